Background: an optimization exercise with open tools, aiming at small area, a short achievable clock period and few clock cycles per item. Do not read the settings as production practice. RTL that was checked went through simulation tests only; none was proved equivalent to the original. Order is by start time. A run may have started before the one above it ended, and the first run may already hold edits. Not every run is shown, and edits may drop behaviour that the tests do not exercise. No functional check of the RTL was part of runs 1 to 3 and 7. Power figures rest on the tool's default switching activity, not on a simulated workload.

==> design.v <==
module srv_loop_block (
    input  wire        clk,
    input  wire        rst,           
    input  wire        wr_en,
    input  wire [7:0]  wr_addr,
    input  wire [31:0] wr_data,
    input  wire        run_valid,
    output wire        run_ready,
    input  wire        run_close,     
    input  wire [15:0] run_m,         
    input  wire [15:0] run_now,       
    input  wire [15:0] run_ff,        
    input  wire [15:0] run_openval,   
    output reg         done,
    output reg  [15:0] y,
    output reg  [15:0] v,
    output reg  [31:0] i_out,
    output reg         iclamp,
    output reg         aw,
    output reg         esign          
);
    localparam S_IDLE   = 3'd0,
               S_GAIN   = 3'd1,
               S_GSTORE = 3'd2,
               S_MAC    = 3'd3,
               S_SSTORE = 3'd4,
               S_INTEG  = 3'd5,
               S_OUT    = 3'd6,
               S_IMUL   = 3'd7;
    reg signed [15:0] gain;
    reg        [1:0]  gshift;
    reg signed [15:0] ki;
    reg        [3:0]  ki_shift;
    reg        [14:0] iclamp_lim;
    reg signed [15:0] limit_lo, limit_hi;
    reg        [2:0]  nn, nb;
    reg [159:0] cb0;
    reg [159:0] cb1;
    reg [159:0] cb2;
    reg [159:0] ca1;
    reg [159:0] ca2;
    reg [19:0]  csh;
    reg [159:0] sx1;
    reg [159:0] sx2;
    reg [159:0] sy1;
    reg [159:0] sy2;
    reg signed [31:0] integ;
    reg               aw_r;
    reg               esign_r;
    reg        [2:0]  state;
    reg        [3:0]  sec;
    reg        [2:0]  step;
    reg               close_r;
    reg signed [15:0] e_r;
    reg signed [15:0] ff_r;
    reg signed [15:0] run_openval_r;
    reg signed [15:0] xcur;
    reg signed [43:0] acc;
    reg               clamp_act;
    reg               clamp_neg;
    wire [2:0] nn_eff = (nn > 3'd4) ? 3'd4 : nn;
    wire [2:0] nb_eff = (nb == 3'd7) ? 3'd6 : nb;
    assign run_ready = (state == S_IDLE);
    wire [3:0] wsec = wr_addr[7] ? {2'b00, wr_addr[5:4]} : (wr_addr[7:4] + 4'd2);
    function signed [15:0] sat16;
        input signed [47:0] a;
        begin
            if (a > 48'sd32767)
                sat16 = 16'sh7fff;
            else if (a < -48'sd32768)
                sat16 = -16'sh8000;
            else
                sat16 = a[15:0];
        end
    endfunction
    function signed [15:0] store;
        input signed [43:0] a;
        input        [1:0]  s;
        reg   signed [47:0] t;
        reg   signed [47:0] q;
        begin
            t = {{4{a[43]}}, a} <<< s;
            if (t[47])
                q = -((-t + 48'sd16384) >>> 15);
            else
                q = (t + 48'sd16384) >>> 15;
            store = sat16(q);
        end
    endfunction
    reg signed [15:0] mul_a, mul_b;
    wire signed [31:0] prod = mul_a * mul_b;
    always @* begin
        mul_a = e_r;
        mul_b = gain;
        case (state)
            S_GAIN:  begin mul_a = e_r; mul_b = gain; end
            S_IMUL:  begin mul_a = e_r; mul_b = ki;   end
            S_MAC: begin
                case (step)
                    3'd0:    begin mul_a = xcur;     mul_b = cb0[sec*16 +: 16]; end
                    3'd1:    begin mul_a = sx1[sec*16 +: 16]; mul_b = cb1[sec*16 +: 16]; end
                    3'd2:    begin mul_a = sx2[sec*16 +: 16]; mul_b = cb2[sec*16 +: 16]; end
                    3'd3:    begin mul_a = sy1[sec*16 +: 16]; mul_b = ca1[sec*16 +: 16]; end
                    default: begin mul_a = sy2[sec*16 +: 16]; mul_b = ca2[sec*16 +: 16]; end
                endcase
            end
            default: ;
        endcase
    end
    wire signed [43:0] prod_ext = {{12{prod[31]}}, prod};
    wire signed [31:0] pki = acc[31:0];
    reg signed [32:0] delta;
    reg signed [32:0] pabs_sh;
    reg        [3:0]  dsh;
    always @* begin
        dsh     = ki_shift - 4'd1;
        pabs_sh = 33'sd0;
        if (ki_shift == 4'd0) begin
            delta = {pki, 1'b0};
        end else begin
            if (pki[31]) begin
                pabs_sh = ((-{pki[31], pki}) + ((33'sd1 <<< dsh) >>> 1)) >>> dsh;
                delta = -pabs_sh;
            end else begin
                pabs_sh = ({pki[31], pki} + ((33'sd1 <<< dsh) >>> 1)) >>> dsh;
                delta = pabs_sh;
            end
        end
    end
    wire        e_zero = (e_r == 16'sd0);
    wire        e_neg  = e_r[15];
    wire        aw_drop = aw_r && !e_zero && (e_neg == esign_r);
    wire        aw_keep = aw_r && (e_zero || (e_neg == esign_r));
    wire signed [16:0] open_ui = $signed({run_openval_r[15], run_openval_r}) - $signed({ff_r[15], ff_r});
    wire signed [33:0] i_unl = close_r ? $signed({open_ui[16], open_ui, 16'd0})
                                       : ($signed({{2{integ[31]}}, integ}) + (aw_drop ? 34'sd0 : {delta[32], delta}));
    wire signed [33:0] i_lim = {3'b000, iclamp_lim, 16'd0};
    wire        i_over  = i_unl > i_lim;
    wire        i_under = i_unl < -i_lim;
    wire signed [33:0] i_new = i_over ? i_lim : (i_under ? -i_lim : i_unl);
    reg signed [31:0] ui_abs;
    reg signed [15:0] ui;
    always @* begin
        if (integ[31]) begin
            ui_abs = ((-integ) + 32'sd32768) >>> 16;
            ui = -ui_abs[15:0];
        end else begin
            ui_abs = (integ + 32'sd32768) >>> 16;
            ui = ui_abs[15:0];
        end
    end
    wire signed [47:0] vsum = $signed({{32{xcur[15]}}, xcur}) + $signed({{32{ui[15]}}, ui})
                            + $signed({{32{ff_r[15]}}, ff_r});
    wire signed [15:0] v_new = sat16(vsum);
    wire signed [15:0] y_new = (v_new < limit_lo) ? ((limit_lo > limit_hi) ? limit_hi : limit_lo)
                                                  : ((v_new > limit_hi) ? limit_hi : v_new);
    wire        lim_act = (y_new != v_new);
    wire        lim_neg = (v_new < y_new);           
    wire        dir_neg = lim_act ? lim_neg : clamp_neg;
    wire        gain_neg = gain[15];
    reg        have_next;
    reg [3:0]  next_sec;
    always @* begin
        have_next = 1'b0;
        next_sec  = 4'd0;
        if (sec < 4'd4) begin
            if ({1'b0, sec[2:0]} + 4'd1 < {1'b0, nn_eff}) begin
                have_next = 1'b1; next_sec = sec + 4'd1;
            end else if (nb_eff != 3'd0) begin
                have_next = 1'b1; next_sec = 4'd4;
            end
        end else begin
            if (sec - 4'd4 + 4'd1 < {1'b0, nb_eff}) begin
                have_next = 1'b1; next_sec = sec + 4'd1;
            end
        end
    end
    wire signed [16:0] err_diff = $signed({run_now[15], run_now}) - $signed({run_m[15], run_m});
    wire signed [15:0] ssum;
    assign ssum = store(acc, csh[sec*2 +: 2]);
    always @(posedge clk) begin
        if (rst) begin
            state    <= S_IDLE;
            sec      <= 4'd0;
            step     <= 3'd0;
            close_r  <= 1'b0;
            e_r      <= 16'sd0;
            ff_r     <= 16'sd0;
            run_openval_r <= 16'sd0;
            xcur     <= 16'sd0;
            acc      <= 44'sd0;
            clamp_act <= 1'b0;
            clamp_neg <= 1'b0;
            integ    <= 32'sd0;
            aw_r     <= 1'b0;
            esign_r  <= 1'b0;
            done     <= 1'b0;
            y        <= 16'd0;
            v        <= 16'd0;
            i_out    <= 32'd0;
            iclamp   <= 1'b0;
            aw       <= 1'b0;
            esign    <= 1'b0;
            gain     <= 16'sd0;
            gshift   <= 2'd0;
            ki       <= 16'sd0;
            ki_shift <= 4'd0;
            iclamp_lim <= 15'd0;
            limit_lo <= 16'sd0;
            limit_hi <= 16'sd0;
            nn       <= 3'd0;
            nb       <= 3'd0;
            cb0 <= 160'd0; cb1 <= 160'd0; cb2 <= 160'd0;
            ca1 <= 160'd0; ca2 <= 160'd0; csh <= 20'd0;
            sx1 <= 160'd0; sx2 <= 160'd0;
            sy1 <= 160'd0; sy2 <= 160'd0;
        end else begin
            done <= 1'b0;
            if (wr_en) begin
                case (wr_addr[7:4])
                    4'h0: begin
                        case (wr_addr[3:2])
                            2'd0: begin gain <= wr_data[15:0]; gshift <= wr_data[17:16]; end
                            2'd1: begin ki <= wr_data[15:0]; ki_shift <= wr_data[19:16]; end
                            2'd2: iclamp_lim <= wr_data[14:0];
                            2'd3: begin limit_lo <= wr_data[15:0]; limit_hi <= wr_data[31:16]; end
                        endcase
                    end
                    4'h1: begin
                        if (wr_addr[3:2] == 2'd0) begin
                            nb <= wr_data[2:0];
                            nn <= wr_data[6:4];
                        end
                    end
                    4'h2, 4'h3, 4'h4, 4'h5, 4'h6, 4'h7,
                    4'h8, 4'h9, 4'ha, 4'hb: begin
                        case (wr_addr[3:2])
                            2'd0: begin cb0[wsec*16 +: 16] <= wr_data[15:0]; cb1[wsec*16 +: 16] <= wr_data[31:16]; end
                            2'd1: begin cb2[wsec*16 +: 16] <= wr_data[15:0]; ca1[wsec*16 +: 16] <= wr_data[31:16]; end
                            2'd2: begin ca2[wsec*16 +: 16] <= wr_data[15:0]; csh[wsec*2 +: 2] <= wr_data[17:16]; end
                            default: ;
                        endcase
                    end
                    default: ;
                endcase
            end
            case (state)
                S_IDLE: begin
                    if (run_valid) begin
                        close_r       <= run_close;
                        ff_r          <= run_ff;
                        run_openval_r <= run_openval;
                        if (run_close) begin
                            e_r <= 16'sd0;
                            sx1 <= 160'd0; sx2 <= 160'd0;
                            sy1 <= 160'd0; sy2 <= 160'd0;
                        end else begin
                            e_r <= sat16({{31{err_diff[16]}}, err_diff});
                        end
                        state <= S_GAIN;
                    end
                end
                S_GAIN: begin
                    acc   <= prod_ext;
                    state <= S_GSTORE;
                end
                S_GSTORE: begin
                    xcur <= store(acc, gshift);
                    step <= 3'd0;
                    if (nn_eff != 3'd0) begin
                        sec   <= 4'd0;
                        state <= S_MAC;
                    end else if (nb_eff != 3'd0) begin
                        sec   <= 4'd4;
                        state <= S_MAC;
                    end else begin
                        state <= S_IMUL;
                    end
                end
                S_MAC: begin
                    case (step)
                        3'd0:       acc <= prod_ext;
                        3'd1, 3'd2: acc <= acc + prod_ext;
                        default:    acc <= acc - prod_ext;
                    endcase
                    if (step == 3'd4) begin
                        step  <= 3'd0;
                        state <= S_SSTORE;
                    end else begin
                        step <= step + 3'd1;
                    end
                end
                S_SSTORE: begin
                    sx2[sec*16 +: 16] <= sx1[sec*16 +: 16];
                    sx1[sec*16 +: 16] <= xcur;
                    sy2[sec*16 +: 16] <= sy1[sec*16 +: 16];
                    sy1[sec*16 +: 16] <= ssum;
                    xcur     <= ssum;
                    if (have_next) begin
                        sec   <= next_sec;
                        state <= S_MAC;
                    end else begin
                        state <= S_IMUL;
                    end
                end
                S_IMUL: begin
                    acc   <= prod_ext;
                    state <= S_INTEG;
                end
                S_INTEG: begin
                    integ     <= i_new[31:0];
                    clamp_act <= i_over | i_under;
                    clamp_neg <= i_under;
                    aw_r      <= close_r ? 1'b0 : aw_keep;
                    state     <= S_OUT;
                end
                S_OUT: begin
                    if (lim_act || clamp_act) begin
                        aw_r    <= 1'b1;
                        esign_r <= dir_neg ^ gain_neg;
                        aw      <= 1'b1;
                        esign   <= dir_neg ^ gain_neg;
                    end else begin
                        aw      <= aw_r;
                        esign   <= esign_r;
                    end
                    y      <= y_new;
                    v      <= v_new;
                    i_out  <= integ;
                    iclamp <= (integ == $signed({1'b0, iclamp_lim, 16'd0})) ||
                              (integ == -$signed({1'b0, iclamp_lim, 16'd0}));
                    done   <= 1'b1;
                    state  <= S_IDLE;
                end
                default: state <= S_IDLE;
            endcase
        end
    end
endmodule
==> run.sh <==
#!/bin/bash
# synth_recipe.tcl (not shown) runs the flow's synth.tcl, then flattens the netlist and writes it again
# the make line also repeats each setting of config.mk as NAME=value (left out here)
make -C /OpenROAD-flow-scripts/flow DESIGN_CONFIG=/design/flow/config.mk WORK_HOME=/design/flow/orfs CLKGATE_MAP_FILE= SYNTH_SCRIPT=/design/flow/synth_recipe.tcl finish
==> config.mk <==
export PLATFORM = sky130hd
export DESIGN_NAME = srv_loop_block
export DESIGN_NICKNAME = srv_loop_block
export VERILOG_FILES = /design/flow/design.v
export SDC_FILE = /design/flow/constraint.sdc
export NUM_CORES = 4
export LEC_CHECK = 0
export CAP_MARGIN = 20
export CORE_MARGIN = 2
export CORE_UTILIZATION = 40
export PLACE_DENSITY = 0.6
export SLEW_MARGIN = 20
==> constraint.sdc <==
create_clock -name core_clock -period 14.0 [get_ports {clk}]
set_input_delay 2.8000 -clock core_clock [delete_from_list [all_inputs] [get_ports {clk}]]
set_output_delay 2.8000 -clock core_clock [all_outputs]
set_load 0.01 [all_outputs]
==> results.py, run 1 <==
metrics = {
    "clock_network": {
        "ctsRootBufferMaster": "clkbuf_16",
        "clockBufferDepth": 4,
        "numCtsBuffers": 196,
        "clock-sinks": 1773,
        "cts_tree": "done",
        "clock_latency_ns": 0.91,
        "htreeDepth": 4,
        "cts.clk_slew.worst_paths_ns": 0.06,
    },
    "floorplanning": {
        "coreArea_um2": 274000,
        "dieArea_um2": 280000,
        "pin_count": 178,
        "die_width_um": 529,
        "row_count": 192,
        "die_h_um": 529,
        "start_util": 0.402,
    },
    "pwr": {
        "clock_power_share": 0.285,
        "peakVddDrop_mv": 0.175,
        "combPwrFrac": 0.426,
        "pwr-share-seq": 0.289,
        "power_density_nw_per_um2": 151,
        "p_leak_nw": 45.2,
        "p_sw_mw": 7.72,
        "swShare": 0.418,
        "p_int_mw": 10.7,
    },
    "place": {
        "pre_cts_ws_ns": 0.445,
        "numPortBuffers": 175,
        "place_congestion": 0.974,
        "place_hpwl_mm": 288,
    },
    "logic_synthesis": {
        "ys_seq_area_frac": 0.322,
        "ys_top_cells_by_area": "dfxtp_1, a22oi_1, nand2_1, nor2_1, fa_1",
        "synth.avg_cell_area_um2": 8.09,
        "synth_edf_count": 0,
        "synth_top_area_frac": 0.322,
        "yosysMostFrequentCell": "nand2_1",
        "synth_area_um2": 110000,
        "syn_nets": 14400,
        "yosysWarnings": 1,
        "synthArstFlopShare": 0,
        "netlist_top_cells_count": "nand2_1, dfxtp_1, nor2_1",
        "yosys.cell_types.count": 114,
        "synthFlopType": "dfxtp_1",
        "ys_ff_latch": 1773,
        "yosys.area.top_type": "dfxtp_1",
        "syn_inst": 13600,
    },
    "layout": {
        "layout.nets": 14000,
        "nFillCells": 27400,
        "final_layout_size_suffix_gt1_frac": 0.0894,
        "area_growth_pct": 11.2,
    },
    "timing": {
        "setup_slack_ns": 0.544,
        "holdWs_ns": 0.450,
        "tns_ns": 0,
        "timing.fmax_mhz": 74.3,
        "skew_ns": 0.123,
        "min_period_ns": 13.46,
        "setup_viol": 0,
        "tightestPinTransition_ns": 1.24,
        "rsz0062_at_grt": "false",
        "finalCritPeriodShare": 0.961,
        "final_hold_viol_count": 0,
        "slew_viol_final": 0,
        "relSlewSlack": 0.173,
    },
    "setup_path": {
        "crit_path_frequent_cell": "a21oi_1",
        "arrival_ns": 14.11,
        "startpoint_type": "register",
        "crit_path_max_fanout": 16,
        "path_class": "reg -> reg",
        "cpMaxStageDelayCell": "or4_1",
        "end_kind": "register",
        "critPathRequiredTime_ns": 14.66,
        "critPathMaxStageDelay_ns": 0.64,
    },
    "grt": {
        "antenna_found_initial": 19,
        "top_usage_layer": "met2",
        "overflow": 0,
        "grt_pass1_vias": 96700,
        "grt_pass1_wl_mm": 635,
        "globalRouteTotalUtil": 0.292,
        "grt_max_degree": 218,
        "met3_usage": 0.0514,
        "use_met1": 0.407,
        "grt_use_met2": 0.442,
    },
    "status": {
        "status": "no timing/DRC/antenna violations",
    },
    "drt": {
        "totalWireLength_mm": 429,
        "drt-pass1-iter-count": 7,
        "vias": 105000,
        "drt_iter0_markers": 12900,
        "drc": 0,
        "ant_nets": 0,
        "detail_route.wl_per_cell_um": 25.2,
        "via_per_inst": 6.16,
    },
    "worst_hold_path": {
        "hold_path_class": "reg -> reg",
    },
    "flow_run": {
        "maxCapViolations": 0,
    },
}
## sequential cells by signal, summed over array words and instances (netlist names), 20 cells and up
register / count
sy2: 160
ca2: 160
ca1: 160
cb1: 160
csh: 20
sy1: 160
i_out: 32
acc: 44
cb0: 160
integ: 32
cb2: 160
sx2: 160
sx1: 160
## metrics by stage
step	utilization	power [mW]	instances	area [µm²]
3_5_place_dp	0.423	13.0	16700	116000
5_1_grt	0.448	19.2	17100	123000
3_3_place_gp	0.423	13.0	16700	116000
2_1_floorplan	-	10.5	13600	110000
4_1_cts	0.447	18.3	17000	122000
6_report	0.448	18.5	17100	123000
## power groups by stage
stage	sequential, mW	combinational [mW]	clock, mW
detailed placement	5.44	7.59	0
global route	5.33	8.41	5.50
CTS	5.33	7.64	5.32
global placement	5.44	7.60	0
finish	5.34	7.87	5.26
floorplan	5.33	5.12	0
## kinds of logic after synthesis
| kind of cell | count (synthesis) | synth area share |
|---|---|---|
| compound gates | 3858 | 0.244 |
| xor+xnor | 376 | 0.0298 |
| fa+ha+maj | 657 | 0.0940 |
| buf+inv | 1775 | 0.0613 |
| flops | 1773 | 0.322 |
| mux | 453 | 0.0583 |
| simple gates | 4738 | 0.191 |
## routing by layer
metal / vias up / share of wire / wire [µm]
met4: 8 / 0.047 / 20000
li1: 48000 / - / -
met5: - / 0.00013 / 57
met1: 51000 / 0.42 / 182000
met2: 5171 / 0.43 / 185000
met3: 864 / 0.097 / 41600
## repair_timing
action / CTS / global route
setup endpoints to repair: 0 / 40
gates resized for setup: 0 / 32
setup buffers: 0 / 2
hold buffers: 0 / 0
## layout by cell type, fill, tap and decap left out, types with 63 or more instances in the layout
| cell | instances |
|---|---|
| o22ai_1 | 99 |
| nor2_1 | 1537 |
| mux2i_1 | 248 |
| a22o_1 | 85 |
| inv_1 | 574 |
| xor2_1 | 113 |
| a221oi_1 | 245 |
| ha_1 | 369 |
| a22oi_1 | 932 |
| nand2_1 | 1778 |
| nor2b_1 | 158 |
| or3_1 | 63 |
| nand3_1 | 178 |
| clkbuf_16 | 198 |
| nor4_1 | 68 |
| and2_1 | 169 |
| mux4_2 | 146 |
| o211ai_1 | 83 |
| clkdlybuf4s50_1 | 155 |
| a21o_1 | 113 |
| xnor2_1 | 259 |
| a21oi_1 | 1019 |
| fa_1 | 286 |
| o21ai_0 | 304 |
| nand4_1 | 103 |
| nor3_1 | 235 |
| a221o_1 | 154 |
| buf_4 | 394 |
| dfxtp_1 | 1763 |
| and3_1 | 120 |
| a31oi_1 | 82 |
| a211oi_1 | 139 |
## worst paths after layout
check | start | end | slack [ns] | cells after the start
worst min register to register | ki[11]$_SDFFE_PP0P_ | ki[11]$_SDFFE_PP0P_ | 0.45 | 2
worst max register to register | step[0]$_SDFFE_PP0P_ | acc[43]$_SDFFE_PP0P_ | 0.54 | 52
worst min-delay path | ki[11]$_SDFFE_PP0P_ | ki[11]$_SDFFE_PP0P_ | 0.45 | 2
worst max-delay path | step[0]$_SDFFE_PP0P_ | acc[43]$_SDFFE_PP0P_ | 0.54 | 52
## cell type report
class	count	area, µm²	area share
Sequential cell	1773	35500	0.290
Clock buffer	273	5610	0.0457
Timing Repair Buffer	590	5050	0.0411
Antenna cell	8	20.0	0.000163
Multi-Input combinational cell	10100	68900	0.562
Clock inverter	65	778	0.00634
Tap cell	3686	4610	0.0376
Inverter	584	2190	0.0179
## worst max-delay path, delay by kind of cell (launching register included)
family / cells / cell delay, ns
AO/OA/AOI/OAI: 23 / 5.33
adder cells (fa/ha/maj): 9 / 3.79
AND/OR/NAND/NOR: 8 / 1.94
buffers and inverters: 8 / 1.02
XOR/XNOR: 3 / 0.52
flip-flops: 1 / 0.45
multiplexers: 1 / 0.20
==> inputs of run 2 (changes only) <==
==> design.v (replaced) <==
module srv_loop_block (
    input  wire        clk,
    input  wire        rst,           
    input  wire        wr_en,
    input  wire [7:0]  wr_addr,
    input  wire [31:0] wr_data,
    input  wire        run_valid,
    output wire        run_ready,
    input  wire        run_close,     
    input  wire [15:0] run_m,         
    input  wire [15:0] run_now,       
    input  wire [15:0] run_ff,        
    input  wire [15:0] run_openval,   
    output reg         done,
    output reg  [15:0] y,
    output reg  [15:0] v,
    output reg  [31:0] i_out,
    output reg         iclamp,
    output reg         aw,
    output reg         esign          
);
    function signed [15:0] sat16;
        input signed [24:0] a;
        begin
            if (a > 25'sd32767)
                sat16 = 16'sh7fff;
            else if (a < -25'sd32768)
                sat16 = -16'sh8000;
            else
                sat16 = a[15:0];
        end
    endfunction
    function signed [15:0] store;
        input signed [35:0] a;
        input        [1:0]  s;
        reg   signed [38:0] t;
        reg   signed [39:0] r;
        begin
            t = {{3{a[35]}}, a} <<< s;
            r = {t[38], t} + 40'sd16384 - {39'd0, t[38]};
            store = sat16(r[39:15]);
        end
    endfunction
    reg signed [15:0] gain;
    reg        [1:0]  gshift;
    reg signed [15:0] ki;
    reg        [3:0]  ki_shift;
    reg        [14:0] iclamp_lim;
    reg signed [15:0] limit_lo, limit_hi;
    reg        [2:0]  nn, nb;
    reg signed [15:0] cb0 [0:9];
    reg signed [15:0] cb1 [0:9];
    reg signed [15:0] cb2 [0:9];
    reg signed [15:0] ca1 [0:9];
    reg signed [15:0] ca2 [0:9];
    reg        [1:0]  csh [0:9];
    reg signed [15:0] sx1 [0:9];
    reg signed [15:0] sx2 [0:9];
    reg signed [15:0] sy1 [0:9];
    reg signed [15:0] sy2 [0:9];
    reg signed [31:0] integ;
    reg               aw_r;
    reg               esign_r;
    reg               wpend;
    reg        [5:0]  wa;           
    reg        [31:0] wd;
    reg               va;
    reg signed [15:0] a_e, a_ff, a_ov;
    reg               a_close;
    reg               vg;
    reg        [1:0]  g_ph;         
    reg signed [15:0] g_e, g_x0, g_ff, g_ov;
    reg signed [32:0] g_iv;         
    reg               g_close;
    reg               vc;
    reg        [9:0]  c_oh;         
    reg        [9:0]  p_oh;         
    reg               c_last;
    reg signed [15:0] c_x, c_ff;
    reg signed [32:0] c_iv;
    reg               c_ez, c_en, c_close;
    reg signed [34:0] p_r;
    reg signed [15:0] b0_r;
    reg        [1:0]  sh_r;
    reg               vo1;
    reg signed [15:0] o_up, o_ff;
    reg signed [32:0] o_iv;
    reg               o_ez, o_en, o_close;
    reg               vo2;
    reg signed [15:0] q_up, q_ff;
    reg signed [31:0] q_i;
    reg               q_ic, q_cact, q_cneg, q_close, q_keep;
    wire pipe_empty = !va && !vg && !vc && !vo1 && !vo2;
    assign run_ready = !va && !(wpend && !pipe_empty);
    wire accept = run_valid && run_ready;
    wire wapply = wpend && pipe_empty;
    wire [2:0] nn_eff = nn[2] ? 3'd4 : nn;
    wire [2:0] nb_eff = (nb == 3'd7) ? 3'd6 : nb;
    wire       has_n  = (nn_eff != 3'd0);
    wire       has_b  = (nb_eff != 3'd0);
    wire       s_zero = !has_n && !has_b;
    wire [9:0] act;
    assign act[0] = (nn_eff > 3'd0);
    assign act[1] = (nn_eff > 3'd1);
    assign act[2] = (nn_eff > 3'd2);
    assign act[3] = (nn_eff > 3'd3);
    assign act[4] = (nb_eff > 3'd0);
    assign act[5] = (nb_eff > 3'd1);
    assign act[6] = (nb_eff > 3'd2);
    assign act[7] = (nb_eff > 3'd3);
    assign act[8] = (nb_eff > 3'd4);
    assign act[9] = (nb_eff > 3'd5);
    wire [9:0] first_oh = has_n ? 10'b0000000001 : 10'b0000010000;
    function [9:0] next_oh;
        input [9:0] cur;
        input [9:0] a;
        reg   [9:0] sh;
        begin
            sh = {cur[8:0], 1'b0} & a;
            if (sh != 10'd0)
                next_oh = sh;
            else if ((cur[3:0] != 4'd0) && a[4])
                next_oh = 10'b0000010000;
            else
                next_oh = 10'd0;
        end
    endfunction
    wire [9:0] p_next   = next_oh(p_oh, act);
    wire [9:0] f_next   = next_oh(first_oh, act);
    wire       s_one    = (f_next == 10'd0);
    wire c_adv   = vc && !c_last;
    wire c_fin   = vc && c_last;
    wire g_rdy   = vg && (g_ph != 2'd0);
    wire take    = g_rdy && !s_zero && (!vc || (c_last && !s_one));
    wire o1_go   = vo1 && !vo2;
    wire g_bypass = g_rdy && s_zero && (!vo1 || o1_go);    
    wire g_out   = take || g_bypass;
    wire a_to_g  = va && (!vg || g_out);
    reg signed [15:0] r_b0, r_b1, r_b2, r_a1, r_a2, r_x1, r_x2, r_y1, r_y2;
    reg        [1:0]  r_sh;
    integer j;
    always @* begin
        r_b0 = 16'sd0; r_b1 = 16'sd0; r_b2 = 16'sd0; r_a1 = 16'sd0; r_a2 = 16'sd0;
        r_x1 = 16'sd0; r_x2 = 16'sd0; r_y1 = 16'sd0; r_y2 = 16'sd0; r_sh = 2'd0;
        for (j = 0; j < 10; j = j + 1) begin
            r_b0 = r_b0 | (cb0[j] & {16{p_oh[j]}});
            r_b1 = r_b1 | (cb1[j] & {16{p_oh[j]}});
            r_b2 = r_b2 | (cb2[j] & {16{p_oh[j]}});
            r_a1 = r_a1 | (ca1[j] & {16{p_oh[j]}});
            r_a2 = r_a2 | (ca2[j] & {16{p_oh[j]}});
            r_x1 = r_x1 | (sx1[j] & {16{p_oh[j]}});
            r_x2 = r_x2 | (sx2[j] & {16{p_oh[j]}});
            r_y1 = r_y1 | (sy1[j] & {16{p_oh[j]}});
            r_y2 = r_y2 | (sy2[j] & {16{p_oh[j]}});
            r_sh = r_sh | (csh[j] & {2{p_oh[j]}});
        end
    end
    wire signed [34:0] p_comb = r_b1 * r_x1 + r_b2 * r_x2 - r_a1 * r_y1 - r_a2 * r_y2;
    wire signed [31:0] cm0   = b0_r * c_x;
    wire signed [35:0] c_acc = $signed({{4{cm0[31]}}, cm0}) + $signed({p_r[34], p_r});
    wire signed [15:0] c_y   = store(c_acc, sh_r);
    wire signed [31:0] gm  = g_e * ((g_ph == 2'd0) ? gain : ki);
    wire signed [15:0] gx0 = store({{4{gm[31]}}, gm}, gshift);
    wire        [3:0]  dsh = ki_shift - 4'd1;
    reg  signed [32:0] gdelta;
    always @* begin
        if (ki_shift == 4'd0)
            gdelta = {gm, 1'b0};
        else if (ki_shift == 4'd1)
            gdelta = {gm[31], gm};
        else
            gdelta = ($signed({gm[31], gm}) + $signed(33'sd1 <<< (dsh - 4'd1))
                      - $signed({32'd0, gm[31]})) >>> dsh;
    end
    wire signed [16:0] open_ui = $signed({g_ov[15], g_ov}) - $signed({g_ff[15], g_ff});
    wire signed [32:0] g_ivn   = (g_ph == 2'd2) ? g_iv : (g_close ? {open_ui, 16'd0} : gdelta);
    wire        aw_drop = aw_r && !o_ez && (o_en == esign_r);
    wire        aw_keep = aw_r && (o_ez || (o_en == esign_r));
    wire signed [33:0] i_unl = o_close ? {o_iv[32], o_iv}
                                       : ($signed({{2{integ[31]}}, integ}) + (aw_drop ? 34'sd0 : {o_iv[32], o_iv}));
    wire signed [33:0] i_lim = {3'b000, iclamp_lim, 16'd0};
    wire        i_over  = i_unl > i_lim;
    wire        i_under = i_unl < -i_lim;
    wire signed [31:0] i_new = i_over ? i_lim[31:0] : (i_under ? -i_lim[31:0] : i_unl[31:0]);
    wire        i_ic    = (i_new == $signed({1'b0, iclamp_lim, 16'd0})) ||
                          (i_new == -$signed({1'b0, iclamp_lim, 16'd0}));
    wire signed [32:0] ui_t = {q_i[31], q_i} + 33'sd32768 - {32'd0, q_i[31]};
    wire signed [16:0] ui   = ui_t[32:16];
    wire signed [17:0] vsum = {{2{q_up[15]}}, q_up} + {ui[16], ui} + {{2{q_ff[15]}}, q_ff};
    wire signed [15:0] v_new = sat16({{7{vsum[17]}}, vsum});
    wire signed [15:0] y_new = (v_new < limit_lo) ? ((limit_lo > limit_hi) ? limit_hi : limit_lo)
                                                  : ((v_new > limit_hi) ? limit_hi : v_new);
    wire        lim_act = (y_new != v_new);
    wire        lim_neg = (v_new < y_new);
    wire        dir_neg = lim_act ? lim_neg : q_cneg;
    wire        aw_set  = lim_act | q_cact;
    wire        aw_nxt  = aw_set ? 1'b1 : (q_close ? 1'b0 : q_keep);
    wire        es_nxt  = aw_set ? (dir_neg ^ gain[15]) : esign_r;
    wire signed [16:0] err_diff = $signed({run_now[15], run_now}) - $signed({run_m[15], run_m});
    integer k;
    always @(posedge clk) begin
        if (rst) begin
            gain <= 16'sd0; gshift <= 2'd0; ki <= 16'sd0; ki_shift <= 4'd0;
            iclamp_lim <= 15'd0; limit_lo <= 16'sd0; limit_hi <= 16'sd0;
            nn <= 3'd0; nb <= 3'd0;
            for (k = 0; k < 10; k = k + 1) begin
                cb0[k] <= 16'sd0; cb1[k] <= 16'sd0; cb2[k] <= 16'sd0;
                ca1[k] <= 16'sd0; ca2[k] <= 16'sd0; csh[k] <= 2'd0;
                sx1[k] <= 16'sd0; sx2[k] <= 16'sd0; sy1[k] <= 16'sd0; sy2[k] <= 16'sd0;
            end
            integ <= 32'sd0; aw_r <= 1'b0; esign_r <= 1'b0;
            wpend <= 1'b0;
            va <= 1'b0; vg <= 1'b0; vc <= 1'b0; vo1 <= 1'b0; vo2 <= 1'b0;
            done <= 1'b0;
        end else begin
            if (wr_en) begin
                wpend <= 1'b1;
                wa    <= wr_addr[7:2];
                wd    <= wr_data;
            end else if (wapply) begin
                wpend <= 1'b0;
            end
            if (wapply) begin
                case (wa[5:2])
                    4'h0: begin
                        case (wa[1:0])
                            2'd0: begin gain <= wd[15:0]; gshift <= wd[17:16]; end
                            2'd1: begin ki <= wd[15:0]; ki_shift <= wd[19:16]; end
                            2'd2: iclamp_lim <= wd[14:0];
                            2'd3: begin limit_lo <= wd[15:0]; limit_hi <= wd[31:16]; end
                        endcase
                    end
                    4'h1: if (wa[1:0] == 2'd0) begin nb <= wd[2:0]; nn <= wd[6:4]; end
                    default: ;
                endcase
                for (k = 0; k < 10; k = k + 1) begin
                    if (wa[5:2] == ((k < 4) ? (4'h8 + k) : (4'h2 + k - 4))) begin
                        case (wa[1:0])
                            2'd0: begin cb0[k] <= wd[15:0]; cb1[k] <= wd[31:16]; end
                            2'd1: begin cb2[k] <= wd[15:0]; ca1[k] <= wd[31:16]; end
                            2'd2: begin ca2[k] <= wd[15:0]; csh[k] <= wd[17:16]; end
                            default: ;
                        endcase
                    end
                end
            end
            if (accept) begin
                va      <= 1'b1;
                a_e     <= run_close ? 16'sd0 : sat16({{8{err_diff[16]}}, err_diff});
                a_ff    <= run_ff;
                a_ov    <= run_openval;
                a_close <= run_close;
            end else if (a_to_g) begin
                va <= 1'b0;
            end
            if (a_to_g) begin
                vg      <= 1'b1;
                g_ph    <= 2'd0;
                g_e     <= a_e;
                g_ff    <= a_ff;
                g_ov    <= a_ov;
                g_close <= a_close;
            end else begin
                if (g_out)
                    vg <= 1'b0;
                if (vg && g_ph == 2'd0) begin
                    g_x0 <= gx0;
                    g_ph <= 2'd1;
                end else if (vg && g_ph == 2'd1) begin
                    g_iv <= g_ivn;
                    g_ph <= 2'd2;
                end
            end
            p_r  <= (take && g_close) ? 35'sd0 : p_comb;
            b0_r <= r_b0;
            sh_r <= r_sh;
            if (vc) begin
                for (k = 0; k < 10; k = k + 1) begin
                    if (c_oh[k]) begin
                        sx2[k] <= sx1[k];
                        sx1[k] <= c_x;
                        sy2[k] <= sy1[k];
                        sy1[k] <= c_y;
                    end
                end
            end
            if (c_adv) begin
                c_oh   <= p_oh;
                c_last <= (p_next == 10'd0);
                p_oh   <= (p_next == 10'd0) ? first_oh : p_next;
                c_x    <= c_y;
            end else if (take) begin
                c_oh   <= first_oh;
                c_last <= s_one;
                p_oh   <= s_one ? first_oh : f_next;
            end else begin
                p_oh   <= first_oh;
            end
            if (take) begin
                vc      <= 1'b1;
                c_x     <= g_x0;
                c_ff    <= g_ff;
                c_iv    <= g_ivn;
                c_ez    <= (g_e == 16'sd0);
                c_en    <= g_e[15];
                c_close <= g_close;
            end else if (c_fin) begin
                vc <= 1'b0;
            end
            if (g_out && g_close) begin
                for (k = 0; k < 10; k = k + 1) begin
                    sx1[k] <= 16'sd0; sx2[k] <= 16'sd0; sy1[k] <= 16'sd0; sy2[k] <= 16'sd0;
                end
            end
            if (c_fin) begin
                vo1     <= 1'b1;
                o_up    <= c_y;
                o_ff    <= c_ff;
                o_iv    <= c_iv;
                o_ez    <= c_ez;
                o_en    <= c_en;
                o_close <= c_close;
            end else if (g_bypass) begin
                vo1     <= 1'b1;
                o_up    <= g_x0;
                o_ff    <= g_ff;
                o_iv    <= g_ivn;
                o_ez    <= (g_e == 16'sd0);
                o_en    <= g_e[15];
                o_close <= g_close;
            end else if (o1_go) begin
                vo1 <= 1'b0;
            end
            vo2 <= o1_go;
            if (o1_go) begin
                integ   <= i_new;
                q_up    <= o_up;
                q_ff    <= o_ff;
                q_i     <= i_new;
                q_ic    <= i_ic;
                q_cact  <= i_over | i_under;
                q_cneg  <= i_under;
                q_close <= o_close;
                q_keep  <= aw_keep;
            end
            done <= vo2;
            if (vo2) begin
                aw_r    <= aw_nxt;
                esign_r <= es_nxt;
            end
            y      <= y_new;
            v      <= v_new;
            i_out  <= q_i;
            iclamp <= q_ic;
            aw     <= aw_nxt;
            esign  <= es_nxt;
        end
    end
endmodule
==> run 2 against run 1 <==
Hold slack worse by 0.034 ns. Highest routed layer unchanged. Synthesized cell count increased by 38%. Fmax is 7.2% higher. Area after synthesis up 49%. Cell area up 47%. Cell count rose by 41%. Die area up 49%. Largest cell class unchanged. Non-clock buffer count grew 10. Critical path depth down 14. Sequential cell count grew 352.
==> results.py, run 2 <==
metrics = {
    "layout": {
        "most-common-layout-cells": "nand2_1, inv_1, fa_1",
        "final_common_cell": "nand2_1",
        "final_util": 0.439,
        "multi_input_area_um2": 104000,
        "nFillCells": 40300,
        "layout.nets": 21200,
        "area_growth_pct": 9.30,
        "final_cells": 24100,
        "final_layout_size_suffix_gt1_frac": 0.0623,
        "seqCellArea_um2": 47900,
    },
    "place": {
        "place_congestion": 0.952,
        "numPortBuffers": 175,
        "dp_cells": 23600,
        "place_hpwl_mm": 412,
    },
    "logic_synthesis": {
        "synth_edf_count": 533,
        "synth_area_um2": 165000,
        "synth_fa_ha_area_frac": 0.290,
        "synthFlopType": "dfxtp_1",
        "yosysMostFrequentCell": "nand2_1",
        "synth_compound_area_frac": 0.148,
        "syn_nets": 21600,
        "yosysWarnings": 11,
        "ys_seq_area_frac": 0.291,
        "yosys.area.top_type": "fa_1",
        "synth_top_area_frac": 0.229,
        "synthArstFlopShare": 0,
        "ys_top_cells_by_area": "fa_1, dfxtp_1, nand2_1, edfxtp_1, ha_1",
        "ys_ff_latch": 2125,
        "synth_simple_gate_area_frac": 0.165,
        "synth.avg_cell_area_um2": 8.77,
        "yosys.cell_types.count": 107,
        "netlist_top_cells_count": "nand2_1, inv_1, fa_1",
        "syn_inst": 18800,
        "synth_xor_area_frac": 0.0148,
        "muxShareOfSynthArea": 0.0122,
        "synth_comb_area_leader": "adder cells",
    },
    "floorplanning": {
        "pin_count": 178,
        "row_count": 235,
        "die_h_um": 646,
        "coreArea_um2": 410000,
        "dieArea_um2": 417000,
        "die_width_um": 646,
        "start_util": 0.402,
    },
    "setup_path": {
        "crit_path_max_fanout": 18,
        "path_class": "reg -> reg",
        "end_kind": "register",
        "critPathMaxStageDelay_ns": 0.91,
        "arrival_ns": 13.30,
        "critPathRequiredTime_ns": 14.74,
        "crit_path_frequent_cell": "fa_1",
        "cpMaxStageDelayCell": "fa_1",
        "startpoint_type": "register",
    },
    "drt": {
        "ant_nets": 0,
        "vias": 135000,
        "via_per_inst": 5.59,
        "totalWireLength_mm": 567,
        "drt_iter0_markers": 13400,
        "detail_route.wl_per_cell_um": 23.6,
        "drt-pass1-iter-count": 9,
        "drc": 0,
    },
    "grt": {
        "use_met1": 0.356,
        "globalRouteTotalUtil": 0.267,
        "overflow": 0,
        "top_usage_layer": "met2",
        "grt_pass1_vias": 131000,
        "grt_use_met2": 0.431,
        "grt_max_degree": 219,
        "antenna_found_initial": 23,
        "grt_pass1_wl_mm": 846,
        "met3_usage": 0.0464,
    },
    "clock_network": {
        "ctsRootBufferMaster": "clkbuf_16",
        "clock-sinks": 2125,
        "post-cts-setup-buffer-count": 0,
        "clock_latency_ns": 0.99,
        "cts_tree": "done",
        "numCtsBuffers": 231,
        "clockBufferDepth": 4,
        "hold_buffers": 0,
        "cts.clk_slew.worst_paths_ns": 0.06,
        "htreeDepth": 4,
        "cts_resized": 0,
    },
    "timing": {
        "final_hold_viol_count": 0,
        "setup_viol": 0,
        "timing.fmax_mhz": 79.7,
        "relSlewSlack": 0.0265,
        "finalCritPeriodShare": 0.897,
        "tns_ns": 0,
        "skew_ns": 0.0997,
        "tightestPinTransition_ns": 1.46,
        "slew_viol_final": 0,
        "rsz0062_at_grt": "false",
        "min_period_ns": 12.55,
    },
    "flow_run": {
        "maxCapViolations": 0,
    },
    "worst_hold_path": {
        "hold_path_class": "reg -> reg",
    },
    "status": {
        "status": "no timing/DRC/antenna violations",
    },
}
-- run 2: critical path, delay by kind of cell (launching register included) --
kind                       cells  cell delay [ns]
and+or+nand+nor                5             1.03
DFF                            1             0.48
buffers and inverters          7             1.06
AOI/OAI and AO/OA             14             4.11
xor gates and xnor gates       1             0.23
adders and majority gates     10             4.84
muxes                          1             0.58
-- run 2: routing by layer --
metal / vias up / share of wire
li1: 60900 / -
met1: 67100 / 0.41
met2: 5673 / 0.46
met3: 941 / 0.088
met4: 4 / 0.048
met5: - / 0.00013
-- run 2: final cells by class --
cell class                      instances  share of cell area
Antenna cell                           24            0.000333
Clock buffer                          333              0.0372
Clock inverter                         96             0.00543
Inverter                             2166              0.0452
Multi-Input combinational cell      13300               0.579
Sequential cell                      2125               0.266
Tap cell                             5451              0.0379
Timing Repair Buffer                  600              0.0293
-- run 2: final timing paths --
path	depth (start not counted)	to	start	slack, ns
min reg2reg	0	g_e[12]$_DFFE_PP_	a_e[12]$_SDFFCE_PP0P_	0.42
min	0	g_e[12]$_DFFE_PP_	a_e[12]$_SDFFCE_PP0P_	0.42
max reg2reg	38	g_iv[26]$_DFFE_PP_	g_ph[1]$_SDFFCE_PN0P_	1.45
max	38	g_iv[26]$_DFFE_PP_	g_ph[1]$_SDFFCE_PN0P_	1.45
-- run 2: logic make-up after synthesis --
group,after synthesis
mux,171
flops,2125
xor+xnor,278
simple gates,6392
compound gates,3757
buf+inv,3365
fa+ha+maj,2690
-- run 2: per-stage QoR --
step	worst slack (ns)	hold WS [ns]	cell area [µm²]
detailed placement	1.66	0.405	172000
finish	1.45	0.416	180000
floorplan	2.80	0.400	165000
global route	0.780	0.423	180000
global placement	1.69	0.401	172000
CTS	1.55	0.402	180000
Power of run 2 is not shown: the default activity estimate is doubtful for this run.
==> inputs of run 3 (changes only) <==
--- a/config.mk
+++ b/config.mk
@@ -7,2 +7,3 @@
 export LEC_CHECK = 0
+export ABC_CLOCK_PERIOD_IN_PS = 8000
 export CAP_MARGIN = 20
@@ -11,2 +12,3 @@
 export PLACE_DENSITY = 0.6
+export SETUP_SLACK_MARGIN = 5
 export SLEW_MARGIN = 20
==> run 3 against run 2 <==
Register-to-register slack improved by 1.8 ns. Worst setup slack improved by 1.8 ns. First-iteration DRC count increased by 12%. Cell count increased by 3.1%. Synthesized cell count unchanged. Clock skew increased by 0.0018 ns. Fmax increased by 17%. Sequential cell count unchanged. Highest routed layer unchanged.
==> results.py, run 3 <==
metrics = {
    "timing": {
        "skew_ns": 0.101,
        "tightestPinTransition_ns": 1.25,
        "finalCritPeriodShare": 0.768,
        "relSlewSlack": 0.165,
        "slew_viol_final": 0,
        "min_period_ns": 10.75,
        "rsz0062_at_grt": "true",
        "tns_ns": 0,
        "setup_viol": 0,
        "timing.fmax_mhz": 93.0,
        "final_hold_viol_count": 0,
    },
    "layout": {
        "most-common-layout-cells": "nand2_1, inv_1, fa_1",
        "final_common_cell": "nand2_1",
        "layout.nets": 22000,
        "area_growth_pct": 18.3,
        "final_layout_size_suffix_gt1_frac": 0.144,
    },
    "setup_path": {
        "critPathMaxStageDelay_ns": 0.57,
        "critPathRequiredTime_ns": 14.63,
        "rrSetupSlack_ns": 3.25,
        "cpMaxStageDelayCell": "fa_1",
        "path_class": "reg -> reg",
        "crit_path_max_fanout": 7,
        "crit_path_frequent_cell": "fa_2",
        "end_kind": "register",
        "startpoint_type": "register",
        "critical_path.startpoint": "g_ph[1]$_SDFFCE_PN0P_",
        "critical_path.endpoint": "o_iv[16]$_DFFE_PP_",
        "rr_endpoint": "o_iv[16]$_DFFE_PP_",
        "arrival_ns": 11.38,
        "rr_worst_depth": 43,
        "rr_startpoint": "g_ph[1]$_SDFFCE_PN0P_",
    },
    "logic_synthesis": {
        "synth_fa_ha_area_frac": 0.290,
        "synth_comb_area_leader": "adder cells",
        "synth_area_um2": 165000,
        "netlist_top_cells_count": "nand2_1, inv_1, fa_1",
        "syn_nets": 21600,
        "synth_xor_area_frac": 0.0148,
        "synth_compound_area_frac": 0.148,
        "ys_seq_area_frac": 0.291,
        "synth_simple_gate_area_frac": 0.165,
        "synth_top_area_frac": 0.229,
        "yosysWarnings": 11,
        "ys_top_cells_by_area": "fa_1, dfxtp_1, nand2_1, edfxtp_1, ha_1",
        "synth_edf_count": 533,
        "ys_ff_latch": 2125,
        "yosys.area.top_type": "fa_1",
        "yosysMostFrequentCell": "nand2_1",
        "muxShareOfSynthArea": 0.0122,
        "synthArstFlopShare": 0,
        "synthFlopType": "dfxtp_1",
        "syn_inst": 18800,
        "yosys.cell_types.count": 107,
        "synth.avg_cell_area_um2": 8.77,
    },
    "floorplanning": {
        "dieArea_um2": 417000,
        "die_width_um": 646,
        "start_util": 0.402,
        "coreArea_um2": 410000,
        "die_h_um": 646,
        "pin_count": 178,
        "row_count": 235,
    },
    "grt": {
        "antenna_found_initial": 25,
        "overflow": 0,
        "grt_pass1_vias": 134000,
        "grt_pass1_wl_mm": 871,
        "grt_max_degree": 208,
        "globalRouteTotalUtil": 0.277,
    },
    "clock_network": {
        "htreeDepth": 4,
        "ctsRootBufferMaster": "clkbuf_16",
        "cts.clk_slew.worst_paths_ns": 0.06,
        "cts_tree": "done",
        "clock-sinks": 2125,
        "clock_latency_ns": 0.98,
        "clockBufferDepth": 4,
        "numCtsBuffers": 230,
    },
    "worst_hold_path": {
        "hold_path_class": "reg -> reg",
    },
    "drt": {
        "via_per_inst": 5.59,
        "drc": 0,
        "drt_iter0_markers": 15000,
        "drt-pass1-iter-count": 6,
        "totalWireLength_mm": 592,
        "ant_nets": 0,
        "vias": 139000,
        "detail_route.wl_per_cell_um": 23.9,
    },
    "place": {
        "numPortBuffers": 175,
        "place_hpwl_mm": 403,
        "place_congestion": 0.935,
    },
    "flow_run": {
        "maxCapViolations": 0,
    },
    "status": {
        "status": "no timing/DRC/antenna violations",
    },
}
run 3: cell count changes in the layout (fill, tap and decap cells not counted), sizes merged, moves of 2 or more:
cell	previous run	this run
clkbuf	333	352
diode	24	27
bufbuf	0	19
clkinvlp	10	12
inv	2181	2165
buf	426	1150
clkinv	60	55
run 3: final cells by class:
type / instances / area, µm²
sequential: 2125 / 47900
antenna: 27 / 67.6
fill: 38600 / 215000
multi-input combinational: 13300 / 110000
tap: 5451 / 6820
clock inverter: 78 / 838
timing repair buffer: 1349 / 13900
inverter: 2166 / 8200
clock buffer: 346 / 6830
run 3: how the worst min path moves through the flow:
| stage | from | end | slack [ns] | cells past startpoint |
|---|---|---|---|---|
| final | sx1[1][0]$_SDFFE_PP0P_ | sx2[1][0]$_SDFFE_PP0P_ | 0.40 | 2 |
| after global routing | o_ff[3]$_DFFE_PP_ | q_ff[3]$_DFFE_PP_ | 0.42 | 0 |
| after floorplan | a_close$_DFFE_PP_ | g_close$_DFFE_PP_ | 0.40 | 0 |
| after CTS | sx1[1][0]$_SDFFE_PP0P_ | sx2[1][0]$_SDFFE_PP0P_ | 0.40 | 2 |
| after detailed placement | a_e[11]$_SDFFCE_PP0P_ | g_e[11]$_DFFE_PP_ | 0.40 | 0 |
| after global placement | a_e[9]$_SDFFCE_PP0P_ | g_e[9]$_DFFE_PP_ | 0.40 | 0 |
run 3: metal layers:
layer	global-route usage	up-vias	wire length, µm
li1	-	62400	-
met1	0.374	69000	240000
met2	0.428	6341	263000
met3	0.0534	1128	56900
met4	0.129	16	31900
met5	0.000925	-	155
run 3: what timing repair did:
action,CTS,global route
hold buffers,0,0
pin swaps,365,413
cloned,37,5
setup endpoints to repair,354,350
setup buffers,552,183
resized for setup,888,538
run 3: critical path: cells and delay by family, from the launching register on:
family,cells,cell delay [ns]
xor gates and xnor gates,1,0.13
AOI/OAI and AO/OA,10,1.96
DFF,1,0.43
muxes,3,1.22
and+or+nand+nor,8,1.38
adders and majority gates,10,4.07
buffers and inverters,11,1.25
run 3: per-stage QoR:
step / hold WS (ns) / std cells / instance area (µm²) / util / setup slack (ns)
floorplan: 0.400 / 18800 / 167000 / - / 3.81
global placement: 0.401 / 23600 / 173000 / 0.422 / 1.75
detailed placement: 0.405 / 23600 / 173000 / 0.422 / 1.67
CTS: 0.405 / 24600 / 191000 / 0.465 / 3.39
global route: 0.420 / 24800 / 195000 / 0.475 / 2.99
finish: 0.405 / 24800 / 195000 / 0.475 / 3.25
run 3: logic make-up after synthesis:
group           after synthesis
fa+ha+maj                  2690
buf+inv                    3365
xor+xnor                    278
mux                         171
flops                      2125
compound gates             3757
simple gates               6392
Power of run 3 is not shown: default switching activity piles up to over one toggle a cycle in this logic, so the estimate is an artifact.
## Run 4: large edit since run 3, in outline
design.v: 359 -> 3153 lines; modules unchanged: 0
  srv_loop_block: edited, 359 -> 372 lines
  slb_mac_chain: new, 555 lines, not shown
  slb_mac_p: new, 1735 lines, shown in part
  slb_mac_gain: new, 491 lines
==> module srv_loop_block, changes in run 4 <==
@@ -32,11 +32,15 @@
     endfunction
-    function signed [15:0] store;
-        input signed [35:0] a;
-        input        [1:0]  s;
-        reg   signed [38:0] t;
-        reg   signed [39:0] r;
+    function signed [15:0] rsat;
+        input signed [39:0] u;
+        reg   signed [24:0] hi;
+        reg                 inc;
         begin
-            t = {{3{a[35]}}, a} <<< s;
-            r = {t[38], t} + 40'sd16384 - {39'd0, t[38]};
-            store = sat16(r[39:15]);
+            hi  = u[39:15];
+            inc = !u[39] && (&u[14:0]);
+            if (hi > 25'sd32767 || (hi == 25'sd32767 && inc))
+                rsat = 16'sh7fff;
+            else if (hi < -25'sd32768)
+                rsat = -16'sh8000;
+            else
+                rsat = hi[15:0] + {15'd0, inc};
         end
@@ -82,3 +86,3 @@
     reg signed [34:0] p_r;
-    reg signed [15:0] b0_r;
+    reg signed [18:0] b0_r;         
     reg        [1:0]  sh_r;
@@ -157,8 +161,17 @@
     end
-    wire signed [34:0] p_comb = r_b1 * r_x1 + r_b2 * r_x2 - r_a1 * r_y1 - r_a2 * r_y2;
-    wire signed [31:0] cm0   = b0_r * c_x;
-    wire signed [35:0] c_acc = $signed({{4{cm0[31]}}, cm0}) + $signed({p_r[34], p_r});
-    wire signed [15:0] c_y   = store(c_acc, sh_r);
-    wire signed [31:0] gm  = g_e * ((g_ph == 2'd0) ? gain : ki);
-    wire signed [15:0] gx0 = store({{4{gm[31]}}, gm}, gshift);
+    wire signed [34:0] p_comb;
+    slb_mac_p u_pmac (
+        .b1(r_b1), .x1(r_x1), .b2(r_b2), .x2(r_x2),
+        .a1(r_a1), .y1(r_y1), .a2(r_a2), .y2(r_y2), .out(p_comb));
+    wire signed [37:0] c_p = p_r <<< sh_r;
+    wire signed [39:0] c_u;
+    slb_mac_chain u_cmac (.a(b0_r), .x(c_x), .p(c_p), .out(c_u));
+    wire signed [15:0] c_y = rsat(c_u);
+    wire signed [18:0] gsh = gain <<< gshift;
+    wire signed [18:0] g_a = (g_ph == 2'd0) ? {{3{ki[15]}}, ki} : gsh;
+    wire        [14:0] g_c = (g_ph == 2'd0) ? 15'd0 : 15'd16383;
+    wire signed [39:0] gu;
+    slb_mac_gain u_gmac (.a(g_a), .e(g_e), .c(g_c), .out(gu));
+    wire signed [31:0] gm  = gu[31:0];
+    wire signed [15:0] gx0 = (g_ph == 2'd2) ? g_x0 : rsat(gu);
     wire        [3:0]  dsh = ki_shift - 4'd1;
@@ -175,3 +188,3 @@
     wire signed [16:0] open_ui = $signed({g_ov[15], g_ov}) - $signed({g_ff[15], g_ff});
-    wire signed [32:0] g_ivn   = (g_ph == 2'd2) ? g_iv : (g_close ? {open_ui, 16'd0} : gdelta);
+    wire signed [32:0] g_ivn   = g_close ? {open_ui, 16'd0} : gdelta;
     wire        aw_drop = aw_r && !o_ez && (o_en == esign_r);
@@ -266,6 +279,6 @@
                 if (vg && g_ph == 2'd0) begin
-                    g_x0 <= gx0;
+                    g_iv <= g_ivn;
                     g_ph <= 2'd1;
                 end else if (vg && g_ph == 2'd1) begin
-                    g_iv <= g_ivn;
+                    g_x0 <= gx0;
                     g_ph <= 2'd2;
@@ -274,3 +287,3 @@
             p_r  <= (take && g_close) ? 35'sd0 : p_comb;
-            b0_r <= r_b0;
+            b0_r <= r_b0 <<< r_sh;
             sh_r <= r_sh;
@@ -300,5 +313,5 @@
                 vc      <= 1'b1;
-                c_x     <= g_x0;
+                c_x     <= gx0;
                 c_ff    <= g_ff;
-                c_iv    <= g_ivn;
+                c_iv    <= g_iv;
                 c_ez    <= (g_e == 16'sd0);
@@ -324,5 +337,5 @@
                 vo1     <= 1'b1;
-                o_up    <= g_x0;
+                o_up    <= gx0;
                 o_ff    <= g_ff;
-                o_iv    <= g_ivn;
+                o_iv    <= g_iv;
                 o_ez    <= (g_e == 16'sd0);
==> module slb_mac_p as of run 4, first 40 of 1735 lines <==
module slb_mac_p (
    input  wire [15:0] b1,
    input  wire [15:0] x1,
    input  wire [15:0] b2,
    input  wire [15:0] x2,
    input  wire [15:0] a1,
    input  wire [15:0] y1,
    input  wire [15:0] a2,
    input  wire [15:0] y2,
    output wire [34:0] out
);
    wire n0 = x1[0] ^ 1'b0;
    wire n1 = (x1[1] & ~x1[0] & ~1'b0) | (~x1[1] & x1[0] & 1'b0);
    wire n2 = (n0 & b1[0]) ^ x1[1];
    wire n3 = ((n0 & b1[1]) | (n1 & b1[0])) ^ x1[1];
    wire n4 = ((n0 & b1[2]) | (n1 & b1[1])) ^ x1[1];
    wire n5 = ((n0 & b1[3]) | (n1 & b1[2])) ^ x1[1];
    wire n6 = ((n0 & b1[4]) | (n1 & b1[3])) ^ x1[1];
    wire n7 = ((n0 & b1[5]) | (n1 & b1[4])) ^ x1[1];
    wire n8 = ((n0 & b1[6]) | (n1 & b1[5])) ^ x1[1];
    wire n9 = ((n0 & b1[7]) | (n1 & b1[6])) ^ x1[1];
    wire n10 = ((n0 & b1[8]) | (n1 & b1[7])) ^ x1[1];
    wire n11 = ((n0 & b1[9]) | (n1 & b1[8])) ^ x1[1];
    wire n12 = ((n0 & b1[10]) | (n1 & b1[9])) ^ x1[1];
    wire n13 = ((n0 & b1[11]) | (n1 & b1[10])) ^ x1[1];
    wire n14 = ((n0 & b1[12]) | (n1 & b1[11])) ^ x1[1];
    wire n15 = ((n0 & b1[13]) | (n1 & b1[12])) ^ x1[1];
    wire n16 = ((n0 & b1[14]) | (n1 & b1[13])) ^ x1[1];
    wire n17 = ((n0 & b1[15]) | (n1 & b1[14])) ^ x1[1];
    wire n18 = ~(((n0 & b1[15]) | (n1 & b1[15])) ^ x1[1]);
    wire n19 = x1[2] ^ x1[1];
    wire n20 = (x1[3] & ~x1[2] & ~x1[1]) | (~x1[3] & x1[2] & x1[1]);
    wire n21 = (n19 & b1[0]) ^ x1[3];
    wire n22 = ((n19 & b1[1]) | (n20 & b1[0])) ^ x1[3];
    wire n23 = ((n19 & b1[2]) | (n20 & b1[1])) ^ x1[3];
    wire n24 = ((n19 & b1[3]) | (n20 & b1[2])) ^ x1[3];
    wire n25 = ((n19 & b1[4]) | (n20 & b1[3])) ^ x1[3];
    wire n26 = ((n19 & b1[5]) | (n20 & b1[4])) ^ x1[3];
    wire n27 = ((n19 & b1[6]) | (n20 & b1[5])) ^ x1[3];
    wire n28 = ((n19 & b1[7]) | (n20 & b1[6])) ^ x1[3];
==> module slb_mac_gain as of run 4 <==
module slb_mac_gain (
    input  wire [18:0] a,
    input  wire [15:0] e,
    input  wire [14:0] c,
    output wire [39:0] out
);
    wire n0 = e[0] ^ 1'b0;
    wire n1 = (e[1] & ~e[0] & ~1'b0) | (~e[1] & e[0] & 1'b0);
    wire n2 = (n0 & a[0]) ^ e[1];
    wire n3 = ((n0 & a[1]) | (n1 & a[0])) ^ e[1];
    wire n4 = ((n0 & a[2]) | (n1 & a[1])) ^ e[1];
    wire n5 = ((n0 & a[3]) | (n1 & a[2])) ^ e[1];
    wire n6 = ((n0 & a[4]) | (n1 & a[3])) ^ e[1];
    wire n7 = ((n0 & a[5]) | (n1 & a[4])) ^ e[1];
    wire n8 = ((n0 & a[6]) | (n1 & a[5])) ^ e[1];
    wire n9 = ((n0 & a[7]) | (n1 & a[6])) ^ e[1];
    wire n10 = ((n0 & a[8]) | (n1 & a[7])) ^ e[1];
    wire n11 = ((n0 & a[9]) | (n1 & a[8])) ^ e[1];
    wire n12 = ((n0 & a[10]) | (n1 & a[9])) ^ e[1];
    wire n13 = ((n0 & a[11]) | (n1 & a[10])) ^ e[1];
    wire n14 = ((n0 & a[12]) | (n1 & a[11])) ^ e[1];
    wire n15 = ((n0 & a[13]) | (n1 & a[12])) ^ e[1];
    wire n16 = ((n0 & a[14]) | (n1 & a[13])) ^ e[1];
    wire n17 = ((n0 & a[15]) | (n1 & a[14])) ^ e[1];
    wire n18 = ((n0 & a[16]) | (n1 & a[15])) ^ e[1];
    wire n19 = ((n0 & a[17]) | (n1 & a[16])) ^ e[1];
    wire n20 = ((n0 & a[18]) | (n1 & a[17])) ^ e[1];
    wire n21 = ~(((n0 & a[18]) | (n1 & a[18])) ^ e[1]);
    wire n22 = e[2] ^ e[1];
    wire n23 = (e[3] & ~e[2] & ~e[1]) | (~e[3] & e[2] & e[1]);
    wire n24 = (n22 & a[0]) ^ e[3];
    wire n25 = ((n22 & a[1]) | (n23 & a[0])) ^ e[3];
    wire n26 = ((n22 & a[2]) | (n23 & a[1])) ^ e[3];
    wire n27 = ((n22 & a[3]) | (n23 & a[2])) ^ e[3];
    wire n28 = ((n22 & a[4]) | (n23 & a[3])) ^ e[3];
    wire n29 = ((n22 & a[5]) | (n23 & a[4])) ^ e[3];
    wire n30 = ((n22 & a[6]) | (n23 & a[5])) ^ e[3];
    wire n31 = ((n22 & a[7]) | (n23 & a[6])) ^ e[3];
    wire n32 = ((n22 & a[8]) | (n23 & a[7])) ^ e[3];
    wire n33 = ((n22 & a[9]) | (n23 & a[8])) ^ e[3];
    wire n34 = ((n22 & a[10]) | (n23 & a[9])) ^ e[3];
    wire n35 = ((n22 & a[11]) | (n23 & a[10])) ^ e[3];
    wire n36 = ((n22 & a[12]) | (n23 & a[11])) ^ e[3];
    wire n37 = ((n22 & a[13]) | (n23 & a[12])) ^ e[3];
    wire n38 = ((n22 & a[14]) | (n23 & a[13])) ^ e[3];
    wire n39 = ((n22 & a[15]) | (n23 & a[14])) ^ e[3];
    wire n40 = ((n22 & a[16]) | (n23 & a[15])) ^ e[3];
    wire n41 = ((n22 & a[17]) | (n23 & a[16])) ^ e[3];
    wire n42 = ((n22 & a[18]) | (n23 & a[17])) ^ e[3];
    wire n43 = ~(((n22 & a[18]) | (n23 & a[18])) ^ e[3]);
    wire n44 = e[4] ^ e[3];
    wire n45 = (e[5] & ~e[4] & ~e[3]) | (~e[5] & e[4] & e[3]);
    wire n46 = (n44 & a[0]) ^ e[5];
    wire n47 = ((n44 & a[1]) | (n45 & a[0])) ^ e[5];
    wire n48 = ((n44 & a[2]) | (n45 & a[1])) ^ e[5];
    wire n49 = ((n44 & a[3]) | (n45 & a[2])) ^ e[5];
    wire n50 = ((n44 & a[4]) | (n45 & a[3])) ^ e[5];
    wire n51 = ((n44 & a[5]) | (n45 & a[4])) ^ e[5];
    wire n52 = ((n44 & a[6]) | (n45 & a[5])) ^ e[5];
    wire n53 = ((n44 & a[7]) | (n45 & a[6])) ^ e[5];
    wire n54 = ((n44 & a[8]) | (n45 & a[7])) ^ e[5];
    wire n55 = ((n44 & a[9]) | (n45 & a[8])) ^ e[5];
    wire n56 = ((n44 & a[10]) | (n45 & a[9])) ^ e[5];
    wire n57 = ((n44 & a[11]) | (n45 & a[10])) ^ e[5];
    wire n58 = ((n44 & a[12]) | (n45 & a[11])) ^ e[5];
    wire n59 = ((n44 & a[13]) | (n45 & a[12])) ^ e[5];
    wire n60 = ((n44 & a[14]) | (n45 & a[13])) ^ e[5];
    wire n61 = ((n44 & a[15]) | (n45 & a[14])) ^ e[5];
    wire n62 = ((n44 & a[16]) | (n45 & a[15])) ^ e[5];
    wire n63 = ((n44 & a[17]) | (n45 & a[16])) ^ e[5];
    wire n64 = ((n44 & a[18]) | (n45 & a[17])) ^ e[5];
    wire n65 = ~(((n44 & a[18]) | (n45 & a[18])) ^ e[5]);
    wire n66 = e[6] ^ e[5];
    wire n67 = (e[7] & ~e[6] & ~e[5]) | (~e[7] & e[6] & e[5]);
    wire n68 = (n66 & a[0]) ^ e[7];
    wire n69 = ((n66 & a[1]) | (n67 & a[0])) ^ e[7];
    wire n70 = ((n66 & a[2]) | (n67 & a[1])) ^ e[7];
    wire n71 = ((n66 & a[3]) | (n67 & a[2])) ^ e[7];
    wire n72 = ((n66 & a[4]) | (n67 & a[3])) ^ e[7];
    wire n73 = ((n66 & a[5]) | (n67 & a[4])) ^ e[7];
    wire n74 = ((n66 & a[6]) | (n67 & a[5])) ^ e[7];
    wire n75 = ((n66 & a[7]) | (n67 & a[6])) ^ e[7];
    wire n76 = ((n66 & a[8]) | (n67 & a[7])) ^ e[7];
    wire n77 = ((n66 & a[9]) | (n67 & a[8])) ^ e[7];
    wire n78 = ((n66 & a[10]) | (n67 & a[9])) ^ e[7];
    wire n79 = ((n66 & a[11]) | (n67 & a[10])) ^ e[7];
    wire n80 = ((n66 & a[12]) | (n67 & a[11])) ^ e[7];
    wire n81 = ((n66 & a[13]) | (n67 & a[12])) ^ e[7];
    wire n82 = ((n66 & a[14]) | (n67 & a[13])) ^ e[7];
    wire n83 = ((n66 & a[15]) | (n67 & a[14])) ^ e[7];
    wire n84 = ((n66 & a[16]) | (n67 & a[15])) ^ e[7];
    wire n85 = ((n66 & a[17]) | (n67 & a[16])) ^ e[7];
    wire n86 = ((n66 & a[18]) | (n67 & a[17])) ^ e[7];
    wire n87 = ~(((n66 & a[18]) | (n67 & a[18])) ^ e[7]);
    wire n88 = e[8] ^ e[7];
    wire n89 = (e[9] & ~e[8] & ~e[7]) | (~e[9] & e[8] & e[7]);
    wire n90 = (n88 & a[0]) ^ e[9];
    wire n91 = ((n88 & a[1]) | (n89 & a[0])) ^ e[9];
    wire n92 = ((n88 & a[2]) | (n89 & a[1])) ^ e[9];
    wire n93 = ((n88 & a[3]) | (n89 & a[2])) ^ e[9];
    wire n94 = ((n88 & a[4]) | (n89 & a[3])) ^ e[9];
    wire n95 = ((n88 & a[5]) | (n89 & a[4])) ^ e[9];
    wire n96 = ((n88 & a[6]) | (n89 & a[5])) ^ e[9];
    wire n97 = ((n88 & a[7]) | (n89 & a[6])) ^ e[9];
    wire n98 = ((n88 & a[8]) | (n89 & a[7])) ^ e[9];
    wire n99 = ((n88 & a[9]) | (n89 & a[8])) ^ e[9];
    wire n100 = ((n88 & a[10]) | (n89 & a[9])) ^ e[9];
    wire n101 = ((n88 & a[11]) | (n89 & a[10])) ^ e[9];
    wire n102 = ((n88 & a[12]) | (n89 & a[11])) ^ e[9];
    wire n103 = ((n88 & a[13]) | (n89 & a[12])) ^ e[9];
    wire n104 = ((n88 & a[14]) | (n89 & a[13])) ^ e[9];
    wire n105 = ((n88 & a[15]) | (n89 & a[14])) ^ e[9];
    wire n106 = ((n88 & a[16]) | (n89 & a[15])) ^ e[9];
    wire n107 = ((n88 & a[17]) | (n89 & a[16])) ^ e[9];
    wire n108 = ((n88 & a[18]) | (n89 & a[17])) ^ e[9];
    wire n109 = ~(((n88 & a[18]) | (n89 & a[18])) ^ e[9]);
    wire n110 = e[10] ^ e[9];
    wire n111 = (e[11] & ~e[10] & ~e[9]) | (~e[11] & e[10] & e[9]);
    wire n112 = (n110 & a[0]) ^ e[11];
    wire n113 = ((n110 & a[1]) | (n111 & a[0])) ^ e[11];
    wire n114 = ((n110 & a[2]) | (n111 & a[1])) ^ e[11];
    wire n115 = ((n110 & a[3]) | (n111 & a[2])) ^ e[11];
    wire n116 = ((n110 & a[4]) | (n111 & a[3])) ^ e[11];
    wire n117 = ((n110 & a[5]) | (n111 & a[4])) ^ e[11];
    wire n118 = ((n110 & a[6]) | (n111 & a[5])) ^ e[11];
    wire n119 = ((n110 & a[7]) | (n111 & a[6])) ^ e[11];
    wire n120 = ((n110 & a[8]) | (n111 & a[7])) ^ e[11];
    wire n121 = ((n110 & a[9]) | (n111 & a[8])) ^ e[11];
    wire n122 = ((n110 & a[10]) | (n111 & a[9])) ^ e[11];
    wire n123 = ((n110 & a[11]) | (n111 & a[10])) ^ e[11];
    wire n124 = ((n110 & a[12]) | (n111 & a[11])) ^ e[11];
    wire n125 = ((n110 & a[13]) | (n111 & a[12])) ^ e[11];
    wire n126 = ((n110 & a[14]) | (n111 & a[13])) ^ e[11];
    wire n127 = ((n110 & a[15]) | (n111 & a[14])) ^ e[11];
    wire n128 = ((n110 & a[16]) | (n111 & a[15])) ^ e[11];
    wire n129 = ((n110 & a[17]) | (n111 & a[16])) ^ e[11];
    wire n130 = ((n110 & a[18]) | (n111 & a[17])) ^ e[11];
    wire n131 = ~(((n110 & a[18]) | (n111 & a[18])) ^ e[11]);
    wire n132 = e[12] ^ e[11];
    wire n133 = (e[13] & ~e[12] & ~e[11]) | (~e[13] & e[12] & e[11]);
    wire n134 = (n132 & a[0]) ^ e[13];
    wire n135 = ((n132 & a[1]) | (n133 & a[0])) ^ e[13];
    wire n136 = ((n132 & a[2]) | (n133 & a[1])) ^ e[13];
    wire n137 = ((n132 & a[3]) | (n133 & a[2])) ^ e[13];
    wire n138 = ((n132 & a[4]) | (n133 & a[3])) ^ e[13];
    wire n139 = ((n132 & a[5]) | (n133 & a[4])) ^ e[13];
    wire n140 = ((n132 & a[6]) | (n133 & a[5])) ^ e[13];
    wire n141 = ((n132 & a[7]) | (n133 & a[6])) ^ e[13];
    wire n142 = ((n132 & a[8]) | (n133 & a[7])) ^ e[13];
    wire n143 = ((n132 & a[9]) | (n133 & a[8])) ^ e[13];
    wire n144 = ((n132 & a[10]) | (n133 & a[9])) ^ e[13];
    wire n145 = ((n132 & a[11]) | (n133 & a[10])) ^ e[13];
    wire n146 = ((n132 & a[12]) | (n133 & a[11])) ^ e[13];
    wire n147 = ((n132 & a[13]) | (n133 & a[12])) ^ e[13];
    wire n148 = ((n132 & a[14]) | (n133 & a[13])) ^ e[13];
    wire n149 = ((n132 & a[15]) | (n133 & a[14])) ^ e[13];
    wire n150 = ((n132 & a[16]) | (n133 & a[15])) ^ e[13];
    wire n151 = ((n132 & a[17]) | (n133 & a[16])) ^ e[13];
    wire n152 = ((n132 & a[18]) | (n133 & a[17])) ^ e[13];
    wire n153 = ~(((n132 & a[18]) | (n133 & a[18])) ^ e[13]);
    wire n154 = e[14] ^ e[13];
    wire n155 = (e[15] & ~e[14] & ~e[13]) | (~e[15] & e[14] & e[13]);
    wire n156 = (n154 & a[0]) ^ e[15];
    wire n157 = ((n154 & a[1]) | (n155 & a[0])) ^ e[15];
    wire n158 = ((n154 & a[2]) | (n155 & a[1])) ^ e[15];
    wire n159 = ((n154 & a[3]) | (n155 & a[2])) ^ e[15];
    wire n160 = ((n154 & a[4]) | (n155 & a[3])) ^ e[15];
    wire n161 = ((n154 & a[5]) | (n155 & a[4])) ^ e[15];
    wire n162 = ((n154 & a[6]) | (n155 & a[5])) ^ e[15];
    wire n163 = ((n154 & a[7]) | (n155 & a[6])) ^ e[15];
    wire n164 = ((n154 & a[8]) | (n155 & a[7])) ^ e[15];
    wire n165 = ((n154 & a[9]) | (n155 & a[8])) ^ e[15];
    wire n166 = ((n154 & a[10]) | (n155 & a[9])) ^ e[15];
    wire n167 = ((n154 & a[11]) | (n155 & a[10])) ^ e[15];
    wire n168 = ((n154 & a[12]) | (n155 & a[11])) ^ e[15];
    wire n169 = ((n154 & a[13]) | (n155 & a[12])) ^ e[15];
    wire n170 = ((n154 & a[14]) | (n155 & a[13])) ^ e[15];
    wire n171 = ((n154 & a[15]) | (n155 & a[14])) ^ e[15];
    wire n172 = ((n154 & a[16]) | (n155 & a[15])) ^ e[15];
    wire n173 = ((n154 & a[17]) | (n155 & a[16])) ^ e[15];
    wire n174 = ((n154 & a[18]) | (n155 & a[17])) ^ e[15];
    wire n175 = ~(((n154 & a[18]) | (n155 & a[18])) ^ e[15]);
    wire n176 = ~c[14];
    wire n177 = n16 ^ n36 ^ n56;
    wire n178 = (n16 & n36) | (n16 & n56) | (n36 & n56);
    wire n179 = n17 ^ n37;
    wire n180 = n17 & n37;
    wire n181 = n18 ^ n38;
    wire n182 = n18 & n38;
    wire n183 = n19 ^ n39;
    wire n184 = n19 & n39;
    wire n185 = n20 ^ n40;
    wire n186 = n20 & n40;
    wire n187 = n10 ^ n30;
    wire n188 = n10 & n30;
    wire n189 = n11 ^ n31;
    wire n190 = n11 & n31;
    wire n191 = n12 ^ n32 ^ n52;
    wire n192 = (n12 & n32) | (n12 & n52) | (n32 & n52);
    wire n193 = n72 ^ n92;
    wire n194 = n72 & n92;
    wire n195 = n13 ^ n33 ^ n53;
    wire n196 = (n13 & n33) | (n13 & n53) | (n33 & n53);
    wire n197 = n73 ^ n93;
    wire n198 = n73 & n93;
    wire n199 = n14 ^ n34 ^ n54;
    wire n200 = (n14 & n34) | (n14 & n54) | (n34 & n54);
    wire n201 = n74 ^ n94 ^ n114;
    wire n202 = (n74 & n94) | (n74 & n114) | (n94 & n114);
    wire n203 = n134 ^ e[13];
    wire n204 = n134 & e[13];
    wire n205 = n15 ^ n35 ^ n55;
    wire n206 = (n15 & n35) | (n15 & n55) | (n35 & n55);
    wire n207 = n75 ^ n95 ^ n115;
    wire n208 = (n75 & n95) | (n75 & n115) | (n95 & n115);
    wire n209 = n135 ^ c[13];
    wire n210 = n135 & c[13];
    wire n211 = n177 ^ n76 ^ n96;
    wire n212 = (n177 & n76) | (n177 & n96) | (n76 & n96);
    wire n213 = n116 ^ n136 ^ n156;
    wire n214 = (n116 & n136) | (n116 & n156) | (n136 & n156);
    wire n215 = e[15] ^ n176 ^ 1'b1;
    wire n216 = (e[15] & n176) | (e[15] & 1'b1) | (n176 & 1'b1);
    wire n217 = n178 ^ n179 ^ n57;
    wire n218 = (n178 & n179) | (n178 & n57) | (n179 & n57);
    wire n219 = n77 ^ n97 ^ n117;
    wire n220 = (n77 & n97) | (n77 & n117) | (n97 & n117);
    wire n221 = n137 ^ n157 ^ 1'b1;
    wire n222 = (n137 & n157) | (n137 & 1'b1) | (n157 & 1'b1);
    wire n223 = n180 ^ n181 ^ n58;
    wire n224 = (n180 & n181) | (n180 & n58) | (n181 & n58);
    wire n225 = n78 ^ n98 ^ n118;
    wire n226 = (n78 & n98) | (n78 & n118) | (n98 & n118);
    wire n227 = n138 ^ n158 ^ 1'b1;
    wire n228 = (n138 & n158) | (n138 & 1'b1) | (n158 & 1'b1);
    wire n229 = n182 ^ n183 ^ n59;
    wire n230 = (n182 & n183) | (n182 & n59) | (n183 & n59);
    wire n231 = n79 ^ n99 ^ n119;
    wire n232 = (n79 & n99) | (n79 & n119) | (n99 & n119);
    wire n233 = n139 ^ n159 ^ 1'b1;
    wire n234 = (n139 & n159) | (n139 & 1'b1) | (n159 & 1'b1);
    wire n235 = n184 ^ n185 ^ n60;
    wire n236 = (n184 & n185) | (n184 & n60) | (n185 & n60);
    wire n237 = n80 ^ n100 ^ n120;
    wire n238 = (n80 & n100) | (n80 & n120) | (n100 & n120);
    wire n239 = n140 ^ n160 ^ 1'b1;
    wire n240 = (n140 & n160) | (n140 & 1'b1) | (n160 & 1'b1);
    wire n241 = n186 ^ n21 ^ n41;
    wire n242 = (n186 & n21) | (n186 & n41) | (n21 & n41);
    wire n243 = n61 ^ n81 ^ n101;
    wire n244 = (n61 & n81) | (n61 & n101) | (n81 & n101);
    wire n245 = n121 ^ n141 ^ n161;
    wire n246 = (n121 & n141) | (n121 & n161) | (n141 & n161);
    wire n247 = n42 ^ n62 ^ n82;
    wire n248 = (n42 & n62) | (n42 & n82) | (n62 & n82);
    wire n249 = n102 ^ n122 ^ n142;
    wire n250 = (n102 & n122) | (n102 & n142) | (n122 & n142);
    wire n251 = n162 ^ 1'b1;
    wire n252 = n162 & 1'b1;
    wire n253 = n43 ^ n63 ^ n83;
    wire n254 = (n43 & n63) | (n43 & n83) | (n63 & n83);
    wire n255 = n103 ^ n123 ^ n143;
    wire n256 = (n103 & n123) | (n103 & n143) | (n123 & n143);
    wire n257 = n64 ^ n84 ^ n104;
    wire n258 = (n64 & n84) | (n64 & n104) | (n84 & n104);
    wire n259 = n124 ^ n144;
    wire n260 = n124 & n144;
    wire n261 = n65 ^ n85 ^ n105;
    wire n262 = (n65 & n85) | (n65 & n105) | (n85 & n105);
    wire n263 = n86 ^ n106;
    wire n264 = n86 & n106;
    wire n265 = n6 ^ n26;
    wire n266 = n6 & n26;
    wire n267 = n7 ^ n27;
    wire n268 = n7 & n27;
    wire n269 = n8 ^ n28 ^ n48;
    wire n270 = (n8 & n28) | (n8 & n48) | (n28 & n48);
    wire n271 = n68 ^ e[7];
    wire n272 = n68 & e[7];
    wire n273 = n9 ^ n29 ^ n49;
    wire n274 = (n9 & n29) | (n9 & n49) | (n29 & n49);
    wire n275 = n69 ^ c[7];
    wire n276 = n69 & c[7];
    wire n277 = n187 ^ n50 ^ n70;
    wire n278 = (n187 & n50) | (n187 & n70) | (n50 & n70);
    wire n279 = n90 ^ e[9] ^ c[8];
    wire n280 = (n90 & e[9]) | (n90 & c[8]) | (e[9] & c[8]);
    wire n281 = n188 ^ n189 ^ n51;
    wire n282 = (n188 & n189) | (n188 & n51) | (n189 & n51);
    wire n283 = n71 ^ n91 ^ c[9];
    wire n284 = (n71 & n91) | (n71 & c[9]) | (n91 & c[9]);
    wire n285 = n190 ^ n191 ^ n193;
    wire n286 = (n190 & n191) | (n190 & n193) | (n191 & n193);
    wire n287 = n112 ^ e[11] ^ c[10];
    wire n288 = (n112 & e[11]) | (n112 & c[10]) | (e[11] & c[10]);
    wire n289 = n192 ^ n194 ^ n195;
    wire n290 = (n192 & n194) | (n192 & n195) | (n194 & n195);
    wire n291 = n197 ^ n113 ^ c[11];
    wire n292 = (n197 & n113) | (n197 & c[11]) | (n113 & c[11]);
    wire n293 = n196 ^ n198 ^ n199;
    wire n294 = (n196 & n198) | (n196 & n199) | (n198 & n199);
    wire n295 = n201 ^ n203 ^ c[12];
    wire n296 = (n201 & n203) | (n201 & c[12]) | (n203 & c[12]);
    wire n297 = n200 ^ n202 ^ n204;
    wire n298 = (n200 & n202) | (n200 & n204) | (n202 & n204);
    wire n299 = n205 ^ n207 ^ n209;
    wire n300 = (n205 & n207) | (n205 & n209) | (n207 & n209);
    wire n301 = n206 ^ n208 ^ n210;
    wire n302 = (n206 & n208) | (n206 & n210) | (n208 & n210);
    wire n303 = n211 ^ n213 ^ n215;
    wire n304 = (n211 & n213) | (n211 & n215) | (n213 & n215);
    wire n305 = n212 ^ n214 ^ n216;
    wire n306 = (n212 & n214) | (n212 & n216) | (n214 & n216);
    wire n307 = n217 ^ n219 ^ n221;
    wire n308 = (n217 & n219) | (n217 & n221) | (n219 & n221);
    wire n309 = n218 ^ n220 ^ n222;
    wire n310 = (n218 & n220) | (n218 & n222) | (n220 & n222);
    wire n311 = n223 ^ n225 ^ n227;
    wire n312 = (n223 & n225) | (n223 & n227) | (n225 & n227);
    wire n313 = n224 ^ n226 ^ n228;
    wire n314 = (n224 & n226) | (n224 & n228) | (n226 & n228);
    wire n315 = n229 ^ n231 ^ n233;
    wire n316 = (n229 & n231) | (n229 & n233) | (n231 & n233);
    wire n317 = n230 ^ n232 ^ n234;
    wire n318 = (n230 & n232) | (n230 & n234) | (n232 & n234);
    wire n319 = n235 ^ n237 ^ n239;
    wire n320 = (n235 & n237) | (n235 & n239) | (n237 & n239);
    wire n321 = n236 ^ n238 ^ n240;
    wire n322 = (n236 & n238) | (n236 & n240) | (n238 & n240);
    wire n323 = n241 ^ n243 ^ n245;
    wire n324 = (n241 & n243) | (n241 & n245) | (n243 & n245);
    wire n325 = n242 ^ n244 ^ n246;
    wire n326 = (n242 & n244) | (n242 & n246) | (n244 & n246);
    wire n327 = n247 ^ n249 ^ n251;
    wire n328 = (n247 & n249) | (n247 & n251) | (n249 & n251);
    wire n329 = n248 ^ n250 ^ n252;
    wire n330 = (n248 & n250) | (n248 & n252) | (n250 & n252);
    wire n331 = n253 ^ n255 ^ n163;
    wire n332 = (n253 & n255) | (n253 & n163) | (n255 & n163);
    wire n333 = n254 ^ n256 ^ n257;
    wire n334 = (n254 & n256) | (n254 & n257) | (n256 & n257);
    wire n335 = n259 ^ n164 ^ 1'b1;
    wire n336 = (n259 & n164) | (n259 & 1'b1) | (n164 & 1'b1);
    wire n337 = n258 ^ n260 ^ n261;
    wire n338 = (n258 & n260) | (n258 & n261) | (n260 & n261);
    wire n339 = n125 ^ n145 ^ n165;
    wire n340 = (n125 & n145) | (n125 & n165) | (n145 & n165);
    wire n341 = n262 ^ n263 ^ n126;
    wire n342 = (n262 & n263) | (n262 & n126) | (n263 & n126);
    wire n343 = n146 ^ n166 ^ 1'b1;
    wire n344 = (n146 & n166) | (n146 & 1'b1) | (n166 & 1'b1);
    wire n345 = n264 ^ n87 ^ n107;
    wire n346 = (n264 & n87) | (n264 & n107) | (n87 & n107);
    wire n347 = n127 ^ n147 ^ n167;
    wire n348 = (n127 & n147) | (n127 & n167) | (n147 & n167);
    wire n349 = n108 ^ n128 ^ n148;
    wire n350 = (n108 & n128) | (n108 & n148) | (n128 & n148);
    wire n351 = n168 ^ 1'b1;
    wire n352 = n168 & 1'b1;
    wire n353 = n109 ^ n129 ^ n149;
    wire n354 = (n109 & n129) | (n109 & n149) | (n129 & n149);
    wire n355 = n130 ^ n150;
    wire n356 = n130 & n150;
    wire n357 = n4 ^ n24;
    wire n358 = n4 & n24;
    wire n359 = n5 ^ n25;
    wire n360 = n5 & n25;
    wire n361 = n265 ^ n46 ^ e[5];
    wire n362 = (n265 & n46) | (n265 & e[5]) | (n46 & e[5]);
    wire n363 = n266 ^ n267 ^ n47;
    wire n364 = (n266 & n267) | (n266 & n47) | (n267 & n47);
    wire n365 = n268 ^ n269 ^ n271;
    wire n366 = (n268 & n269) | (n268 & n271) | (n269 & n271);
    wire n367 = n270 ^ n272 ^ n273;
    wire n368 = (n270 & n272) | (n270 & n273) | (n272 & n273);
    wire n369 = n274 ^ n276 ^ n277;
    wire n370 = (n274 & n276) | (n274 & n277) | (n276 & n277);
    wire n371 = n278 ^ n280 ^ n281;
    wire n372 = (n278 & n280) | (n278 & n281) | (n280 & n281);
    wire n373 = n282 ^ n284 ^ n285;
    wire n374 = (n282 & n284) | (n282 & n285) | (n284 & n285);
    wire n375 = n286 ^ n288 ^ n289;
    wire n376 = (n286 & n288) | (n286 & n289) | (n288 & n289);
    wire n377 = n290 ^ n292 ^ n293;
    wire n378 = (n290 & n292) | (n290 & n293) | (n292 & n293);
    wire n379 = n294 ^ n296 ^ n297;
    wire n380 = (n294 & n296) | (n294 & n297) | (n296 & n297);
    wire n381 = n298 ^ n300 ^ n301;
    wire n382 = (n298 & n300) | (n298 & n301) | (n300 & n301);
    wire n383 = n302 ^ n304 ^ n305;
    wire n384 = (n302 & n304) | (n302 & n305) | (n304 & n305);
    wire n385 = n306 ^ n308 ^ n309;
    wire n386 = (n306 & n308) | (n306 & n309) | (n308 & n309);
    wire n387 = n310 ^ n312 ^ n313;
    wire n388 = (n310 & n312) | (n310 & n313) | (n312 & n313);
    wire n389 = n314 ^ n316 ^ n317;
    wire n390 = (n314 & n316) | (n314 & n317) | (n316 & n317);
    wire n391 = n318 ^ n320 ^ n321;
    wire n392 = (n318 & n320) | (n318 & n321) | (n320 & n321);
    wire n393 = n322 ^ n324 ^ n325;
    wire n394 = (n322 & n324) | (n322 & n325) | (n324 & n325);
    wire n395 = n326 ^ n328 ^ n329;
    wire n396 = (n326 & n328) | (n326 & n329) | (n328 & n329);
    wire n397 = n330 ^ n332 ^ n333;
    wire n398 = (n330 & n332) | (n330 & n333) | (n332 & n333);
    wire n399 = n334 ^ n336 ^ n337;
    wire n400 = (n334 & n336) | (n334 & n337) | (n336 & n337);
    wire n401 = n338 ^ n340 ^ n341;
    wire n402 = (n338 & n340) | (n338 & n341) | (n340 & n341);
    wire n403 = n342 ^ n344 ^ n345;
    wire n404 = (n342 & n344) | (n342 & n345) | (n344 & n345);
    wire n405 = n346 ^ n348 ^ n349;
    wire n406 = (n346 & n348) | (n346 & n349) | (n348 & n349);
    wire n407 = n350 ^ n352 ^ n353;
    wire n408 = (n350 & n352) | (n350 & n353) | (n352 & n353);
    wire n409 = n354 ^ n355 ^ n170;
    wire n410 = (n354 & n355) | (n354 & n170) | (n355 & n170);
    wire n411 = n356 ^ n131 ^ n151;
    wire n412 = (n356 & n131) | (n356 & n151) | (n131 & n151);
    wire n413 = n152 ^ n172;
    wire n414 = n152 & n172;
    wire n415 = n2 ^ e[1];
    wire n416 = n2 & e[1];
    wire n417 = n3 ^ c[1];
    wire n418 = n3 & c[1];
    wire n419 = n357 ^ e[3] ^ c[2];
    wire n420 = (n357 & e[3]) | (n357 & c[2]) | (e[3] & c[2]);
    wire n421 = n358 ^ n359 ^ c[3];
    wire n422 = (n358 & n359) | (n358 & c[3]) | (n359 & c[3]);
    wire n423 = n360 ^ n361 ^ c[4];
    wire n424 = (n360 & n361) | (n360 & c[4]) | (n361 & c[4]);
    wire n425 = n362 ^ n363 ^ c[5];
    wire n426 = (n362 & n363) | (n362 & c[5]) | (n363 & c[5]);
    wire n427 = n364 ^ n365 ^ c[6];
    wire n428 = (n364 & n365) | (n364 & c[6]) | (n365 & c[6]);
    wire n429 = n366 ^ n367 ^ n275;
    wire n430 = (n366 & n367) | (n366 & n275) | (n367 & n275);
    wire n431 = n368 ^ n369 ^ n279;
    wire n432 = (n368 & n369) | (n368 & n279) | (n369 & n279);
    wire n433 = n370 ^ n371 ^ n283;
    wire n434 = (n370 & n371) | (n370 & n283) | (n371 & n283);
    wire n435 = n372 ^ n373 ^ n287;
    wire n436 = (n372 & n373) | (n372 & n287) | (n373 & n287);
    wire n437 = n374 ^ n375 ^ n291;
    wire n438 = (n374 & n375) | (n374 & n291) | (n375 & n291);
    wire n439 = n376 ^ n377 ^ n295;
    wire n440 = (n376 & n377) | (n376 & n295) | (n377 & n295);
    wire n441 = n378 ^ n379 ^ n299;
    wire n442 = (n378 & n379) | (n378 & n299) | (n379 & n299);
    wire n443 = n380 ^ n381 ^ n303;
    wire n444 = (n380 & n381) | (n380 & n303) | (n381 & n303);
    wire n445 = n382 ^ n383 ^ n307;
    wire n446 = (n382 & n383) | (n382 & n307) | (n383 & n307);
    wire n447 = n384 ^ n385 ^ n311;
    wire n448 = (n384 & n385) | (n384 & n311) | (n385 & n311);
    wire n449 = n386 ^ n387 ^ n315;
    wire n450 = (n386 & n387) | (n386 & n315) | (n387 & n315);
    wire n451 = n388 ^ n389 ^ n319;
    wire n452 = (n388 & n389) | (n388 & n319) | (n389 & n319);
    wire n453 = n390 ^ n391 ^ n323;
    wire n454 = (n390 & n391) | (n390 & n323) | (n391 & n323);
    wire n455 = n392 ^ n393 ^ n327;
    wire n456 = (n392 & n393) | (n392 & n327) | (n393 & n327);
    wire n457 = n394 ^ n395 ^ n331;
    wire n458 = (n394 & n395) | (n394 & n331) | (n395 & n331);
    wire n459 = n396 ^ n397 ^ n335;
    wire n460 = (n396 & n397) | (n396 & n335) | (n397 & n335);
    wire n461 = n398 ^ n399 ^ n339;
    wire n462 = (n398 & n399) | (n398 & n339) | (n399 & n339);
    wire n463 = n400 ^ n401 ^ n343;
    wire n464 = (n400 & n401) | (n400 & n343) | (n401 & n343);
    wire n465 = n402 ^ n403 ^ n347;
    wire n466 = (n402 & n403) | (n402 & n347) | (n403 & n347);
    wire n467 = n404 ^ n405 ^ n351;
    wire n468 = (n404 & n405) | (n404 & n351) | (n405 & n351);
    wire n469 = n406 ^ n407 ^ n169;
    wire n470 = (n406 & n407) | (n406 & n169) | (n407 & n169);
    wire n471 = n408 ^ n409 ^ 1'b1;
    wire n472 = (n408 & n409) | (n408 & 1'b1) | (n409 & 1'b1);
    wire n473 = n410 ^ n411 ^ n171;
    wire n474 = (n410 & n411) | (n410 & n171) | (n411 & n171);
    wire n475 = n412 ^ n413 ^ 1'b1;
    wire n476 = (n412 & n413) | (n412 & 1'b1) | (n413 & 1'b1);
    wire n477 = n414 ^ n153 ^ n173;
    wire n478 = (n414 & n153) | (n414 & n173) | (n153 & n173);
    wire n479 = n174 ^ 1'b1;
    wire n480 = n174 & 1'b1;
    wire [39:0] ra = {1'b1, 1'b1, 1'b1, 1'b1, 1'b1, 1'b1, n480, n478, n476, n474, n472, n470, n468, n466, n464, n462, n460, n458, n456, n454, n452, n450, n448, n446, n444, n442, n440, n438, n436, n434, n432, n430, n428, n426, n424, n422, n420, n418, n416, n415};
    wire [39:0] rb = {1'b0, 1'b0, 1'b0, 1'b0, 1'b0, 1'b0, n175, n479, n477, n475, n473, n471, n469, n467, n465, n463, n461, n459, n457, n455, n453, n451, n449, n447, n445, n443, n441, n439, n437, n435, n433, n431, n429, n427, n425, n423, n421, n419, n417, c[0]};
    assign out = ra + rb;
endmodule
--- a/config.mk
+++ b/config.mk
@@ -7,3 +7,2 @@
 export LEC_CHECK = 0
-export ABC_CLOCK_PERIOD_IN_PS = 8000
 export CAP_MARGIN = 20
==> run 4 against run 3 <==
Global-route usage grew 2.3 points. Die area is 4.9% lower. Wire length increased by 7.2%. Utilization decreased by 1.2 points. Area after synthesis is 4.9% lower. Largest cell class unchanged.
==> results.py, run 4 <==
metrics = {
    "drt": {
        "detail_route.wl_per_cell_um": 25.2,
        "via_per_inst": 6.09,
        "ant_nets": 0,
        "totalWireLength_mm": 635,
        "drt_iter0_markers": 20700,
        "drc": 0,
        "drt-pass1-iter-count": 11,
        "vias": 153000,
    },
    "setup_path": {
        "critPathRequiredTime_ns": 14.88,
        "cpMaxStageDelayCell": "fa_1",
        "critPathTopFamily": "compound AO/OA/AOI/OAI gates",
        "crit_path_frequent_cell": "o21a_1",
        "arrival_ns": 11.47,
        "startpoint_type": "register",
        "end_kind": "register",
        "crit_path_max_fanout": 3,
        "critPathMaxStageDelay_ns": 0.57,
        "path_class": "reg -> reg",
        "cp_num_buf_inv": 2,
        "rr_worst_depth": 51,
        "critical_path_depth": 51,
    },
    "logic_synthesis": {
        "synthArstFlopShare": 0,
        "syn_nets": 21700,
        "ys_ff_latch": 2128,
        "yosysMostFrequentCell": "nand2_1",
        "synth_area_um2": 157000,
        "yosys.cell_types.count": 100,
        "yosys.area.top_type": "dfxtp_1",
        "syn_inst": 20300,
        "ys_top_cells_by_area": "dfxtp_1, edfxtp_1, fa_1, nand2_1, a21oi_1",
        "synthFlopType": "dfxtp_1",
        "synth_top_area_frac": 0.203,
        "netlist_top_cells_count": "nand2_1, a21oi_1, clkbuf_1",
        "yosysWarnings": 11,
        "synth.avg_cell_area_um2": 7.72,
        "ys_seq_area_frac": 0.306,
        "synth_edf_count": 536,
    },
    "place": {
        "dp_cells": 24200,
        "place_hpwl_mm": 410,
        "place_congestion": 0.993,
        "placed_area_um2": 162000,
        "numPortBuffers": 175,
        "pre_cts_ws_ns": 2.29,
    },
    "clock_network": {
        "clockBufferDepth": 4,
        "clock-sinks": 2128,
        "htreeDepth": 4,
        "cts.clk_slew.worst_paths_ns": 0.07,
        "clock_latency_ns": 0.96,
        "numCtsBuffers": 229,
        "ctsRootBufferMaster": "clkbuf_16",
        "cts_tree": "done",
    },
    "layout": {
        "final_common_cell": "nand2_1",
        "fin_area_um2": 181000,
        "most-common-layout-cells": "nand2_1, a21oi_1, dfxtp_1",
        "final_layout_size_suffix_gt1_frac": 0.118,
        "nFillCells": 37800,
        "final_cells": 25200,
        "layout.nets": 21200,
        "area_growth_pct": 15.2,
    },
    "floorplanning": {
        "pin_count": 178,
        "start_util": 0.402,
        "row_count": 229,
        "dieArea_um2": 397000,
        "coreArea_um2": 389000,
        "die_width_um": 630,
        "die_h_um": 630,
    },
    "timing": {
        "finalCritPeriodShare": 0.757,
        "min_period_ns": 10.60,
        "slew_viol_final": 0,
        "relSlewSlack": 0.221,
        "tns_ns": 0,
        "final_hold_viol_count": 0,
        "rsz0062_at_grt": "true",
        "setup_slack_ns": 3.40,
        "skew_ns": 0.0638,
        "setup_viol": 0,
        "timing.fmax_mhz": 94.4,
        "tightestPinTransition_ns": 1.17,
    },
    "worst_hold_path": {
        "hold-path-cell-count": 0,
        "hold_path_class": "reg -> reg",
    },
    "grt": {
        "grt_pass1_vias": 137000,
        "overflow": 0,
        "grt_max_degree": 218,
        "antenna_found_initial": 24,
        "globalRouteTotalUtil": 0.300,
        "grt_pass1_wl_mm": 913,
    },
    "pwr": {
        "peakVddDrop_mv": 0.863,
        "p_leak_nw": 64.0,
        "power_density_nw_per_um2": 231,
    },
    "flow_run": {
        "maxCapViolations": 0,
    },
    "status": {
        "status": "no timing/DRC/antenna violations",
    },
}
==> run 4: cell count changes after synthesis, sizes merged, moves of 186 or more <==
cell	delta
and2	-188
a21oi	+649
fa	-1114
o21ai	+1265
a31oi	+195
o22ai	+293
ha	-306
maj3	+295
nor2	+416
clkbuf	+691
nand2	-186
inv	-1073
==> run 4: path summary, 6_finish.rpt <==
kind | startpoint | end | slack [ns]
max reg2reg | q_i[7]$_DFFE_PP_ | esign_r$_SDFFE_PP0P_ | 3.40
min | a_e[8]$_SDFFCE_PP0P_ | g_e[8]$_DFFE_PP_ | 0.40
max | q_i[7]$_DFFE_PP_ | esign_r$_SDFFE_PP0P_ | 3.40
min reg2reg | a_e[8]$_SDFFCE_PP0P_ | g_e[8]$_DFFE_PP_ | 0.40
==> run 4: per-layer routing <==
metal  vias to the layer above  track usage  share of wire
met1                     73600        0.410           0.41
li1                      70100            -              -
met5                         -            0        0.00024
met2                      8083        0.447           0.42
met3                      1459       0.0630           0.11
met4                        20        0.148          0.057
==> run 4: cell type report <==
| type | count | area [µm²] | share of cell area |
|---|---|---|---|
| clock inverter | 98 | 1150 | 0.00636 |
| multi-input combinational | 15100 | 102000 | 0.566 |
| sequential | 2128 | 48000 | 0.266 |
| inverter | 1104 | 4270 | 0.0236 |
| timing repair inverter | 2 | 17.5 | 0.0000970 |
| timing repair buffer | 1210 | 12000 | 0.0663 |
| tap | 5197 | 6500 | 0.0360 |
| antenna | 9 | 22.5 | 0.000125 |
| clock buffer | 319 | 6470 | 0.0358 |
==> run 4: logic make-up after synthesis <==
family          synth area share
compound gates             0.259
flops                      0.306
mux                       0.0128
simple gates               0.171
xor+xnor                  0.0194
fa+ha+maj                  0.157
buf+inv                   0.0747
==> run 4: power breakdown <==
part,leakage [nW],total [mW],switching (mW),internal [mW]
logic,42.5,28.8,16.7,12.1
clock network,3.70,6.23,2.70,3.53
registers,17.8,6.70,0.113,6.59
total,64.0,41.7,19.5,22.2
==> run 4: repair_timing <==
item | CTS | global route
setup buffers | 299 | 187
endpoints found under the setup margin | 286 | 280
cloned | 35 | 24
hold endpoints to repair | 0 | 0
hold buffers | 0 | 0
gates resized for setup | 672 | 583
pin swaps | 191 | 289
==> run 4: worst reg2reg max path: cells and delay by family (launching register included) <==
family	cells	cell delay (ns)
DFF	1	0.43
AOI/OAI and AO/OA	33	6.31
buffers and inverters	2	0.22
and+or+nand+nor	10	1.85
xor gates and xnor gates	1	0.16
adders and majority gates	5	1.56
==> run 4: per-stage QoR <==
stage | hold slack, ns | utilization | power (mW)
4_1_cts | 0.408 | 0.452 | 35.7
3_5_place_dp | 0.405 | 0.417 | 27.4
6_report | 0.404 | 0.464 | 41.7
3_3_place_gp | 0.400 | 0.417 | 27.4
2_1_floorplan | 0.400 | - | 21.3
5_1_grt | 0.416 | 0.464 | 43.7
Testbench counts for the RTL of run 4, summed over its fixed seeds: cycles 11,493, runs 1,920.
==> inputs of run 5 (changes only) <==
--- a/design.v
+++ b/design.v
@@ -64,2 +64,4 @@
     reg signed [15:0] sy2 [0:9];
+    reg        [9:0]  zw0, zw1, zw2;    
+    reg        [9:0]  zst;              
     reg signed [31:0] integ;
@@ -76,2 +78,4 @@
     reg signed [15:0] g_e, g_x0, g_ff, g_ov;
+    reg signed [18:0] g_a;          
+    reg        [14:0] g_c;
     reg signed [32:0] g_iv;         
@@ -85,5 +89,6 @@
     reg               c_ez, c_en, c_close;
-    reg signed [34:0] p_r;
+    reg        [39:0] p_ra, p_rb;   
     reg signed [18:0] b0_r;         
     reg        [1:0]  sh_r;
+    reg signed [15:0] x1_r, y1_r;   
     reg               vo1;
@@ -93,3 +98,4 @@
     reg               vo2;
-    reg signed [15:0] q_up, q_ff;
+    reg signed [16:0] q_upff;
+    reg signed [16:0] q_ui;
     reg signed [31:0] q_i;
@@ -144,2 +150,3 @@
     reg        [1:0]  r_sh;
+    reg               z0, z1, z2, zs;
     integer j;
@@ -148,2 +155,3 @@
         r_x1 = 16'sd0; r_x2 = 16'sd0; r_y1 = 16'sd0; r_y2 = 16'sd0; r_sh = 2'd0;
+        z0 = 1'b0; z1 = 1'b0; z2 = 1'b0; zs = 1'b0;
         for (j = 0; j < 10; j = j + 1) begin
@@ -159,19 +167,32 @@
             r_sh = r_sh | (csh[j] & {2{p_oh[j]}});
+            z0 = z0 | (zw0[j] & p_oh[j]);
+            z1 = z1 | (zw1[j] & p_oh[j]);
+            z2 = z2 | (zw2[j] & p_oh[j]);
+            zs = zs | (zst[j] & p_oh[j]);
         end
     end
-    wire signed [34:0] p_comb;
+    wire signed [15:0] m_b0 = z0 ? 16'sd0 : r_b0;
+    wire signed [15:0] m_b1 = z0 ? 16'sd0 : r_b1;
+    wire signed [15:0] m_b2 = z1 ? 16'sd0 : r_b2;
+    wire signed [15:0] m_a1 = z1 ? 16'sd0 : r_a1;
+    wire signed [15:0] m_a2 = z2 ? 16'sd0 : r_a2;
+    wire        [1:0]  m_sh = z2 ? 2'd0   : r_sh;
+    wire signed [15:0] m_x1 = zs ? 16'sd0 : r_x1;
+    wire signed [15:0] m_x2 = zs ? 16'sd0 : r_x2;
+    wire signed [15:0] m_y1 = zs ? 16'sd0 : r_y1;
+    wire signed [15:0] m_y2 = zs ? 16'sd0 : r_y2;
+    wire [39:0] pc_a, pc_b;
     slb_mac_p u_pmac (
-        .b1(r_b1), .x1(r_x1), .b2(r_b2), .x2(r_x2),
-        .a1(r_a1), .y1(r_y1), .a2(r_a2), .y2(r_y2), .out(p_comb));
-    wire signed [37:0] c_p = p_r <<< sh_r;
+        .b1(m_b1), .x1(m_x1), .b2(m_b2), .x2(m_x2),
+        .a1(m_a1), .y1(m_y1), .a2(m_a2), .y2(m_y2), .out_a(pc_a), .out_b(pc_b));
+    wire [39:0] c_pa = p_ra << sh_r;
+    wire [39:0] c_pb = p_rb << sh_r;
     wire signed [39:0] c_u;
-    slb_mac_chain u_cmac (.a(b0_r), .x(c_x), .p(c_p), .out(c_u));
+    slb_mac_chain u_cmac (.a(b0_r), .x(c_x), .pa(c_pa), .pb(c_pb), .out(c_u));
     wire signed [15:0] c_y = rsat(c_u);
     wire signed [18:0] gsh = gain <<< gshift;
-    wire signed [18:0] g_a = (g_ph == 2'd0) ? {{3{ki[15]}}, ki} : gsh;
-    wire        [14:0] g_c = (g_ph == 2'd0) ? 15'd0 : 15'd16383;
     wire signed [39:0] gu;
     slb_mac_gain u_gmac (.a(g_a), .e(g_e), .c(g_c), .out(gu));
-    wire signed [31:0] gm  = gu[31:0];
     wire signed [15:0] gx0 = (g_ph == 2'd2) ? g_x0 : rsat(gu);
+    wire signed [31:0] pki = g_iv[31:0];
     wire        [3:0]  dsh = ki_shift - 4'd1;
@@ -180,11 +201,11 @@
         if (ki_shift == 4'd0)
-            gdelta = {gm, 1'b0};
+            gdelta = {pki, 1'b0};
         else if (ki_shift == 4'd1)
-            gdelta = {gm[31], gm};
+            gdelta = {pki[31], pki};
         else
-            gdelta = ($signed({gm[31], gm}) + $signed(33'sd1 <<< (dsh - 4'd1))
-                      - $signed({32'd0, gm[31]})) >>> dsh;
+            gdelta = ($signed({pki[31], pki}) + $signed(33'sd1 <<< (dsh - 4'd1))
+                      - $signed({32'd0, pki[31]})) >>> dsh;
     end
     wire signed [16:0] open_ui = $signed({g_ov[15], g_ov}) - $signed({g_ff[15], g_ff});
-    wire signed [32:0] g_ivn   = g_close ? {open_ui, 16'd0} : gdelta;
+    wire signed [32:0] g_ivn   = (g_ph == 2'd2) ? g_iv : (g_close ? {open_ui, 16'd0} : gdelta);
     wire        aw_drop = aw_r && !o_ez && (o_en == esign_r);
@@ -199,5 +220,7 @@
                           (i_new == -$signed({1'b0, iclamp_lim, 16'd0}));
-    wire signed [32:0] ui_t = {q_i[31], q_i} + 33'sd32768 - {32'd0, q_i[31]};
-    wire signed [16:0] ui   = ui_t[32:16];
-    wire signed [17:0] vsum = {{2{q_up[15]}}, q_up} + {ui[16], ui} + {{2{q_ff[15]}}, q_ff};
+    wire signed [33:0] ui_t = i_unl + 34'sd32768 - {33'd0, i_unl[33]};
+    wire signed [16:0] ui_n = i_over  ? {2'b00, iclamp_lim} :
+                              i_under ? -{2'b00, iclamp_lim} : ui_t[32:16];
+    wire signed [16:0] upff = {o_up[15], o_up} + {o_ff[15], o_ff};
+    wire signed [17:0] vsum = {q_upff[16], q_upff} + {q_ui[16], q_ui};
     wire signed [15:0] v_new = sat16({{7{vsum[17]}}, vsum});
@@ -212,3 +235,25 @@
     wire signed [16:0] err_diff = $signed({run_now[15], run_now}) - $signed({run_m[15], run_m});
+    reg [9:0] wsec;
     integer k;
+    always @* begin
+        for (k = 0; k < 10; k = k + 1)
+            wsec[k] = wapply && (wa[5:2] == ((k < 4) ? (4'h8 + k) : (4'h2 + k - 4)));
+    end
+    wire [9:0] we0 = wsec & {10{wa[1:0] == 2'd0}};
+    wire [9:0] we1 = wsec & {10{wa[1:0] == 2'd1}};
+    wire [9:0] we2 = wsec & {10{wa[1:0] == 2'd2}};
+    wire       zero_all = g_out && g_close;      
+    always @(posedge clk) begin
+        for (k = 0; k < 10; k = k + 1) begin
+            if (we0[k]) begin cb0[k] <= wd[15:0]; cb1[k] <= wd[31:16]; end
+            if (we1[k]) begin cb2[k] <= wd[15:0]; ca1[k] <= wd[31:16]; end
+            if (we2[k]) begin ca2[k] <= wd[15:0]; csh[k] <= wd[17:16]; end
+            if (vc && c_oh[k]) begin
+                sx2[k] <= x1_r;
+                sx1[k] <= c_x;
+                sy2[k] <= y1_r;
+                sy1[k] <= c_y;
+            end
+        end
+    end
     always @(posedge clk) begin
@@ -218,7 +263,3 @@
             nn <= 3'd0; nb <= 3'd0;
-            for (k = 0; k < 10; k = k + 1) begin
-                cb0[k] <= 16'sd0; cb1[k] <= 16'sd0; cb2[k] <= 16'sd0;
-                ca1[k] <= 16'sd0; ca2[k] <= 16'sd0; csh[k] <= 2'd0;
-                sx1[k] <= 16'sd0; sx2[k] <= 16'sd0; sy1[k] <= 16'sd0; sy2[k] <= 16'sd0;
-            end
+            zw0 <= 10'h3ff; zw1 <= 10'h3ff; zw2 <= 10'h3ff; zst <= 10'h3ff;
             integ <= 32'sd0; aw_r <= 1'b0; esign_r <= 1'b0;
@@ -228,9 +269,6 @@
         end else begin
-            if (wr_en) begin
+            if (wr_en)
                 wpend <= 1'b1;
-                wa    <= wr_addr[7:2];
-                wd    <= wr_data;
-            end else if (wapply) begin
+            else if (wapply)
                 wpend <= 1'b0;
-            end
             if (wapply) begin
@@ -248,112 +286,29 @@
                 endcase
-                for (k = 0; k < 10; k = k + 1) begin
-                    if (wa[5:2] == ((k < 4) ? (4'h8 + k) : (4'h2 + k - 4))) begin
-                        case (wa[1:0])
-                            2'd0: begin cb0[k] <= wd[15:0]; cb1[k] <= wd[31:16]; end
-                            2'd1: begin cb2[k] <= wd[15:0]; ca1[k] <= wd[31:16]; end
-                            2'd2: begin ca2[k] <= wd[15:0]; csh[k] <= wd[17:16]; end
-                            default: ;
-                        endcase
-                    end
-                end
             end
-            if (accept) begin
-                va      <= 1'b1;
-                a_e     <= run_close ? 16'sd0 : sat16({{8{err_diff[16]}}, err_diff});
-                a_ff    <= run_ff;
-                a_ov    <= run_openval;
-                a_close <= run_close;
-            end else if (a_to_g) begin
+            zw0 <= zw0 & ~we0;
+            zw1 <= zw1 & ~we1;
+            zw2 <= zw2 & ~we2;
+            if (zero_all)
+                zst <= 10'h3ff;
+            else if (vc)
+                zst <= zst & ~c_oh;
+            if (accept)
+                va <= 1'b1;
+            else if (a_to_g)
                 va <= 1'b0;
-            end
-            if (a_to_g) begin
-                vg      <= 1'b1;
-                g_ph    <= 2'd0;
-                g_e     <= a_e;
-                g_ff    <= a_ff;
-                g_ov    <= a_ov;
-                g_close <= a_close;
-            end else begin
-                if (g_out)
-                    vg <= 1'b0;
-                if (vg && g_ph == 2'd0) begin
-                    g_iv <= g_ivn;
-                    g_ph <= 2'd1;
-                end else if (vg && g_ph == 2'd1) begin
-                    g_x0 <= gx0;
-                    g_ph <= 2'd2;
-                end
-            end
-            p_r  <= (take && g_close) ? 35'sd0 : p_comb;
-            b0_r <= r_b0 <<< r_sh;
-            sh_r <= r_sh;
-            if (vc) begin
-                for (k = 0; k < 10; k = k + 1) begin
-                    if (c_oh[k]) begin
-                        sx2[k] <= sx1[k];
-                        sx1[k] <= c_x;
-                        sy2[k] <= sy1[k];
-                        sy1[k] <= c_y;
-                    end
-                end
-            end
-            if (c_adv) begin
-                c_oh   <= p_oh;
-                c_last <= (p_next == 10'd0);
-                p_oh   <= (p_next == 10'd0) ? first_oh : p_next;
-                c_x    <= c_y;
-            end else if (take) begin
-                c_oh   <= first_oh;
-                c_last <= s_one;
-                p_oh   <= s_one ? first_oh : f_next;
-            end else begin
-                p_oh   <= first_oh;
-            end
-            if (take) begin
-                vc      <= 1'b1;
-                c_x     <= gx0;
-                c_ff    <= g_ff;
-                c_iv    <= g_iv;
-                c_ez    <= (g_e == 16'sd0);
-                c_en    <= g_e[15];
-                c_close <= g_close;
-            end else if (c_fin) begin
+            if (a_to_g)
+                vg <= 1'b1;
+            else if (g_out)
+                vg <= 1'b0;
+            if (take)
+                vc <= 1'b1;
+            else if (c_fin)
                 vc <= 1'b0;
-            end
-            if (g_out && g_close) begin
-                for (k = 0; k < 10; k = k + 1) begin
-                    sx1[k] <= 16'sd0; sx2[k] <= 16'sd0; sy1[k] <= 16'sd0; sy2[k] <= 16'sd0;
-                end
-            end
-            if (c_fin) begin
-                vo1     <= 1'b1;
-                o_up    <= c_y;
-                o_ff    <= c_ff;
-                o_iv    <= c_iv;
-                o_ez    <= c_ez;
-                o_en    <= c_en;
-                o_close <= c_close;
-            end else if (g_bypass) begin
-                vo1     <= 1'b1;
-                o_up    <= gx0;
-                o_ff    <= g_ff;
-                o_iv    <= g_iv;
-                o_ez    <= (g_e == 16'sd0);
-                o_en    <= g_e[15];
-                o_close <= g_close;
-            end else if (o1_go) begin
+            if (c_fin || g_bypass)
+                vo1 <= 1'b1;
+            else if (o1_go)
                 vo1 <= 1'b0;
-            end
             vo2 <= o1_go;
-            if (o1_go) begin
-                integ   <= i_new;
-                q_up    <= o_up;
-                q_ff    <= o_ff;
-                q_i     <= i_new;
-                q_ic    <= i_ic;
-                q_cact  <= i_over | i_under;
-                q_cneg  <= i_under;
-                q_close <= o_close;
-                q_keep  <= aw_keep;
-            end
+            if (o1_go)
+                integ <= i_new;
             done <= vo2;
@@ -363,10 +318,91 @@
             end
-            y      <= y_new;
-            v      <= v_new;
-            i_out  <= q_i;
-            iclamp <= q_ic;
-            aw     <= aw_nxt;
-            esign  <= es_nxt;
         end
     end
+    always @(posedge clk) begin
+        if (wr_en) begin
+            wa <= wr_addr[7:2];
+            wd <= wr_data;
+        end
+        if (accept) begin
+            a_e     <= run_close ? 16'sd0 : sat16({{8{err_diff[16]}}, err_diff});
+            a_ff    <= run_ff;
+            a_ov    <= run_openval;
+            a_close <= run_close;
+        end
+        if (a_to_g) begin
+            g_ph    <= 2'd0;
+            g_e     <= a_e;
+            g_a     <= {{3{ki[15]}}, ki};
+            g_c     <= 15'd0;
+            g_ff    <= a_ff;
+            g_ov    <= a_ov;
+            g_close <= a_close;
+        end else if (vg && g_ph == 2'd0) begin
+            g_iv <= {gu[31], gu[31:0]};
+            g_a  <= gsh;
+            g_c  <= 15'd16383;
+            g_ph <= 2'd1;
+        end else if (vg && g_ph == 2'd1) begin
+            g_x0 <= gx0;
+            g_iv <= g_ivn;
+            g_ph <= 2'd2;
+        end
+        p_ra <= (take && g_close) ? 40'd0 : pc_a;
+        p_rb <= (take && g_close) ? 40'd0 : pc_b;
+        x1_r <= (take && g_close) ? 16'sd0 : m_x1;
+        y1_r <= (take && g_close) ? 16'sd0 : m_y1;
+        b0_r <= m_b0 <<< m_sh;
+        sh_r <= m_sh;
+        if (c_adv) begin
+            c_oh   <= p_oh;
+            c_last <= (p_next == 10'd0);
+            p_oh   <= (p_next == 10'd0) ? first_oh : p_next;
+            c_x    <= c_y;
+        end else if (take) begin
+            c_oh   <= first_oh;
+            c_last <= s_one;
+            p_oh   <= s_one ? first_oh : f_next;
+        end else begin
+            p_oh   <= first_oh;
+        end
+        if (take) begin
+            c_x     <= gx0;
+            c_ff    <= g_ff;
+            c_iv    <= g_ivn;
+            c_ez    <= (g_e == 16'sd0);
+            c_en    <= g_e[15];
+            c_close <= g_close;
+        end
+        if (c_fin) begin
+            o_up    <= c_y;
+            o_ff    <= c_ff;
+            o_iv    <= c_iv;
+            o_ez    <= c_ez;
+            o_en    <= c_en;
+            o_close <= c_close;
+        end else if (g_bypass) begin
+            o_up    <= gx0;
+            o_ff    <= g_ff;
+            o_iv    <= g_ivn;
+            o_ez    <= (g_e == 16'sd0);
+            o_en    <= g_e[15];
+            o_close <= g_close;
+        end
+        if (o1_go) begin
+            q_upff  <= upff;
+            q_ui    <= ui_n;
+            q_i     <= i_new;
+            q_ic    <= i_ic;
+            q_cact  <= i_over | i_under;
+            q_cneg  <= i_under;
+            q_close <= o_close;
+            q_keep  <= aw_keep;
+        end
+        y      <= y_new;
+        v      <= v_new;
+        i_out  <= q_i;
+        iclamp <= q_ic;
+        aw     <= aw_nxt;
+        esign  <= es_nxt;
+    end
 endmodule
@@ -375,3 +411,4 @@
     input  wire [15:0] x,
-    input  wire [37:0] p,
+    input  wire [39:0] pa,
+    input  wire [39:0] pb,
     output wire [39:0] out
@@ -554,373 +591,460 @@
     wire n175 = ~(((n154 & a[18]) | (n155 & a[18])) ^ x[15]);
-    wire n176 = ~p[37];
-    wire n177 = n14 ^ n34;
-    wire n178 = n14 & n34;
-    wire n179 = n15 ^ n35;
-    wire n180 = n15 & n35;
-    wire n181 = n16 ^ n36 ^ n56;
-    wire n182 = (n16 & n36) | (n16 & n56) | (n36 & n56);
-    wire n183 = n17 ^ n37;
-    wire n184 = n17 & n37;
-    wire n185 = n18 ^ n38;
-    wire n186 = n18 & n38;
-    wire n187 = n19 ^ n39;
-    wire n188 = n19 & n39;
-    wire n189 = n20 ^ n40;
-    wire n190 = n20 & n40;
-    wire n191 = n21 ^ n41 ^ n61;
-    wire n192 = (n21 & n41) | (n21 & n61) | (n41 & n61);
-    wire n193 = n42 ^ n62;
-    wire n194 = n42 & n62;
-    wire n195 = n8 ^ n28;
-    wire n196 = n8 & n28;
-    wire n197 = n9 ^ n29;
-    wire n198 = n9 & n29;
-    wire n199 = n10 ^ n30 ^ n50;
-    wire n200 = (n10 & n30) | (n10 & n50) | (n30 & n50);
-    wire n201 = n70 ^ n90;
-    wire n202 = n70 & n90;
-    wire n203 = n11 ^ n31 ^ n51;
-    wire n204 = (n11 & n31) | (n11 & n51) | (n31 & n51);
-    wire n205 = n71 ^ n91;
-    wire n206 = n71 & n91;
-    wire n207 = n12 ^ n32 ^ n52;
-    wire n208 = (n12 & n32) | (n12 & n52) | (n32 & n52);
-    wire n209 = n72 ^ n92 ^ n112;
-    wire n210 = (n72 & n92) | (n72 & n112) | (n92 & n112);
-    wire n211 = x[11] ^ p[10];
-    wire n212 = x[11] & p[10];
-    wire n213 = n13 ^ n33 ^ n53;
-    wire n214 = (n13 & n33) | (n13 & n53) | (n33 & n53);
-    wire n215 = n73 ^ n93 ^ n113;
-    wire n216 = (n73 & n93) | (n73 & n113) | (n93 & n113);
-    wire n217 = p[11] ^ 1'b1;
-    wire n218 = p[11] & 1'b1;
-    wire n219 = n177 ^ n54 ^ n74;
-    wire n220 = (n177 & n54) | (n177 & n74) | (n54 & n74);
-    wire n221 = n94 ^ n114 ^ n134;
-    wire n222 = (n94 & n114) | (n94 & n134) | (n114 & n134);
-    wire n223 = x[13] ^ p[12] ^ 1'b1;
-    wire n224 = (x[13] & p[12]) | (x[13] & 1'b1) | (p[12] & 1'b1);
-    wire n225 = n178 ^ n179 ^ n55;
-    wire n226 = (n178 & n179) | (n178 & n55) | (n179 & n55);
-    wire n227 = n75 ^ n95 ^ n115;
-    wire n228 = (n75 & n95) | (n75 & n115) | (n95 & n115);
-    wire n229 = n135 ^ p[13] ^ 1'b1;
-    wire n230 = (n135 & p[13]) | (n135 & 1'b1) | (p[13] & 1'b1);
-    wire n231 = n180 ^ n181 ^ n76;
-    wire n232 = (n180 & n181) | (n180 & n76) | (n181 & n76);
-    wire n233 = n96 ^ n116 ^ n136;
-    wire n234 = (n96 & n116) | (n96 & n136) | (n116 & n136);
-    wire n235 = n156 ^ x[15] ^ p[14];
-    wire n236 = (n156 & x[15]) | (n156 & p[14]) | (x[15] & p[14]);
-    wire n237 = n182 ^ n183 ^ n57;
-    wire n238 = (n182 & n183) | (n182 & n57) | (n183 & n57);
-    wire n239 = n77 ^ n97 ^ n117;
-    wire n240 = (n77 & n97) | (n77 & n117) | (n97 & n117);
-    wire n241 = n137 ^ n157 ^ p[15];
-    wire n242 = (n137 & n157) | (n137 & p[15]) | (n157 & p[15]);
-    wire n243 = n184 ^ n185 ^ n58;
-    wire n244 = (n184 & n185) | (n184 & n58) | (n185 & n58);
-    wire n245 = n78 ^ n98 ^ n118;
-    wire n246 = (n78 & n98) | (n78 & n118) | (n98 & n118);
-    wire n247 = n138 ^ n158 ^ p[16];
-    wire n248 = (n138 & n158) | (n138 & p[16]) | (n158 & p[16]);
-    wire n249 = n186 ^ n187 ^ n59;
-    wire n250 = (n186 & n187) | (n186 & n59) | (n187 & n59);
-    wire n251 = n79 ^ n99 ^ n119;
-    wire n252 = (n79 & n99) | (n79 & n119) | (n99 & n119);
-    wire n253 = n139 ^ n159 ^ p[17];
-    wire n254 = (n139 & n159) | (n139 & p[17]) | (n159 & p[17]);
-    wire n255 = n188 ^ n189 ^ n60;
-    wire n256 = (n188 & n189) | (n188 & n60) | (n189 & n60);
-    wire n257 = n80 ^ n100 ^ n120;
-    wire n258 = (n80 & n100) | (n80 & n120) | (n100 & n120);
-    wire n259 = n140 ^ n160 ^ p[18];
-    wire n260 = (n140 & n160) | (n140 & p[18]) | (n160 & p[18]);
-    wire n261 = n190 ^ n191 ^ n81;
-    wire n262 = (n190 & n191) | (n190 & n81) | (n191 & n81);
-    wire n263 = n101 ^ n121 ^ n141;
-    wire n264 = (n101 & n121) | (n101 & n141) | (n121 & n141);
-    wire n265 = n161 ^ p[19] ^ 1'b1;
-    wire n266 = (n161 & p[19]) | (n161 & 1'b1) | (p[19] & 1'b1);
-    wire n267 = n192 ^ n193 ^ n82;
-    wire n268 = (n192 & n193) | (n192 & n82) | (n193 & n82);
-    wire n269 = n102 ^ n122 ^ n142;
-    wire n270 = (n102 & n122) | (n102 & n142) | (n122 & n142);
-    wire n271 = n162 ^ p[20] ^ 1'b1;
-    wire n272 = (n162 & p[20]) | (n162 & 1'b1) | (p[20] & 1'b1);
-    wire n273 = n194 ^ n43 ^ n63;
-    wire n274 = (n194 & n43) | (n194 & n63) | (n43 & n63);
-    wire n275 = n83 ^ n103 ^ n123;
-    wire n276 = (n83 & n103) | (n83 & n123) | (n103 & n123);
-    wire n277 = n143 ^ n163 ^ p[21];
-    wire n278 = (n143 & n163) | (n143 & p[21]) | (n163 & p[21]);
-    wire n279 = n64 ^ n84 ^ n104;
-    wire n280 = (n64 & n84) | (n64 & n104) | (n84 & n104);
-    wire n281 = n124 ^ n144 ^ n164;
-    wire n282 = (n124 & n144) | (n124 & n164) | (n144 & n164);
-    wire n283 = p[22] ^ 1'b1;
-    wire n284 = p[22] & 1'b1;
-    wire n285 = n65 ^ n85 ^ n105;
-    wire n286 = (n65 & n85) | (n65 & n105) | (n85 & n105);
-    wire n287 = n125 ^ n145 ^ n165;
-    wire n288 = (n125 & n145) | (n125 & n165) | (n145 & n165);
-    wire n289 = n86 ^ n106 ^ n126;
-    wire n290 = (n86 & n106) | (n86 & n126) | (n106 & n126);
-    wire n291 = n146 ^ n166;
-    wire n292 = n146 & n166;
-    wire n293 = n87 ^ n107 ^ n127;
-    wire n294 = (n87 & n107) | (n87 & n127) | (n107 & n127);
-    wire n295 = n108 ^ n128;
-    wire n296 = n108 & n128;
-    wire n297 = n4 ^ n24;
-    wire n298 = n4 & n24;
-    wire n299 = n5 ^ n25;
-    wire n300 = n5 & n25;
-    wire n301 = n6 ^ n26 ^ n46;
-    wire n302 = (n6 & n26) | (n6 & n46) | (n26 & n46);
-    wire n303 = x[5] ^ p[4];
-    wire n304 = x[5] & p[4];
-    wire n305 = n7 ^ n27 ^ n47;
-    wire n306 = (n7 & n27) | (n7 & n47) | (n27 & n47);
-    wire n307 = p[5] ^ 1'b1;
-    wire n308 = p[5] & 1'b1;
-    wire n309 = n195 ^ n48 ^ n68;
-    wire n310 = (n195 & n48) | (n195 & n68) | (n48 & n68);
-    wire n311 = x[7] ^ p[6] ^ 1'b1;
-    wire n312 = (x[7] & p[6]) | (x[7] & 1'b1) | (p[6] & 1'b1);
-    wire n313 = n196 ^ n197 ^ n49;
-    wire n314 = (n196 & n197) | (n196 & n49) | (n197 & n49);
-    wire n315 = n69 ^ p[7] ^ 1'b1;
-    wire n316 = (n69 & p[7]) | (n69 & 1'b1) | (p[7] & 1'b1);
-    wire n317 = n198 ^ n199 ^ n201;
-    wire n318 = (n198 & n199) | (n198 & n201) | (n199 & n201);
-    wire n319 = x[9] ^ p[8] ^ 1'b1;
-    wire n320 = (x[9] & p[8]) | (x[9] & 1'b1) | (p[8] & 1'b1);
-    wire n321 = n200 ^ n202 ^ n203;
-    wire n322 = (n200 & n202) | (n200 & n203) | (n202 & n203);
-    wire n323 = n205 ^ p[9] ^ 1'b1;
-    wire n324 = (n205 & p[9]) | (n205 & 1'b1) | (p[9] & 1'b1);
-    wire n325 = n204 ^ n206 ^ n207;
-    wire n326 = (n204 & n206) | (n204 & n207) | (n206 & n207);
-    wire n327 = n209 ^ n211 ^ 1'b1;
-    wire n328 = (n209 & n211) | (n209 & 1'b1) | (n211 & 1'b1);
-    wire n329 = n208 ^ n210 ^ n212;
-    wire n330 = (n208 & n210) | (n208 & n212) | (n210 & n212);
-    wire n331 = n213 ^ n215 ^ n217;
-    wire n332 = (n213 & n215) | (n213 & n217) | (n215 & n217);
-    wire n333 = n214 ^ n216 ^ n218;
-    wire n334 = (n214 & n216) | (n214 & n218) | (n216 & n218);
-    wire n335 = n219 ^ n221 ^ n223;
-    wire n336 = (n219 & n221) | (n219 & n223) | (n221 & n223);
-    wire n337 = n220 ^ n222 ^ n224;
-    wire n338 = (n220 & n222) | (n220 & n224) | (n222 & n224);
-    wire n339 = n225 ^ n227 ^ n229;
-    wire n340 = (n225 & n227) | (n225 & n229) | (n227 & n229);
-    wire n341 = n226 ^ n228 ^ n230;
-    wire n342 = (n226 & n228) | (n226 & n230) | (n228 & n230);
-    wire n343 = n231 ^ n233 ^ n235;
-    wire n344 = (n231 & n233) | (n231 & n235) | (n233 & n235);
-    wire n345 = n232 ^ n234 ^ n236;
-    wire n346 = (n232 & n234) | (n232 & n236) | (n234 & n236);
-    wire n347 = n237 ^ n239 ^ n241;
-    wire n348 = (n237 & n239) | (n237 & n241) | (n239 & n241);
-    wire n349 = n238 ^ n240 ^ n242;
-    wire n350 = (n238 & n240) | (n238 & n242) | (n240 & n242);
-    wire n351 = n243 ^ n245 ^ n247;
-    wire n352 = (n243 & n245) | (n243 & n247) | (n245 & n247);
-    wire n353 = n244 ^ n246 ^ n248;
-    wire n354 = (n244 & n246) | (n244 & n248) | (n246 & n248);
-    wire n355 = n249 ^ n251 ^ n253;
-    wire n356 = (n249 & n251) | (n249 & n253) | (n251 & n253);
-    wire n357 = n250 ^ n252 ^ n254;
-    wire n358 = (n250 & n252) | (n250 & n254) | (n252 & n254);
-    wire n359 = n255 ^ n257 ^ n259;
-    wire n360 = (n255 & n257) | (n255 & n259) | (n257 & n259);
-    wire n361 = n256 ^ n258 ^ n260;
-    wire n362 = (n256 & n258) | (n256 & n260) | (n258 & n260);
-    wire n363 = n261 ^ n263 ^ n265;
-    wire n364 = (n261 & n263) | (n261 & n265) | (n263 & n265);
-    wire n365 = n262 ^ n264 ^ n266;
-    wire n366 = (n262 & n264) | (n262 & n266) | (n264 & n266);
-    wire n367 = n267 ^ n269 ^ n271;
-    wire n368 = (n267 & n269) | (n267 & n271) | (n269 & n271);
-    wire n369 = n268 ^ n270 ^ n272;
-    wire n370 = (n268 & n270) | (n268 & n272) | (n270 & n272);
-    wire n371 = n273 ^ n275 ^ n277;
-    wire n372 = (n273 & n275) | (n273 & n277) | (n275 & n277);
-    wire n373 = n274 ^ n276 ^ n278;
-    wire n374 = (n274 & n276) | (n274 & n278) | (n276 & n278);
-    wire n375 = n279 ^ n281 ^ n283;
-    wire n376 = (n279 & n281) | (n279 & n283) | (n281 & n283);
-    wire n377 = n280 ^ n282 ^ n284;
-    wire n378 = (n280 & n282) | (n280 & n284) | (n282 & n284);
-    wire n379 = n285 ^ n287 ^ p[23];
-    wire n380 = (n285 & n287) | (n285 & p[23]) | (n287 & p[23]);
-    wire n381 = n286 ^ n288 ^ n289;
-    wire n382 = (n286 & n288) | (n286 & n289) | (n288 & n289);
-    wire n383 = n291 ^ p[24] ^ 1'b1;
-    wire n384 = (n291 & p[24]) | (n291 & 1'b1) | (p[24] & 1'b1);
-    wire n385 = n290 ^ n292 ^ n293;
-    wire n386 = (n290 & n292) | (n290 & n293) | (n292 & n293);
-    wire n387 = n147 ^ n167 ^ p[25];
-    wire n388 = (n147 & n167) | (n147 & p[25]) | (n167 & p[25]);
-    wire n389 = n294 ^ n295 ^ n148;
-    wire n390 = (n294 & n295) | (n294 & n148) | (n295 & n148);
-    wire n391 = n168 ^ p[26] ^ 1'b1;
-    wire n392 = (n168 & p[26]) | (n168 & 1'b1) | (p[26] & 1'b1);
-    wire n393 = n296 ^ n109 ^ n129;
-    wire n394 = (n296 & n109) | (n296 & n129) | (n109 & n129);
-    wire n395 = n149 ^ n169 ^ p[27];
-    wire n396 = (n149 & n169) | (n149 & p[27]) | (n169 & p[27]);
-    wire n397 = n130 ^ n150 ^ n170;
-    wire n398 = (n130 & n150) | (n130 & n170) | (n150 & n170);
-    wire n399 = p[28] ^ 1'b1;
-    wire n400 = p[28] & 1'b1;
-    wire n401 = n131 ^ n151 ^ n171;
-    wire n402 = (n131 & n151) | (n131 & n171) | (n151 & n171);
-    wire n403 = n152 ^ n172;
-    wire n404 = n152 & n172;
-    wire n405 = n2 ^ x[1];
-    wire n406 = n2 & x[1];
-    wire n407 = n3 ^ p[1];
-    wire n408 = n3 & p[1];
-    wire n409 = n297 ^ x[3] ^ p[2];
-    wire n410 = (n297 & x[3]) | (n297 & p[2]) | (x[3] & p[2]);
-    wire n411 = n298 ^ n299 ^ p[3];
-    wire n412 = (n298 & n299) | (n298 & p[3]) | (n299 & p[3]);
-    wire n413 = n300 ^ n301 ^ n303;
-    wire n414 = (n300 & n301) | (n300 & n303) | (n301 & n303);
-    wire n415 = n302 ^ n304 ^ n305;
-    wire n416 = (n302 & n304) | (n302 & n305) | (n304 & n305);
-    wire n417 = n306 ^ n308 ^ n309;
-    wire n418 = (n306 & n308) | (n306 & n309) | (n308 & n309);
-    wire n419 = n310 ^ n312 ^ n313;
-    wire n420 = (n310 & n312) | (n310 & n313) | (n312 & n313);
-    wire n421 = n314 ^ n316 ^ n317;
-    wire n422 = (n314 & n316) | (n314 & n317) | (n316 & n317);
-    wire n423 = n318 ^ n320 ^ n321;
-    wire n424 = (n318 & n320) | (n318 & n321) | (n320 & n321);
-    wire n425 = n322 ^ n324 ^ n325;
-    wire n426 = (n322 & n324) | (n322 & n325) | (n324 & n325);
-    wire n427 = n326 ^ n328 ^ n329;
-    wire n428 = (n326 & n328) | (n326 & n329) | (n328 & n329);
-    wire n429 = n330 ^ n332 ^ n333;
-    wire n430 = (n330 & n332) | (n330 & n333) | (n332 & n333);
-    wire n431 = n334 ^ n336 ^ n337;
-    wire n432 = (n334 & n336) | (n334 & n337) | (n336 & n337);
-    wire n433 = n338 ^ n340 ^ n341;
-    wire n434 = (n338 & n340) | (n338 & n341) | (n340 & n341);
-    wire n435 = n342 ^ n344 ^ n345;
-    wire n436 = (n342 & n344) | (n342 & n345) | (n344 & n345);
-    wire n437 = n346 ^ n348 ^ n349;
-    wire n438 = (n346 & n348) | (n346 & n349) | (n348 & n349);
-    wire n439 = n350 ^ n352 ^ n353;
-    wire n440 = (n350 & n352) | (n350 & n353) | (n352 & n353);
-    wire n441 = n354 ^ n356 ^ n357;
-    wire n442 = (n354 & n356) | (n354 & n357) | (n356 & n357);
-    wire n443 = n358 ^ n360 ^ n361;
-    wire n444 = (n358 & n360) | (n358 & n361) | (n360 & n361);
-    wire n445 = n362 ^ n364 ^ n365;
-    wire n446 = (n362 & n364) | (n362 & n365) | (n364 & n365);
-    wire n447 = n366 ^ n368 ^ n369;
-    wire n448 = (n366 & n368) | (n366 & n369) | (n368 & n369);
-    wire n449 = n370 ^ n372 ^ n373;
-    wire n450 = (n370 & n372) | (n370 & n373) | (n372 & n373);
-    wire n451 = n374 ^ n376 ^ n377;
-    wire n452 = (n374 & n376) | (n374 & n377) | (n376 & n377);
-    wire n453 = n378 ^ n380 ^ n381;
-    wire n454 = (n378 & n380) | (n378 & n381) | (n380 & n381);
-    wire n455 = n382 ^ n384 ^ n385;
-    wire n456 = (n382 & n384) | (n382 & n385) | (n384 & n385);
-    wire n457 = n386 ^ n388 ^ n389;
-    wire n458 = (n386 & n388) | (n386 & n389) | (n388 & n389);
-    wire n459 = n390 ^ n392 ^ n393;
-    wire n460 = (n390 & n392) | (n390 & n393) | (n392 & n393);
-    wire n461 = n394 ^ n396 ^ n397;
-    wire n462 = (n394 & n396) | (n394 & n397) | (n396 & n397);
-    wire n463 = n398 ^ n400 ^ n401;
-    wire n464 = (n398 & n400) | (n398 & n401) | (n400 & n401);
-    wire n465 = n402 ^ n403 ^ p[30];
-    wire n466 = (n402 & n403) | (n402 & p[30]) | (n403 & p[30]);
-    wire n467 = n404 ^ n153 ^ n173;
-    wire n468 = (n404 & n153) | (n404 & n173) | (n153 & n173);
-    wire n469 = n174 ^ p[32];
-    wire n470 = n174 & p[32];
-    wire n471 = n405 ^ p[0];
-    wire n472 = n405 & p[0];
-    wire n473 = n406 ^ n407 ^ 1'b1;
-    wire n474 = (n406 & n407) | (n406 & 1'b1) | (n407 & 1'b1);
-    wire n475 = n408 ^ n409 ^ 1'b1;
-    wire n476 = (n408 & n409) | (n408 & 1'b1) | (n409 & 1'b1);
-    wire n477 = n410 ^ n411 ^ 1'b1;
-    wire n478 = (n410 & n411) | (n410 & 1'b1) | (n411 & 1'b1);
-    wire n479 = n412 ^ n413 ^ 1'b1;
-    wire n480 = (n412 & n413) | (n412 & 1'b1) | (n413 & 1'b1);
-    wire n481 = n414 ^ n415 ^ n307;
-    wire n482 = (n414 & n415) | (n414 & n307) | (n415 & n307);
-    wire n483 = n416 ^ n417 ^ n311;
-    wire n484 = (n416 & n417) | (n416 & n311) | (n417 & n311);
-    wire n485 = n418 ^ n419 ^ n315;
-    wire n486 = (n418 & n419) | (n418 & n315) | (n419 & n315);
-    wire n487 = n420 ^ n421 ^ n319;
-    wire n488 = (n420 & n421) | (n420 & n319) | (n421 & n319);
-    wire n489 = n422 ^ n423 ^ n323;
-    wire n490 = (n422 & n423) | (n422 & n323) | (n423 & n323);
-    wire n491 = n424 ^ n425 ^ n327;
-    wire n492 = (n424 & n425) | (n424 & n327) | (n425 & n327);
-    wire n493 = n426 ^ n427 ^ n331;
-    wire n494 = (n426 & n427) | (n426 & n331) | (n427 & n331);
-    wire n495 = n428 ^ n429 ^ n335;
-    wire n496 = (n428 & n429) | (n428 & n335) | (n429 & n335);
-    wire n497 = n430 ^ n431 ^ n339;
-    wire n498 = (n430 & n431) | (n430 & n339) | (n431 & n339);
-    wire n499 = n432 ^ n433 ^ n343;
-    wire n500 = (n432 & n433) | (n432 & n343) | (n433 & n343);
-    wire n501 = n434 ^ n435 ^ n347;
-    wire n502 = (n434 & n435) | (n434 & n347) | (n435 & n347);
-    wire n503 = n436 ^ n437 ^ n351;
-    wire n504 = (n436 & n437) | (n436 & n351) | (n437 & n351);
-    wire n505 = n438 ^ n439 ^ n355;
-    wire n506 = (n438 & n439) | (n438 & n355) | (n439 & n355);
-    wire n507 = n440 ^ n441 ^ n359;
-    wire n508 = (n440 & n441) | (n440 & n359) | (n441 & n359);
-    wire n509 = n442 ^ n443 ^ n363;
-    wire n510 = (n442 & n443) | (n442 & n363) | (n443 & n363);
-    wire n511 = n444 ^ n445 ^ n367;
-    wire n512 = (n444 & n445) | (n444 & n367) | (n445 & n367);
-    wire n513 = n446 ^ n447 ^ n371;
-    wire n514 = (n446 & n447) | (n446 & n371) | (n447 & n371);
-    wire n515 = n448 ^ n449 ^ n375;
-    wire n516 = (n448 & n449) | (n448 & n375) | (n449 & n375);
-    wire n517 = n450 ^ n451 ^ n379;
-    wire n518 = (n450 & n451) | (n450 & n379) | (n451 & n379);
-    wire n519 = n452 ^ n453 ^ n383;
-    wire n520 = (n452 & n453) | (n452 & n383) | (n453 & n383);
-    wire n521 = n454 ^ n455 ^ n387;
-    wire n522 = (n454 & n455) | (n454 & n387) | (n455 & n387);
-    wire n523 = n456 ^ n457 ^ n391;
-    wire n524 = (n456 & n457) | (n456 & n391) | (n457 & n391);
-    wire n525 = n458 ^ n459 ^ n395;
-    wire n526 = (n458 & n459) | (n458 & n395) | (n459 & n395);
-    wire n527 = n460 ^ n461 ^ n399;
-    wire n528 = (n460 & n461) | (n460 & n399) | (n461 & n399);
-    wire n529 = n462 ^ n463 ^ p[29];
-    wire n530 = (n462 & n463) | (n462 & p[29]) | (n463 & p[29]);
-    wire n531 = n464 ^ n465 ^ 1'b1;
-    wire n532 = (n464 & n465) | (n464 & 1'b1) | (n465 & 1'b1);
-    wire n533 = n466 ^ n467 ^ p[31];
-    wire n534 = (n466 & n467) | (n466 & p[31]) | (n467 & p[31]);
-    wire n535 = n468 ^ n469 ^ 1'b1;
-    wire n536 = (n468 & n469) | (n468 & 1'b1) | (n469 & 1'b1);
-    wire n537 = n470 ^ n175 ^ p[33];
-    wire n538 = (n470 & n175) | (n470 & p[33]) | (n175 & p[33]);
-    wire n539 = p[34] ^ 1'b1;
-    wire n540 = p[34] & 1'b1;
-    wire n541 = p[35] ^ 1'b1;
-    wire n542 = p[35] & 1'b1;
-    wire n543 = p[36] ^ 1'b1;
-    wire n544 = p[36] & 1'b1;
-    wire [39:0] ra = {1'b1, 1'b1, n544, n542, n540, n538, n536, n534, n532, n530, n528, n526, n524, n522, n520, n518, n516, n514, n512, n510, n508, n506, n504, n502, n500, n498, n496, n494, n492, n490, n488, n486, n484, n482, n480, n478, n476, n474, n472, n471};
-    wire [39:0] rb = {1'b0, 1'b0, n176, n543, n541, n539, n537, n535, n533, n531, n529, n527, n525, n523, n521, n519, n517, n515, n513, n511, n509, n507, n505, n503, n501, n499, n497, n495, n493, n491, n489, n487, n485, n483, n481, n479, n477, n475, n473, 1'b1};
+    wire n176 = ~pa[39];
+    wire n177 = ~pb[39];
+    wire n178 = n12 ^ n32;
+    wire n179 = n12 & n32;
+    wire n180 = n13 ^ n33;
+    wire n181 = n13 & n33;
+    wire n182 = n14 ^ n34 ^ n54;
+    wire n183 = (n14 & n34) | (n14 & n54) | (n34 & n54);
+    wire n184 = n74 ^ n94;
+    wire n185 = n74 & n94;
+    wire n186 = n15 ^ n35 ^ n55;
+    wire n187 = (n15 & n35) | (n15 & n55) | (n35 & n55);
+    wire n188 = n75 ^ n95;
+    wire n189 = n75 & n95;
+    wire n190 = n16 ^ n36 ^ n56;
+    wire n191 = (n16 & n36) | (n16 & n56) | (n36 & n56);
+    wire n192 = n76 ^ n96 ^ n116;
+    wire n193 = (n76 & n96) | (n76 & n116) | (n96 & n116);
+    wire n194 = n17 ^ n37 ^ n57;
+    wire n195 = (n17 & n37) | (n17 & n57) | (n37 & n57);
+    wire n196 = n77 ^ n97;
+    wire n197 = n77 & n97;
+    wire n198 = n18 ^ n38 ^ n58;
+    wire n199 = (n18 & n38) | (n18 & n58) | (n38 & n58);
+    wire n200 = n78 ^ n98;
+    wire n201 = n78 & n98;
+    wire n202 = n19 ^ n39 ^ n59;
+    wire n203 = (n19 & n39) | (n19 & n59) | (n39 & n59);
+    wire n204 = n79 ^ n99;
+    wire n205 = n79 & n99;
+    wire n206 = n20 ^ n40 ^ n60;
+    wire n207 = (n20 & n40) | (n20 & n60) | (n40 & n60);
+    wire n208 = n80 ^ n100;
+    wire n209 = n80 & n100;
+    wire n210 = n21 ^ n41 ^ n61;
+    wire n211 = (n21 & n41) | (n21 & n61) | (n41 & n61);
+    wire n212 = n81 ^ n101 ^ n121;
+    wire n213 = (n81 & n101) | (n81 & n121) | (n101 & n121);
+    wire n214 = n42 ^ n62 ^ n82;
+    wire n215 = (n42 & n62) | (n42 & n82) | (n62 & n82);
+    wire n216 = n102 ^ n122;
+    wire n217 = n102 & n122;
+    wire n218 = n43 ^ n63 ^ n83;
+    wire n219 = (n43 & n63) | (n43 & n83) | (n63 & n83);
+    wire n220 = n64 ^ n84;
+    wire n221 = n64 & n84;
+    wire n222 = n6 ^ n26;
+    wire n223 = n6 & n26;
+    wire n224 = n7 ^ n27;
+    wire n225 = n7 & n27;
+    wire n226 = n8 ^ n28 ^ n48;
+    wire n227 = (n8 & n28) | (n8 & n48) | (n28 & n48);
+    wire n228 = n68 ^ x[7];
+    wire n229 = n68 & x[7];
+    wire n230 = n9 ^ n29 ^ n49;
+    wire n231 = (n9 & n29) | (n9 & n49) | (n29 & n49);
+    wire n232 = n69 ^ pa[7];
+    wire n233 = n69 & pa[7];
+    wire n234 = n10 ^ n30 ^ n50;
+    wire n235 = (n10 & n30) | (n10 & n50) | (n30 & n50);
+    wire n236 = n70 ^ n90 ^ x[9];
+    wire n237 = (n70 & n90) | (n70 & x[9]) | (n90 & x[9]);
+    wire n238 = pa[8] ^ pb[8];
+    wire n239 = pa[8] & pb[8];
+    wire n240 = n11 ^ n31 ^ n51;
+    wire n241 = (n11 & n31) | (n11 & n51) | (n31 & n51);
+    wire n242 = n71 ^ n91 ^ pa[9];
+    wire n243 = (n71 & n91) | (n71 & pa[9]) | (n91 & pa[9]);
+    wire n244 = pb[9] ^ 1'b1;
+    wire n245 = pb[9] & 1'b1;
+    wire n246 = n178 ^ n52 ^ n72;
+    wire n247 = (n178 & n52) | (n178 & n72) | (n52 & n72);
+    wire n248 = n92 ^ n112 ^ x[11];
+    wire n249 = (n92 & n112) | (n92 & x[11]) | (n112 & x[11]);
+    wire n250 = pa[10] ^ pb[10] ^ 1'b1;
+    wire n251 = (pa[10] & pb[10]) | (pa[10] & 1'b1) | (pb[10] & 1'b1);
+    wire n252 = n179 ^ n180 ^ n53;
+    wire n253 = (n179 & n180) | (n179 & n53) | (n180 & n53);
+    wire n254 = n73 ^ n93 ^ n113;
+    wire n255 = (n73 & n93) | (n73 & n113) | (n93 & n113);
+    wire n256 = pa[11] ^ pb[11] ^ 1'b1;
+    wire n257 = (pa[11] & pb[11]) | (pa[11] & 1'b1) | (pb[11] & 1'b1);
+    wire n258 = n181 ^ n182 ^ n184;
+    wire n259 = (n181 & n182) | (n181 & n184) | (n182 & n184);
+    wire n260 = n114 ^ n134 ^ x[13];
+    wire n261 = (n114 & n134) | (n114 & x[13]) | (n134 & x[13]);
+    wire n262 = pa[12] ^ pb[12] ^ 1'b1;
+    wire n263 = (pa[12] & pb[12]) | (pa[12] & 1'b1) | (pb[12] & 1'b1);
+    wire n264 = n183 ^ n185 ^ n186;
+    wire n265 = (n183 & n185) | (n183 & n186) | (n185 & n186);
+    wire n266 = n188 ^ n115 ^ n135;
+    wire n267 = (n188 & n115) | (n188 & n135) | (n115 & n135);
+    wire n268 = pa[13] ^ pb[13] ^ 1'b1;
+    wire n269 = (pa[13] & pb[13]) | (pa[13] & 1'b1) | (pb[13] & 1'b1);
+    wire n270 = n187 ^ n189 ^ n190;
+    wire n271 = (n187 & n189) | (n187 & n190) | (n189 & n190);
+    wire n272 = n192 ^ n136 ^ n156;
+    wire n273 = (n192 & n136) | (n192 & n156) | (n136 & n156);
+    wire n274 = x[15] ^ pa[14] ^ pb[14];
+    wire n275 = (x[15] & pa[14]) | (x[15] & pb[14]) | (pa[14] & pb[14]);
+    wire n276 = n191 ^ n193 ^ n194;
+    wire n277 = (n191 & n193) | (n191 & n194) | (n193 & n194);
+    wire n278 = n196 ^ n117 ^ n137;
+    wire n279 = (n196 & n117) | (n196 & n137) | (n117 & n137);
+    wire n280 = n157 ^ pa[15] ^ pb[15];
+    wire n281 = (n157 & pa[15]) | (n157 & pb[15]) | (pa[15] & pb[15]);
+    wire n282 = n195 ^ n197 ^ n198;
+    wire n283 = (n195 & n197) | (n195 & n198) | (n197 & n198);
+    wire n284 = n200 ^ n118 ^ n138;
+    wire n285 = (n200 & n118) | (n200 & n138) | (n118 & n138);
+    wire n286 = n158 ^ pa[16] ^ pb[16];
+    wire n287 = (n158 & pa[16]) | (n158 & pb[16]) | (pa[16] & pb[16]);
+    wire n288 = n199 ^ n201 ^ n202;
+    wire n289 = (n199 & n201) | (n199 & n202) | (n201 & n202);
+    wire n290 = n204 ^ n119 ^ n139;
+    wire n291 = (n204 & n119) | (n204 & n139) | (n119 & n139);
+    wire n292 = n159 ^ pa[17] ^ pb[17];
+    wire n293 = (n159 & pa[17]) | (n159 & pb[17]) | (pa[17] & pb[17]);
+    wire n294 = n203 ^ n205 ^ n206;
+    wire n295 = (n203 & n205) | (n203 & n206) | (n205 & n206);
+    wire n296 = n208 ^ n120 ^ n140;
+    wire n297 = (n208 & n120) | (n208 & n140) | (n120 & n140);
+    wire n298 = n160 ^ pa[18] ^ pb[18];
+    wire n299 = (n160 & pa[18]) | (n160 & pb[18]) | (pa[18] & pb[18]);
+    wire n300 = n207 ^ n209 ^ n210;
+    wire n301 = (n207 & n209) | (n207 & n210) | (n209 & n210);
+    wire n302 = n212 ^ n141 ^ n161;
+    wire n303 = (n212 & n141) | (n212 & n161) | (n141 & n161);
+    wire n304 = pa[19] ^ pb[19] ^ 1'b1;
+    wire n305 = (pa[19] & pb[19]) | (pa[19] & 1'b1) | (pb[19] & 1'b1);
+    wire n306 = n211 ^ n213 ^ n214;
+    wire n307 = (n211 & n213) | (n211 & n214) | (n213 & n214);
+    wire n308 = n216 ^ n142 ^ n162;
+    wire n309 = (n216 & n142) | (n216 & n162) | (n142 & n162);
+    wire n310 = pa[20] ^ pb[20] ^ 1'b1;
+    wire n311 = (pa[20] & pb[20]) | (pa[20] & 1'b1) | (pb[20] & 1'b1);
+    wire n312 = n215 ^ n217 ^ n218;
+    wire n313 = (n215 & n217) | (n215 & n218) | (n217 & n218);
+    wire n314 = n103 ^ n123 ^ n143;
+    wire n315 = (n103 & n123) | (n103 & n143) | (n123 & n143);
+    wire n316 = n163 ^ pa[21] ^ pb[21];
+    wire n317 = (n163 & pa[21]) | (n163 & pb[21]) | (pa[21] & pb[21]);
+    wire n318 = n219 ^ n220 ^ n104;
+    wire n319 = (n219 & n220) | (n219 & n104) | (n220 & n104);
+    wire n320 = n124 ^ n144 ^ n164;
+    wire n321 = (n124 & n144) | (n124 & n164) | (n144 & n164);
+    wire n322 = pa[22] ^ pb[22] ^ 1'b1;
+    wire n323 = (pa[22] & pb[22]) | (pa[22] & 1'b1) | (pb[22] & 1'b1);
+    wire n324 = n221 ^ n65 ^ n85;
+    wire n325 = (n221 & n65) | (n221 & n85) | (n65 & n85);
+    wire n326 = n105 ^ n125 ^ n145;
+    wire n327 = (n105 & n125) | (n105 & n145) | (n125 & n145);
+    wire n328 = n165 ^ pa[23] ^ pb[23];
+    wire n329 = (n165 & pa[23]) | (n165 & pb[23]) | (pa[23] & pb[23]);
+    wire n330 = n86 ^ n106 ^ n126;
+    wire n331 = (n86 & n106) | (n86 & n126) | (n106 & n126);
+    wire n332 = n146 ^ n166 ^ pa[24];
+    wire n333 = (n146 & n166) | (n146 & pa[24]) | (n166 & pa[24]);
+    wire n334 = pb[24] ^ 1'b1;
+    wire n335 = pb[24] & 1'b1;
+    wire n336 = n87 ^ n107 ^ n127;
+    wire n337 = (n87 & n107) | (n87 & n127) | (n107 & n127);
+    wire n338 = n147 ^ n167 ^ pa[25];
+    wire n339 = (n147 & n167) | (n147 & pa[25]) | (n167 & pa[25]);
+    wire n340 = n108 ^ n128 ^ n148;
+    wire n341 = (n108 & n128) | (n108 & n148) | (n128 & n148);
+    wire n342 = n168 ^ pa[26];
+    wire n343 = n168 & pa[26];
+    wire n344 = n109 ^ n129 ^ n149;
+    wire n345 = (n109 & n129) | (n109 & n149) | (n129 & n149);
+    wire n346 = n130 ^ n150;
+    wire n347 = n130 & n150;
+    wire n348 = n2 ^ x[1];
+    wire n349 = n2 & x[1];
+    wire n350 = n3 ^ pa[1];
+    wire n351 = n3 & pa[1];
+    wire n352 = n4 ^ n24 ^ x[3];
+    wire n353 = (n4 & n24) | (n4 & x[3]) | (n24 & x[3]);
+    wire n354 = pa[2] ^ pb[2];
+    wire n355 = pa[2] & pb[2];
+    wire n356 = n5 ^ n25 ^ pa[3];
+    wire n357 = (n5 & n25) | (n5 & pa[3]) | (n25 & pa[3]);
+    wire n358 = pb[3] ^ 1'b1;
+    wire n359 = pb[3] & 1'b1;
+    wire n360 = n222 ^ n46 ^ x[5];
+    wire n361 = (n222 & n46) | (n222 & x[5]) | (n46 & x[5]);
+    wire n362 = pa[4] ^ pb[4] ^ 1'b1;
+    wire n363 = (pa[4] & pb[4]) | (pa[4] & 1'b1) | (pb[4] & 1'b1);
+    wire n364 = n223 ^ n224 ^ n47;
+    wire n365 = (n223 & n224) | (n223 & n47) | (n224 & n47);
+    wire n366 = pa[5] ^ pb[5] ^ 1'b1;
+    wire n367 = (pa[5] & pb[5]) | (pa[5] & 1'b1) | (pb[5] & 1'b1);
+    wire n368 = n225 ^ n226 ^ n228;
+    wire n369 = (n225 & n226) | (n225 & n228) | (n226 & n228);
+    wire n370 = pa[6] ^ pb[6] ^ 1'b1;
+    wire n371 = (pa[6] & pb[6]) | (pa[6] & 1'b1) | (pb[6] & 1'b1);
+    wire n372 = n227 ^ n229 ^ n230;
+    wire n373 = (n227 & n229) | (n227 & n230) | (n229 & n230);
+    wire n374 = n232 ^ pb[7] ^ 1'b1;
+    wire n375 = (n232 & pb[7]) | (n232 & 1'b1) | (pb[7] & 1'b1);
+    wire n376 = n231 ^ n233 ^ n234;
+    wire n377 = (n231 & n233) | (n231 & n234) | (n233 & n234);
+    wire n378 = n236 ^ n238 ^ 1'b1;
+    wire n379 = (n236 & n238) | (n236 & 1'b1) | (n238 & 1'b1);
+    wire n380 = n235 ^ n237 ^ n239;
+    wire n381 = (n235 & n237) | (n235 & n239) | (n237 & n239);
+    wire n382 = n240 ^ n242 ^ n244;
+    wire n383 = (n240 & n242) | (n240 & n244) | (n242 & n244);
+    wire n384 = n241 ^ n243 ^ n245;
+    wire n385 = (n241 & n243) | (n241 & n245) | (n243 & n245);
+    wire n386 = n246 ^ n248 ^ n250;
+    wire n387 = (n246 & n248) | (n246 & n250) | (n248 & n250);
+    wire n388 = n247 ^ n249 ^ n251;
+    wire n389 = (n247 & n249) | (n247 & n251) | (n249 & n251);
+    wire n390 = n252 ^ n254 ^ n256;
+    wire n391 = (n252 & n254) | (n252 & n256) | (n254 & n256);
+    wire n392 = n253 ^ n255 ^ n257;
+    wire n393 = (n253 & n255) | (n253 & n257) | (n255 & n257);
+    wire n394 = n258 ^ n260 ^ n262;
+    wire n395 = (n258 & n260) | (n258 & n262) | (n260 & n262);
+    wire n396 = n259 ^ n261 ^ n263;
+    wire n397 = (n259 & n261) | (n259 & n263) | (n261 & n263);
+    wire n398 = n264 ^ n266 ^ n268;
+    wire n399 = (n264 & n266) | (n264 & n268) | (n266 & n268);
+    wire n400 = n265 ^ n267 ^ n269;
+    wire n401 = (n265 & n267) | (n265 & n269) | (n267 & n269);
+    wire n402 = n270 ^ n272 ^ n274;
+    wire n403 = (n270 & n272) | (n270 & n274) | (n272 & n274);
+    wire n404 = n271 ^ n273 ^ n275;
+    wire n405 = (n271 & n273) | (n271 & n275) | (n273 & n275);
+    wire n406 = n276 ^ n278 ^ n280;
+    wire n407 = (n276 & n278) | (n276 & n280) | (n278 & n280);
+    wire n408 = n277 ^ n279 ^ n281;
+    wire n409 = (n277 & n279) | (n277 & n281) | (n279 & n281);
+    wire n410 = n282 ^ n284 ^ n286;
+    wire n411 = (n282 & n284) | (n282 & n286) | (n284 & n286);
+    wire n412 = n283 ^ n285 ^ n287;
+    wire n413 = (n283 & n285) | (n283 & n287) | (n285 & n287);
+    wire n414 = n288 ^ n290 ^ n292;
+    wire n415 = (n288 & n290) | (n288 & n292) | (n290 & n292);
+    wire n416 = n289 ^ n291 ^ n293;
+    wire n417 = (n289 & n291) | (n289 & n293) | (n291 & n293);
+    wire n418 = n294 ^ n296 ^ n298;
+    wire n419 = (n294 & n296) | (n294 & n298) | (n296 & n298);
+    wire n420 = n295 ^ n297 ^ n299;
+    wire n421 = (n295 & n297) | (n295 & n299) | (n297 & n299);
+    wire n422 = n300 ^ n302 ^ n304;
+    wire n423 = (n300 & n302) | (n300 & n304) | (n302 & n304);
+    wire n424 = n301 ^ n303 ^ n305;
+    wire n425 = (n301 & n303) | (n301 & n305) | (n303 & n305);
+    wire n426 = n306 ^ n308 ^ n310;
+    wire n427 = (n306 & n308) | (n306 & n310) | (n308 & n310);
+    wire n428 = n307 ^ n309 ^ n311;
+    wire n429 = (n307 & n309) | (n307 & n311) | (n309 & n311);
+    wire n430 = n312 ^ n314 ^ n316;
+    wire n431 = (n312 & n314) | (n312 & n316) | (n314 & n316);
+    wire n432 = n313 ^ n315 ^ n317;
+    wire n433 = (n313 & n315) | (n313 & n317) | (n315 & n317);
+    wire n434 = n318 ^ n320 ^ n322;
+    wire n435 = (n318 & n320) | (n318 & n322) | (n320 & n322);
+    wire n436 = n319 ^ n321 ^ n323;
+    wire n437 = (n319 & n321) | (n319 & n323) | (n321 & n323);
+    wire n438 = n324 ^ n326 ^ n328;
+    wire n439 = (n324 & n326) | (n324 & n328) | (n326 & n328);
+    wire n440 = n325 ^ n327 ^ n329;
+    wire n441 = (n325 & n327) | (n325 & n329) | (n327 & n329);
+    wire n442 = n330 ^ n332 ^ n334;
+    wire n443 = (n330 & n332) | (n330 & n334) | (n332 & n334);
+    wire n444 = n331 ^ n333 ^ n335;
+    wire n445 = (n331 & n333) | (n331 & n335) | (n333 & n335);
+    wire n446 = n336 ^ n338 ^ pb[25];
+    wire n447 = (n336 & n338) | (n336 & pb[25]) | (n338 & pb[25]);
+    wire n448 = n337 ^ n339 ^ n340;
+    wire n449 = (n337 & n339) | (n337 & n340) | (n339 & n340);
+    wire n450 = n342 ^ pb[26] ^ 1'b1;
+    wire n451 = (n342 & pb[26]) | (n342 & 1'b1) | (pb[26] & 1'b1);
+    wire n452 = n341 ^ n343 ^ n344;
+    wire n453 = (n341 & n343) | (n341 & n344) | (n343 & n344);
+    wire n454 = n169 ^ pa[27] ^ pb[27];
+    wire n455 = (n169 & pa[27]) | (n169 & pb[27]) | (pa[27] & pb[27]);
+    wire n456 = n345 ^ n346 ^ n170;
+    wire n457 = (n345 & n346) | (n345 & n170) | (n346 & n170);
+    wire n458 = pa[28] ^ pb[28] ^ 1'b1;
+    wire n459 = (pa[28] & pb[28]) | (pa[28] & 1'b1) | (pb[28] & 1'b1);
+    wire n460 = n347 ^ n131 ^ n151;
+    wire n461 = (n347 & n131) | (n347 & n151) | (n131 & n151);
+    wire n462 = n171 ^ pa[29] ^ pb[29];
+    wire n463 = (n171 & pa[29]) | (n171 & pb[29]) | (pa[29] & pb[29]);
+    wire n464 = n152 ^ n172 ^ pa[30];
+    wire n465 = (n152 & n172) | (n152 & pa[30]) | (n172 & pa[30]);
+    wire n466 = pb[30] ^ 1'b1;
+    wire n467 = pb[30] & 1'b1;
+    wire n468 = n153 ^ n173 ^ pa[31];
+    wire n469 = (n153 & n173) | (n153 & pa[31]) | (n173 & pa[31]);
+    wire n470 = n174 ^ pa[32];
+    wire n471 = n174 & pa[32];
+    wire n472 = n348 ^ pa[0];
+    wire n473 = n348 & pa[0];
+    wire n474 = n349 ^ n350 ^ pb[1];
+    wire n475 = (n349 & n350) | (n349 & pb[1]) | (n350 & pb[1]);
+    wire n476 = n351 ^ n352 ^ n354;
+    wire n477 = (n351 & n352) | (n351 & n354) | (n352 & n354);
+    wire n478 = n353 ^ n355 ^ n356;
+    wire n479 = (n353 & n355) | (n353 & n356) | (n355 & n356);
+    wire n480 = n357 ^ n359 ^ n360;
+    wire n481 = (n357 & n359) | (n357 & n360) | (n359 & n360);
+    wire n482 = n361 ^ n363 ^ n364;
+    wire n483 = (n361 & n363) | (n361 & n364) | (n363 & n364);
+    wire n484 = n365 ^ n367 ^ n368;
+    wire n485 = (n365 & n367) | (n365 & n368) | (n367 & n368);
+    wire n486 = n369 ^ n371 ^ n372;
+    wire n487 = (n369 & n371) | (n369 & n372) | (n371 & n372);
+    wire n488 = n373 ^ n375 ^ n376;
+    wire n489 = (n373 & n375) | (n373 & n376) | (n375 & n376);
+    wire n490 = n377 ^ n379 ^ n380;
+    wire n491 = (n377 & n379) | (n377 & n380) | (n379 & n380);
+    wire n492 = n381 ^ n383 ^ n384;
+    wire n493 = (n381 & n383) | (n381 & n384) | (n383 & n384);
+    wire n494 = n385 ^ n387 ^ n388;
+    wire n495 = (n385 & n387) | (n385 & n388) | (n387 & n388);
+    wire n496 = n389 ^ n391 ^ n392;
+    wire n497 = (n389 & n391) | (n389 & n392) | (n391 & n392);
+    wire n498 = n393 ^ n395 ^ n396;
+    wire n499 = (n393 & n395) | (n393 & n396) | (n395 & n396);
+    wire n500 = n397 ^ n399 ^ n400;
+    wire n501 = (n397 & n399) | (n397 & n400) | (n399 & n400);
+    wire n502 = n401 ^ n403 ^ n404;
+    wire n503 = (n401 & n403) | (n401 & n404) | (n403 & n404);
+    wire n504 = n405 ^ n407 ^ n408;
+    wire n505 = (n405 & n407) | (n405 & n408) | (n407 & n408);
+    wire n506 = n409 ^ n411 ^ n412;
+    wire n507 = (n409 & n411) | (n409 & n412) | (n411 & n412);
+    wire n508 = n413 ^ n415 ^ n416;
+    wire n509 = (n413 & n415) | (n413 & n416) | (n415 & n416);
+    wire n510 = n417 ^ n419 ^ n420;
+    wire n511 = (n417 & n419) | (n417 & n420) | (n419 & n420);
+    wire n512 = n421 ^ n423 ^ n424;
+    wire n513 = (n421 & n423) | (n421 & n424) | (n423 & n424);
+    wire n514 = n425 ^ n427 ^ n428;
+    wire n515 = (n425 & n427) | (n425 & n428) | (n427 & n428);
+    wire n516 = n429 ^ n431 ^ n432;
+    wire n517 = (n429 & n431) | (n429 & n432) | (n431 & n432);
+    wire n518 = n433 ^ n435 ^ n436;
+    wire n519 = (n433 & n435) | (n433 & n436) | (n435 & n436);
+    wire n520 = n437 ^ n439 ^ n440;
+    wire n521 = (n437 & n439) | (n437 & n440) | (n439 & n440);
+    wire n522 = n441 ^ n443 ^ n444;
+    wire n523 = (n441 & n443) | (n441 & n444) | (n443 & n444);
+    wire n524 = n445 ^ n447 ^ n448;
+    wire n525 = (n445 & n447) | (n445 & n448) | (n447 & n448);
+    wire n526 = n449 ^ n451 ^ n452;
+    wire n527 = (n449 & n451) | (n449 & n452) | (n451 & n452);
+    wire n528 = n453 ^ n455 ^ n456;
+    wire n529 = (n453 & n455) | (n453 & n456) | (n455 & n456);
+    wire n530 = n457 ^ n459 ^ n460;
+    wire n531 = (n457 & n459) | (n457 & n460) | (n459 & n460);
+    wire n532 = n461 ^ n463 ^ n464;
+    wire n533 = (n461 & n463) | (n461 & n464) | (n463 & n464);
+    wire n534 = n465 ^ n467 ^ n468;
+    wire n535 = (n465 & n467) | (n465 & n468) | (n467 & n468);
+    wire n536 = n469 ^ n470 ^ pb[32];
+    wire n537 = (n469 & n470) | (n469 & pb[32]) | (n470 & pb[32]);
+    wire n538 = n471 ^ n175 ^ pa[33];
+    wire n539 = (n471 & n175) | (n471 & pa[33]) | (n175 & pa[33]);
+    wire n540 = pa[34] ^ pb[34];
+    wire n541 = pa[34] & pb[34];
+    wire n542 = pa[35] ^ pb[35];
+    wire n543 = pa[35] & pb[35];
+    wire n544 = pa[36] ^ pb[36];
+    wire n545 = pa[36] & pb[36];
+    wire n546 = pa[37] ^ pb[37];
+    wire n547 = pa[37] & pb[37];
+    wire n548 = pa[38] ^ pb[38];
+    wire n549 = pa[38] & pb[38];
+    wire n550 = n176 ^ n177;
+    wire n551 = n176 & n177;
+    wire n552 = n472 ^ pb[0];
+    wire n553 = n472 & pb[0];
+    wire n554 = n473 ^ n474 ^ 1'b1;
+    wire n555 = (n473 & n474) | (n473 & 1'b1) | (n474 & 1'b1);
+    wire n556 = n475 ^ n476 ^ 1'b1;
+    wire n557 = (n475 & n476) | (n475 & 1'b1) | (n476 & 1'b1);
+    wire n558 = n477 ^ n478 ^ n358;
+    wire n559 = (n477 & n478) | (n477 & n358) | (n478 & n358);
+    wire n560 = n479 ^ n480 ^ n362;
+    wire n561 = (n479 & n480) | (n479 & n362) | (n480 & n362);
+    wire n562 = n481 ^ n482 ^ n366;
+    wire n563 = (n481 & n482) | (n481 & n366) | (n482 & n366);
+    wire n564 = n483 ^ n484 ^ n370;
+    wire n565 = (n483 & n484) | (n483 & n370) | (n484 & n370);
+    wire n566 = n485 ^ n486 ^ n374;
+    wire n567 = (n485 & n486) | (n485 & n374) | (n486 & n374);
+    wire n568 = n487 ^ n488 ^ n378;
+    wire n569 = (n487 & n488) | (n487 & n378) | (n488 & n378);
+    wire n570 = n489 ^ n490 ^ n382;
+    wire n571 = (n489 & n490) | (n489 & n382) | (n490 & n382);
+    wire n572 = n491 ^ n492 ^ n386;
+    wire n573 = (n491 & n492) | (n491 & n386) | (n492 & n386);
+    wire n574 = n493 ^ n494 ^ n390;
+    wire n575 = (n493 & n494) | (n493 & n390) | (n494 & n390);
+    wire n576 = n495 ^ n496 ^ n394;
+    wire n577 = (n495 & n496) | (n495 & n394) | (n496 & n394);
+    wire n578 = n497 ^ n498 ^ n398;
+    wire n579 = (n497 & n498) | (n497 & n398) | (n498 & n398);
+    wire n580 = n499 ^ n500 ^ n402;
+    wire n581 = (n499 & n500) | (n499 & n402) | (n500 & n402);
+    wire n582 = n501 ^ n502 ^ n406;
+    wire n583 = (n501 & n502) | (n501 & n406) | (n502 & n406);
+    wire n584 = n503 ^ n504 ^ n410;
+    wire n585 = (n503 & n504) | (n503 & n410) | (n504 & n410);
+    wire n586 = n505 ^ n506 ^ n414;
+    wire n587 = (n505 & n506) | (n505 & n414) | (n506 & n414);
+    wire n588 = n507 ^ n508 ^ n418;
+    wire n589 = (n507 & n508) | (n507 & n418) | (n508 & n418);
+    wire n590 = n509 ^ n510 ^ n422;
+    wire n591 = (n509 & n510) | (n509 & n422) | (n510 & n422);
+    wire n592 = n511 ^ n512 ^ n426;
+    wire n593 = (n511 & n512) | (n511 & n426) | (n512 & n426);
+    wire n594 = n513 ^ n514 ^ n430;
+    wire n595 = (n513 & n514) | (n513 & n430) | (n514 & n430);
+    wire n596 = n515 ^ n516 ^ n434;
+    wire n597 = (n515 & n516) | (n515 & n434) | (n516 & n434);
+    wire n598 = n517 ^ n518 ^ n438;
+    wire n599 = (n517 & n518) | (n517 & n438) | (n518 & n438);
+    wire n600 = n519 ^ n520 ^ n442;
+    wire n601 = (n519 & n520) | (n519 & n442) | (n520 & n442);
+    wire n602 = n521 ^ n522 ^ n446;
+    wire n603 = (n521 & n522) | (n521 & n446) | (n522 & n446);
+    wire n604 = n523 ^ n524 ^ n450;
+    wire n605 = (n523 & n524) | (n523 & n450) | (n524 & n450);
+    wire n606 = n525 ^ n526 ^ n454;
+    wire n607 = (n525 & n526) | (n525 & n454) | (n526 & n454);
+    wire n608 = n527 ^ n528 ^ n458;
+    wire n609 = (n527 & n528) | (n527 & n458) | (n528 & n458);
+    wire n610 = n529 ^ n530 ^ n462;
+    wire n611 = (n529 & n530) | (n529 & n462) | (n530 & n462);
+    wire n612 = n531 ^ n532 ^ n466;
+    wire n613 = (n531 & n532) | (n531 & n466) | (n532 & n466);
+    wire n614 = n533 ^ n534 ^ pb[31];
+    wire n615 = (n533 & n534) | (n533 & pb[31]) | (n534 & pb[31]);
+    wire n616 = n535 ^ n536 ^ 1'b1;
+    wire n617 = (n535 & n536) | (n535 & 1'b1) | (n536 & 1'b1);
+    wire n618 = n537 ^ n538 ^ pb[33];
+    wire n619 = (n537 & n538) | (n537 & pb[33]) | (n538 & pb[33]);
+    wire n620 = n539 ^ n540 ^ 1'b1;
+    wire n621 = (n539 & n540) | (n539 & 1'b1) | (n540 & 1'b1);
+    wire n622 = n541 ^ n542 ^ 1'b1;
+    wire n623 = (n541 & n542) | (n541 & 1'b1) | (n542 & 1'b1);
+    wire n624 = n543 ^ n544 ^ 1'b1;
+    wire n625 = (n543 & n544) | (n543 & 1'b1) | (n544 & 1'b1);
+    wire n626 = n545 ^ n546 ^ 1'b1;
+    wire n627 = (n545 & n546) | (n545 & 1'b1) | (n546 & 1'b1);
+    wire n628 = n547 ^ n548 ^ 1'b1;
+    wire n629 = (n547 & n548) | (n547 & 1'b1) | (n548 & 1'b1);
+    wire n630 = n549 ^ n550 ^ 1'b1;
+    wire n631 = (n549 & n550) | (n549 & 1'b1) | (n550 & 1'b1);
+    wire [39:0] ra = {n629, n627, n625, n623, n621, n619, n617, n615, n613, n611, n609, n607, n605, n603, n601, n599, n597, n595, n593, n591, n589, n587, n585, n583, n581, n579, n577, n575, n573, n571, n569, n567, n565, n563, n561, n559, n557, n555, n553, n552};
+    wire [39:0] rb = {n630, n628, n626, n624, n622, n620, n618, n616, n614, n612, n610, n608, n606, n604, n602, n600, n598, n596, n594, n592, n590, n588, n586, n584, n582, n580, n578, n576, n574, n572, n570, n568, n566, n564, n562, n560, n558, n556, n554, 1'b1};
     assign out = ra + rb;
@@ -936,3 +1060,4 @@
     input  wire [15:0] y2,
-    output wire [34:0] out
+    output wire [39:0] out_a,
+    output wire [39:0] out_b
 );
@@ -2658,5 +2783,6 @@
     wire n1719 = (n1653 & n1654) | (n1653 & 1'b1) | (n1654 & 1'b1);
-    wire [34:0] ra = {1'b1, 1'b1, n1719, n1717, n1715, n1713, n1711, n1709, n1707, n1705, n1703, n1701, n1699, n1697, n1695, n1693, n1691, n1689, n1687, n1685, n1683, n1681, n1679, n1677, n1675, n1673, n1671, n1669, n1667, n1665, n1663, n1661, n1659, n1657, n1656};
-    wire [34:0] rb = {1'b0, 1'b0, n1655, n1718, n1716, n1714, n1712, n1710, n1708, n1706, n1704, n1702, n1700, n1698, n1696, n1694, n1692, n1690, n1688, n1686, n1684, n1682, n1680, n1678, n1676, n1674, n1672, n1670, n1668, n1666, n1664, n1662, n1660, n1658, n466};
-    assign out = ra + rb;
+    wire [39:0] ra = {1'b1, 1'b1, 1'b1, 1'b1, 1'b1, 1'b1, 1'b1, n1719, n1717, n1715, n1713, n1711, n1709, n1707, n1705, n1703, n1701, n1699, n1697, n1695, n1693, n1691, n1689, n1687, n1685, n1683, n1681, n1679, n1677, n1675, n1673, n1671, n1669, n1667, n1665, n1663, n1661, n1659, n1657, n1656};
+    wire [39:0] rb = {1'b0, 1'b0, 1'b0, 1'b0, 1'b0, 1'b0, 1'b0, n1655, n1718, n1716, n1714, n1712, n1710, n1708, n1706, n1704, n1702, n1700, n1698, n1696, n1694, n1692, n1690, n1688, n1686, n1684, n1682, n1680, n1678, n1676, n1674, n1672, n1670, n1668, n1666, n1664, n1662, n1660, n1658, n466};
+    assign out_a = ra;
+    assign out_b = rb;
 endmodule
==> run 5 against run 4 <==
Non-clock buffer count fell by 607. Global-route usage shrank 3.1 points. Die area shrank 7.0%. Count of clock-buffer cells in the layout shrank 16. Clock skew is 0.048 ns higher. Worst setup slack improved by 1.9 ns. First-iteration DRC count shrank 33%. Fmax increased by 21%. Utilization fell by 1.9 points. Area after synthesis shrank 7.1%. Hold slack worse by 0.093 ns. Wire length down 19%. Critical path type unchanged. Critical endpoint is now p_rb[17]$_SDFF_PP0_.
==> results.py, run 5 <==
metrics = {
    "drt": {
        "drt_iter0_markers": 13900,
        "totalWireLength_mm": 511,
        "vias": 112000,
        "ant_nets": 0,
        "drt-pass1-iter-count": 6,
        "detail_route.wl_per_cell_um": 27.4,
        "via_per_inst": 6.01,
        "drc": 0,
    },
    "setup_path": {
        "cpMaxStageDelayCell": "fa_1",
        "critical_path_depth": 21,
        "startpoint_type": "register",
        "arrival_ns": 9.56,
        "end_kind": "register",
        "critPathMaxStageDelay_ns": 0.82,
        "crit_path_frequent_cell": "fa_1",
        "crit_path_max_fanout": 79,
        "critPathRequiredTime_ns": 14.83,
        "cp_num_buf_inv": 6,
        "path_class": "reg -> reg",
        "rr_worst_depth": 21,
        "critPathTopFamily": "adder cells",
        "crit_chain": "buf_4, buf_4, a22oi_1, nand4_1, buf_4, nand2b_1, mux2_2, o22ai_1, nand2_1, fa_1, fa_1, fa_1, inv_1, fa_1, fa_1, inv_1, fa_1, fa_1, inv_1, fa_1, and2_1",
    },
    "clock_network": {
        "clock_latency_ns": 0.92,
        "cts_tree": "done",
        "clockBufferDepth": 4,
        "ctsRootBufferMaster": "clkbuf_16",
        "clock-sinks": 2254,
        "htreeDepth": 4,
        "numCtsBuffers": 229,
        "cts.clk_slew.worst_paths_ns": 0.07,
    },
    "place": {
        "place_hpwl_mm": 357,
        "dp_cells": 18200,
        "placed_area_um2": 153000,
        "numPortBuffers": 175,
        "place_congestion": 0.987,
    },
    "layout": {
        "layout.nets": 15000,
        "final_cells": 18700,
        "final_layout_size_suffix_gt1_frac": 0.0810,
        "fin_area_um2": 161000,
        "most-common-layout-cells": "edfxtp_1, inv_1, nand2_1",
        "final_common_cell": "edfxtp_1",
        "area_growth_pct": 10.7,
    },
    "floorplanning": {
        "row_count": 221,
        "start_util": 0.402,
        "die_width_um": 607,
        "dieArea_um2": 369000,
        "die_h_um": 607,
        "pin_count": 178,
        "coreArea_um2": 362000,
    },
    "timing": {
        "final_hold_viol_count": 0,
        "setup_viol": 0,
        "min_period_ns": 8.73,
        "slew_viol_final": 0,
        "timing.fmax_mhz": 115,
        "holdWs_ns": 0.311,
        "tns_ns": 0,
        "relSlewSlack": 0.138,
        "tightestPinTransition_ns": 1.29,
        "rsz0062_at_grt": "false",
        "finalCritPeriodShare": 0.624,
        "skew_ns": 0.112,
    },
    "logic_synthesis": {
        "syn_inst": 13800,
        "synthArstFlopShare": 0,
        "ys_top_cells_by_area": "edfxtp_1, fa_1, dfxtp_1, a22oi_1, ha_1",
        "synth_area_um2": 146000,
        "syn_nets": 15200,
        "yosys.area.top_type": "edfxtp_1",
        "ys_seq_area_frac": 0.439,
        "yosysWarnings": 11,
        "synth_top_area_frac": 0.388,
        "ys_ff_latch": 2254,
        "synthFlopType": "edfxtp_1",
        "netlist_top_cells_count": "edfxtp_1, inv_1, nand2_1",
        "yosysMostFrequentCell": "edfxtp_1",
        "yosys.cell_types.count": 96,
        "synth_edf_count": 1882,
        "synth.avg_cell_area_um2": 10.5,
    },
    "pwr": {
        "p_leak_nw": 57.4,
        "peakVddDrop_mv": 0.392,
        "power.total_mw": 28.8,
        "power_density_nw_per_um2": 179,
    },
    "grt": {
        "overflow": 0,
        "antenna_found_initial": 20,
        "globalRouteTotalUtil": 0.269,
        "grt_max_degree": 116,
        "grt_pass1_vias": 106000,
        "grt_pass1_wl_mm": 740,
    },
    "flow_run": {
        "maxCapViolations": 0,
    },
    "status": {
        "status": "no timing/DRC/antenna violations",
    },
    "worst_hold_path": {
        "hold_path_class": "reg -> reg",
        "hold-path-cell-count": 0,
    },
}
-- run 5: cell count changes in the layout (fill, tap and decap cells not counted), sizes merged, moves of 271 or more --
cell | before | now
dfxtp | 1592 | 372
nand2 | 4107 | 1040
inv | 1097 | 1406
nor2 | 1142 | 808
edfxtp | 536 | 1882
o21ai | 1563 | 555
a21oi | 2411 | 855
buf | 1003 | 429
a22oi | 559 | 830
-- run 5: logic make-up (layout without fill, tap and decap cells) --
logic type / after synthesis / after routing / synth area share
DFF: 2254 / 2254 / 0.439
other: 0 / 19 / 0
buffers and inverters: 2422 / 2424 / 0.0625
and+or+nand+nor: 2983 / 2983 / 0.0956
xor gates and xnor gates: 743 / 743 / 0.0447
adders and majority gates: 1355 / 1355 / 0.155
AOI/OAI and AO/OA: 3787 / 3787 / 0.177
muxes: 291 / 291 / 0.0253
-- run 5: what timing repair did --
action                                  in CTS  in global routing
pin swaps                                    3                 11
gates resized for setup                     46                 58
hold buffers                                 0                  0
gates cloned                                 0                  2
endpoints found under the setup margin     214                218
setup buffers                               10                 16
-- run 5: final cells by class --
cell class	instances	area (µm²)
antenna	19	47.5
clock buffer	303	6190
clock inverter	111	1080
fill	34200	201000
inverter	1407	5300
multi-input combinational	9159	73400
sequential	2254	64000
tap	4794	6000
timing repair buffer	603	5160
-- run 5: final timing paths --
path	slack [ns]	to	startpoint
worst max-delay path	5.27	p_rb[17]$_SDFF_PP0_	p_oh[4]$_DFF_P_
worst min-delay path	0.31	i_out[11]$_DFF_P_	q_i[11]$_DFFE_PP_
worst min register to register	0.31	i_out[11]$_DFF_P_	q_i[11]$_DFFE_PP_
worst max register to register	5.27	p_rb[17]$_SDFF_PP0_	p_oh[4]$_DFF_P_
-- run 5: layer usage --
metal,wire length [µm],global-route usage,vias to the layer above,share of wire
met1,216000,0.380,56100,0.42
li1,-,-,49500,-
met4,22300,0.104,6,0.044
met2,225000,0.410,5473,0.44
met5,37,0,-,0.000072
met3,48100,0.0485,877,0.094
-- run 5: report_power, final --
group	switching, mW	leakage [nW]	internal [mW]	total, mW
clock network	2.63	3.56	3.45	6.07
logic	9.52	33.8	5.08	14.6
registers	0.212	20.1	7.96	8.17
total	12.4	57.4	16.5	28.8
-- run 5: metrics by stage --
step	setup WS (ns)	utilization
2_1_floorplan	6.03	-
3_3_place_gp	3.68	0.423
3_5_place_dp	3.65	0.423
4_1_cts	4.88	0.444
5_1_grt	4.98	0.445
6_report	5.27	0.445
Testbench counts for the RTL of run 5, summed over its fixed seeds: cycles 11,493, runs 1,920.
==> inputs of run 6 (changes only) <==
--- a/config.mk
+++ b/config.mk
@@ -7,2 +7,3 @@
 export LEC_CHECK = 0
+export ABC_AREA = 1
 export CAP_MARGIN = 20
==> run 6 against run 5 <==
Via count down 3.0%. Utilization down 0.086 points. Worst setup slack lost 0.12 ns. Clock skew is 0.019 ns lower. Combinational power up 37%. Register-to-register slack got worse by 0.12 ns. Synthesized cell count is 7.1% higher. Critical path depth rose by 2. Global-route usage fell by 0.77 points. Hold slack better by 0.023 ns. Sequential share of layout area rose by 0.81 points. Critical path type unchanged. Largest power group unchanged.
==> results.py, run 6 <==
metrics = {
    "status": {
        "status": "no timing/DRC/antenna violations",
    },
    "clock_network": {
        "clockBufferDepth": 4,
        "clock_latency_ns": 0.96,
        "cts.clk_slew.worst_paths_ns": 0.06,
        "clock-sinks": 2254,
        "cts_tree": "done",
        "htreeDepth": 4,
        "numCtsBuffers": 235,
        "ctsRootBufferMaster": "clkbuf_16",
    },
    "place": {
        "place_hpwl_mm": 344,
        "numPortBuffers": 175,
        "place_congestion": 1.01,
    },
    "layout": {
        "nFillCells": 34200,
        "seqCellArea_um2": 64000,
        "final_layout_size_suffix_gt1_frac": 0.0710,
        "multi_input_area_um2": 68000,
        "final_common_cell": "nand2_1",
        "area_growth_pct": 10.5,
        "most-common-layout-cells": "nand2_1, inv_1, edfxtp_1",
        "layout.nets": 16200,
        "final_util": 0.444,
    },
    "setup_path": {
        "critical_path.endpoint": "p_rb[16]$_SDFF_PP0_",
        "cpMaxStageDelayCell": "fa_1",
        "critPathRequiredTime_ns": 14.82,
        "path_class": "reg -> reg",
        "end_kind": "register",
        "crit_path_frequent_cell": "fa_1",
        "rr_endpoint": "p_rb[16]$_SDFF_PP0_",
        "crit_chain": "buf_4, buf_4, nand2_1, nand4_1, nand2_2, inv_2, o21ai_0, nand2_1, o22ai_1, xor2_1, fa_1, inv_1, fa_1, inv_1, fa_1, fa_1, inv_1, fa_1, fa_1, inv_1, fa_1, nand2_1, inv_1",
        "rr_worst_depth": 23,
        "critPathTopFamily": "adder cells",
        "critical_path_depth": 23,
        "critical_path.startpoint": "p_oh[9]$_SDFF_PP0_",
        "arrival_ns": 9.67,
        "crit_path_max_fanout": 32,
        "critPathMaxStageDelay_ns": 0.79,
        "startpoint_type": "register",
        "cp_num_buf_inv": 8,
        "rr_startpoint": "p_oh[9]$_SDFF_PP0_",
        "rrSetupSlack_ns": 5.15,
    },
    "logic_synthesis": {
        "ys_top_cells_by_area": "edfxtp_1, fa_1, nand2_1, inv_1, xor2_1",
        "yosysWarnings": 11,
        "yosys.area.top_type": "edfxtp_1",
        "synthFlopType": "edfxtp_1",
        "synth_comb_area_leader": "adder cells",
        "synth_area_um2": 143000,
        "synthArstFlopShare": 0,
        "synth_fa_ha_area_frac": 0.152,
        "netlist_top_cells_count": "nand2_1, inv_1, edfxtp_1",
        "synth.avg_cell_area_um2": 9.65,
        "ys_ff_latch": 2254,
        "ys_seq_area_frac": 0.447,
        "synth_edf_count": 1882,
        "syn_inst": 14800,
        "synth_xor_area_frac": 0.0591,
        "synth_simple_gate_area_frac": 0.143,
        "yosysMostFrequentCell": "nand2_1",
        "syn_nets": 16200,
        "synth_compound_area_frac": 0.117,
        "muxShareOfSynthArea": 0.00175,
        "synth_top_area_frac": 0.395,
        "yosys.cell_types.count": 81,
    },
    "drt": {
        "dr.max_layer_used": "met5",
        "m1WireLength_mm": 196,
        "dr_wl_met3_mm": 39.7,
        "drc": 0,
        "drt-pass1-iter-count": 9,
        "ant_nets": 0,
        "detail_route.wl_per_cell_um": 24.4,
        "drt_iter0_markers": 11800,
        "wl_met2_mm": 218,
        "totalWireLength_mm": 483,
        "via_per_inst": 5.50,
        "vias": 109000,
    },
    "floorplanning": {
        "dieArea_um2": 362000,
        "coreArea_um2": 356000,
        "die_width_um": 602,
        "start_util": 0.402,
        "pin_count": 178,
        "die_h_um": 602,
        "row_count": 219,
    },
    "timing": {
        "finalCritPeriodShare": 0.632,
        "min_period_ns": 8.85,
        "skew_ns": 0.0926,
        "tns_ns": 0,
        "timing.fmax_mhz": 113,
        "final_hold_viol_count": 0,
        "rsz0062_at_grt": "false",
        "tightestPinTransition_ns": 1.18,
        "setup_viol": 0,
        "slew_viol_final": 0,
        "relSlewSlack": 0.202,
    },
    "worst_hold_path": {
        "hold_path_class": "reg -> reg",
    },
    "grt": {
        "globalRouteTotalUtil": 0.261,
        "overflow": 0,
        "grt_pass1_wl_mm": 705,
        "antenna_found_initial": 24,
        "grt_pass1_vias": 105000,
        "grt_max_degree": 92,
    },
    "pwr": {
        "power_density_nw_per_um2": 219,
        "power.total_mw": 34.6,
        "peakVddDrop_mv": 0.571,
        "p_leak_nw": 64.3,
    },
    "flow_run": {
        "maxCapViolations": 0,
    },
}
-- run 6: layout make-up --
type / instances / share of cell area
multi-input combinational: 9717 / 0.430
inverter: 2175 / 0.0520
clock buffer: 316 / 0.0415
timing repair buffer: 427 / 0.0246
tap: 4751 / 0.0376
timing repair inverter: 2 / 0.0000634
clock inverter: 122 / 0.00840
antenna: 7 / 0.000111
sequential: 2254 / 0.405
-- run 6: metrics by stage --
stage	cells	instance area [µm²]	hold slack [ns]	worst slack, ns
2_1_floorplan	14800	143000	0.323	6.50
4_1_cts	19700	157000	0.336	4.98
6_report	19800	158000	0.334	5.15
3_3_place_gp	19300	149000	0.325	4.81
5_1_grt	19800	158000	0.342	5.00
3_5_place_dp	19300	149000	0.327	4.77
-- run 6: worst reg2reg max path, stage by stage, from the launching register on --
cell     delay (ns)
dfxtp_4        0.64
buf_4          0.54
buf_4          0.61
nand2_1        0.13
nand4_1        0.26
nand2_2        0.48
inv_2          0.54
o21ai_0        0.17
nand2_1        0.71
o22ai_1        0.18
xor2_1         0.21
fa_1           0.56
inv_1          0.05
fa_1           0.79
inv_1          0.12
fa_1           0.43
fa_1           0.54
inv_1          0.05
fa_1           0.42
fa_1           0.57
inv_1          0.07
fa_1           0.54
nand2_1        0.07
inv_1          0.07
-- run 6: metal layers --
layer / GRT usage / vias to the layer above
met5: 0 / -
met4: 0.131 / 6
met3: 0.0450 / 884
met2: 0.415 / 4574
met1: 0.345 / 53300
li1: - / 49900
-- run 6: cell families after synthesis --
| kind of cell | count (synthesis) |
|---|---|
| xor gates and xnor gates | 957 |
| DFF | 2254 |
| buffers and inverters | 2842 |
| AOI/OAI and AO/OA | 2671 |
| adders and majority gates | 1265 |
| and+or+nand+nor | 4799 |
| muxes | 25 |
-- run 6: worst min path at each step --
| stage | depth (start not counted) | slack (ns) | start | to |
|---|---|---|---|---|
| after floorplan | 0 | 0.32 | q_i[0]$_DFFE_PP_ | i_out[0]$_DFF_P_ |
| after global placement | 0 | 0.32 | q_i[21]$_DFFE_PP_ | i_out[21]$_DFF_P_ |
| after detailed placement | 0 | 0.33 | q_i[21]$_DFFE_PP_ | i_out[21]$_DFF_P_ |
| after CTS | 0 | 0.34 | q_i[22]$_DFFE_PP_ | i_out[22]$_DFF_P_ |
| after global routing | 0 | 0.34 | q_i[22]$_DFFE_PP_ | i_out[22]$_DFF_P_ |
| final | 0 | 0.33 | q_i[12]$_DFFE_PP_ | i_out[12]$_DFF_P_ |
-- run 6: power breakdown --
group	switching (mW)	internal (mW)	leakage [nW]
Sequential	0.155	8.15	20.3
Combinational	14.0	5.96	40.1
Clock	2.74	3.64	3.86
-- run 6: repair_timing --
item / CTS / global route
hold buffers: 0 / 0
gates cloned: 0 / 2
setup endpoints to repair: 70 / 198
setup buffers: 0 / 42
pin swaps: 0 / 4
gates resized for setup: 7 / 21
==> inputs of run 7 (changes only) <==
--- a/design.v
+++ b/design.v
@@ -13,9 +13,9 @@
     input  wire [15:0] run_openval,   
-    output reg         done,
-    output reg  [15:0] y,
-    output reg  [15:0] v,
-    output reg  [31:0] i_out,
-    output reg         iclamp,
-    output reg         aw,
-    output reg         esign          
+    output wire        done,
+    output wire [15:0] y,
+    output wire [15:0] v,
+    output wire [31:0] i_out,
+    output wire        iclamp,
+    output wire        aw,
+    output wire        esign          
 );
@@ -79,3 +79,3 @@
     reg signed [18:0] g_a;          
-    reg        [14:0] g_c;
+    reg               g_c;          
     reg signed [32:0] g_iv;         
@@ -85,2 +85,3 @@
     reg        [9:0]  p_oh;         
+    reg        [9:0]  s_c0, s_c1, s_c2, s_st;
     reg               c_last;
@@ -99,2 +100,3 @@
     reg signed [16:0] q_upff;
+    reg signed [17:0] q_ulo, q_uhi;
     reg signed [16:0] q_ui;
@@ -150,3 +152,2 @@
     reg        [1:0]  r_sh;
-    reg               z0, z1, z2, zs;
     integer j;
@@ -155,30 +156,25 @@
         r_x1 = 16'sd0; r_x2 = 16'sd0; r_y1 = 16'sd0; r_y2 = 16'sd0; r_sh = 2'd0;
-        z0 = 1'b0; z1 = 1'b0; z2 = 1'b0; zs = 1'b0;
         for (j = 0; j < 10; j = j + 1) begin
-            r_b0 = r_b0 | (cb0[j] & {16{p_oh[j]}});
-            r_b1 = r_b1 | (cb1[j] & {16{p_oh[j]}});
-            r_b2 = r_b2 | (cb2[j] & {16{p_oh[j]}});
-            r_a1 = r_a1 | (ca1[j] & {16{p_oh[j]}});
-            r_a2 = r_a2 | (ca2[j] & {16{p_oh[j]}});
-            r_x1 = r_x1 | (sx1[j] & {16{p_oh[j]}});
-            r_x2 = r_x2 | (sx2[j] & {16{p_oh[j]}});
-            r_y1 = r_y1 | (sy1[j] & {16{p_oh[j]}});
-            r_y2 = r_y2 | (sy2[j] & {16{p_oh[j]}});
-            r_sh = r_sh | (csh[j] & {2{p_oh[j]}});
-            z0 = z0 | (zw0[j] & p_oh[j]);
-            z1 = z1 | (zw1[j] & p_oh[j]);
-            z2 = z2 | (zw2[j] & p_oh[j]);
-            zs = zs | (zst[j] & p_oh[j]);
+            r_b0 = r_b0 | (cb0[j] & {16{s_c0[j]}});
+            r_b1 = r_b1 | (cb1[j] & {16{s_c0[j]}});
+            r_b2 = r_b2 | (cb2[j] & {16{s_c1[j]}});
+            r_a1 = r_a1 | (ca1[j] & {16{s_c1[j]}});
+            r_a2 = r_a2 | (ca2[j] & {16{s_c2[j]}});
+            r_sh = r_sh | (csh[j] & {2{s_c2[j]}});
+            r_x1 = r_x1 | (sx1[j] & {16{s_st[j]}});
+            r_x2 = r_x2 | (sx2[j] & {16{s_st[j]}});
+            r_y1 = r_y1 | (sy1[j] & {16{s_st[j]}});
+            r_y2 = r_y2 | (sy2[j] & {16{s_st[j]}});
         end
     end
-    wire signed [15:0] m_b0 = z0 ? 16'sd0 : r_b0;
-    wire signed [15:0] m_b1 = z0 ? 16'sd0 : r_b1;
-    wire signed [15:0] m_b2 = z1 ? 16'sd0 : r_b2;
-    wire signed [15:0] m_a1 = z1 ? 16'sd0 : r_a1;
-    wire signed [15:0] m_a2 = z2 ? 16'sd0 : r_a2;
-    wire        [1:0]  m_sh = z2 ? 2'd0   : r_sh;
-    wire signed [15:0] m_x1 = zs ? 16'sd0 : r_x1;
-    wire signed [15:0] m_x2 = zs ? 16'sd0 : r_x2;
-    wire signed [15:0] m_y1 = zs ? 16'sd0 : r_y1;
-    wire signed [15:0] m_y2 = zs ? 16'sd0 : r_y2;
+    wire signed [15:0] m_b0 = r_b0;
+    wire signed [15:0] m_b1 = r_b1;
+    wire signed [15:0] m_b2 = r_b2;
+    wire signed [15:0] m_a1 = r_a1;
+    wire signed [15:0] m_a2 = r_a2;
+    wire        [1:0]  m_sh = r_sh;
+    wire signed [15:0] m_x1 = r_x1;
+    wire signed [15:0] m_x2 = r_x2;
+    wire signed [15:0] m_y1 = r_y1;
+    wire signed [15:0] m_y2 = r_y2;
     wire [39:0] pc_a, pc_b;
@@ -186,5 +182,6 @@
         .b1(m_b1), .x1(m_x1), .b2(m_b2), .x2(m_x2),
-        .a1(m_a1), .y1(m_y1), .a2(m_a2), .y2(m_y2), .out_a(pc_a), .out_b(pc_b));
-    wire [39:0] c_pa = p_ra << sh_r;
-    wire [39:0] c_pb = p_rb << sh_r;
+        .a1(m_a1), .y1(m_y1), .a2(m_a2), .y2(m_y2),
+        .out_a(pc_a), .out_b(pc_b));
+    wire [39:0] c_pa = p_ra;
+    wire [39:0] c_pb = p_rb;
     wire signed [39:0] c_u;
@@ -194,3 +191,3 @@
     wire signed [39:0] gu;
-    slb_mac_gain u_gmac (.a(g_a), .e(g_e), .c(g_c), .out(gu));
+    slb_mac_gain u_gmac (.a(g_a), .e(g_e), .c(g_c ? 15'd16383 : 15'd0), .out(gu));
     wire signed [15:0] gx0 = (g_ph == 2'd2) ? g_x0 : rsat(gu);
@@ -224,8 +221,22 @@
     wire signed [16:0] upff = {o_up[15], o_up} + {o_ff[15], o_ff};
+    wire signed [17:0] upff_lo = {o_up[15], o_up[15], o_up} + {o_ff[15], o_ff[15], o_ff}
+                               - {limit_lo[15], limit_lo[15], limit_lo};
+    wire signed [17:0] upff_hi = {o_up[15], o_up[15], o_up} + {o_ff[15], o_ff[15], o_ff}
+                               - {limit_hi[15], limit_hi[15], limit_hi};
     wire signed [17:0] vsum = {q_upff[16], q_upff} + {q_ui[16], q_ui};
+    wire signed [18:0] vlo  = {q_ulo[17], q_ulo} + {{2{q_ui[16]}}, q_ui};    
+    wire signed [18:0] vhi  = {q_uhi[17], q_uhi} + {{2{q_ui[16]}}, q_ui};    
     wire signed [15:0] v_new = sat16({{7{vsum[17]}}, vsum});
-    wire signed [15:0] y_new = (v_new < limit_lo) ? ((limit_lo > limit_hi) ? limit_hi : limit_lo)
-                                                  : ((v_new > limit_hi) ? limit_hi : v_new);
-    wire        lim_act = (y_new != v_new);
-    wire        lim_neg = (v_new < y_new);
+    wire        lo_min  = (limit_lo == -16'sd32768);
+    wire        hi_max  = (limit_hi == 16'sd32767);
+    wire        hi_min  = (limit_hi == -16'sd32768);
+    wire        lo_gt_hi = (limit_lo > limit_hi);
+    wire        v_lt_lo = vlo[18] && !lo_min;                    
+    wire        v_gt_hi = !vhi[18] && (vhi != 19'sd0) && !hi_max;  
+    wire        v_lt_hi = vhi[18] && !hi_min;                    
+    wire signed [15:0] y_new = lo_gt_hi ? limit_hi :
+                               v_lt_lo  ? limit_lo :
+                               v_gt_hi  ? limit_hi : v_new;
+    wire        lim_act = lo_gt_hi ? (v_gt_hi || v_lt_hi) : (v_lt_lo || v_gt_hi);
+    wire        lim_neg = lo_gt_hi ? v_lt_hi : v_lt_lo;
     wire        dir_neg = lim_act ? lim_neg : q_cneg;
@@ -234,2 +245,9 @@
     wire        es_nxt  = aw_set ? (dir_neg ^ gain[15]) : esign_r;
+    assign done   = vo2;
+    assign y      = y_new;
+    assign v      = v_new;
+    assign i_out  = q_i;
+    assign iclamp = q_ic;
+    assign aw     = aw_nxt;
+    assign esign  = es_nxt;
     wire signed [16:0] err_diff = $signed({run_now[15], run_now}) - $signed({run_m[15], run_m});
@@ -245,2 +263,8 @@
     wire       zero_all = g_out && g_close;      
+    wire [9:0] zw0_n = zw0 & ~we0;
+    wire [9:0] zw1_n = zw1 & ~we1;
+    wire [9:0] zw2_n = zw2 & ~we2;
+    wire [9:0] zst_n = zero_all ? 10'h3ff : (vc ? (zst & ~c_oh) : zst);
+    wire [9:0] p_oh_n = c_adv ? ((p_next == 10'd0) ? first_oh : p_next) :
+                        take  ? (s_one ? first_oh : f_next) : first_oh;
     always @(posedge clk) begin
@@ -267,3 +291,2 @@
             va <= 1'b0; vg <= 1'b0; vc <= 1'b0; vo1 <= 1'b0; vo2 <= 1'b0;
-            done <= 1'b0;
         end else begin
@@ -287,9 +310,6 @@
             end
-            zw0 <= zw0 & ~we0;
-            zw1 <= zw1 & ~we1;
-            zw2 <= zw2 & ~we2;
-            if (zero_all)
-                zst <= 10'h3ff;
-            else if (vc)
-                zst <= zst & ~c_oh;
+            zw0 <= zw0_n;
+            zw1 <= zw1_n;
+            zw2 <= zw2_n;
+            zst <= zst_n;
             if (accept)
@@ -313,3 +333,2 @@
                 integ <= i_new;
-            done <= vo2;
             if (vo2) begin
@@ -335,3 +354,3 @@
             g_a     <= {{3{ki[15]}}, ki};
-            g_c     <= 15'd0;
+            g_c     <= 1'b0;
             g_ff    <= a_ff;
@@ -342,3 +361,3 @@
             g_a  <= gsh;
-            g_c  <= 15'd16383;
+            g_c  <= 1'b1;
             g_ph <= 2'd1;
@@ -349,4 +368,4 @@
         end
-        p_ra <= (take && g_close) ? 40'd0 : pc_a;
-        p_rb <= (take && g_close) ? 40'd0 : pc_b;
+        p_ra <= (take && g_close) ? 40'd0 : (pc_a << m_sh);
+        p_rb <= (take && g_close) ? 40'd0 : (pc_b << m_sh);
         x1_r <= (take && g_close) ? 16'sd0 : m_x1;
@@ -358,3 +377,2 @@
             c_last <= (p_next == 10'd0);
-            p_oh   <= (p_next == 10'd0) ? first_oh : p_next;
             c_x    <= c_y;
@@ -363,6 +381,8 @@
             c_last <= s_one;
-            p_oh   <= s_one ? first_oh : f_next;
-        end else begin
-            p_oh   <= first_oh;
         end
+        p_oh <= p_oh_n;
+        s_c0 <= p_oh_n & ~zw0_n;
+        s_c1 <= p_oh_n & ~zw1_n;
+        s_c2 <= p_oh_n & ~zw2_n;
+        s_st <= p_oh_n & ~zst_n;
         if (take) begin
@@ -392,2 +412,4 @@
             q_upff  <= upff;
+            q_ulo   <= upff_lo;
+            q_uhi   <= upff_hi;
             q_ui    <= ui_n;
@@ -400,8 +422,2 @@
         end
-        y      <= y_new;
-        v      <= v_new;
-        i_out  <= q_i;
-        iclamp <= q_ic;
-        aw     <= aw_nxt;
-        esign  <= es_nxt;
     end
--- a/config.mk
+++ b/config.mk
@@ -7,3 +7,2 @@
 export LEC_CHECK = 0
-export ABC_AREA = 1
 export CAP_MARGIN = 20
==> run 7 against run 6 <==
Combinational power fell by 41%. Clock power barely moved. Count of clock-buffer cells in the layout fell by 16. Area after synthesis rose by 7.0%. Still clean on timing, DRC and antenna. Cell area rose by 6.4%. Largest cell class unchanged. Wire length rose by 17%. Die area rose by 7.0%. Global-route usage rose by 2.0 points. Critical endpoint is now y[3].
==> results.py, run 7 <==
metrics = {
    "timing": {
        "setup_viol": 0,
        "relSlewSlack": 0.190,
        "tightestPinTransition_ns": 1.20,
        "rsz0062_at_grt": "true",
        "skew_ns": 0.109,
        "slew_viol_final": 0,
        "timing.fmax_mhz": 114,
        "min_period_ns": 8.74,
        "tns_ns": 0,
        "final_hold_viol_count": 0,
        "finalCritPeriodShare": 0.625,
    },
    "logic_synthesis": {
        "synth_area_um2": 153000,
        "yosysWarnings": 11,
        "syn_inst": 15500,
        "yosys.cell_types.count": 110,
        "synth_compound_area_frac": 0.226,
        "syn_nets": 16900,
        "synth_simple_gate_area_frac": 0.100,
        "synth_comb_area_leader": "compound AO/OA/AOI/OAI gates",
        "synth_top_area_frac": 0.377,
        "netlist_top_cells_count": "edfxtp_1, inv_1, a21oi_1",
        "ys_seq_area_frac": 0.422,
        "synth_xor_area_frac": 0.0214,
        "synthFlopType": "edfxtp_1",
        "synth_edf_count": 1918,
        "yosys.area.top_type": "edfxtp_1",
        "synthArstFlopShare": 0,
        "ys_top_cells_by_area": "edfxtp_1, fa_1, dfxtp_1, a21oi_1, ha_1",
        "synth_fa_ha_area_frac": 0.148,
        "yosysMostFrequentCell": "edfxtp_1",
        "ys_ff_latch": 2266,
        "muxShareOfSynthArea": 0.0160,
        "synth.avg_cell_area_um2": 9.85,
    },
    "drt": {
        "m1WireLength_mm": 232,
        "vias": 127000,
        "wl_met2_mm": 242,
        "totalWireLength_mm": 565,
        "drc": 0,
        "drt-pass1-iter-count": 8,
        "via_per_inst": 6.24,
        "drt_iter0_markers": 18200,
        "dr_wl_met3_mm": 62.4,
        "ant_nets": 0,
        "detail_route.wl_per_cell_um": 27.8,
        "dr.max_layer_used": "met5",
    },
    "place": {
        "place_hpwl_mm": 392,
        "placed_area_um2": 160000,
        "place_congestion": 1.03,
        "numPortBuffers": 175,
        "dp_cells": 19800,
    },
    "pwr": {
        "power_density_nw_per_um2": 156,
        "p_leak_nw": 60.5,
        "peakVddDrop_mv": 0.452,
        "power.total_mw": 26.1,
    },
    "layout": {
        "layout.nets": 16500,
        "final_common_cell": "edfxtp_1",
        "fin_area_um2": 168000,
        "final_util": 0.441,
        "final_cells": 20300,
        "most-common-layout-cells": "edfxtp_1, a21oi_1, inv_1",
        "area_growth_pct": 9.88,
        "final_layout_size_suffix_gt1_frac": 0.0739,
    },
    "grt": {
        "globalRouteTotalUtil": 0.281,
        "overflow": 0,
        "grt_pass1_vias": 116000,
        "antenna_found_initial": 27,
        "grt_pass1_wl_mm": 812,
        "grt_max_degree": 90,
    },
    "flow_run": {
        "maxCapViolations": 0,
    },
    "clock_network": {
        "ctsRootBufferMaster": "clkbuf_16",
        "htreeDepth": 4,
        "numCtsBuffers": 235,
        "cts_tree": "done",
        "hold_buffers": 0,
        "clockBufferDepth": 4,
        "clock_latency_ns": 0.99,
        "clock-sinks": 2266,
        "cts.clk_slew.worst_paths_ns": 0.06,
    },
    "setup_path": {
        "end_kind": "output port",
        "path_class": "reg -> out",
        "crit_chain": "ha_1, inv_1, fa_1, nor2b_1, o21a_1, o21ai_0, a211oi_1, o21a_1, nor3_1, a31o_2, nor4_1, a41oi_2, nor2_2, a22oi_1, o21ai_0, clkdlybuf4s50_1",
        "cpMaxStageDelayCell": "clkdlybuf4s50_1",
        "startpoint_type": "register",
        "crit_path_max_fanout": 14,
        "arrival_ns": 5.94,
        "critPathMaxStageDelay_ns": 0.61,
        "critPathRequiredTime_ns": 11.20,
    },
    "floorplanning": {
        "pin_count": 178,
        "die_width_um": 622,
        "dieArea_um2": 387000,
        "coreArea_um2": 381000,
        "die_h_um": 622,
        "start_util": 0.401,
        "row_count": 227,
    },
    "status": {
        "status": "no timing/DRC/antenna violations",
    },
    "worst_hold_path": {
        "hold_path_class": "reg -> reg",
    },
}
[run 7: worst max-delay path: cells and delay by family (launching register included)]
kind,cells,cell delay (ns)
simple gates,4,1.23
compound gates,8,2.04
flops,1,0.43
buf+inv,2,0.66
fa+ha+maj,2,0.59
[run 7: timing repair]
action,CTS,global route
resized for setup,37,79
endpoints found under the setup margin,189,218
cloned,1,5
setup buffers,0,18
pin swaps,1,4
[run 7: report_power, final]
part           internal (mW)  leakage [nW]  switching (mW)
Clock                   3.58          3.76            2.78
Sequential              7.77          20.6           0.122
Combinational           3.99          36.1            7.92
[run 7: cell families after synthesis]
group | after synthesis
fa+ha+maj | 1344
flops | 2266
simple gates | 3326
mux | 215
buf+inv | 2689
xor+xnor | 373
compound gates | 5313
[run 7: worst paths after layout]
| kind | slack [ns] | depth (start not counted) | from | endpoint |
|---|---|---|---|---|
| max reg2reg | 5.30 | 27 | g_e[3]$_DFFE_PP_ | c_x[6]$_DFFE_PP_ |
| max | 5.26 | 16 | q_ui[0]$_DFFE_PP_ | y[3] |
| min reg2reg | 0.41 | 1 | zw0[3]$_SDFF_PP1_ | s_c0[3]$_DFF_P_ |
| min | 0.41 | 1 | zw0[3]$_SDFF_PP1_ | s_c0[3]$_DFF_P_ |
[run 7: area by class of cell]
class | count | area [µm²]
Timing Repair Buffer | 643 | 5530
Inverter | 1351 | 5090
Multi-Input combinational cell | 10600 | 78700
Antenna cell | 12 | 30.0
Sequential cell | 2266 | 64600
Clock buffer | 300 | 6320
Tap cell | 5038 | 6300
Clock inverter | 140 | 1460
Fill cell | 36200 | 213000
[run 7: stage by stage]
| step | hold slack, ns | setup WS, ns |
|---|---|---|
| 3_3_place_gp | 0.400 | 4.25 |
| 2_1_floorplan | 0.400 | 5.85 |
| 6_report | 0.413 | 5.26 |
| 5_1_grt | 0.418 | 4.93 |
| 4_1_cts | 0.411 | 5.02 |
| 3_5_place_dp | 0.405 | 4.21 |
[run 7: metal layers]
metal  global-route usage  up-vias
li1                     -    56200
met1                0.392    62400
met2                0.417     7031
met3               0.0652     1091
met4                0.121       20
met5              0.00235        -
==> inputs of run 8 (changes only) <==
--- a/design.v
+++ b/design.v
@@ -13,9 +13,9 @@
     input  wire [15:0] run_openval,   
-    output wire        done,
-    output wire [15:0] y,
-    output wire [15:0] v,
-    output wire [31:0] i_out,
-    output wire        iclamp,
-    output wire        aw,
-    output wire        esign          
+    output reg         done,
+    output reg  [15:0] y,
+    output reg  [15:0] v,
+    output reg  [31:0] i_out,
+    output reg         iclamp,
+    output reg         aw,
+    output reg         esign          
 );
@@ -79,17 +79,21 @@
     reg signed [18:0] g_a;          
-    reg               g_c;          
+    reg        [14:0] g_c;
     reg signed [32:0] g_iv;         
     reg               g_close;
-    reg               vc;
-    reg        [9:0]  c_oh;         
-    reg        [9:0]  p_oh;         
-    reg        [9:0]  s_c0, s_c1, s_c2, s_st;
-    reg               c_last;
-    reg signed [15:0] c_x, c_ff;
-    reg signed [32:0] c_iv;
-    reg               c_ez, c_en, c_close;
-    reg        [39:0] p_ra, p_rb;   
-    reg signed [18:0] b0_r;         
-    reg        [1:0]  sh_r;
-    reg signed [15:0] x1_r, y1_r;   
+    reg        [1:0]  rv;           
+    reg        [1:0]  cv;           
+    reg               lead;         
+    reg        [9:0]  c_oh [0:1];   
+    reg        [9:0]  p_oh [0:1];   
+    reg        [1:0]  c_last;
+    reg signed [15:0] c_x  [0:1];
+    reg signed [15:0] c_ff [0:1];
+    reg signed [32:0] c_iv [0:1];
+    reg        [1:0]  c_ez, c_en, c_close;
+    reg        [39:0] p_ra [0:1];   
+    reg        [39:0] p_rb [0:1];
+    reg signed [18:0] b0_r [0:1];   
+    reg        [1:0]  sh_r [0:1];
+    reg signed [15:0] x1_r [0:1];   
+    reg signed [15:0] y1_r [0:1];
     reg               vo1;
@@ -100,3 +104,2 @@
     reg signed [16:0] q_upff;
-    reg signed [17:0] q_ulo, q_uhi;
     reg signed [16:0] q_ui;
@@ -104,3 +107,4 @@
     reg               q_ic, q_cact, q_cneg, q_close, q_keep;
-    wire pipe_empty = !va && !vg && !vc && !vo1 && !vo2;
+    wire [1:0] lbusy = rv | cv;
+    wire pipe_empty = !va && !vg && (lbusy == 2'b00) && !vo1 && !vo2;
     assign run_ready = !va && !(wpend && !pipe_empty);
@@ -139,55 +143,117 @@
     endfunction
-    wire [9:0] p_next   = next_oh(p_oh, act);
     wire [9:0] f_next   = next_oh(first_oh, act);
     wire       s_one    = (f_next == 10'd0);
-    wire c_adv   = vc && !c_last;
-    wire c_fin   = vc && c_last;
+    wire [9:0] p_next0  = next_oh(p_oh[0], act);
+    wire [9:0] p_next1  = next_oh(p_oh[1], act);
+    wire [9:0] fr0 = cv[0] ? c_oh[0] : (rv[0] ? p_oh[0] : 10'd0);
+    wire [9:0] fr1 = cv[1] ? c_oh[1] : (rv[1] ? p_oh[1] : 10'd0);
+    wire [9:0] done0 = fr0 - 10'd1;
+    wire [9:0] done1 = fr1 - 10'd1;
     wire g_rdy   = vg && (g_ph != 2'd0);
-    wire take    = g_rdy && !s_zero && (!vc || (c_last && !s_one));
+    wire g_sec   = g_rdy && !s_zero;
+    wire take0   = g_sec && !rv[0] && (!g_close || !lbusy[1]);
+    wire take1   = g_sec && rv[0] && !rv[1] && (!g_close || !lbusy[0]);
+    wire ok_t0   = !(cv[0] && (c_oh[0] == first_oh)) && (!lbusy[1] || ((first_oh & done1) != 10'd0));
+    wire ok_t1   = !(cv[1] && (c_oh[1] == first_oh)) && (!lbusy[0] || ((first_oh & done0) != 10'd0));
+    wire ok_c0   = !(lbusy[1] && lead) || ((p_oh[0] & done1) != 10'd0);
+    wire ok_c1   = !(lbusy[0] && !lead) || ((p_oh[1] & done0) != 10'd0);
+    wire rd0     = take0 ? (ok_t0 || g_close) : (rv[0] && ok_c0);
+    wire rd1     = take1 ? (ok_t1 || g_close) : (rv[1] && ok_c1);
+    wire c_fin0  = cv[0] && c_last[0];
+    wire c_fin1  = cv[1] && c_last[1];
     wire o1_go   = vo1 && !vo2;
     wire g_bypass = g_rdy && s_zero && (!vo1 || o1_go);    
-    wire g_out   = take || g_bypass;
+    wire g_out   = take0 || take1 || g_bypass;
     wire a_to_g  = va && (!vg || g_out);
-    reg signed [15:0] r_b0, r_b1, r_b2, r_a1, r_a2, r_x1, r_x2, r_y1, r_y2;
-    reg        [1:0]  r_sh;
-    integer j;
+    reg signed [15:0] r0_b0, r0_b1, r0_b2, r0_a1, r0_a2, r0_x1, r0_x2, r0_y1, r0_y2;
+    reg        [1:0]  r0_sh;
+    reg               z0_0, z0_1, z0_2, z0_s;
+    integer j0;
     always @* begin
-        r_b0 = 16'sd0; r_b1 = 16'sd0; r_b2 = 16'sd0; r_a1 = 16'sd0; r_a2 = 16'sd0;
-        r_x1 = 16'sd0; r_x2 = 16'sd0; r_y1 = 16'sd0; r_y2 = 16'sd0; r_sh = 2'd0;
-        for (j = 0; j < 10; j = j + 1) begin
-            r_b0 = r_b0 | (cb0[j] & {16{s_c0[j]}});
-            r_b1 = r_b1 | (cb1[j] & {16{s_c0[j]}});
-            r_b2 = r_b2 | (cb2[j] & {16{s_c1[j]}});
-            r_a1 = r_a1 | (ca1[j] & {16{s_c1[j]}});
-            r_a2 = r_a2 | (ca2[j] & {16{s_c2[j]}});
-            r_sh = r_sh | (csh[j] & {2{s_c2[j]}});
-            r_x1 = r_x1 | (sx1[j] & {16{s_st[j]}});
-            r_x2 = r_x2 | (sx2[j] & {16{s_st[j]}});
-            r_y1 = r_y1 | (sy1[j] & {16{s_st[j]}});
-            r_y2 = r_y2 | (sy2[j] & {16{s_st[j]}});
+        r0_b0 = 16'sd0; r0_b1 = 16'sd0; r0_b2 = 16'sd0; r0_a1 = 16'sd0; r0_a2 = 16'sd0;
+        r0_x1 = 16'sd0; r0_x2 = 16'sd0; r0_y1 = 16'sd0; r0_y2 = 16'sd0; r0_sh = 2'd0;
+        z0_0 = 1'b0; z0_1 = 1'b0; z0_2 = 1'b0; z0_s = 1'b0;
+        for (j0 = 0; j0 < 10; j0 = j0 + 1) begin
+            r0_b0 = r0_b0 | (cb0[j0] & {16{p_oh[0][j0]}});
+            r0_b1 = r0_b1 | (cb1[j0] & {16{p_oh[0][j0]}});
+            r0_b2 = r0_b2 | (cb2[j0] & {16{p_oh[0][j0]}});
+            r0_a1 = r0_a1 | (ca1[j0] & {16{p_oh[0][j0]}});
+            r0_a2 = r0_a2 | (ca2[j0] & {16{p_oh[0][j0]}});
+            r0_x1 = r0_x1 | (sx1[j0] & {16{p_oh[0][j0]}});
+            r0_x2 = r0_x2 | (sx2[j0] & {16{p_oh[0][j0]}});
+            r0_y1 = r0_y1 | (sy1[j0] & {16{p_oh[0][j0]}});
+            r0_y2 = r0_y2 | (sy2[j0] & {16{p_oh[0][j0]}});
+            r0_sh = r0_sh | (csh[j0] & {2{p_oh[0][j0]}});
+            z0_0 = z0_0 | (zw0[j0] & p_oh[0][j0]);
+            z0_1 = z0_1 | (zw1[j0] & p_oh[0][j0]);
+            z0_2 = z0_2 | (zw2[j0] & p_oh[0][j0]);
+            z0_s = z0_s | (zst[j0] & p_oh[0][j0]);
         end
     end
-    wire signed [15:0] m_b0 = r_b0;
-    wire signed [15:0] m_b1 = r_b1;
-    wire signed [15:0] m_b2 = r_b2;
-    wire signed [15:0] m_a1 = r_a1;
-    wire signed [15:0] m_a2 = r_a2;
-    wire        [1:0]  m_sh = r_sh;
-    wire signed [15:0] m_x1 = r_x1;
-    wire signed [15:0] m_x2 = r_x2;
-    wire signed [15:0] m_y1 = r_y1;
-    wire signed [15:0] m_y2 = r_y2;
-    wire [39:0] pc_a, pc_b;
-    slb_mac_p u_pmac (
-        .b1(m_b1), .x1(m_x1), .b2(m_b2), .x2(m_x2),
-        .a1(m_a1), .y1(m_y1), .a2(m_a2), .y2(m_y2),
-        .out_a(pc_a), .out_b(pc_b));
-    wire [39:0] c_pa = p_ra;
-    wire [39:0] c_pb = p_rb;
-    wire signed [39:0] c_u;
-    slb_mac_chain u_cmac (.a(b0_r), .x(c_x), .pa(c_pa), .pb(c_pb), .out(c_u));
-    wire signed [15:0] c_y = rsat(c_u);
+    wire signed [15:0] m0_b0 = z0_0 ? 16'sd0 : r0_b0;
+    wire signed [15:0] m0_b1 = z0_0 ? 16'sd0 : r0_b1;
+    wire signed [15:0] m0_b2 = z0_1 ? 16'sd0 : r0_b2;
+    wire signed [15:0] m0_a1 = z0_1 ? 16'sd0 : r0_a1;
+    wire signed [15:0] m0_a2 = z0_2 ? 16'sd0 : r0_a2;
+    wire        [1:0]  m0_sh = z0_2 ? 2'd0   : r0_sh;
+    wire signed [15:0] m0_x1 = z0_s ? 16'sd0 : r0_x1;
+    wire signed [15:0] m0_x2 = z0_s ? 16'sd0 : r0_x2;
+    wire signed [15:0] m0_y1 = z0_s ? 16'sd0 : r0_y1;
+    wire signed [15:0] m0_y2 = z0_s ? 16'sd0 : r0_y2;
+    wire [39:0] pc0_a, pc0_b;
+    slb_mac_p u_pmac0 (
+        .b1(m0_b1), .x1(m0_x1), .b2(m0_b2), .x2(m0_x2),
+        .a1(m0_a1), .y1(m0_y1), .a2(m0_a2), .y2(m0_y2), .out_a(pc0_a), .out_b(pc0_b));
+    wire [39:0] c0_pa = p_ra[0] << sh_r[0];
+    wire [39:0] c0_pb = p_rb[0] << sh_r[0];
+    wire signed [39:0] c0_u;
+    slb_mac_chain u_cmac0 (.a(b0_r[0]), .x(c_x[0]), .pa(c0_pa), .pb(c0_pb), .out(c0_u));
+    wire signed [15:0] c0_y = rsat(c0_u);
+    reg signed [15:0] r1_b0, r1_b1, r1_b2, r1_a1, r1_a2, r1_x1, r1_x2, r1_y1, r1_y2;
+    reg        [1:0]  r1_sh;
+    reg               z1_0, z1_1, z1_2, z1_s;
+    integer j1;
+    always @* begin
+        r1_b0 = 16'sd0; r1_b1 = 16'sd0; r1_b2 = 16'sd0; r1_a1 = 16'sd0; r1_a2 = 16'sd0;
+        r1_x1 = 16'sd0; r1_x2 = 16'sd0; r1_y1 = 16'sd0; r1_y2 = 16'sd0; r1_sh = 2'd0;
+        z1_0 = 1'b0; z1_1 = 1'b0; z1_2 = 1'b0; z1_s = 1'b0;
+        for (j1 = 0; j1 < 10; j1 = j1 + 1) begin
+            r1_b0 = r1_b0 | (cb0[j1] & {16{p_oh[1][j1]}});
+            r1_b1 = r1_b1 | (cb1[j1] & {16{p_oh[1][j1]}});
+            r1_b2 = r1_b2 | (cb2[j1] & {16{p_oh[1][j1]}});
+            r1_a1 = r1_a1 | (ca1[j1] & {16{p_oh[1][j1]}});
+            r1_a2 = r1_a2 | (ca2[j1] & {16{p_oh[1][j1]}});
+            r1_x1 = r1_x1 | (sx1[j1] & {16{p_oh[1][j1]}});
+            r1_x2 = r1_x2 | (sx2[j1] & {16{p_oh[1][j1]}});
+            r1_y1 = r1_y1 | (sy1[j1] & {16{p_oh[1][j1]}});
+            r1_y2 = r1_y2 | (sy2[j1] & {16{p_oh[1][j1]}});
+            r1_sh = r1_sh | (csh[j1] & {2{p_oh[1][j1]}});
+            z1_0 = z1_0 | (zw0[j1] & p_oh[1][j1]);
+            z1_1 = z1_1 | (zw1[j1] & p_oh[1][j1]);
+            z1_2 = z1_2 | (zw2[j1] & p_oh[1][j1]);
+            z1_s = z1_s | (zst[j1] & p_oh[1][j1]);
+        end
+    end
+    wire signed [15:0] m1_b0 = z1_0 ? 16'sd0 : r1_b0;
+    wire signed [15:0] m1_b1 = z1_0 ? 16'sd0 : r1_b1;
+    wire signed [15:0] m1_b2 = z1_1 ? 16'sd0 : r1_b2;
+    wire signed [15:0] m1_a1 = z1_1 ? 16'sd0 : r1_a1;
+    wire signed [15:0] m1_a2 = z1_2 ? 16'sd0 : r1_a2;
+    wire        [1:0]  m1_sh = z1_2 ? 2'd0   : r1_sh;
+    wire signed [15:0] m1_x1 = z1_s ? 16'sd0 : r1_x1;
+    wire signed [15:0] m1_x2 = z1_s ? 16'sd0 : r1_x2;
+    wire signed [15:0] m1_y1 = z1_s ? 16'sd0 : r1_y1;
+    wire signed [15:0] m1_y2 = z1_s ? 16'sd0 : r1_y2;
+    wire [39:0] pc1_a, pc1_b;
+    slb_mac_p u_pmac1 (
+        .b1(m1_b1), .x1(m1_x1), .b2(m1_b2), .x2(m1_x2),
+        .a1(m1_a1), .y1(m1_y1), .a2(m1_a2), .y2(m1_y2), .out_a(pc1_a), .out_b(pc1_b));
+    wire [39:0] c1_pa = p_ra[1] << sh_r[1];
+    wire [39:0] c1_pb = p_rb[1] << sh_r[1];
+    wire signed [39:0] c1_u;
+    slb_mac_chain u_cmac1 (.a(b0_r[1]), .x(c_x[1]), .pa(c1_pa), .pb(c1_pb), .out(c1_u));
+    wire signed [15:0] c1_y = rsat(c1_u);
     wire signed [18:0] gsh = gain <<< gshift;
     wire signed [39:0] gu;
-    slb_mac_gain u_gmac (.a(g_a), .e(g_e), .c(g_c ? 15'd16383 : 15'd0), .out(gu));
+    slb_mac_gain u_gmac (.a(g_a), .e(g_e), .c(g_c), .out(gu));
     wire signed [15:0] gx0 = (g_ph == 2'd2) ? g_x0 : rsat(gu);
@@ -221,22 +287,8 @@
     wire signed [16:0] upff = {o_up[15], o_up} + {o_ff[15], o_ff};
-    wire signed [17:0] upff_lo = {o_up[15], o_up[15], o_up} + {o_ff[15], o_ff[15], o_ff}
-                               - {limit_lo[15], limit_lo[15], limit_lo};
-    wire signed [17:0] upff_hi = {o_up[15], o_up[15], o_up} + {o_ff[15], o_ff[15], o_ff}
-                               - {limit_hi[15], limit_hi[15], limit_hi};
     wire signed [17:0] vsum = {q_upff[16], q_upff} + {q_ui[16], q_ui};
-    wire signed [18:0] vlo  = {q_ulo[17], q_ulo} + {{2{q_ui[16]}}, q_ui};    
-    wire signed [18:0] vhi  = {q_uhi[17], q_uhi} + {{2{q_ui[16]}}, q_ui};    
     wire signed [15:0] v_new = sat16({{7{vsum[17]}}, vsum});
-    wire        lo_min  = (limit_lo == -16'sd32768);
-    wire        hi_max  = (limit_hi == 16'sd32767);
-    wire        hi_min  = (limit_hi == -16'sd32768);
-    wire        lo_gt_hi = (limit_lo > limit_hi);
-    wire        v_lt_lo = vlo[18] && !lo_min;                    
-    wire        v_gt_hi = !vhi[18] && (vhi != 19'sd0) && !hi_max;  
-    wire        v_lt_hi = vhi[18] && !hi_min;                    
-    wire signed [15:0] y_new = lo_gt_hi ? limit_hi :
-                               v_lt_lo  ? limit_lo :
-                               v_gt_hi  ? limit_hi : v_new;
-    wire        lim_act = lo_gt_hi ? (v_gt_hi || v_lt_hi) : (v_lt_lo || v_gt_hi);
-    wire        lim_neg = lo_gt_hi ? v_lt_hi : v_lt_lo;
+    wire signed [15:0] y_new = (v_new < limit_lo) ? ((limit_lo > limit_hi) ? limit_hi : limit_lo)
+                                                  : ((v_new > limit_hi) ? limit_hi : v_new);
+    wire        lim_act = (y_new != v_new);
+    wire        lim_neg = (v_new < y_new);
     wire        dir_neg = lim_act ? lim_neg : q_cneg;
@@ -245,9 +297,2 @@
     wire        es_nxt  = aw_set ? (dir_neg ^ gain[15]) : esign_r;
-    assign done   = vo2;
-    assign y      = y_new;
-    assign v      = v_new;
-    assign i_out  = q_i;
-    assign iclamp = q_ic;
-    assign aw     = aw_nxt;
-    assign esign  = es_nxt;
     wire signed [16:0] err_diff = $signed({run_now[15], run_now}) - $signed({run_m[15], run_m});
@@ -263,8 +308,4 @@
     wire       zero_all = g_out && g_close;      
-    wire [9:0] zw0_n = zw0 & ~we0;
-    wire [9:0] zw1_n = zw1 & ~we1;
-    wire [9:0] zw2_n = zw2 & ~we2;
-    wire [9:0] zst_n = zero_all ? 10'h3ff : (vc ? (zst & ~c_oh) : zst);
-    wire [9:0] p_oh_n = c_adv ? ((p_next == 10'd0) ? first_oh : p_next) :
-                        take  ? (s_one ? first_oh : f_next) : first_oh;
+    wire [9:0] upd0 = cv[0] ? c_oh[0] : 10'd0;
+    wire [9:0] upd1 = cv[1] ? c_oh[1] : 10'd0;
     always @(posedge clk) begin
@@ -274,7 +315,12 @@
             if (we2[k]) begin ca2[k] <= wd[15:0]; csh[k] <= wd[17:16]; end
-            if (vc && c_oh[k]) begin
-                sx2[k] <= x1_r;
-                sx1[k] <= c_x;
-                sy2[k] <= y1_r;
-                sy1[k] <= c_y;
+            if (upd0[k]) begin
+                sx2[k] <= x1_r[0];
+                sx1[k] <= c_x[0];
+                sy2[k] <= y1_r[0];
+                sy1[k] <= c0_y;
+            end else if (upd1[k]) begin
+                sx2[k] <= x1_r[1];
+                sx1[k] <= c_x[1];
+                sy2[k] <= y1_r[1];
+                sy1[k] <= c1_y;
             end
@@ -290,3 +336,4 @@
             wpend <= 1'b0;
-            va <= 1'b0; vg <= 1'b0; vc <= 1'b0; vo1 <= 1'b0; vo2 <= 1'b0;
+            va <= 1'b0; vg <= 1'b0; rv <= 2'b00; cv <= 2'b00; vo1 <= 1'b0; vo2 <= 1'b0;
+            done <= 1'b0;
         end else begin
@@ -310,6 +357,9 @@
             end
-            zw0 <= zw0_n;
-            zw1 <= zw1_n;
-            zw2 <= zw2_n;
-            zst <= zst_n;
+            zw0 <= zw0 & ~we0;
+            zw1 <= zw1 & ~we1;
+            zw2 <= zw2 & ~we2;
+            if (zero_all)
+                zst <= 10'h3ff;
+            else
+                zst <= zst & ~upd0 & ~upd1;
             if (accept)
@@ -322,7 +372,13 @@
                 vg <= 1'b0;
-            if (take)
-                vc <= 1'b1;
-            else if (c_fin)
-                vc <= 1'b0;
-            if (c_fin || g_bypass)
+            cv[0] <= rd0;
+            cv[1] <= rd1;
+            if (take0)
+                rv[0] <= !(rd0 && s_one);
+            else if (rd0)
+                rv[0] <= (p_next0 != 10'd0);
+            if (take1)
+                rv[1] <= !(rd1 && s_one);
+            else if (rd1)
+                rv[1] <= (p_next1 != 10'd0);
+            if (c_fin0 || c_fin1 || g_bypass)
                 vo1 <= 1'b1;
@@ -333,2 +389,3 @@
                 integ <= i_new;
+            done <= vo2;
             if (vo2) begin
@@ -354,3 +411,3 @@
             g_a     <= {{3{ki[15]}}, ki};
-            g_c     <= 1'b0;
+            g_c     <= 15'd0;
             g_ff    <= a_ff;
@@ -361,3 +418,3 @@
             g_a  <= gsh;
-            g_c  <= 1'b1;
+            g_c  <= 15'd16383;
             g_ph <= 2'd1;
@@ -368,36 +425,64 @@
         end
-        p_ra <= (take && g_close) ? 40'd0 : (pc_a << m_sh);
-        p_rb <= (take && g_close) ? 40'd0 : (pc_b << m_sh);
-        x1_r <= (take && g_close) ? 16'sd0 : m_x1;
-        y1_r <= (take && g_close) ? 16'sd0 : m_y1;
-        b0_r <= m_b0 <<< m_sh;
-        sh_r <= m_sh;
-        if (c_adv) begin
-            c_oh   <= p_oh;
-            c_last <= (p_next == 10'd0);
-            c_x    <= c_y;
-        end else if (take) begin
-            c_oh   <= first_oh;
-            c_last <= s_one;
-        end
-        p_oh <= p_oh_n;
-        s_c0 <= p_oh_n & ~zw0_n;
-        s_c1 <= p_oh_n & ~zw1_n;
-        s_c2 <= p_oh_n & ~zw2_n;
-        s_st <= p_oh_n & ~zst_n;
-        if (take) begin
-            c_x     <= gx0;
-            c_ff    <= g_ff;
-            c_iv    <= g_ivn;
-            c_ez    <= (g_e == 16'sd0);
-            c_en    <= g_e[15];
-            c_close <= g_close;
-        end
-        if (c_fin) begin
-            o_up    <= c_y;
-            o_ff    <= c_ff;
-            o_iv    <= c_iv;
-            o_ez    <= c_ez;
-            o_en    <= c_en;
-            o_close <= c_close;
+        p_ra[0] <= (take0 && g_close) ? 40'd0 : pc0_a;
+        p_rb[0] <= (take0 && g_close) ? 40'd0 : pc0_b;
+        x1_r[0] <= (take0 && g_close) ? 16'sd0 : m0_x1;
+        y1_r[0] <= (take0 && g_close) ? 16'sd0 : m0_y1;
+        b0_r[0] <= m0_b0 <<< m0_sh;
+        sh_r[0] <= m0_sh;
+        p_ra[1] <= (take1 && g_close) ? 40'd0 : pc1_a;
+        p_rb[1] <= (take1 && g_close) ? 40'd0 : pc1_b;
+        x1_r[1] <= (take1 && g_close) ? 16'sd0 : m1_x1;
+        y1_r[1] <= (take1 && g_close) ? 16'sd0 : m1_y1;
+        b0_r[1] <= m1_b0 <<< m1_sh;
+        sh_r[1] <= m1_sh;
+        if (take0) lead <= lbusy[1];
+        if (take1) lead <= !lbusy[0];
+        if (cv[0] && !c_last[0])
+            c_x[0] <= c0_y;
+        if (take0) begin
+            c_x[0]     <= gx0;
+            c_ff[0]    <= g_ff;
+            c_iv[0]    <= g_ivn;
+            c_ez[0]    <= (g_e == 16'sd0);
+            c_en[0]    <= g_e[15];
+            c_close[0] <= g_close;
+        end
+        if (rd0) begin
+            c_oh[0]   <= p_oh[0];
+            c_last[0] <= (p_next0 == 10'd0);
+            p_oh[0]   <= (p_next0 == 10'd0) ? first_oh : p_next0;
+        end else if (!rv[0] && !take0) begin
+            p_oh[0]   <= first_oh;
+        end
+        if (cv[1] && !c_last[1])
+            c_x[1] <= c1_y;
+        if (take1) begin
+            c_x[1]     <= gx0;
+            c_ff[1]    <= g_ff;
+            c_iv[1]    <= g_ivn;
+            c_ez[1]    <= (g_e == 16'sd0);
+            c_en[1]    <= g_e[15];
+            c_close[1] <= g_close;
+        end
+        if (rd1) begin
+            c_oh[1]   <= p_oh[1];
+            c_last[1] <= (p_next1 == 10'd0);
+            p_oh[1]   <= (p_next1 == 10'd0) ? first_oh : p_next1;
+        end else if (!rv[1] && !take1) begin
+            p_oh[1]   <= first_oh;
+        end
+        if (c_fin0) begin
+            o_up    <= c0_y;
+            o_ff    <= c_ff[0];
+            o_iv    <= c_iv[0];
+            o_ez    <= c_ez[0];
+            o_en    <= c_en[0];
+            o_close <= c_close[0];
+        end else if (c_fin1) begin
+            o_up    <= c1_y;
+            o_ff    <= c_ff[1];
+            o_iv    <= c_iv[1];
+            o_ez    <= c_ez[1];
+            o_en    <= c_en[1];
+            o_close <= c_close[1];
         end else if (g_bypass) begin
@@ -412,4 +497,2 @@
             q_upff  <= upff;
-            q_ulo   <= upff_lo;
-            q_uhi   <= upff_hi;
             q_ui    <= ui_n;
@@ -422,2 +505,8 @@
         end
+        y      <= y_new;
+        v      <= v_new;
+        i_out  <= q_i;
+        iclamp <= q_ic;
+        aw     <= aw_nxt;
+        esign  <= es_nxt;
     end
--- a/config.mk
+++ b/config.mk
@@ -7,2 +7,3 @@
 export LEC_CHECK = 0
+export ABC_AREA = 1
 export CAP_MARGIN = 20
==> run 8 against run 7 <==
Still clean. Critical path depth increased by 11. Non-clock buffer count up 133. Power increased by 90%. Via count rose by 42%. Count of clock-buffer cells in the layout is 57 higher. Sequential power up 19%. Cell area up 32%. Sequential share of layout area shrank 7.2 points. Largest power group unchanged.
==> results.py, run 8 <==
metrics = {
    "drt": {
        "ant_nets": 0,
        "drc": 0,
        "vias": 180000,
        "drt-pass1-iter-count": 10,
        "totalWireLength_mm": 883,
        "detail_route.wl_per_cell_um": 29.3,
        "drt_iter0_markers": 26900,
        "via_per_inst": 5.97,
    },
    "setup_path": {
        "end_kind": "register",
        "startpoint_type": "register",
        "cp_num_buf_inv": 10,
        "path_class": "reg -> reg",
        "critPathRequiredTime_ns": 14.83,
        "arrival_ns": 9.93,
        "crit_path_max_fanout": 54,
        "cpMaxStageDelayCell": "nand4_1",
        "critPathMaxStageDelay_ns": 0.96,
        "critPathTopFamily": "adder cells",
    },
    "logic_synthesis": {
        "synthArstFlopShare": 0,
        "yosysMostFrequentCell": "nand2_1",
        "synth.avg_cell_area_um2": 8.56,
        "syn_nets": 25700,
        "synthFlopType": "edfxtp_1",
        "ys_top_cells_by_area": "edfxtp_1, fa_1, nand2_1, xor2_1, inv_1",
        "synth_edf_count": 1982,
        "yosys.cell_types.count": 82,
        "yosysWarnings": 43,
        "ys_ff_latch": 2467,
        "ys_seq_area_frac": 0.344,
        "synth_area_um2": 201000,
        "netlist_top_cells_count": "nand2_1, inv_1, edfxtp_1",
        "yosys.area.top_type": "edfxtp_1",
        "synth_top_area_frac": 0.296,
        "syn_inst": 23500,
    },
    "timing": {
        "relSlewSlack": 0.130,
        "final_hold_viol_count": 0,
        "timing.fmax_mhz": 110,
        "skew_ns": 0.0876,
        "tns_ns": 0,
        "rsz0062_at_grt": "true",
        "finalCritPeriodShare": 0.650,
        "slew_viol_final": 0,
        "tightestPinTransition_ns": 1.30,
        "holdWs_ns": 0.319,
        "setup_viol": 0,
        "min_period_ns": 9.10,
    },
    "place": {
        "place_congestion": 1.02,
        "numPortBuffers": 175,
        "place_hpwl_mm": 631,
    },
    "floorplanning": {
        "row_count": 260,
        "pin_count": 178,
        "start_util": 0.401,
        "die_h_um": 713,
        "die_width_um": 713,
        "dieArea_um2": 508000,
        "coreArea_um2": 501000,
    },
    "grt": {
        "grt_max_degree": 83,
        "globalRouteTotalUtil": 0.335,
        "overflow": 0,
        "grt_pass1_wl_mm": 1230,
        "antenna_found_initial": 77,
        "grt_pass1_vias": 169000,
    },
    "clock_network": {
        "cts.clk_slew.worst_paths_ns": 0.06,
        "clockBufferDepth": 4,
        "clock-sinks": 2467,
        "ctsRootBufferMaster": "clkbuf_16",
        "hold_buffers": 0,
        "htreeDepth": 5,
        "clock_latency_ns": 1.00,
        "numCtsBuffers": 281,
        "cts_tree": "done",
    },
    "layout": {
        "layout.nets": 25300,
        "most-common-layout-cells": "nand2_1, inv_1, edfxtp_1",
        "final_common_cell": "nand2_1",
        "area_growth_pct": 10.3,
        "final_layout_size_suffix_gt1_frac": 0.0671,
    },
    "worst_hold_path": {
        "hold_path_class": "reg -> reg",
    },
    "status": {
        "status": "no timing/DRC/antenna violations",
    },
    "flow_run": {
        "maxCapViolations": 0,
    },
    "pwr": {
        "peakVddDrop_mv": 0.654,
        "power_density_nw_per_um2": 225,
        "p_leak_nw": 92.5,
    },
}
-- run 8: final timing paths --
check	start	endpoint	slack (ns)	cells after the start
worst max-delay path	p_oh[1][0]$_DFFE_PP_	p_rb[1][19]$_SDFF_PP0_	4.90	27
worst max register to register	p_oh[1][0]$_DFFE_PP_	p_rb[1][19]$_SDFF_PP0_	4.90	27
worst min-delay path	q_i[14]$_DFFE_PP_	i_out[14]$_DFF_P_	0.32	0
worst min register to register	q_i[14]$_DFFE_PP_	i_out[14]$_DFF_P_	0.32	0
-- run 8: metrics by stage --
step                      worst slack (ns)  cells   util  area [µm²]  power (mW)
after CTS                             5.01  30000  0.439      220000        49.0
after floorplan                       6.32  23500      -      201000        30.7
after global placement                4.13  29400  0.420      210000        41.3
final                                 4.90  30100  0.443      222000        49.8
after detailed placement              4.01  29400  0.420      210000        41.2
after global routing                  4.85  30100  0.443      222000        53.3
-- run 8: kinds of logic (layout without fill, tap and decap cells) --
group	after synthesis	in the layout	share of synthesized area
AO/OA/AOI/OAI	5034	5034	0.153
XOR/XNOR	1672	1672	0.0729
adder cells (fa/ha/maj)	2053	2053	0.182
buffers and inverters	5061	4951	0.0979
flip-flops	2467	2467	0.344
multiplexers	50	50	0.00250
other	1	50	0.0000186
AND/OR/NAND/NOR	7150	7150	0.147
-- run 8: where the power goes --
part / internal (mW) / switching, mW / total (mW) / leakage (nW)
registers: 8.94 / 0.408 / 9.35 / 22.2
clock network: 4.30 / 3.32 / 7.63 / 4.52
logic: 9.55 / 23.3 / 32.8 / 65.7
total: 22.8 / 27.0 / 49.8 / 92.5
-- run 8: worst reg2reg max path, delay by kind of cell (launching register included) --
kind / cells / cell delay (ns)
adder cells (fa/ha/maj): 7 / 3.49
buffers and inverters: 10 / 1.97
XOR/XNOR: 1 / 0.13
flip-flops: 1 / 0.41
AND/OR/NAND/NOR: 4 / 1.81
AO/OA/AOI/OAI: 5 / 1.14
-- run 8: final cells by class --
class	count	area, µm²
Antenna cell	49	123
Clock buffer	357	7560
Fill cell	49100	279000
Multi-Input combinational cell	16000	114000
Inverter	3665	13900
Tap cell	6681	8360
Sequential cell	2467	69200
Clock inverter	153	1750
Timing Repair Buffer	776	6990
-- run 8: what timing repair did --
item / in CTS / in global routing
setup buffers: 30 / 84
resized for setup: 69 / 137
gates cloned: 0 / 2
endpoints found under the hold margin: 0 / 0
setup endpoints to repair: 284 / 268
pin swaps: 10 / 17
-- run 8: metal layers --
layer	global-route usage	wire, µm	part of all wire
met1	0.447	339000	0.38
met2	0.468	352000	0.40
met3	0.126	135000	0.15
met4	0.177	56000	0.063
met5	0.00207	355	0.00040
Testbench counts for the RTL of run 8, summed over its fixed seeds: cycles 7,125, runs 1,920.
==> inputs of run 9 (changes only) <==
--- a/design.v
+++ b/design.v
@@ -16,4 +16,4 @@
     output reg  [15:0] v,
-    output reg  [31:0] i_out,
-    output reg         iclamp,
+    output wire [31:0] i_out,
+    output wire        iclamp,
     output reg         aw,
@@ -96,4 +96,2 @@
     reg        [1:0]  sh_r [0:1];
-    reg signed [15:0] x1_r [0:1];   
-    reg signed [15:0] y1_r [0:1];
     reg               vo1;
@@ -297,2 +295,4 @@
     wire        es_nxt  = aw_set ? (dir_neg ^ gain[15]) : esign_r;
+    assign i_out  = q_i;
+    assign iclamp = q_ic;
     wire signed [16:0] err_diff = $signed({run_now[15], run_now}) - $signed({run_m[15], run_m});
@@ -315,11 +315,11 @@
             if (we2[k]) begin ca2[k] <= wd[15:0]; csh[k] <= wd[17:16]; end
+            if (upd0[k] || upd1[k]) begin
+                sx2[k] <= zst[k] ? 16'sd0 : sx1[k];
+                sy2[k] <= zst[k] ? 16'sd0 : sy1[k];
+            end
             if (upd0[k]) begin
-                sx2[k] <= x1_r[0];
                 sx1[k] <= c_x[0];
-                sy2[k] <= y1_r[0];
                 sy1[k] <= c0_y;
             end else if (upd1[k]) begin
-                sx2[k] <= x1_r[1];
                 sx1[k] <= c_x[1];
-                sy2[k] <= y1_r[1];
                 sy1[k] <= c1_y;
@@ -427,4 +427,2 @@
         p_rb[0] <= (take0 && g_close) ? 40'd0 : pc0_b;
-        x1_r[0] <= (take0 && g_close) ? 16'sd0 : m0_x1;
-        y1_r[0] <= (take0 && g_close) ? 16'sd0 : m0_y1;
         b0_r[0] <= m0_b0 <<< m0_sh;
@@ -433,4 +431,2 @@
         p_rb[1] <= (take1 && g_close) ? 40'd0 : pc1_b;
-        x1_r[1] <= (take1 && g_close) ? 16'sd0 : m1_x1;
-        y1_r[1] <= (take1 && g_close) ? 16'sd0 : m1_y1;
         b0_r[1] <= m1_b0 <<< m1_sh;
@@ -507,4 +503,2 @@
         v      <= v_new;
-        i_out  <= q_i;
-        iclamp <= q_ic;
         aw     <= aw_nxt;
==> run 9 against run 8 <==
Cell area down 1.2%. Via count down 3.0%. Utilization up 0.056 points. Non-clock buffer count down 27. Die area down 1.2%. Worst setup slack better by 0.092 ns. First-iteration DRC count down 8.0%. Cell count down 1.3%. Critical path type unchanged. Highest routed layer unchanged.
==> results.py, run 9 <==
metrics = {
    "layout": {
        "final_common_cell": "nand2_1",
        "final_layout_size_suffix_gt1_frac": 0.0739,
        "layout.nets": 25000,
        "multi_input_area_um2": 113000,
        "most-common-layout-cells": "nand2_1, inv_1, edfxtp_1",
        "nFillCells": 48200,
        "area_growth_pct": 10.3,
        "seqCellArea_um2": 67300,
    },
    "timing": {
        "timing.fmax_mhz": 111,
        "rsz0062_at_grt": "true",
        "relSlewSlack": 0.115,
        "setup_viol": 0,
        "final_hold_viol_count": 0,
        "min_period_ns": 9.01,
        "finalCritPeriodShare": 0.643,
        "tightestPinTransition_ns": 1.32,
        "tns_ns": 0,
        "skew_ns": 0.0892,
        "slew_viol_final": 0,
    },
    "setup_path": {
        "rr_endpoint": "p_rb[1][14]$_SDFF_PP0_",
        "critical_path.startpoint": "p_oh[1][0]$_DFFE_PP_",
        "startpoint_type": "register",
        "critPathRequiredTime_ns": 14.82,
        "rr_worst_depth": 22,
        "cp_num_buf_inv": 9,
        "arrival_ns": 9.83,
        "critical_path_depth": 22,
        "critPathTopFamily": "adder cells",
        "rrSetupSlack_ns": 4.99,
        "path_class": "reg -> reg",
        "critical_path.endpoint": "p_rb[1][14]$_SDFF_PP0_",
        "cpMaxStageDelayCell": "a31oi_1",
        "crit_chain": "buf_4, inv_6, o22ai_1, nor4_2, buf_4, inv_1, a31oi_1, inv_1, o22ai_1, xor2_1, fa_1, fa_1, inv_1, fa_1, fa_1, inv_1, fa_1, inv_1, fa_1, fa_1, inv_1, fa_1",
        "rr_startpoint": "p_oh[1][0]$_DFFE_PP_",
        "crit_path_max_fanout": 30,
        "crit_path_frequent_cell": "fa_1",
        "end_kind": "register",
        "critPathMaxStageDelay_ns": 0.85,
    },
    "floorplanning": {
        "row_count": 258,
        "pin_count": 178,
        "dieArea_um2": 502000,
        "die_width_um": 709,
        "die_h_um": 709,
        "start_util": 0.402,
        "coreArea_um2": 494000,
    },
    "drt": {
        "vias": 174000,
        "detail_route.wl_per_cell_um": 28.4,
        "drt-pass1-iter-count": 9,
        "drt_iter0_markers": 24700,
        "ant_nets": 0,
        "drc": 0,
        "via_per_inst": 5.87,
        "totalWireLength_mm": 844,
    },
    "logic_synthesis": {
        "syn_inst": 23100,
        "synth_edf_count": 1982,
        "ys_seq_area_frac": 0.339,
        "synthFlopType": "edfxtp_1",
        "ys_ff_latch": 2370,
        "yosysWarnings": 39,
        "synth_area_um2": 199000,
        "yosys.cell_types.count": 86,
        "synthArstFlopShare": 0,
        "yosysMostFrequentCell": "nand2_1",
        "syn_nets": 25300,
        "yosys.area.top_type": "edfxtp_1",
        "synth.avg_cell_area_um2": 8.59,
        "netlist_top_cells_count": "nand2_1, inv_1, edfxtp_1",
        "ys_top_cells_by_area": "edfxtp_1, fa_1, nand2_1, inv_1, xor2_1",
        "synth_top_area_frac": 0.300,
    },
    "worst_hold_path": {
        "hold_path_class": "reg -> reg",
    },
    "status": {
        "status": "no timing/DRC/antenna violations",
    },
    "clock_network": {
        "cts.clk_slew.worst_paths_ns": 0.06,
        "numCtsBuffers": 279,
        "clock_latency_ns": 1.01,
        "ctsRootBufferMaster": "clkbuf_16",
        "cts_tree": "done",
        "htreeDepth": 5,
        "clockBufferDepth": 4,
        "clock-sinks": 2370,
        "hold_buffers": 0,
    },
    "place": {
        "place_congestion": 1.00,
        "place_hpwl_mm": 606,
        "numPortBuffers": 175,
    },
    "grt": {
        "grt_pass1_wl_mm": 1190,
        "antenna_found_initial": 48,
        "globalRouteTotalUtil": 0.326,
        "grt_max_degree": 91,
        "overflow": 0,
        "grt_pass1_vias": 165000,
    },
    "flow_run": {
        "maxCapViolations": 0,
    },
}
==> run 9: area by class of cell <==
cell class / instances / share of cell area
clock buffer: 358 / 0.0342
clock inverter: 147 / 0.00795
multi-input combinational: 15600 / 0.515
timing repair buffer: 749 / 0.0303
inverter: 3855 / 0.0666
sequential: 2370 / 0.307
antenna: 24 / 0.000274
tap: 6630 / 0.0379
==> run 9: logic make-up (layout without fill, tap and decap cells) <==
group                    after synthesis  after routing  share of synthesized area
adder cells (fa/ha/maj)             2053           2053                      0.184
AND/OR/NAND/NOR                     7099           7099                      0.149
buffers and inverters               5178           5109                      0.102
XOR/XNOR                            1652           1652                     0.0730
other                                  1             25                  0.0000189
flip-flops                          2370           2370                      0.339
AO/OA/AOI/OAI                       4724           4724                      0.151
multiplexers                          49             49                    0.00248
==> run 9: worst min-delay path by stage <==
stage                                     start                end  cells after the start
after global placement    a_e[10]$_SDFFCE_PP0P_  g_e[10]$_DFFE_PP_                      0
final                      a_e[6]$_SDFFCE_PP0P_   g_e[6]$_DFFE_PP_                      0
after CTS                  a_e[6]$_SDFFCE_PP0P_   g_e[6]$_DFFE_PP_                      0
after floorplan               a_close$_DFFE_PP_  g_close$_DFFE_PP_                      0
after detailed placement  a_e[14]$_SDFFCE_PP0P_  g_e[14]$_DFFE_PP_                      0
after global routing       a_e[6]$_SDFFCE_PP0P_   g_e[6]$_DFFE_PP_                      0
==> run 9: metrics by stage <==
stage / worst slack (ns) / hold WS (ns) / util / std cells / cell area (µm²)
2_1_floorplan: 6.33 / 0.400 / - / 23100 / 199000
3_3_place_gp: 3.96 / 0.402 / 0.420 / 29000 / 208000
3_5_place_dp: 3.95 / 0.405 / 0.420 / 29100 / 208000
4_1_cts: 4.98 / 0.398 / 0.441 / 29600 / 218000
5_1_grt: 4.98 / 0.410 / 0.443 / 29700 / 219000
6_report: 4.99 / 0.405 / 0.443 / 29700 / 219000
==> run 9: what timing repair did <==
item / in CTS / in global routing
cloned: 0 / 0
setup buffers: 56 / 73
resized for setup: 73 / 156
pin swaps: 8 / 11
setup endpoints to repair: 276 / 261
hold endpoints to repair: 0 / 0
==> run 9: routing by layer <==
layer / vias to the layer above / global-route usage / wire length (µm)
met2: 11200 / 0.465 / 342000
met1: 84800 / 0.429 / 324000
met3: 2139 / 0.113 / 118000
met5: - / 0 / 288
li1: 76200 / - / -
met4: 44 / 0.186 / 59400
Testbench counts for the RTL of run 9, summed over its fixed seeds: cycles 7,125, runs 1,920.
Power of run 9 is not shown: the default activity estimate is doubtful for this run.
==> inputs of run 10 (changes only) <==
--- a/config.mk
+++ b/config.mk
@@ -10,4 +10,4 @@
 export CORE_MARGIN = 2
-export CORE_UTILIZATION = 40
-export PLACE_DENSITY = 0.6
+export CORE_UTILIZATION = 48
+export PLACE_DENSITY = 0.65
 export SETUP_SLACK_MARGIN = 5
==> run 10 against run 9 <==
Fmax is 0.13% lower. Area after synthesis unchanged. Wire length down 0.66%. Synthesized cell count did not move. Sequential share of layout area rose by 0.24 points. Non-clock buffer count up 49. Die area shrank 17%. Register-to-register slack about the same. Via count is 0.69% higher. Sequential cell count unchanged. Cell area fell by 0.79%. Critical path type unchanged. Largest cell class unchanged.
==> results.py, run 10 <==
metrics = {
    "drt": {
        "drc": 0,
        "vias": 176000,
        "drt-pass1-iter-count": 10,
        "ant_nets": 0,
        "drt_iter0_markers": 26400,
        "detail_route.wl_per_cell_um": 29.3,
        "via_per_inst": 6.14,
        "totalWireLength_mm": 838,
    },
    "grt": {
        "grt_max_degree": 91,
        "grt_pass1_vias": 165000,
        "antenna_found_initial": 72,
        "overflow": 0,
        "globalRouteTotalUtil": 0.390,
        "grt_pass1_wl_mm": 1180,
    },
    "timing": {
        "min_period_ns": 9.02,
        "skew_ns": 0.155,
        "tightestPinTransition_ns": 1.35,
        "relSlewSlack": 0.0968,
        "final_hold_viol_count": 0,
        "rsz0062_at_grt": "true",
        "finalCritPeriodShare": 0.644,
        "slew_viol_final": 0,
        "setup_viol": 0,
        "timing.fmax_mhz": 111,
        "tns_ns": 0,
    },
    "layout": {
        "final_util": 0.527,
        "layout.nets": 25000,
        "most-common-layout-cells": "nand2_1, inv_1, edfxtp_1",
        "final_layout_size_suffix_gt1_frac": 0.0742,
        "area_growth_pct": 9.45,
        "final_common_cell": "nand2_1",
    },
    "status": {
        "status": "no timing/DRC/antenna violations",
    },
    "logic_synthesis": {
        "synthFlopType": "edfxtp_1",
        "synth_top_area_frac": 0.300,
        "syn_inst": 23100,
        "synthArstFlopShare": 0,
        "ys_top_cells_by_area": "edfxtp_1, fa_1, nand2_1, inv_1, xor2_1",
        "synth_area_um2": 199000,
        "ys_seq_area_frac": 0.339,
        "syn_nets": 25300,
        "synth.avg_cell_area_um2": 8.59,
        "ys_ff_latch": 2370,
        "yosysMostFrequentCell": "nand2_1",
        "yosys.area.top_type": "edfxtp_1",
        "synth_edf_count": 1982,
        "yosysWarnings": 39,
        "yosys.cell_types.count": 86,
        "netlist_top_cells_count": "nand2_1, inv_1, edfxtp_1",
    },
    "floorplanning": {
        "die_width_um": 647,
        "die_h_um": 647,
        "start_util": 0.481,
        "pin_count": 178,
        "row_count": 236,
        "dieArea_um2": 419000,
        "coreArea_um2": 413000,
    },
    "clock_network": {
        "clockBufferDepth": 4,
        "clock-sinks": 2370,
        "numCtsBuffers": 272,
        "hold_buffers": 0,
        "cts_tree": "done",
        "clock_latency_ns": 1.01,
        "cts.clk_slew.worst_paths_ns": 0.06,
        "ctsRootBufferMaster": "clkbuf_16",
        "htreeDepth": 5,
    },
    "place": {
        "numPortBuffers": 175,
        "place_congestion": 1.02,
        "place_hpwl_mm": 613,
    },
    "setup_path": {
        "end_kind": "register",
        "critPathRequiredTime_ns": 14.73,
        "startpoint_type": "register",
        "arrival_ns": 9.75,
        "path_class": "reg -> reg",
        "crit_path_max_fanout": 38,
    },
    "flow_run": {
        "maxCapViolations": 0,
    },
    "worst_hold_path": {
        "hold_path_class": "reg -> reg",
    },
}
[run 10: cell counts after synthesis]
Identical to the previous run, type by type.
[run 10: layer usage]
metal | share of wire | global-route usage | up-vias
met5 | 0.00072 | 0 | -
met3 | 0.15 | 0.155 | 2455
met1 | 0.37 | 0.505 | 84800
met2 | 0.41 | 0.559 | 12000
li1 | - | - | 76300
met4 | 0.066 | 0.207 | 60
[run 10: worst max-delay path, stage by stage, from the launching register on]
cell and delay (ns):
edfxtp_1 0.61, buf_4 0.48, inv_2 0.34, buf_8 0.32, o22ai_1 0.26, a21oi_1 0.07
nand2_1 0.14, a2111oi_4 0.06, buf_4 0.24, nor2_4 0.39, inv_2 0.32, nand2_1 0.19
nor2_1 0.09, a31oi_4 0.57, o22ai_1 0.17, xor2_1 0.19, fa_1 0.53, inv_1 0.06
fa_1 0.46, fa_1 0.51, inv_1 0.16, fa_1 0.59, inv_1 0.06, fa_1 0.48
fa_1 0.40, fa_1 0.51, inv_1 0.05, fa_1 0.44
[run 10: logic make-up (layout without fill, tap and decap cells)]
logic type                 Yosys count  in the layout  synth area share
and+or+nand+nor                   7099           7099             0.149
buffers and inverters             5178           5147             0.102
AOI/OAI and AO/OA                 4724           4724             0.151
DFF                               2370           2370             0.339
adders and majority gates         2053           2053             0.184
xor gates and xnor gates          1652           1652            0.0730
muxes                               49             49           0.00248
other                                1             32         0.0000189
[run 10: final timing paths]
path / start / end / slack (ns) / depth (start not counted)
setup reg to reg: p_oh[1][2]$_SDFFCE_PP0P_ / p_rb[1][16]$_SDFF_PP0_ / 4.98 / 27
setup / recovery: p_oh[1][2]$_SDFFCE_PP0P_ / p_rb[1][16]$_SDFF_PP0_ / 4.98 / 27
hold / removal: a_ov[11]$_DFFE_PP_ / g_ov[11]$_DFFE_PP_ / 0.41 / 0
hold reg to reg: a_ov[11]$_DFFE_PP_ / g_ov[11]$_DFFE_PP_ / 0.41 / 0
[run 10: per-stage QoR]
step                      std cells  cell area [µm²]  hold slack (ns)  setup slack, ns
after floorplan               23100           199000            0.400             6.33
after global placement        27900           206000            0.402             4.28
after detailed placement      27900           206000            0.405             4.19
after CTS                     28500           216000            0.415             4.86
after global routing          28600           217000            0.419             4.98
final                         28600           217000            0.414             4.98
[run 10: layout make-up]
class,instances,area [µm²]
Timing Repair inverter,1,5.00
Tap cell,5474,6850
Inverter,3855,14600
Clock inverter,134,1270
Sequential cell,2370,67300
Antenna cell,31,77.6
Multi-Input combinational cell,15600,113000
Fill cell,38100,195000
Clock buffer,359,7480
Timing Repair Buffer,798,6980
[run 10: timing repair]
action / 4_1_cts / 5_1_grt
hold endpoints to repair: 0 / 0
gates cloned: 0 / 2
pin swaps: 7 / 13
gates resized for setup: 55 / 154
endpoints found under the setup margin: 277 / 263
setup buffers: 54 / 79
Power of run 10 is not shown: the default activity estimate is doubtful for this run.

[static timing again, ports no longer ideal]
In the flow no input, the clock included, has a driving cell. The finished layouts below were timed again as built, in two steps. Step 1 assumes that a clkbuf_16 drives the clock port and a buf_2 every other input. Step 2 moves the port delays by t, midway between the first and last clock arrival at a register: inputs arrive t later, outputs are due t later. That takes back most of the time a late clock gives input paths. a / b / c = ideal ports / drivers / drivers and shift; a / b = the first two.
run	t, ns	slack for setup (ns)	worst setup path after step 2	clock arrival spread, ns	pins driven straight from the clock port
run 1	0.933	0.544 / 0.544 / 0.544	register to register	0.136 / 0.136	1
run 2	1.053	1.446 / 1.446 / 1.446	register to register	0.105 / 0.104	1
run 3	1.050	3.248 / 3.248 / 3.248	register to register	0.121 / 0.121	1
run 4	1.032	3.404 / 3.404 / 3.404	register to register	0.065 / 0.064	1
run 5	0.974	5.268 / 5.268 / 5.268	register to register	0.114 / 0.114	1
run 6	1.006	5.151 / 5.151 / 5.151	register to register	0.112 / 0.112	1
run 7	1.037	5.256 / 5.152 / 5.297	register to register	0.110 / 0.110	1
run 8	1.080	4.901 / 4.901 / 4.901	register to register	0.104 / 0.104	1
run 9	1.098	4.993 / 4.993 / 4.993	register to register	0.096 / 0.096	1
run 10	1.047	4.981 / 4.981 / 4.981	register to register	0.155 / 0.155	1
After both steps setup and hold are still met in every run listed.
